This is an optimization exercise on Yosys and OpenROAD, whose aim is small area, a short achievable clock period and few clock cycles per item, not a production implementation. At most, simulation tests tie the RTL to the original design; equivalence was not proved. Order is by start time. A run may have started before the one above it ended, and the first run may already hold edits. Some runs may be left out. An edit can pass the tests and still lose a function that they never use. Function not checked in runs 1, 2, 5, 7, 8 and 14: the RTL went through the layout flow alone. No activity file was given, so power comes from the tool's default toggle rates.

===== flow/run.sh =====
#!/bin/bash
# synth_recipe.tcl (not shown) runs the flow's synth.tcl, then flattens the netlist and writes it again
# the make line also repeats each setting of config.mk as NAME=value (left out here)
make -C /OpenROAD-flow-scripts/flow DESIGN_CONFIG=/design/flow/config.mk WORK_HOME=/design/flow/orfs CLKGATE_MAP_FILE= SYNTH_SCRIPT=/design/flow/synth_recipe.tcl finish

===== flow/config.mk =====
export PLATFORM = sky130hd
export DESIGN_NAME = le_fpu
export DESIGN_NICKNAME = le_fpu
export VERILOG_FILES = /design/flow/design.v
export SDC_FILE = /design/flow/constraint.sdc
export NUM_CORES = 4
export LEC_CHECK = 0
export CAP_MARGIN = 20
export CORE_MARGIN = 2
export CORE_UTILIZATION = 30
export PLACE_DENSITY = 0.5
export SLEW_MARGIN = 20

===== flow/constraint.sdc =====
create_clock -name core_clock -period 30.0 [get_ports {clk}]
set_input_delay 6.0000 -clock core_clock [delete_from_list [all_inputs] [get_ports {clk}]]
set_output_delay 6.0000 -clock core_clock [all_outputs]
set_load 0.01 [all_outputs]

===== flow/design.v =====
module le_fpu (
    input  wire        clk,
    input  wire        rst,
    input  wire        in_valid,
    output wire        in_ready,
    input  wire [3:0]  in_fn,
    input  wire [31:0] in_a,
    input  wire [31:0] in_b,
    input  wire [31:0] in_c,
    output reg         out_valid,
    output reg  [31:0] out_result,
    output reg  [3:0]  out_flags
);
    localparam [3:0] FL_SAT = 4'b0001;
    localparam [3:0] FL_NV  = 4'b0010;
    localparam [31:0] QNAN  = 32'h7FC0_0000;
    assign in_ready = 1'b1;
    wire        a_nan  = (in_a[30:23] == 8'hFF) && (in_a[22:0] != 23'd0);
    wire        b_nan  = (in_b[30:23] == 8'hFF) && (in_b[22:0] != 23'd0);
    wire        a_snan = a_nan && !in_a[22];
    wire        b_snan = b_nan && !in_b[22];
    wire [31:0] a_z    = (in_a[30:23] == 8'd0) ? {in_a[31], 31'd0} : in_a;
    wire [31:0] b_z    = (in_b[30:23] == 8'd0) ? {in_b[31], 31'd0} : in_b;
    wire        c_nan  = (in_c[30:23] == 8'hFF) && (in_c[22:0] != 23'd0);
    wire        c_snan = c_nan && !in_c[22];
    wire [31:0] c_z    = (in_c[30:23] == 8'd0) ? {in_c[31], 31'd0} : in_c;
    wire [31:0] add_r;  wire [3:0] add_f;
    wire [31:0] mul_r;  wire [3:0] mul_f;
    wire [31:0] fma_r;  wire [3:0] fma_f;
    wire [31:0] i2f_r;
    wire [31:0] f2i_r;  wire [3:0] f2i_f;
    le_fpu_add u_add (
        .a(a_z), .b(b_z), .a_nan(a_nan), .b_nan(b_nan),
        .a_snan(a_snan), .b_snan(b_snan), .sub(in_fn[0]),
        .result(add_r), .flags(add_f)
    );
    le_fpu_mul u_mul (
        .a(a_z), .b(b_z), .a_nan(a_nan), .b_nan(b_nan),
        .a_snan(a_snan), .b_snan(b_snan),
        .result(mul_r), .flags(mul_f)
    );
    le_fpu_fma u_fma (
        .a(a_z), .b(b_z), .c(c_z), .a_nan(a_nan), .b_nan(b_nan), .c_nan(c_nan),
        .any_snan(a_snan || b_snan || c_snan),
        .result(fma_r), .flags(fma_f)
    );
    le_fpu_i2f u_i2f (.a(in_a), .result(i2f_r));
    le_fpu_f2i u_f2i (.a(a_z), .a_nan(a_nan), .result(f2i_r), .flags(f2i_f));
    wire a_lt_b, a_eq_b;
    le_fpu_cmp u_cmp_ab (.a(a_z), .b(b_z), .lt(a_lt_b), .eq(a_eq_b));
    wire [31:0] lim     = {1'b0, b_z[30:0]};
    wire [31:0] lim_neg = {1'b1, b_z[30:0]};
    wire lim_lt_a, a_lt_nlim;
    le_fpu_cmp u_cmp_hi (.a(lim), .b(a_z), .lt(lim_lt_a), .eq());
    le_fpu_cmp u_cmp_lo (.a(a_z), .b(lim_neg), .lt(a_lt_nlim), .eq());
    reg [31:0] res;
    reg [3:0]  flg;
    always @* begin
        res = 32'd0;
        flg = 4'd0;
        case (in_fn)
            4'd0, 4'd1: begin res = add_r; flg = add_f; end
            4'd2:       begin res = mul_r; flg = mul_f; end
            4'd3:       begin res = fma_r; flg = fma_f; end
            4'd6, 4'd7: begin
                flg = (a_snan || b_snan) ? FL_NV : 4'd0;
                if (a_nan && b_nan)
                    res = QNAN;
                else if (a_nan)
                    res = in_b;
                else if (b_nan)
                    res = in_a;
                else if (a_eq_b)
                    res = ((a_z[31]) == (in_fn == 4'd6)) ? a_z : b_z;
                else if (a_lt_b == (in_fn == 4'd6))
                    res = a_z;
                else
                    res = b_z;
            end
            4'd8:  res = {1'b0, in_a[30:0]};
            4'd9:  res = {~in_a[31], in_a[30:0]};
            4'd10: begin
                if (a_nan || b_nan) begin
                    res = QNAN;
                    flg = FL_NV;
                end else if (lim_lt_a) begin
                    res = lim;
                    flg = FL_SAT;
                end else if (a_lt_nlim) begin
                    res = lim_neg;
                    flg = FL_SAT;
                end else begin
                    res = a_z;
                end
            end
            4'd11: begin
                res = {31'd0, !(a_nan || b_nan) && a_lt_b};
                flg = (a_nan || b_nan) ? FL_NV : 4'd0;
            end
            4'd12: begin
                res = {31'd0, !(a_nan || b_nan) && (a_lt_b || a_eq_b)};
                flg = (a_nan || b_nan) ? FL_NV : 4'd0;
            end
            4'd13: begin
                res = {31'd0, !(a_nan || b_nan) && a_eq_b};
                flg = (a_snan || b_snan) ? FL_NV : 4'd0;
            end
            4'd14: res = i2f_r;
            4'd15: begin res = f2i_r; flg = f2i_f; end
            default: ;
        endcase
    end
    always @(posedge clk) begin
        if (rst)
            out_valid <= 1'b0;
        else
            out_valid <= in_valid;
        if (in_valid) begin
            out_result <= res;
            out_flags  <= flg;
        end
    end
endmodule
module le_fpu_cmp (
    input  wire [31:0] a,
    input  wire [31:0] b,
    output reg         lt,
    output wire        eq
);
    wire a_zero = (a[30:0] == 31'd0);
    wire b_zero = (b[30:0] == 31'd0);
    wire mag_lt = (a[30:0] < b[30:0]);
    wire mag_gt = (a[30:0] > b[30:0]);
    assign eq = (a_zero && b_zero) || (a == b);
    always @* begin
        if (a_zero && b_zero)
            lt = 1'b0;
        else if (a[31] != b[31])
            lt = a[31];
        else if (a[31])
            lt = mag_gt;
        else
            lt = mag_lt;
    end
endmodule
module le_fpu_add (
    input  wire [31:0] a,
    input  wire [31:0] b,
    input  wire        a_nan,
    input  wire        b_nan,
    input  wire        a_snan,
    input  wire        b_snan,
    input  wire        sub,
    output reg  [31:0] result,
    output reg  [3:0]  flags
);
    wire        sa = a[31];
    wire        sb = b[31] ^ sub;
    wire [7:0]  ea = a[30:23];
    wire [7:0]  eb = b[30:23];
    wire        a_inf  = (ea == 8'hFF) && !a_nan;
    wire        b_inf  = (eb == 8'hFF) && !b_nan;
    wire        a_zero = (ea == 8'd0);
    wire        b_zero = (eb == 8'd0);
    wire        swap = (b[30:0] > a[30:0]);
    wire        sl = swap ? sb : sa;
    wire        ss = swap ? sa : sb;
    wire [7:0]  el = swap ? eb : ea;
    wire [7:0]  es = swap ? ea : eb;
    wire [23:0] ml = swap ? {1'b1, b[22:0]} : {1'b1, a[22:0]};
    wire [23:0] ms = swap ? {1'b1, a[22:0]} : {1'b1, b[22:0]};
    wire [7:0]  d = el - es;
    reg  [26:0] ms_al;
    reg  [49:0] ms_wide;
    always @* begin
        ms_wide = {ms, 26'd0} >> d;
        if (d > 8'd26)
            ms_al = 27'd1;
        else
            ms_al = {ms_wide[49:24], |ms_wide[23:0]};
    end
    wire        eff_sub = (sl != ss);
    wire [27:0] sum = eff_sub ? ({1'b0, ml, 3'd0} - {1'b0, ms_al})
                              : ({1'b0, ml, 3'd0} + {1'b0, ms_al});
    reg [4:0] lz;
    integer i;
    always @* begin
        lz = 5'd27;
        for (i = 0; i <= 26; i = i + 1)
            if (sum[i])
                lz = 5'd26 - i[4:0];
    end
    reg [26:0] norm;
    reg signed [9:0] e_n;
    reg [24:0] m_r;
    reg        rnd_up;
    reg signed [9:0] e_r;
    always @* begin
        if (sum[27]) begin
            norm = {sum[27:2], sum[1] | sum[0]};
            e_n  = $signed({2'b00, el}) + 10'sd1;
        end else begin
            norm = sum[26:0] << lz;
            e_n  = $signed({2'b00, el}) - $signed({5'd0, lz});
        end
        rnd_up = norm[2] && (norm[1] || norm[0] || norm[3]);
        m_r    = {1'b0, norm[26:3]} + {24'd0, rnd_up};
        if (m_r[24])
            e_r = e_n + 10'sd1;
        else
            e_r = e_n;
    end
    always @* begin
        flags = 4'd0;
        if (a_nan || b_nan) begin
            result = 32'h7FC0_0000;
            flags  = (a_snan || b_snan) ? 4'b0010 : 4'd0;
        end else if (a_inf && b_inf && (sa != sb)) begin
            result = 32'h7FC0_0000;
            flags  = 4'b0010;
        end else if (a_inf) begin
            result = {sa, 8'hFF, 23'd0};
        end else if (b_inf) begin
            result = {sb, 8'hFF, 23'd0};
        end else if (a_zero && b_zero) begin
            result = {sa & sb, 31'd0};
        end else if (b_zero) begin
            result = a;
        end else if (a_zero) begin
            result = {sb, b[30:0]};
        end else if (sum == 28'd0) begin
            result = 32'd0;
        end else if (e_n <= 10'sd0) begin
            result = {sl, 31'd0};
        end else if (e_r >= 10'sd255) begin
            result = {sl, 8'hFF, 23'd0};
            flags  = 4'b1000;
        end else begin
            result = {sl, e_r[7:0], m_r[24] ? m_r[23:1] : m_r[22:0]};
        end
    end
endmodule
module le_fpu_mul (
    input  wire [31:0] a,
    input  wire [31:0] b,
    input  wire        a_nan,
    input  wire        b_nan,
    input  wire        a_snan,
    input  wire        b_snan,
    output reg  [31:0] result,
    output reg  [3:0]  flags
);
    wire        s  = a[31] ^ b[31];
    wire [7:0]  ea = a[30:23];
    wire [7:0]  eb = b[30:23];
    wire        a_inf  = (ea == 8'hFF) && !a_nan;
    wire        b_inf  = (eb == 8'hFF) && !b_nan;
    wire        a_zero = (ea == 8'd0);
    wire        b_zero = (eb == 8'd0);
    wire [47:0] p = {1'b1, a[22:0]} * {1'b1, b[22:0]};
    reg  [47:0] n;
    reg  signed [9:0] e_p;
    reg  [8:0]  dsh;
    reg  [74:0] den_wide;
    reg  [47:0] den;
    reg  [24:0] m_r;
    reg         rnd_up;
    reg  signed [9:0] e_r;
    always @* begin
        if (p[47]) begin
            n   = p;
            e_p = $signed({2'b00, ea}) + $signed({2'b00, eb}) - 10'sd126;
        end else begin
            n   = {p[46:0], 1'b0};
            e_p = $signed({2'b00, ea}) + $signed({2'b00, eb}) - 10'sd127;
        end
        if (e_p >= 10'sd1)
            dsh = 9'd0;
        else
            dsh = 9'd1 - e_p[8:0];
        den_wide = {n, 27'd0} >> dsh;
        if (dsh > 9'd26)
            den = 48'd1;
        else
            den = {den_wide[74:28], |den_wide[27:0]};
        rnd_up = den[23] && ((|den[22:0]) || den[24]);
        m_r    = {1'b0, den[47:24]} + {24'd0, rnd_up};
        if (e_p >= 10'sd1)
            e_r = m_r[24] ? e_p + 10'sd1 : e_p;
        else
            e_r = m_r[23] ? 10'sd1 : 10'sd0;
    end
    always @* begin
        flags = 4'd0;
        if (a_nan || b_nan) begin
            result = 32'h7FC0_0000;
            flags  = (a_snan || b_snan) ? 4'b0010 : 4'd0;
        end else if ((a_inf && b_zero) || (b_inf && a_zero)) begin
            result = 32'h7FC0_0000;
            flags  = 4'b0010;
        end else if (a_inf || b_inf) begin
            result = {s, 8'hFF, 23'd0};
        end else if (a_zero || b_zero) begin
            result = {s, 31'd0};
        end else if (e_r >= 10'sd255) begin
            result = {s, 8'hFF, 23'd0};
            flags  = 4'b1000;
        end else if (e_r <= 10'sd0) begin
            result = {s, 31'd0};
        end else begin
            result = {s, e_r[7:0], m_r[24] ? m_r[23:1] : m_r[22:0]};
        end
    end
endmodule
module le_fpu_fma (
    input  wire [31:0] a,
    input  wire [31:0] b,
    input  wire [31:0] c,
    input  wire        a_nan,
    input  wire        b_nan,
    input  wire        c_nan,
    input  wire        any_snan,
    output reg  [31:0] result,
    output reg  [3:0]  flags
);
    wire        sp = a[31] ^ b[31];
    wire        sc = c[31];
    wire [7:0]  ea = a[30:23];
    wire [7:0]  eb = b[30:23];
    wire [7:0]  ec = c[30:23];
    wire        a_inf  = (ea == 8'hFF) && !a_nan;
    wire        b_inf  = (eb == 8'hFF) && !b_nan;
    wire        c_inf  = (ec == 8'hFF) && !c_nan;
    wire        a_zero = (ea == 8'd0);
    wire        b_zero = (eb == 8'd0);
    wire        c_zero = (ec == 8'd0);
    wire        p_zero = a_zero || b_zero;
    wire        p_inf  = a_inf || b_inf;
    wire [47:0] p = {1'b1, a[22:0]} * {1'b1, b[22:0]};
    wire signed [10:0] d = $signed({3'd0, ea}) + $signed({3'd0, eb})
                         - 11'sd127 - $signed({3'd0, ec});
    wire        c_big = !c_zero && (d < -11'sd28);
    reg  [10:0]  sh;
    reg  [157:0] c_wide;
    reg  [77:0]  c_al;
    reg  [77:0]  p_al;
    reg  signed [10:0] e_top;        
    always @* begin
        if (c_big)
            sh = 11'd0;
        else if (d > 11'sd52)
            sh = 11'd80;
        else
            sh = d[10:0] + 11'd28;
        c_wide = {1'b0, (c_zero ? 24'd0 : {1'b1, c[22:0]}), 133'd0} >> sh;
        c_al   = {c_wide[157:81], |c_wide[80:0]};
        if (c_big) begin
            p_al  = 78'd1;
            e_top = $signed({3'd0, ec}) + 11'sd1;
        end else begin
            p_al  = {28'd0, p, 2'b00};
            e_top = $signed({3'd0, ea}) + $signed({3'd0, eb}) - 11'sd98;
        end
    end
    wire        eff_sub = (sp != sc);
    wire [78:0] diff = {1'b0, p_al} - {1'b0, c_al};
    reg  [77:0] mag;
    reg         s;
    always @* begin
        if (!eff_sub) begin
            mag = p_al + c_al;
            s   = sp;
        end else if (diff[78]) begin
            mag = c_al - p_al;
            s   = sc;
        end else begin
            mag = diff[77:0];
            s   = sp;
        end
    end
    reg [6:0] lz;
    integer i;
    always @* begin
        lz = 7'd78;
        for (i = 0; i <= 77; i = i + 1)
            if (mag[i])
                lz = 7'd77 - i[6:0];
    end
    reg  [77:0]  n;
    reg  signed [10:0] e_n;
    reg  [7:0]   dsh;
    reg  [103:0] den_wide;
    reg  [77:0]  den;
    reg          rnd_up;
    reg  [24:0]  m_r;
    reg  signed [10:0] e_r;
    always @* begin
        n   = mag << lz;
        e_n = e_top - $signed({4'd0, lz});
        if (e_n >= 11'sd1)
            dsh = 8'd0;
        else if (e_n < -11'sd25)
            dsh = 8'd26;
        else
            dsh = 8'd1 - e_n[7:0];
        den_wide = {n, 26'd0} >> dsh;
        den      = {den_wide[103:27], |den_wide[26:0]};
        rnd_up   = den[53] && ((|den[52:0]) || den[54]);
        m_r      = {1'b0, den[77:54]} + {24'd0, rnd_up};
        if (e_n >= 11'sd1)
            e_r = m_r[24] ? e_n + 11'sd1 : e_n;
        else
            e_r = m_r[23] ? 11'sd1 : 11'sd0;
    end
    always @* begin
        flags = 4'd0;
        if (a_nan || b_nan || c_nan) begin
            result = 32'h7FC0_0000;
            flags  = any_snan ? 4'b0010 : 4'd0;
        end else if ((a_inf && b_zero) || (b_inf && a_zero)) begin
            result = 32'h7FC0_0000;
            flags  = 4'b0010;
        end else if (p_inf && c_inf && (sp != sc)) begin
            result = 32'h7FC0_0000;
            flags  = 4'b0010;
        end else if (p_inf) begin
            result = {sp, 8'hFF, 23'd0};
        end else if (c_inf) begin
            result = {sc, 8'hFF, 23'd0};
        end else if (p_zero && c_zero) begin
            result = {sp & sc, 31'd0};
        end else if (p_zero) begin
            result = c;
        end else if (mag == 78'd0) begin
            result = 32'd0;
        end else if (e_r >= 11'sd255) begin
            result = {s, 8'hFF, 23'd0};
            flags  = 4'b1000;
        end else if (e_r <= 11'sd0) begin
            result = {s, 31'd0};
        end else begin
            result = {s, e_r[7:0], m_r[24] ? m_r[23:1] : m_r[22:0]};
        end
    end
endmodule
module le_fpu_i2f (
    input  wire [31:0] a,
    output reg  [31:0] result
);
    wire        s   = a[31];
    wire [31:0] mag = s ? (~a + 32'd1) : a;
    reg [4:0]  lz;
    reg [31:0] n;
    reg [24:0] m_r;
    reg        rnd_up;
    reg [7:0]  e;
    integer i;
    always @* begin
        lz = 5'd0;
        for (i = 0; i <= 31; i = i + 1)
            if (mag[i])
                lz = 5'd31 - i[4:0];
        n      = mag << lz;
        rnd_up = n[7] && ((|n[6:0]) || n[8]);
        m_r    = {1'b0, n[31:8]} + {24'd0, rnd_up};
        e      = 8'd158 - {3'd0, lz} + {7'd0, m_r[24]};
        if (mag == 32'd0)
            result = 32'd0;
        else
            result = {s, e, m_r[24] ? m_r[23:1] : m_r[22:0]};
    end
endmodule
module le_fpu_f2i (
    input  wire [31:0] a,
    input  wire        a_nan,
    output reg  [31:0] result,
    output reg  [3:0]  flags
);
    wire        s = a[31];
    wire [7:0]  e = a[30:23];
    wire [23:0] m = {1'b1, a[22:0]};
    reg [31:0] mag;
    always @* begin
        flags = 4'd0;
        mag   = 32'd0;
        result = 32'd0;
        if (a_nan) begin
            result = 32'd0;
            flags  = 4'b0010;
        end else if (e < 8'd127) begin
            result = 32'd0;                      
        end else if (e >= 8'd158) begin
            if (s && e == 8'd158 && a[22:0] == 23'd0) begin
                result = 32'h8000_0000;
            end else begin
                result = s ? 32'h8000_0000 : 32'h7FFF_FFFF;
                flags  = 4'b0001;
            end
        end else begin
            if (e >= 8'd150)
                mag = {8'd0, m} << (e - 8'd150);
            else
                mag = {8'd0, m} >> (8'd150 - e);
            result = s ? (~mag + 32'd1) : mag;
        end
    end
endmodule

==> flow_summary_export.csv, run 1 <==
group,metric,value,unit
synthesis,yosys.area_share.adder,0.1973,
finish,nets,13420,
finish,syn2layout_area_growth,10.88,%
synthesis,synth_nets,13380,
synthesis,ys_top_cells_by_area,"fa_1, ha_1, nand2_1",
floorplan,fp-row-count,190,
floorplan,io_pins,141,
sta,worst_pin_slew,1.315,ns
finish,fillers,30120,
sta,maxSlewViolCount,0,
sta,period_share,0.9723,
synthesis,ys_types,145,
synthesis,synth_comb_area_leader,"compound AO/OA/AOI/OAI gates",
clock_network,cts_tree,"done",
drt,routedWlPerCell,35.23,um
placed_design,hpwl,459.9,mm
floorplan,core,268200,um^2
synthesis,netlist_area,80870,um^2
min_path,hold_class,"primary input to flop",
drt,vias_per_cell,6.626,
clock_network,clock-root-buffer,"clkbuf_16",
critical_path,cp-end-kind,"flop",
grt,grt_max_degree,87,
synthesis,synth_largest_area_cell,"fa_1",
synthesis,yosysSeqAreaShare,0.01324,
critical_path,cp.arrival,29.17,ns
clock_network,postCtsHoldBufs,0,
synthesis,synth_edf_count,35,
finish,fin_util,0.3344,
synthesis,synth_xor_area_frac,0.03806,
grt,grt_pass1_wl,782.6,mm
grt,grt_antenna_before_repair,51,
drt,drc,0,
critical_path,critPathKind,"primary input to flop",
min_path,min_from,"rst",
critical_path,slowest_stage,"o221ai_1",
drt,dr.pass1.iters,12,
placed_design,gp_congestion,1.087,
critical_path,crit_buf_inv,15,
job,drv_cap,0,
critical_path,worstPathMaxFanout,27,
synthesis,synthMuxAreaShare,0.05041,
synthesis,ys_ff_latch,36,
grt,grt_use_total,0.3926,
drt,wl,560.5,mm
synthesis,yosys.area_share.simple,0.2756,
grt,grt_pass1_vias,98650,
sta,hold_viol,0,
synthesis,synth_compound_area_frac,0.3377,
synthesis,syn_inst,12290,
critical_path,cpPeakStageDelay,0.77,ns
drt,detail-route-antenna-nets,0,
sta,period_needed,29.17,ns
drt,vias,105400,
finish,final_layout_size_suffix_gt1_frac,0.09558,
placed_design,io_buffers,138,
clock_network,tritoncts_num_sinks,36,
floorplan,die-area,273700,um^2
critical_path,crit_family,"simple AND/OR/NAND/NOR gates",
floorplan,start_util,0.3016,
floorplan,fp.dieW,523.2,um
drt,drt_iter0_drc,16770,
sta,setup_violations,0,
clock_network,h-tree-depth,2,
min_path,whs_endpoint,"out_valid",
synthesis,dominantRegCellSynth,"edfxtp_1",
run_status,status,"timing/DRC/antenna clean",
synthesis,syn_area_per_cell,6.578,um^2
synthesis,synth_top_cell_area_share,0.1206,
sta,timing.fmax,34.28,MHz
critical_path,required,30.00,ns
min_path,hold_path_depth,2,
clock_network,numCtsBuffers,5,
synthesis,synthArstFlopShare,0,
clock_network,clk_pin_slew,0.06,ns
clock_network,cts_max_path_buffers,2,
synthesis,ys_warn_count,7,
sta,relSlewSlack,0.1140,
critical_path,critPathLaunchType,"primary input",
floorplan,die_h,523.2,um
grt,grt.overflow.total,0,
[worst max path at each step]
stage | to | start | cells after the start | slack [ns]
floorplan | out_result[27] | in_a[23] | 87 | 2.06
global placement | out_result[27] | in_a[30] | 77 | 0.18
detailed placement | out_result[27] | in_a[30] | 76 | -0.06
CTS | out_result[27] | in_a[30] | 76 | 0.08
global route | out_result[27] | in_a[30] | 83 | -0.03
finish | out_result[27] | in_a[30] | 80 | 0.83
[per-stage QoR]
step	TNS (ns)	cells	cell area, um^2	worst slack, ns	hold WS [ns]
2_1_floorplan	0	12290	80870	2.060	6.072
3_3_place_gp	0	15860	89120	0.1759	6.538
3_5_place_dp	-0.05955	15860	89150	-0.05955	6.537
4_1_cts	0	15870	89300	0.08236	6.244
5_1_grt	-0.02604	15900	89640	-0.02604	6.247
6_report	0	15910	89660	0.8306	6.244
[final cells by class]
cell class	count	area (um^2)	area share
multi-input cells	10460	73240	0.8168
flip-flops and latches	36	1071	0.01195
repair buffers	889	7142	0.07965
inverters	939	3552	0.03962
repair inverters	1	5.005	0.00005582
clock buffers	5	125.1	0.001395
well taps	3552	4444	0.04957
diodes	24	60.06	0.0006698
clock inverters	3	23.77	0.0002651
[cell families after synthesis]
group | count (synthesis)
adders and majority gates | 983
other | 2
xor gates and xnor gates | 343
and+or+nand+nor | 4742
DFF | 36
muxes | 364
AOI/OAI and AO/OA | 4027
buffers and inverters | 1797
[timing repair]
action                                  in CTS  in global routing
setup buffers                                0                 16
gates resized for setup                      0                 34
endpoints found under the setup margin       0                 32
[metal layers]
metal	routed length, um	vias to the layer above	share of wire	track usage
met5	143	-	0.00026	0
met4	35380	22	0.063	0.1976
met3	69050	1351	0.12	0.1099
met2	220100	7503	0.39	0.5499
met1	235800	51530	0.42	0.5433
li1	-	45030	-	-
[registers in the layout, summed over array words and instances (netlist names)]
name        flops
out_result     32
out_valid       1
out_flags       3
[cell usage after synthesis, types with 124 or more instances]
cell / instances
a22oi_1: 138
a211oi_1: 186
nor2_1: 1270
and2_1: 124
nand4_1: 156
xnor2_1: 229
o211ai_1: 210
clkbuf_1: 613
o22ai_1: 173
nor4_1: 152
a21oi_1: 953
mux2i_1: 279
ha_1: 496
a31oi_1: 147
nor3_1: 412
nand2_1: 1499
o21ai_0: 730
inv_1: 907
a21o_1: 141
nand3_1: 413
fa_1: 487
[layout by cell type, fill, tap and decap left out, types with 279 or more instances in the layout]
cell	n
a21oi_1	943
buf_4	739
fa_1	487
ha_1	492
inv_1	902
mux2i_1	279
nand2_1	1493
nand3_1	412
nor2_1	1259
nor3_1	406
o21ai_0	713
Power of run 1 is not shown: default switching activity piles up to over one toggle a cycle in this logic, so the estimate is an artifact.
## Run 2: large edit since run 1, in outline
flow/design.v: 507 -> 2419 lines; modules unchanged: 0
  le_fpu: edited, 123 -> 237 lines
  le_fpu_cadd79: new, 32 lines
  le_fpu_lzc78: new, 41 lines
  le_fpu_mul24cs: new, 2109 lines, shown in part
  removed: le_fpu_cmp, le_fpu_add, le_fpu_mul, le_fpu_fma, le_fpu_i2f, le_fpu_f2i
==> module le_fpu as of run 2 <==
module le_fpu (
    input  wire        clk,
    input  wire        rst,
    input  wire        in_valid,
    output wire        in_ready,
    input  wire [3:0]  in_fn,
    input  wire [31:0] in_a,
    input  wire [31:0] in_b,
    input  wire [31:0] in_c,
    output reg         out_valid,
    output reg  [31:0] out_result,
    output reg  [3:0]  out_flags
);
    localparam [31:0] QNAN = 32'h7FC0_0000;
    assign in_ready = 1'b1;
    reg        v0;
    reg [3:0]  fn0;
    reg [31:0] a0, b0, c0;
    always @(posedge clk) begin
        v0  <= in_valid & ~rst;
        fn0 <= in_fn;
        a0  <= in_a;
        b0  <= in_b;
        c0  <= in_c;
    end
    wire [7:0] ea = a0[30:23];
    wire [7:0] eb = b0[30:23];
    wire [7:0] ec = c0[30:23];
    wire a_nz = |ea, b_nz = |eb, c_nz = |ec;
    wire a_ff = &ea, b_ff = &eb, c_ff = &ec;
    wire a_fr = |a0[22:0], b_fr = |b0[22:0], c_fr = |c0[22:0];
    wire a_nan = a_ff & a_fr, b_nan = b_ff & b_fr, c_nan = c_ff & c_fr;
    wire a_inf = a_ff & ~a_fr, b_inf = b_ff & ~b_fr, c_inf = c_ff & ~c_fr;
    wire a_snan = a_nan & ~a0[22], b_snan = b_nan & ~b0[22], c_snan = c_nan & ~c0[22];
    wire [23:0] ma = {a_nz, a0[22:0] & {23{a_nz}}};
    wire [23:0] mb = {b_nz, b0[22:0] & {23{b_nz}}};
    wire [23:0] mc = {c_nz, c0[22:0] & {23{c_nz}}};
    wire f_arith = (fn0[3:2] == 2'b00);      
    wire f_add   = (fn0[3:1] == 3'b000);     
    wire y_is_b  = (fn0[3:1] == 3'b001);     
    wire f_fma   = (fn0 == 4'd3);
    wire f_mul   = (fn0 == 4'd2);
    wire f_cvt   = (fn0[3:1] == 3'b111);     
    wire f_i2f   = (fn0 == 4'd14);
    wire f_f2i   = (fn0 == 4'd15);
    wire [23:0] xm = f_arith ? ma : {f_cvt & a0[31], 23'd0};
    wire [23:0] ym = y_is_b ? mb : 24'h80_0000;
    wire        sp = f_arith ? (a0[31] ^ (y_is_b & b0[31])) : (f_cvt & a0[31]);
    wire [76:0] pp_s, pp_c;
    le_fpu_mul24cs u_mul (.x(xm), .y(ym), .s(pp_s), .c(pp_c));
    wire [23:0] mz = f_add ? mb : mc;
    wire        z_nz = f_add ? b_nz : (f_fma & c_nz);
    wire [7:0]  ez = f_add ? eb : ec;
    wire        sz = f_add ? (b0[31] ^ fn0[0]) : (f_fma ? c0[31] : f_mul);
    wire        x_zero = ~a_nz;
    wire        y_zero = y_is_b & ~b_nz;
    wire        p_zero = x_zero | y_zero;
    wire        x_inf  = a_inf;
    wire        y_inf  = y_is_b & b_inf;
    wire        p_inf  = x_inf | y_inf;
    wire        z_inf  = f_add ? b_inf : (f_fma & c_inf);
    wire        any_nan  = a_nan | ((f_add | y_is_b) & b_nan) | (f_fma & c_nan);
    wire        any_snan = a_snan | ((f_add | y_is_b) & b_snan) | (f_fma & c_snan);
    wire        invalid  = (x_inf & y_zero) | (y_inf & x_zero) | (p_inf & z_inf & (sp ^ sz));
    wire signed [10:0] ep = $signed({3'd0, ea}) + (y_is_b ? $signed({3'd0, eb}) : 11'sd127) - 11'sd127;
    wire signed [10:0] dd = ep - $signed({3'd0, ez});
    wire        c_big = p_zero | (z_nz & (dd < -11'sd28));
    wire        c_far = dd > 11'sd52;
    wire        f2i_sat = ~a_nan & (ea >= 8'd158) & ~(a0[31] & (ea == 8'd158) & ~a_fr);
    wire        f2i_go  = ~a_nan & ~f2i_sat;
    wire [7:0]  sh_f2i  = (ea < 8'd60) ? 8'd127 : (8'd187 - ea);
    wire [6:0]  sh = f_f2i ? sh_f2i[6:0] :
                     c_big ? 7'd0 :
                     c_far ? 7'd127 : dd[6:0] + 7'd28;
    wire [23:0] zm = f_arith ? (z_nz ? mz : 24'd0) : ((f_f2i & f2i_go) ? ma : 24'd0);
    wire [77:0] z_sh = {1'b0, zm, 53'd0} >> sh;
    wire [6:0]  thr  = (sh > 7'd52) ? (sh - 7'd52) : 7'd0;
    wire [23:0] smask = (thr >= 7'd24) ? 24'hFF_FFFF : ((24'd1 << thr) - 24'd1);
    wire        z_st = |(zm & smask);
    wire [31:0] a_z = a_nz ? a0 : {a0[31], 31'd0};
    wire [31:0] b_z = b_nz ? b0 : {b0[31], 31'd0};
    wire        lt_m = a_z[30:0] < b_z[30:0];
    wire        eq_m = a_z[30:0] == b_z[30:0];
    wire        gt_m = ~lt_m & ~eq_m;
    wire        both_zero = ~a_nz & ~b_nz;
    wire        ab_nan  = a_nan | b_nan;
    wire        ab_snan = a_snan | b_snan;
    wire        a_lt_b = ~both_zero & ((a0[31] != b0[31]) ? a0[31] : (a0[31] ? gt_m : lt_m));
    wire        a_eq_b = both_zero | ((a0[31] == b0[31]) & eq_m);
    wire        is_min = ~fn0[0];
    reg [31:0] alt;
    reg        m_nv, m_sat;
    always @* begin
        alt   = 32'd0;
        m_nv  = 1'b0;
        m_sat = 1'b0;
        case (fn0)
            4'd6, 4'd7: begin
                m_nv = ab_snan;
                if (a_nan && b_nan)
                    alt = QNAN;
                else if (a_nan)
                    alt = b0;
                else if (b_nan)
                    alt = a0;
                else if (a_eq_b)
                    alt = (a_z[31] == is_min) ? a_z : b_z;
                else if (a_lt_b == is_min)
                    alt = a_z;
                else
                    alt = b_z;
            end
            4'd8:  alt = {1'b0, a0[30:0]};
            4'd9:  alt = {~a0[31], a0[30:0]};
            4'd10: begin
                if (ab_nan) begin
                    alt  = QNAN;
                    m_nv = 1'b1;
                end else if (gt_m) begin
                    alt   = {a0[31], b_z[30:0]};
                    m_sat = 1'b1;
                end else
                    alt = a_z;
            end
            4'd11: begin
                alt  = {31'd0, ~ab_nan & a_lt_b};
                m_nv = ab_nan;
            end
            4'd12: begin
                alt  = {31'd0, ~ab_nan & (a_lt_b | a_eq_b)};
                m_nv = ab_nan;
            end
            4'd13: begin
                alt  = {31'd0, ~ab_nan & a_eq_b};
                m_nv = ab_snan;
            end
            4'd14: alt = a0;
            4'd15: begin
                m_nv  = a_nan;
                m_sat = f2i_sat;
                alt   = f2i_sat ? (a0[31] ? 32'h8000_0000 : 32'h7FFF_FFFF) : 32'd0;
            end
            default: ;
        endcase
    end
    wire [77:0] z_al = (f_f2i ? {z_sh[77:16], 16'd0} : {z_sh[77:1], z_st})
                     | {30'd0, alt, 16'd0};
    wire        eff_sub = sp ^ sz;
    wire [78:0] za = {1'b0, z_al} ^ {79{eff_sub}};
    wire [78:0] ra = {pp_s, 2'b00};
    wire [78:0] rb = {pp_c, 2'b00};
    wire [78:0] ks = ra ^ rb ^ za;
    wire [78:0] kc = {(ra[77:0] & rb[77:0]) | (ra[77:0] & za[77:0]) | (rb[77:0] & za[77:0]), 1'b0};
    wire [78:0] t0, t1;
    le_fpu_cadd79 u_add (.x(ks), .y(kc), .s0(t0), .s1(t1));
    wire        neg  = eff_sub & t1[78];
    wire [77:0] mag1 = ~eff_sub ? t0[77:0] : (t1[78] ? ~t0[77:0] : t1[77:0]);
    wire        s1w  = neg ? sz : sp;
    wire signed [10:0] e_top = f_i2f ? 11'sd188 :
                               c_big ? $signed({3'd0, ez}) + 11'sd1 : ep + 11'sd29;
    wire k_raw = ~f_arith & ~f_i2f;
    wire k_nan = f_arith & (any_nan | invalid);
    wire k_inf = f_arith & ~any_nan & ~invalid & (p_inf | z_inf);
    wire nv1   = f_arith ? (any_nan ? any_snan : invalid) : m_nv;
    wire sat1  = ~f_arith & m_sat;
    wire s_inf = p_inf ? sp : sz;
    wire zsgn  = f_arith & p_zero & ~z_nz & sp & sz;
    reg        v1;
    reg [77:0] mag;
    reg        s1, r_raw, r_nan, r_inf, r_nv, r_sat, r_sinf, r_zsgn;
    reg signed [10:0] r_etop;
    always @(posedge clk) begin
        v1     <= v0 & ~rst;
        mag    <= mag1;
        s1     <= s1w;
        r_raw  <= k_raw;
        r_nan  <= k_nan;
        r_inf  <= k_inf;
        r_nv   <= nv1;
        r_sat  <= sat1;
        r_sinf <= s_inf;
        r_zsgn <= zsgn;
        r_etop <= e_top;
    end
    wire [6:0] lz;
    le_fpu_lzc78 u_lzc (.a(mag), .lz(lz));
    wire       mag_zero = ~|mag;
    wire [77:0] n6 = lz[6] ? {mag[13:0], 64'd0} : mag;
    wire [55:0] n5 = lz[5] ? {n6[45:0], 10'd0} : n6[77:22];
    wire        t5 = |n6[21:0] & ~lz[5];
    wire [39:0] n4 = lz[4] ? n5[39:0] : n5[55:16];
    wire        t4 = |n5[15:0] & ~lz[4];
    wire [31:0] n3 = lz[3] ? n4[31:0] : n4[39:8];
    wire        t3 = |n4[7:0] & ~lz[3];
    wire [27:0] n2 = lz[2] ? n3[27:0] : n3[31:4];
    wire        t2 = |n3[3:0] & ~lz[2];
    wire [25:0] n1 = lz[1] ? n2[25:0] : n2[27:2];
    wire        t1s = |n2[1:0] & ~lz[1];
    wire [24:0] n0 = lz[0] ? n1[24:0] : n1[25:1];
    wire        t0s = n1[0] & ~lz[0];
    wire        sticky = t5 | t4 | t3 | t2 | t1s | t0s;
    wire [23:0] sig  = n0[24:1];
    wire        rbit = n0[0];
    wire        rup  = rbit & (sticky | sig[0]);
    wire [24:0] mr   = {1'b0, sig} + {24'd0, rup};
    wire signed [10:0] e_n = r_etop - $signed({4'd0, lz});
    wire [7:0]  e_r  = e_n[7:0] + {7'd0, mr[24]};
    wire        ovf  = (e_n >= 11'sd255) | ((e_n == 11'sd254) & mr[24]);
    reg [31:0] res;
    reg        of;
    always @* begin
        of = 1'b0;
        if (r_raw)
            res = mag[47:16];
        else if (r_nan)
            res = QNAN;
        else if (r_inf)
            res = {r_sinf, 8'hFF, 23'd0};
        else if (mag_zero)
            res = {r_zsgn, 31'd0};
        else if (e_n >= 11'sd1) begin
            if (ovf) begin
                res = {s1, 8'hFF, 23'd0};
                of  = 1'b1;
            end else
                res = {s1, e_r, mr[22:0]};
        end else if ((e_n == 11'sd0) && (&sig))
            res = {s1, 8'd1, 23'd0};
        else
            res = {s1, 31'd0};
    end
    always @(posedge clk) begin
        out_valid  <= v1 & ~rst;
        out_result <= res;
        out_flags  <= {of, 1'b0, r_nv, r_sat};
    end
endmodule
==> module le_fpu_cadd79 as of run 2 <==
module le_fpu_cadd79 (
    input  wire [78:0] x,
    input  wire [78:0] y,
    output wire [78:0] s0,
    output wire [78:0] s1
);
    wire [78:0] g0 = x & y;
    wire [78:0] p0 = x ^ y;
    wire [78:0] g [0:7];
    wire [78:0] p [0:7];
    assign g[0] = g0;
    assign p[0] = p0;
    genvar l, i;
    generate
        for (l = 0; l < 7; l = l + 1) begin : lv
            for (i = 0; i < 79; i = i + 1) begin : bt
                if (((i >> l) % 2) == 1) begin : cmb
                    localparam integer J = ((i >> l) << l) - 1;
                    assign g[l+1][i] = g[l][i] | (p[l][i] & g[l][J]);
                    assign p[l+1][i] = p[l][i] & p[l][J];
                end else begin : pas
                    assign g[l+1][i] = g[l][i];
                    assign p[l+1][i] = p[l][i];
                end
            end
        end
    endgenerate
    wire [78:0] gg = g[7];
    wire [78:0] pg = p[7];
    assign s0 = p0 ^ {gg[77:0], 1'b0};
    assign s1 = p0 ^ {gg[77:0] | pg[77:0], 1'b1};
endmodule
==> module le_fpu_lzc78 as of run 2 <==
module le_fpu_lzc78 (
    input  wire [77:0] a,
    output wire [6:0]  lz
);
    wire [127:0] v = {a, 50'd0};
    wire [127:0] z0 = ~v;
    wire [63:0]  z1;  wire [63:0]  c1;
    wire [31:0]  z2;  wire [63:0]  c2;
    wire [15:0]  z3;  wire [47:0]  c3;
    wire [7:0]   z4;  wire [31:0]  c4;
    wire [3:0]   z5;  wire [19:0]  c5;
    wire [1:0]   z6;  wire [11:0]  c6;
    genvar i;
    generate
        for (i = 0; i < 64; i = i + 1) begin : l1
            assign z1[i] = z0[2*i+1] & z0[2*i];
            assign c1[i] = z0[2*i+1];
        end
        for (i = 0; i < 32; i = i + 1) begin : l2
            assign z2[i] = z1[2*i+1] & z1[2*i];
            assign c2[2*i+1:2*i] = z1[2*i+1] ? {1'b1, c1[2*i]} : {1'b0, c1[2*i+1]};
        end
        for (i = 0; i < 16; i = i + 1) begin : l3
            assign z3[i] = z2[2*i+1] & z2[2*i];
            assign c3[3*i+2:3*i] = z2[2*i+1] ? {1'b1, c2[4*i+1:4*i]} : {1'b0, c2[4*i+3:4*i+2]};
        end
        for (i = 0; i < 8; i = i + 1) begin : l4
            assign z4[i] = z3[2*i+1] & z3[2*i];
            assign c4[4*i+3:4*i] = z3[2*i+1] ? {1'b1, c3[6*i+2:6*i]} : {1'b0, c3[6*i+5:6*i+3]};
        end
        for (i = 0; i < 4; i = i + 1) begin : l5
            assign z5[i] = z4[2*i+1] & z4[2*i];
            assign c5[5*i+4:5*i] = z4[2*i+1] ? {1'b1, c4[8*i+3:8*i]} : {1'b0, c4[8*i+7:8*i+4]};
        end
        for (i = 0; i < 2; i = i + 1) begin : l6
            assign z6[i] = z5[2*i+1] & z5[2*i];
            assign c6[6*i+5:6*i] = z5[2*i+1] ? {1'b1, c5[10*i+4:10*i]} : {1'b0, c5[10*i+9:10*i+5]};
        end
    endgenerate
    assign lz = z6[1] ? {1'b1, c6[5:0]} : {1'b0, c6[11:6]};
endmodule
==> module le_fpu_mul24cs as of run 2, first 108 of 2109 lines <==
module le_fpu_mul24cs (
    input  wire [23:0] x,
    input  wire [23:0] y,
    output wire [76:0] s,
    output wire [76:0] c
);
    wire one0;
    wire two0;
    wire neg0;
    wire pp0_0;
    wire pp0_1;
    wire pp0_2;
    wire pp0_3;
    wire pp0_4;
    wire pp0_5;
    wire pp0_6;
    wire pp0_7;
    wire pp0_8;
    wire pp0_9;
    wire pp0_10;
    wire pp0_11;
    wire pp0_12;
    wire pp0_13;
    wire pp0_14;
    wire pp0_15;
    wire pp0_16;
    wire pp0_17;
    wire pp0_18;
    wire pp0_19;
    wire pp0_20;
    wire pp0_21;
    wire pp0_22;
    wire pp0_23;
    wire pp0_24;
    wire nneg0;
    wire one1;
    wire two1;
    wire neg1;
    wire pp1_0;
    wire pp1_1;
    wire pp1_2;
    wire pp1_3;
    wire pp1_4;
    wire pp1_5;
    wire pp1_6;
    wire pp1_7;
    wire pp1_8;
    wire pp1_9;
    wire pp1_10;
    wire pp1_11;
    wire pp1_12;
    wire pp1_13;
    wire pp1_14;
    wire pp1_15;
    wire pp1_16;
    wire pp1_17;
    wire pp1_18;
    wire pp1_19;
    wire pp1_20;
    wire pp1_21;
    wire pp1_22;
    wire pp1_23;
    wire pp1_24;
    wire nneg1;
    wire one2;
    wire two2;
    wire neg2;
    wire pp2_0;
    wire pp2_1;
    wire pp2_2;
    wire pp2_3;
    wire pp2_4;
    wire pp2_5;
    wire pp2_6;
    wire pp2_7;
    wire pp2_8;
    wire pp2_9;
    wire pp2_10;
    wire pp2_11;
    wire pp2_12;
    wire pp2_13;
    wire pp2_14;
    wire pp2_15;
    wire pp2_16;
    wire pp2_17;
    wire pp2_18;
    wire pp2_19;
    wire pp2_20;
    wire pp2_21;
    wire pp2_22;
    wire pp2_23;
    wire pp2_24;
    wire nneg2;
    wire one3;
    wire two3;
    wire neg3;
    wire pp3_0;
    wire pp3_1;
    wire pp3_2;
    wire pp3_3;
    wire pp3_4;
    wire pp3_5;
    wire pp3_6;
    wire pp3_7;
    wire pp3_8;
    wire pp3_9;
    wire pp3_10;
    wire pp3_11;
--- a/flow/config.mk
+++ b/flow/config.mk
@@ -7,6 +7,7 @@
 export LEC_CHECK = 0
+export ABC_AREA = 1
 export CAP_MARGIN = 20
 export CORE_MARGIN = 2
-export CORE_UTILIZATION = 30
-export PLACE_DENSITY = 0.5
+export CORE_UTILIZATION = 50
+export PLACE_DENSITY = 0.6
 export SLEW_MARGIN = 20
==> run 2 against run 1 <==
  * Still clean on timing, DRC and antenna
  * Final cell count shrank 55%
  * Critical path depth shrank 22
  * Worst hold slack lost 5.9 ns
  * Synthesized cell count shrank 50%
  * Sequential share of layout area grew 9.6 points
  * Utilization grew 21 points
  * Sequential cell count grew 199
  * Non-clock buffer count shrank 655
==> flow_summary_export.csv, run 2 <==
group,metric,value,unit
run_status,status,"timing/DRC/antenna clean",
synthesis,synth.most_common_cell,"nand2_1",
power,power_density,111.8,nW/um^2
power,p_int,1.956,mW
critical_path,required,30.59,ns
clock_network,numCtsBuffers,30,
drt,vias,43680,
drt,drc,0,
drt,met3WireLength,18.60,mm
sta,hold_viol,0,
synthesis,ys_warn_count,2,
floorplan,die-area,82870,um^2
power,p_total,4.870,mW
finish,nets,6735,
finish,largest_register_ffs,78,
floorplan,core,80160,um^2
finish,fillers,8290,
synthesis,syn_area_per_cell,6.502,um^2
clock_network,postCtsSetupBuffers,0,
finish,fin_cells,7228,
power,combinationalPowerShare,0.811,
placed_design,hpwl,135.2,mm
critical_path,path_common_cell,"nand2_1",
floorplan,start_util,0.5027,
placed_design,gp_congestion,1.059,
clock_network,cts_resized,0,
finish,final_layout_size_suffix_gt1_frac,0.04527,
critical_path,worstPathMaxFanout,49,
synthesis,ys_top_cells_by_area,"fa_1, dfxtp_1, nand2_1",
synthesis,synth_edf_count,0,
finish,syn2layout_area_growth,8.136,%
sta,worst_pin_slew,1.122,ns
power,leakagePower,21.11,nW
synthesis,ys_ff_latch,235,
synthesis,synth_largest_area_cell,"fa_1",
grt,grt.overflow.total,0,
power,p_clk_frac,0.082,
power,swShare,0.5983,
drt,drt_iter0_drc,5375,
clock_network,clk_pin_slew,0.08,ns
sta,tns,0,ns
placed_design,io_buffers,138,
synthesis,ys_types,74,
clock_network,clock-root-buffer,"clkbuf_16",
sta,timing.fmax,70.93,MHz
floorplan,fp-row-count,104,
clock_network,cts_max_path_buffers,3,
job,drv_cap,0,
grt,grt_pass1_vias,41720,
power,p_sw,2.914,mW
critical_path,cpPeakStageDelay,0.85,ns
synthesis,yosysSeqAreaShare,0.1168,
floorplan,die_h,287.9,um
critical_path,slowest_stage,"clkinv_1",
sta,period_share,0.4699,
critical_path,cp-end-kind,"flop",
synthesis,synthArstFlopShare,0,
finish,regArea,4705,um^2
critical_path,cp.arrival,14.68,ns
drt,m1WireLength,68.97,mm
clock_network,insertion_delay,0.65,ns
finish,top_register,"mag",
synthesis,synth_nets,6792,
drt,wl_met2,74.49,mm
grt,grt_use_total,0.4131,
sta,rsz0062_at_grt,"no",
synthesis,synth_top_cell_area_share,0.1491,
grt,grt_pass1_wl,260.2,mm
clock_network,tritoncts_num_sinks,235,
clock_network,h-tree-depth,1,
synthesis,syn_inst,6197,
finish,layout_commonest_cell,"nand2_1",
sta,period_needed,14.10,ns
finish,final_cell_mix,"nand2_1, inv_1, o21ai_0, nor2_1, xor2_1",
sta,fin_skew,0.02681,ns
sta,setup_violations,0,
drt,wl,173.9,mm
drt,vias_per_cell,6.043,
sta,relSlewSlack,0.2324,
floorplan,io_pins,141,
drt,dr.pass1.iters,8,
grt,grt_max_degree,76,
drt,detail-route-antenna-nets,0,
min_path,hold_class,"flop to flop",
finish,multiInputGateArea,30250,um^2
floorplan,fp.dieW,287.9,um
sta,maxSlewViolCount,0,
synthesis,dominantRegCellSynth,"dfxtp_1",
critical_path,critPathKind,"flop to flop",
critical_path,critPathLaunchType,"flop",
synthesis,netlist_area,40290,um^2
drt,routedWlPerCell,24.05,um
power,vdd_drop_max,116.2,uV
drt,dr.max_layer_used,"met5",
synthesis,synth_common_cells,"nand2_1, inv_1, o21ai_0, nor2_1, xor2_1",
clock_network,cts_tree,"done",
clock_network,postCtsHoldBufs,0,
placed_design,dp.cells,7168,
power,pwr-share-seq,0.107,
grt,grt_antenna_before_repair,8,
## run 2: cell count changes after synthesis, moves of 304 or more
| cell | previous run | this run |
|---|---|---|
| nor2_1 | 1270 | 463 |
| a21oi_1 | 953 | 227 |
| nand2_1 | 1499 | 1182 |
| ha_1 | 496 | 192 |
| nor3_1 | 412 | 56 |
| xor2_1 | 106 | 451 |
| clkbuf_1 | 613 | 241 |
## run 2: power by group through the flow
stage	combinational, mW	clock, mW	sequential [mW]
2_1_floorplan	2.74	0	0.477
3_3_place_gp	3.79	0	0.524
3_5_place_dp	3.83	0	0.522
4_1_cts	3.85	0.405	0.515
5_1_grt	4.39	0.417	0.522
6_report	3.95	0.399	0.520
## run 2: routing by layer
layer | global-route usage | vias up
li1 | - | 20040
met1 | 0.5275 | 20450
met2 | 0.6356 | 2568
met3 | 0.09842 | 620
met4 | 0.2405 | 6
met5 | 0 | -
## run 2: layout make-up
| class | count | share of cell area |
|---|---|---|
| Clock buffer | 33 | 0.01818 |
| Clock inverter | 22 | 0.006720 |
| Tap cell | 1060 | 0.03044 |
| Antenna cell | 5 | 0.0002872 |
| Inverter | 1089 | 0.09393 |
| Multi-Input combinational cell | 4550 | 0.6942 |
| Timing Repair Buffer | 234 | 0.04825 |
| Sequential cell | 235 | 0.1080 |
## run 2: path summary, 6_finish.rpt
kind	startpoint	endpoint	slack, ns	depth (start not counted)
max	fn0[3]	mag[27]	15.90	58
min	r_nv	out_flags[1]	0.33	0
min reg2reg	r_nv	out_flags[1]	0.33	0
max reg2reg	fn0[3]	mag[27]	15.90	58
## run 2: metrics by stage
step	worst slack, ns	hold slack (ns)	util	cell area (um^2)
final	15.90	0.3350	0.5436	43570
after global routing	14.46	0.3465	0.5434	43560
after CTS	16.36	0.3395	0.5434	43560
after detailed placement	16.42	0.3262	0.5299	42470
after global placement	16.78	0.3137	0.5298	42470
after floorplan	19.90	0.3096	-	40290
## run 2: logic make-up (layout without fill, tap and decap cells)
group / Yosys count / after routing / share of synthesized area
AO/OA/AOI/OAI: 1311 / 1311 / 0.1936
flip-flops: 235 / 235 / 0.1168
adder cells (fa/ha/maj): 492 / 492 / 0.2087
XOR/XNOR: 473 / 473 / 0.1028
multiplexers: 21 / 21 / 0.005341
other: 2 / 7 / 0.0001864
AND/OR/NAND/NOR: 2251 / 2251 / 0.2381
buffers and inverters: 1412 / 1378 / 0.1345
## run 2: worst max-delay path: cells and delay by family, from the launching register on
kind            cells  cell delay [ns]
buf+inv            11             2.90
xor+xnor            2             0.57
flops               1             0.36
simple gates       26             4.52
compound gates     13             3.47
fa+ha+maj           6             2.09
==> run 3: changes to the inputs <==
--- a/flow/design.v
+++ b/flow/design.v
@@ -18,8 +18,17 @@
     reg [31:0] a0, b0, c0;
+    reg        f_arith, f_add, y_is_b, f_fma, f_mul, f_cvt, f_i2f, f_f2i;
     always @(posedge clk) begin
-        v0  <= in_valid & ~rst;
-        fn0 <= in_fn;
-        a0  <= in_a;
-        b0  <= in_b;
-        c0  <= in_c;
+        v0      <= in_valid & ~rst;
+        fn0     <= in_fn;
+        a0      <= in_a;
+        b0      <= in_b;
+        c0      <= in_c;
+        f_arith <= (in_fn[3:2] == 2'b00);    
+        f_add   <= (in_fn[3:1] == 3'b000);   
+        y_is_b  <= (in_fn[3:1] == 3'b001);   
+        f_fma   <= (in_fn == 4'd3);
+        f_mul   <= (in_fn == 4'd2);
+        f_cvt   <= (in_fn[3:1] == 3'b111);   
+        f_i2f   <= (in_fn == 4'd14);
+        f_f2i   <= (in_fn == 4'd15);
     end
@@ -37,12 +46,4 @@
     wire [23:0] mc = {c_nz, c0[22:0] & {23{c_nz}}};
-    wire f_arith = (fn0[3:2] == 2'b00);      
-    wire f_add   = (fn0[3:1] == 3'b000);     
-    wire y_is_b  = (fn0[3:1] == 3'b001);     
-    wire f_fma   = (fn0 == 4'd3);
-    wire f_mul   = (fn0 == 4'd2);
-    wire f_cvt   = (fn0[3:1] == 3'b111);     
-    wire f_i2f   = (fn0 == 4'd14);
-    wire f_f2i   = (fn0 == 4'd15);
-    wire [23:0] xm = f_arith ? ma : {f_cvt & a0[31], 23'd0};
-    wire [23:0] ym = y_is_b ? mb : 24'h80_0000;
+    wire [23:0] xm = f_arith ? {a_nz, a0[22:0]} : {f_cvt & a0[31], 23'd0};
+    wire [23:0] ym = y_is_b ? {b_nz, b0[22:0]} : 24'h80_0000;
     wire        sp = f_arith ? (a0[31] ^ (y_is_b & b0[31])) : (f_cvt & a0[31]);
@@ -64,6 +65,8 @@
     wire        invalid  = (x_inf & y_zero) | (y_inf & x_zero) | (p_inf & z_inf & (sp ^ sz));
-    wire signed [10:0] ep = $signed({3'd0, ea}) + (y_is_b ? $signed({3'd0, eb}) : 11'sd127) - 11'sd127;
-    wire signed [10:0] dd = ep - $signed({3'd0, ez});
-    wire        c_big = p_zero | (z_nz & (dd < -11'sd28));
-    wire        c_far = dd > 11'sd52;
+    wire signed [10:0] dd_add = $signed({3'd0, ea}) - $signed({3'd0, eb}) + 11'sd28;
+    wire signed [10:0] dd_fma = $signed({3'd0, ea}) + $signed({3'd0, eb}) - $signed({3'd0, ec}) - 11'sd99;
+    wire signed [10:0] dd28 = f_add ? dd_add : dd_fma;
+    wire signed [10:0] ep29 = f_add ? $signed({3'd0, ea}) + 11'sd29
+                                    : $signed({3'd0, ea}) + $signed({3'd0, eb}) - 11'sd98;
+    wire        c_big = p_zero | (z_nz & dd28[10]);
     wire        f2i_sat = ~a_nan & (ea >= 8'd158) & ~(a0[31] & (ea == 8'd158) & ~a_fr);
@@ -73,8 +76,14 @@
                      c_big ? 7'd0 :
-                     c_far ? 7'd127 : dd[6:0] + 7'd28;
+                     (|dd28[9:7]) ? 7'd127 : dd28[6:0];
     wire [23:0] zm = f_arith ? (z_nz ? mz : 24'd0) : ((f_f2i & f2i_go) ? ma : 24'd0);
     wire [77:0] z_sh = {1'b0, zm, 53'd0} >> sh;
-    wire [6:0]  thr  = (sh > 7'd52) ? (sh - 7'd52) : 7'd0;
-    wire [23:0] smask = (thr >= 7'd24) ? 24'hFF_FFFF : ((24'd1 << thr) - 24'd1);
-    wire        z_st = |(zm & smask);
+    reg  [6:0]  tz52;
+    integer k;
+    always @* begin
+        tz52 = 7'd75;
+        for (k = 22; k >= 0; k = k - 1)
+            if (zm[k])
+                tz52 = 7'd52 + k[6:0];
+    end
+    wire        z_st = (|zm) & (sh > tz52);
     wire [31:0] a_z = a_nz ? a0 : {a0[31], 31'd0};
@@ -153,32 +162,49 @@
     wire [78:0] kc = {(ra[77:0] & rb[77:0]) | (ra[77:0] & za[77:0]) | (rb[77:0] & za[77:0]), 1'b0};
-    wire [78:0] t0, t1;
-    le_fpu_cadd79 u_add (.x(ks), .y(kc), .s0(t0), .s1(t1));
-    wire        neg  = eff_sub & t1[78];
-    wire [77:0] mag1 = ~eff_sub ? t0[77:0] : (t1[78] ? ~t0[77:0] : t1[77:0]);
-    wire        s1w  = neg ? sz : sp;
     wire signed [10:0] e_top = f_i2f ? 11'sd188 :
-                               c_big ? $signed({3'd0, ez}) + 11'sd1 : ep + 11'sd29;
-    wire k_raw = ~f_arith & ~f_i2f;
-    wire k_nan = f_arith & (any_nan | invalid);
-    wire k_inf = f_arith & ~any_nan & ~invalid & (p_inf | z_inf);
-    wire nv1   = f_arith ? (any_nan ? any_snan : invalid) : m_nv;
-    wire sat1  = ~f_arith & m_sat;
-    wire s_inf = p_inf ? sp : sz;
-    wire zsgn  = f_arith & p_zero & ~z_nz & sp & sz;
+                               c_big ? $signed({3'd0, ez}) + 11'sd1 : ep29;
+    reg        va;
+    reg [78:0] ks_r;
+    reg [52:3] kc_r;
+    reg        sp_a, sz_a, es_a, raw_a, nan_a, inf_a, nv_a, sat_a, sinf_a, zsgn_a, fz_a;
+    reg signed [10:0] etop_a;
+    always @(posedge clk) begin
+        va     <= v0 & ~rst;
+        ks_r   <= ks;
+        kc_r   <= kc[52:3];
+        sp_a   <= sp;
+        sz_a   <= sz;
+        es_a   <= eff_sub;
+        raw_a  <= ~f_arith & ~f_i2f;
+        nan_a  <= f_arith & (any_nan | invalid);
+        inf_a  <= f_arith & ~any_nan & ~invalid & (p_inf | z_inf);
+        nv_a   <= f_arith ? (any_nan ? any_snan : invalid) : m_nv;
+        sat_a  <= ~f_arith & m_sat;
+        sinf_a <= p_inf ? sp : sz;
+        zsgn_a <= f_arith & p_zero & ~z_nz & sp & sz;
+        fz_a   <= f_arith & p_zero & ~z_nz;
+        etop_a <= e_top;
+    end
+    wire [78:0] kcf = {~ks_r[77:52], kc_r, 3'd0};
+    wire [78:0] t0, t1;
+    le_fpu_cadd79 u_add (.x(ks_r), .y(kcf), .s0(t0), .s1(t1));
+    wire        neg  = es_a & t1[78];
+    wire [77:0] mag1 = ~es_a ? t0[77:0] : (t1[78] ? ~t0[77:0] : t1[77:0]);
+    wire        s1w  = neg ? sz_a : sp_a;
     reg        v1;
     reg [77:0] mag;
-    reg        s1, r_raw, r_nan, r_inf, r_nv, r_sat, r_sinf, r_zsgn;
+    reg        s1, r_raw, r_nan, r_inf, r_nv, r_sat, r_sinf, r_zsgn, r_fz;
     reg signed [10:0] r_etop;
     always @(posedge clk) begin
-        v1     <= v0 & ~rst;
+        v1     <= va & ~rst;
         mag    <= mag1;
         s1     <= s1w;
-        r_raw  <= k_raw;
-        r_nan  <= k_nan;
-        r_inf  <= k_inf;
-        r_nv   <= nv1;
-        r_sat  <= sat1;
-        r_sinf <= s_inf;
-        r_zsgn <= zsgn;
-        r_etop <= e_top;
+        r_raw  <= raw_a;
+        r_nan  <= nan_a;
+        r_inf  <= inf_a;
+        r_nv   <= nv_a;
+        r_sat  <= sat_a;
+        r_sinf <= sinf_a;
+        r_zsgn <= zsgn_a;
+        r_fz   <= fz_a;
+        r_etop <= etop_a;
     end
@@ -218,3 +244,3 @@
             res = {r_sinf, 8'hFF, 23'd0};
-        else if (mag_zero)
+        else if (mag_zero | r_fz)
             res = {r_zsgn, 31'd0};
@@ -1286,6 +1312,2 @@
     wire c594;
-    wire s595;
-    wire c596;
-    wire s597;
-    wire c598;
     assign one0 = y[0] ^ 1'b0;
@@ -1666,600 +1688,596 @@
     assign pp12_24 = (one12 & 1'b0) | (two12 & x[23]);
-    assign s1 = nneg0 ^ pp1_23;
-    assign c2 = nneg0 & pp1_23;
-    assign s3 = pp1_24 ^ pp2_22;
-    assign c4 = pp1_24 & pp2_22;
-    assign s5 = pp0_16 ^ pp1_14;
-    assign c6 = pp0_16 & pp1_14;
-    assign s7 = pp0_17 ^ pp1_15;
-    assign c8 = pp0_17 & pp1_15;
-    assign s9 = pp0_18 ^ pp1_16 ^ pp2_14;
-    assign c10 = (pp0_18 & pp1_16) | (pp0_18 & pp2_14) | (pp1_16 & pp2_14);
-    assign s11 = pp3_12 ^ pp4_10;
-    assign c12 = pp3_12 & pp4_10;
-    assign s13 = pp0_19 ^ pp1_17 ^ pp2_15;
-    assign c14 = (pp0_19 & pp1_17) | (pp0_19 & pp2_15) | (pp1_17 & pp2_15);
-    assign s15 = pp3_13 ^ pp4_11;
-    assign c16 = pp3_13 & pp4_11;
-    assign s17 = pp0_20 ^ pp1_18 ^ pp2_16;
-    assign c18 = (pp0_20 & pp1_18) | (pp0_20 & pp2_16) | (pp1_18 & pp2_16);
-    assign s19 = pp3_14 ^ pp4_12 ^ pp5_10;
-    assign c20 = (pp3_14 & pp4_12) | (pp3_14 & pp5_10) | (pp4_12 & pp5_10);
-    assign s21 = pp6_8 ^ pp7_6;
-    assign c22 = pp6_8 & pp7_6;
-    assign s23 = pp0_21 ^ pp1_19 ^ pp2_17;
-    assign c24 = (pp0_21 & pp1_19) | (pp0_21 & pp2_17) | (pp1_19 & pp2_17);
-    assign s25 = pp3_15 ^ pp4_13 ^ pp5_11;
-    assign c26 = (pp3_15 & pp4_13) | (pp3_15 & pp5_11) | (pp4_13 & pp5_11);
-    assign s27 = pp6_9 ^ pp7_7;
-    assign c28 = pp6_9 & pp7_7;
-    assign s29 = pp0_22 ^ pp1_20 ^ pp2_18;
-    assign c30 = (pp0_22 & pp1_20) | (pp0_22 & pp2_18) | (pp1_20 & pp2_18);
-    assign s31 = pp3_16 ^ pp4_14 ^ pp5_12;
-    assign c32 = (pp3_16 & pp4_14) | (pp3_16 & pp5_12) | (pp4_14 & pp5_12);
-    assign s33 = pp6_10 ^ pp7_8 ^ pp8_6;
-    assign c34 = (pp6_10 & pp7_8) | (pp6_10 & pp8_6) | (pp7_8 & pp8_6);
-    assign s35 = pp9_4 ^ pp10_2;
-    assign c36 = pp9_4 & pp10_2;
-    assign s37 = pp0_23 ^ pp1_21 ^ pp2_19;
-    assign c38 = (pp0_23 & pp1_21) | (pp0_23 & pp2_19) | (pp1_21 & pp2_19);
-    assign s39 = pp3_17 ^ pp4_15 ^ pp5_13;
-    assign c40 = (pp3_17 & pp4_15) | (pp3_17 & pp5_13) | (pp4_15 & pp5_13);
-    assign s41 = pp6_11 ^ pp7_9 ^ pp8_7;
-    assign c42 = (pp6_11 & pp7_9) | (pp6_11 & pp8_7) | (pp7_9 & pp8_7);
-    assign s43 = pp9_5 ^ pp10_3;
-    assign c44 = pp9_5 & pp10_3;
-    assign s45 = pp0_24 ^ pp1_22 ^ pp2_20;
-    assign c46 = (pp0_24 & pp1_22) | (pp0_24 & pp2_20) | (pp1_22 & pp2_20);
-    assign s47 = pp3_18 ^ pp4_16 ^ pp5_14;
-    assign c48 = (pp3_18 & pp4_16) | (pp3_18 & pp5_14) | (pp4_16 & pp5_14);
-    assign s49 = pp6_12 ^ pp7_10 ^ pp8_8;
-    assign c50 = (pp6_12 & pp7_10) | (pp6_12 & pp8_8) | (pp7_10 & pp8_8);
-    assign s51 = pp9_6 ^ pp10_4 ^ pp11_2;
-    assign c52 = (pp9_6 & pp10_4) | (pp9_6 & pp11_2) | (pp10_4 & pp11_2);
-    assign s53 = pp2_21 ^ pp3_19 ^ pp4_17;
-    assign c54 = (pp2_21 & pp3_19) | (pp2_21 & pp4_17) | (pp3_19 & pp4_17);
-    assign s55 = pp5_15 ^ pp6_13 ^ pp7_11;
-    assign c56 = (pp5_15 & pp6_13) | (pp5_15 & pp7_11) | (pp6_13 & pp7_11);
-    assign s57 = pp8_9 ^ pp9_7 ^ pp10_5;
-    assign c58 = (pp8_9 & pp9_7) | (pp8_9 & pp10_5) | (pp9_7 & pp10_5);
-    assign s59 = pp11_3 ^ pp12_1 ^ 1'b1;
-    assign c60 = (pp11_3 & pp12_1) | (pp11_3 & 1'b1) | (pp12_1 & 1'b1);
-    assign s61 = pp3_20 ^ pp4_18 ^ pp5_16;
-    assign c62 = (pp3_20 & pp4_18) | (pp3_20 & pp5_16) | (pp4_18 & pp5_16);
-    assign s63 = pp6_14 ^ pp7_12 ^ pp8_10;
-    assign c64 = (pp6_14 & pp7_12) | (pp6_14 & pp8_10) | (pp7_12 & pp8_10);
-    assign s65 = pp9_8 ^ pp10_6 ^ pp11_4;
-    assign c66 = (pp9_8 & pp10_6) | (pp9_8 & pp11_4) | (pp10_6 & pp11_4);
-    assign s67 = pp12_2 ^ 1'b1 ^ c2;
-    assign c68 = (pp12_2 & 1'b1) | (pp12_2 & c2) | (1'b1 & c2);
-    assign s69 = nneg1 ^ pp2_23 ^ pp3_21;
-    assign c70 = (nneg1 & pp2_23) | (nneg1 & pp3_21) | (pp2_23 & pp3_21);
-    assign s71 = pp4_19 ^ pp5_17 ^ pp6_15;
-    assign c72 = (pp4_19 & pp5_17) | (pp4_19 & pp6_15) | (pp5_17 & pp6_15);
-    assign s73 = pp7_13 ^ pp8_11 ^ pp9_9;
-    assign c74 = (pp7_13 & pp8_11) | (pp7_13 & pp9_9) | (pp8_11 & pp9_9);
-    assign s75 = pp10_7 ^ pp11_5 ^ pp12_3;
-    assign c76 = (pp10_7 & pp11_5) | (pp10_7 & pp12_3) | (pp11_5 & pp12_3);
-    assign s77 = pp2_24 ^ pp3_22 ^ pp4_20;
-    assign c78 = (pp2_24 & pp3_22) | (pp2_24 & pp4_20) | (pp3_22 & pp4_20);
-    assign s79 = pp5_18 ^ pp6_16 ^ pp7_14;
-    assign c80 = (pp5_18 & pp6_16) | (pp5_18 & pp7_14) | (pp6_16 & pp7_14);
-    assign s81 = pp8_12 ^ pp9_10 ^ pp10_8;
-    assign c82 = (pp8_12 & pp9_10) | (pp8_12 & pp10_8) | (pp9_10 & pp10_8);
-    assign s83 = pp11_6 ^ pp12_4;
-    assign c84 = pp11_6 & pp12_4;
-    assign s85 = nneg2 ^ pp3_23 ^ pp4_21;
-    assign c86 = (nneg2 & pp3_23) | (nneg2 & pp4_21) | (pp3_23 & pp4_21);
-    assign s87 = pp5_19 ^ pp6_17 ^ pp7_15;
-    assign c88 = (pp5_19 & pp6_17) | (pp5_19 & pp7_15) | (pp6_17 & pp7_15);
-    assign s89 = pp8_13 ^ pp9_11 ^ pp10_9;
-    assign c90 = (pp8_13 & pp9_11) | (pp8_13 & pp10_9) | (pp9_11 & pp10_9);
-    assign s91 = pp3_24 ^ pp4_22 ^ pp5_20;
-    assign c92 = (pp3_24 & pp4_22) | (pp3_24 & pp5_20) | (pp4_22 & pp5_20);
-    assign s93 = pp6_18 ^ pp7_16 ^ pp8_14;
-    assign c94 = (pp6_18 & pp7_16) | (pp6_18 & pp8_14) | (pp7_16 & pp8_14);
-    assign s95 = pp9_12 ^ pp10_10;
-    assign c96 = pp9_12 & pp10_10;
-    assign s97 = nneg3 ^ pp4_23 ^ pp5_21;
-    assign c98 = (nneg3 & pp4_23) | (nneg3 & pp5_21) | (pp4_23 & pp5_21);
-    assign s99 = pp6_19 ^ pp7_17 ^ pp8_15;
-    assign c100 = (pp6_19 & pp7_17) | (pp6_19 & pp8_15) | (pp7_17 & pp8_15);
-    assign s101 = pp4_24 ^ pp5_22 ^ pp6_20;
-    assign c102 = (pp4_24 & pp5_22) | (pp4_24 & pp6_20) | (pp5_22 & pp6_20);
-    assign s103 = pp7_18 ^ pp8_16;
-    assign c104 = pp7_18 & pp8_16;
-    assign s105 = nneg4 ^ pp5_23 ^ pp6_21;
-    assign c106 = (nneg4 & pp5_23) | (nneg4 & pp6_21) | (pp5_23 & pp6_21);
-    assign s107 = pp5_24 ^ pp6_22;
-    assign c108 = pp5_24 & pp6_22;
-    assign s109 = pp0_10 ^ pp1_8;
-    assign c110 = pp0_10 & pp1_8;
-    assign s111 = pp0_11 ^ pp1_9;
-    assign c112 = pp0_11 & pp1_9;
-    assign s113 = pp0_12 ^ pp1_10 ^ pp2_8;
-    assign c114 = (pp0_12 & pp1_10) | (pp0_12 & pp2_8) | (pp1_10 & pp2_8);
-    assign s115 = pp3_6 ^ pp4_4;
-    assign c116 = pp3_6 & pp4_4;
-    assign s117 = pp0_13 ^ pp1_11 ^ pp2_9;
-    assign c118 = (pp0_13 & pp1_11) | (pp0_13 & pp2_9) | (pp1_11 & pp2_9);
-    assign s119 = pp3_7 ^ pp4_5;
-    assign c120 = pp3_7 & pp4_5;
-    assign s121 = pp0_14 ^ pp1_12 ^ pp2_10;
-    assign c122 = (pp0_14 & pp1_12) | (pp0_14 & pp2_10) | (pp1_12 & pp2_10);
-    assign s123 = pp3_8 ^ pp4_6 ^ pp5_4;
-    assign c124 = (pp3_8 & pp4_6) | (pp3_8 & pp5_4) | (pp4_6 & pp5_4);
-    assign s125 = pp6_2 ^ pp7_0;
-    assign c126 = pp6_2 & pp7_0;
-    assign s127 = pp0_15 ^ pp1_13 ^ pp2_11;
-    assign c128 = (pp0_15 & pp1_13) | (pp0_15 & pp2_11) | (pp1_13 & pp2_11);
-    assign s129 = pp3_9 ^ pp4_7 ^ pp5_5;
-    assign c130 = (pp3_9 & pp4_7) | (pp3_9 & pp5_5) | (pp4_7 & pp5_5);
-    assign s131 = pp6_3 ^ pp7_1;
-    assign c132 = pp6_3 & pp7_1;
-    assign s133 = pp2_12 ^ pp3_10 ^ pp4_8;
-    assign c134 = (pp2_12 & pp3_10) | (pp2_12 & pp4_8) | (pp3_10 & pp4_8);
-    assign s135 = pp5_6 ^ pp6_4 ^ pp7_2;
-    assign c136 = (pp5_6 & pp6_4) | (pp5_6 & pp7_2) | (pp6_4 & pp7_2);
-    assign s137 = pp8_0 ^ neg8 ^ s5;
-    assign c138 = (pp8_0 & neg8) | (pp8_0 & s5) | (neg8 & s5);
-    assign s139 = pp2_13 ^ pp3_11 ^ pp4_9;
-    assign c140 = (pp2_13 & pp3_11) | (pp2_13 & pp4_9) | (pp3_11 & pp4_9);
-    assign s141 = pp5_7 ^ pp6_5 ^ pp7_3;
-    assign c142 = (pp5_7 & pp6_5) | (pp5_7 & pp7_3) | (pp6_5 & pp7_3);
-    assign s143 = pp8_1 ^ c6 ^ s7;
-    assign c144 = (pp8_1 & c6) | (pp8_1 & s7) | (c6 & s7);
-    assign s145 = pp5_8 ^ pp6_6 ^ pp7_4;
-    assign c146 = (pp5_8 & pp6_6) | (pp5_8 & pp7_4) | (pp6_6 & pp7_4);
-    assign s147 = pp8_2 ^ pp9_0 ^ neg9;
-    assign c148 = (pp8_2 & pp9_0) | (pp8_2 & neg9) | (pp9_0 & neg9);
-    assign s149 = c8 ^ s9 ^ s11;
-    assign c150 = (c8 & s9) | (c8 & s11) | (s9 & s11);
-    assign s151 = pp5_9 ^ pp6_7 ^ pp7_5;
-    assign c152 = (pp5_9 & pp6_7) | (pp5_9 & pp7_5) | (pp6_7 & pp7_5);
-    assign s153 = pp8_3 ^ pp9_1 ^ c10;
-    assign c154 = (pp8_3 & pp9_1) | (pp8_3 & c10) | (pp9_1 & c10);
-    assign s155 = c12 ^ s13 ^ s15;
-    assign c156 = (c12 & s13) | (c12 & s15) | (s13 & s15);
-    assign s157 = pp8_4 ^ pp9_2 ^ pp10_0;
-    assign c158 = (pp8_4 & pp9_2) | (pp8_4 & pp10_0) | (pp9_2 & pp10_0);
-    assign s159 = neg10 ^ c14 ^ c16;
-    assign c160 = (neg10 & c14) | (neg10 & c16) | (c14 & c16);
-    assign s161 = s17 ^ s19 ^ s21;
-    assign c162 = (s17 & s19) | (s17 & s21) | (s19 & s21);
-    assign s163 = pp8_5 ^ pp9_3 ^ pp10_1;
-    assign c164 = (pp8_5 & pp9_3) | (pp8_5 & pp10_1) | (pp9_3 & pp10_1);
-    assign s165 = c18 ^ c20 ^ c22;
-    assign c166 = (c18 & c20) | (c18 & c22) | (c20 & c22);
-    assign s167 = s23 ^ s25 ^ s27;
-    assign c168 = (s23 & s25) | (s23 & s27) | (s25 & s27);
-    assign s169 = pp11_0 ^ neg11 ^ c24;
-    assign c170 = (pp11_0 & neg11) | (pp11_0 & c24) | (neg11 & c24);
-    assign s171 = c26 ^ c28 ^ s29;
-    assign c172 = (c26 & c28) | (c26 & s29) | (c28 & s29);
-    assign s173 = s31 ^ s33 ^ s35;
-    assign c174 = (s31 & s33) | (s31 & s35) | (s33 & s35);
-    assign s175 = pp11_1 ^ c30 ^ c32;
-    assign c176 = (pp11_1 & c30) | (pp11_1 & c32) | (c30 & c32);
-    assign s177 = c34 ^ c36 ^ s37;
-    assign c178 = (c34 & c36) | (c34 & s37) | (c36 & s37);
-    assign s179 = s39 ^ s41 ^ s43;
-    assign c180 = (s39 & s41) | (s39 & s43) | (s41 & s43);
-    assign s181 = pp12_0 ^ c38 ^ c40;
-    assign c182 = (pp12_0 & c38) | (pp12_0 & c40) | (c38 & c40);
-    assign s183 = c42 ^ c44 ^ s45;
-    assign c184 = (c42 & c44) | (c42 & s45) | (c44 & s45);
-    assign s185 = s47 ^ s49 ^ s51;
-    assign c186 = (s47 & s49) | (s47 & s51) | (s49 & s51);
-    assign s187 = s1 ^ c46 ^ c48;
-    assign c188 = (s1 & c46) | (s1 & c48) | (c46 & c48);
-    assign s189 = c50 ^ c52 ^ s53;
-    assign c190 = (c50 & c52) | (c50 & s53) | (c52 & s53);
-    assign s191 = s55 ^ s57 ^ s59;
-    assign c192 = (s55 & s57) | (s55 & s59) | (s57 & s59);
-    assign s193 = s3 ^ c54 ^ c56;
-    assign c194 = (s3 & c54) | (s3 & c56) | (c54 & c56);
-    assign s195 = c58 ^ c60 ^ s61;
-    assign c196 = (c58 & c60) | (c58 & s61) | (c60 & s61);
-    assign s197 = s63 ^ s65 ^ s67;
-    assign c198 = (s63 & s65) | (s63 & s67) | (s65 & s67);
-    assign s199 = c4 ^ c62 ^ c64;
-    assign c200 = (c4 & c62) | (c4 & c64) | (c62 & c64);
-    assign s201 = c66 ^ c68 ^ s69;
-    assign c202 = (c66 & c68) | (c66 & s69) | (c68 & s69);
-    assign s203 = s71 ^ s73 ^ s75;
-    assign c204 = (s71 & s73) | (s71 & s75) | (s73 & s75);
-    assign s205 = 1'b1 ^ c70 ^ c72;
-    assign c206 = (1'b1 & c70) | (1'b1 & c72) | (c70 & c72);
-    assign s207 = c74 ^ c76 ^ s77;
-    assign c208 = (c74 & c76) | (c74 & s77) | (c76 & s77);
-    assign s209 = s79 ^ s81 ^ s83;
-    assign c210 = (s79 & s81) | (s79 & s83) | (s81 & s83);
-    assign s211 = pp11_7 ^ pp12_5 ^ c78;
-    assign c212 = (pp11_7 & pp12_5) | (pp11_7 & c78) | (pp12_5 & c78);
-    assign s213 = c80 ^ c82 ^ c84;
-    assign c214 = (c80 & c82) | (c80 & c84) | (c82 & c84);
-    assign s215 = s85 ^ s87 ^ s89;
-    assign c216 = (s85 & s87) | (s85 & s89) | (s87 & s89);
-    assign s217 = pp11_8 ^ pp12_6 ^ 1'b1;
-    assign c218 = (pp11_8 & pp12_6) | (pp11_8 & 1'b1) | (pp12_6 & 1'b1);
-    assign s219 = c86 ^ c88 ^ c90;
-    assign c220 = (c86 & c88) | (c86 & c90) | (c88 & c90);
-    assign s221 = s91 ^ s93 ^ s95;
-    assign c222 = (s91 & s93) | (s91 & s95) | (s93 & s95);
-    assign s223 = pp9_13 ^ pp10_11 ^ pp11_9;
-    assign c224 = (pp9_13 & pp10_11) | (pp9_13 & pp11_9) | (pp10_11 & pp11_9);
-    assign s225 = pp12_7 ^ c92 ^ c94;
-    assign c226 = (pp12_7 & c92) | (pp12_7 & c94) | (c92 & c94);
-    assign s227 = c96 ^ s97 ^ s99;
-    assign c228 = (c96 & s97) | (c96 & s99) | (s97 & s99);
-    assign s229 = pp9_14 ^ pp10_12 ^ pp11_10;
-    assign c230 = (pp9_14 & pp10_12) | (pp9_14 & pp11_10) | (pp10_12 & pp11_10);
-    assign s231 = pp12_8 ^ 1'b1 ^ c98;
-    assign c232 = (pp12_8 & 1'b1) | (pp12_8 & c98) | (1'b1 & c98);
-    assign s233 = c100 ^ s101 ^ s103;
-    assign c234 = (c100 & s101) | (c100 & s103) | (s101 & s103);
-    assign s235 = pp7_19 ^ pp8_17 ^ pp9_15;
-    assign c236 = (pp7_19 & pp8_17) | (pp7_19 & pp9_15) | (pp8_17 & pp9_15);
-    assign s237 = pp10_13 ^ pp11_11 ^ pp12_9;
-    assign c238 = (pp10_13 & pp11_11) | (pp10_13 & pp12_9) | (pp11_11 & pp12_9);
-    assign s239 = c102 ^ c104 ^ s105;
-    assign c240 = (c102 & c104) | (c102 & s105) | (c104 & s105);
-    assign s241 = pp7_20 ^ pp8_18 ^ pp9_16;
-    assign c242 = (pp7_20 & pp8_18) | (pp7_20 & pp9_16) | (pp8_18 & pp9_16);
-    assign s243 = pp10_14 ^ pp11_12 ^ pp12_10;
-    assign c244 = (pp10_14 & pp11_12) | (pp10_14 & pp12_10) | (pp11_12 & pp12_10);
-    assign s245 = 1'b1 ^ c106 ^ s107;
-    assign c246 = (1'b1 & c106) | (1'b1 & s107) | (c106 & s107);
-    assign s247 = nneg5 ^ pp6_23 ^ pp7_21;
-    assign c248 = (nneg5 & pp6_23) | (nneg5 & pp7_21) | (pp6_23 & pp7_21);
-    assign s249 = pp8_19 ^ pp9_17 ^ pp10_15;
-    assign c250 = (pp8_19 & pp9_17) | (pp8_19 & pp10_15) | (pp9_17 & pp10_15);
-    assign s251 = pp11_13 ^ pp12_11 ^ c108;
-    assign c252 = (pp11_13 & pp12_11) | (pp11_13 & c108) | (pp12_11 & c108);
-    assign s253 = pp6_24 ^ pp7_22 ^ pp8_20;
-    assign c254 = (pp6_24 & pp7_22) | (pp6_24 & pp8_20) | (pp7_22 & pp8_20);
-    assign s255 = pp9_18 ^ pp10_16 ^ pp11_14;
-    assign c256 = (pp9_18 & pp10_16) | (pp9_18 & pp11_14) | (pp10_16 & pp11_14);
-    assign s257 = pp12_12 ^ 1'b1;
-    assign c258 = pp12_12 & 1'b1;
-    assign s259 = nneg6 ^ pp7_23 ^ pp8_21;
-    assign c260 = (nneg6 & pp7_23) | (nneg6 & pp8_21) | (pp7_23 & pp8_21);
-    assign s261 = pp9_19 ^ pp10_17 ^ pp11_15;
-    assign c262 = (pp9_19 & pp10_17) | (pp9_19 & pp11_15) | (pp10_17 & pp11_15);
-    assign s263 = pp7_24 ^ pp8_22 ^ pp9_20;
-    assign c264 = (pp7_24 & pp8_22) | (pp7_24 & pp9_20) | (pp8_22 & pp9_20);
-    assign s265 = pp10_18 ^ pp11_16;
-    assign c266 = pp10_18 & pp11_16;
-    assign s267 = nneg7 ^ pp8_23 ^ pp9_21;
-    assign c268 = (nneg7 & pp8_23) | (nneg7 & pp9_21) | (pp8_23 & pp9_21);
-    assign s269 = pp8_24 ^ pp9_22;
-    assign c270 = pp8_24 & pp9_22;
-    assign s271 = pp0_6 ^ pp1_4;
-    assign c272 = pp0_6 & pp1_4;
-    assign s273 = pp0_7 ^ pp1_5;
-    assign c274 = pp0_7 & pp1_5;
-    assign s275 = pp0_8 ^ pp1_6 ^ pp2_4;
-    assign c276 = (pp0_8 & pp1_6) | (pp0_8 & pp2_4) | (pp1_6 & pp2_4);
-    assign s277 = pp3_2 ^ pp4_0;
-    assign c278 = pp3_2 & pp4_0;
-    assign s279 = pp0_9 ^ pp1_7 ^ pp2_5;
-    assign c280 = (pp0_9 & pp1_7) | (pp0_9 & pp2_5) | (pp1_7 & pp2_5);
-    assign s281 = pp3_3 ^ pp4_1;
-    assign c282 = pp3_3 & pp4_1;
-    assign s283 = pp2_6 ^ pp3_4 ^ pp4_2;
-    assign c284 = (pp2_6 & pp3_4) | (pp2_6 & pp4_2) | (pp3_4 & pp4_2);
-    assign s285 = pp5_0 ^ neg5 ^ s109;
-    assign c286 = (pp5_0 & neg5) | (pp5_0 & s109) | (neg5 & s109);
-    assign s287 = pp2_7 ^ pp3_5 ^ pp4_3;
-    assign c288 = (pp2_7 & pp3_5) | (pp2_7 & pp4_3) | (pp3_5 & pp4_3);
-    assign s289 = pp5_1 ^ c110 ^ s111;
-    assign c290 = (pp5_1 & c110) | (pp5_1 & s111) | (c110 & s111);
-    assign s291 = pp5_2 ^ pp6_0 ^ neg6;
-    assign c292 = (pp5_2 & pp6_0) | (pp5_2 & neg6) | (pp6_0 & neg6);
+    assign s1 = pp0_16 ^ pp1_14;
+    assign c2 = pp0_16 & pp1_14;
+    assign s3 = pp0_17 ^ pp1_15;
+    assign c4 = pp0_17 & pp1_15;
+    assign s5 = pp0_18 ^ pp1_16 ^ pp2_14;
+    assign c6 = (pp0_18 & pp1_16) | (pp0_18 & pp2_14) | (pp1_16 & pp2_14);
+    assign s7 = pp3_12 ^ pp4_10;
+    assign c8 = pp3_12 & pp4_10;
+    assign s9 = pp0_19 ^ pp1_17 ^ pp2_15;
+    assign c10 = (pp0_19 & pp1_17) | (pp0_19 & pp2_15) | (pp1_17 & pp2_15);
+    assign s11 = pp3_13 ^ pp4_11;
+    assign c12 = pp3_13 & pp4_11;
+    assign s13 = pp0_20 ^ pp1_18 ^ pp2_16;
+    assign c14 = (pp0_20 & pp1_18) | (pp0_20 & pp2_16) | (pp1_18 & pp2_16);
+    assign s15 = pp3_14 ^ pp4_12 ^ pp5_10;
+    assign c16 = (pp3_14 & pp4_12) | (pp3_14 & pp5_10) | (pp4_12 & pp5_10);
+    assign s17 = pp6_8 ^ pp7_6;
+    assign c18 = pp6_8 & pp7_6;
+    assign s19 = pp0_21 ^ pp1_19 ^ pp2_17;
+    assign c20 = (pp0_21 & pp1_19) | (pp0_21 & pp2_17) | (pp1_19 & pp2_17);
+    assign s21 = pp3_15 ^ pp4_13 ^ pp5_11;
+    assign c22 = (pp3_15 & pp4_13) | (pp3_15 & pp5_11) | (pp4_13 & pp5_11);
+    assign s23 = pp6_9 ^ pp7_7;
+    assign c24 = pp6_9 & pp7_7;
+    assign s25 = pp0_22 ^ pp1_20 ^ pp2_18;
+    assign c26 = (pp0_22 & pp1_20) | (pp0_22 & pp2_18) | (pp1_20 & pp2_18);
+    assign s27 = pp3_16 ^ pp4_14 ^ pp5_12;
+    assign c28 = (pp3_16 & pp4_14) | (pp3_16 & pp5_12) | (pp4_14 & pp5_12);
+    assign s29 = pp6_10 ^ pp7_8 ^ pp8_6;
+    assign c30 = (pp6_10 & pp7_8) | (pp6_10 & pp8_6) | (pp7_8 & pp8_6);
+    assign s31 = pp9_4 ^ pp10_2;
+    assign c32 = pp9_4 & pp10_2;
+    assign s33 = pp0_23 ^ pp1_21 ^ pp2_19;
+    assign c34 = (pp0_23 & pp1_21) | (pp0_23 & pp2_19) | (pp1_21 & pp2_19);
+    assign s35 = pp3_17 ^ pp4_15 ^ pp5_13;
+    assign c36 = (pp3_17 & pp4_15) | (pp3_17 & pp5_13) | (pp4_15 & pp5_13);
+    assign s37 = pp6_11 ^ pp7_9 ^ pp8_7;
+    assign c38 = (pp6_11 & pp7_9) | (pp6_11 & pp8_7) | (pp7_9 & pp8_7);
+    assign s39 = pp9_5 ^ pp10_3;
+    assign c40 = pp9_5 & pp10_3;
+    assign s41 = pp0_24 ^ pp1_22 ^ pp2_20;
+    assign c42 = (pp0_24 & pp1_22) | (pp0_24 & pp2_20) | (pp1_22 & pp2_20);
+    assign s43 = pp3_18 ^ pp4_16 ^ pp5_14;
+    assign c44 = (pp3_18 & pp4_16) | (pp3_18 & pp5_14) | (pp4_16 & pp5_14);
+    assign s45 = pp6_12 ^ pp7_10 ^ pp8_8;
+    assign c46 = (pp6_12 & pp7_10) | (pp6_12 & pp8_8) | (pp7_10 & pp8_8);
+    assign s47 = pp9_6 ^ pp10_4 ^ pp11_2;
+    assign c48 = (pp9_6 & pp10_4) | (pp9_6 & pp11_2) | (pp10_4 & pp11_2);
+    assign s49 = neg0 ^ pp1_23 ^ pp2_21;
+    assign c50 = (neg0 & pp1_23) | (neg0 & pp2_21) | (pp1_23 & pp2_21);
+    assign s51 = pp3_19 ^ pp4_17 ^ pp5_15;
+    assign c52 = (pp3_19 & pp4_17) | (pp3_19 & pp5_15) | (pp4_17 & pp5_15);
+    assign s53 = pp6_13 ^ pp7_11 ^ pp8_9;
+    assign c54 = (pp6_13 & pp7_11) | (pp6_13 & pp8_9) | (pp7_11 & pp8_9);
+    assign s55 = pp9_7 ^ pp10_5 ^ pp11_3;
+    assign c56 = (pp9_7 & pp10_5) | (pp9_7 & pp11_3) | (pp10_5 & pp11_3);
+    assign s57 = neg0 ^ pp1_24 ^ pp2_22;
+    assign c58 = (neg0 & pp1_24) | (neg0 & pp2_22) | (pp1_24 & pp2_22);
+    assign s59 = pp3_20 ^ pp4_18 ^ pp5_16;
+    assign c60 = (pp3_20 & pp4_18) | (pp3_20 & pp5_16) | (pp4_18 & pp5_16);
+    assign s61 = pp6_14 ^ pp7_12 ^ pp8_10;
+    assign c62 = (pp6_14 & pp7_12) | (pp6_14 & pp8_10) | (pp7_12 & pp8_10);
+    assign s63 = pp9_8 ^ pp10_6 ^ pp11_4;
+    assign c64 = (pp9_8 & pp10_6) | (pp9_8 & pp11_4) | (pp10_6 & pp11_4);
+    assign s65 = nneg0 ^ nneg1 ^ pp2_23;
+    assign c66 = (nneg0 & nneg1) | (nneg0 & pp2_23) | (nneg1 & pp2_23);
+    assign s67 = pp3_21 ^ pp4_19 ^ pp5_17;
+    assign c68 = (pp3_21 & pp4_19) | (pp3_21 & pp5_17) | (pp4_19 & pp5_17);
+    assign s69 = pp6_15 ^ pp7_13 ^ pp8_11;
+    assign c70 = (pp6_15 & pp7_13) | (pp6_15 & pp8_11) | (pp7_13 & pp8_11);
+    assign s71 = pp9_9 ^ pp10_7 ^ pp11_5;
+    assign c72 = (pp9_9 & pp10_7) | (pp9_9 & pp11_5) | (pp10_7 & pp11_5);
+    assign s73 = pp2_24 ^ pp3_22 ^ pp4_20;
+    assign c74 = (pp2_24 & pp3_22) | (pp2_24 & pp4_20) | (pp3_22 & pp4_20);
+    assign s75 = pp5_18 ^ pp6_16 ^ pp7_14;
+    assign c76 = (pp5_18 & pp6_16) | (pp5_18 & pp7_14) | (pp6_16 & pp7_14);
+    assign s77 = pp8_12 ^ pp9_10 ^ pp10_8;
+    assign c78 = (pp8_12 & pp9_10) | (pp8_12 & pp10_8) | (pp9_10 & pp10_8);
+    assign s79 = pp11_6 ^ pp12_4;
+    assign c80 = pp11_6 & pp12_4;
+    assign s81 = nneg2 ^ pp3_23 ^ pp4_21;
+    assign c82 = (nneg2 & pp3_23) | (nneg2 & pp4_21) | (pp3_23 & pp4_21);
+    assign s83 = pp5_19 ^ pp6_17 ^ pp7_15;
+    assign c84 = (pp5_19 & pp6_17) | (pp5_19 & pp7_15) | (pp6_17 & pp7_15);
+    assign s85 = pp8_13 ^ pp9_11 ^ pp10_9;
+    assign c86 = (pp8_13 & pp9_11) | (pp8_13 & pp10_9) | (pp9_11 & pp10_9);
+    assign s87 = pp3_24 ^ pp4_22 ^ pp5_20;
+    assign c88 = (pp3_24 & pp4_22) | (pp3_24 & pp5_20) | (pp4_22 & pp5_20);
+    assign s89 = pp6_18 ^ pp7_16 ^ pp8_14;
+    assign c90 = (pp6_18 & pp7_16) | (pp6_18 & pp8_14) | (pp7_16 & pp8_14);
+    assign s91 = pp9_12 ^ pp10_10;
+    assign c92 = pp9_12 & pp10_10;
+    assign s93 = nneg3 ^ pp4_23 ^ pp5_21;
+    assign c94 = (nneg3 & pp4_23) | (nneg3 & pp5_21) | (pp4_23 & pp5_21);
+    assign s95 = pp6_19 ^ pp7_17 ^ pp8_15;
+    assign c96 = (pp6_19 & pp7_17) | (pp6_19 & pp8_15) | (pp7_17 & pp8_15);
+    assign s97 = pp4_24 ^ pp5_22 ^ pp6_20;
+    assign c98 = (pp4_24 & pp5_22) | (pp4_24 & pp6_20) | (pp5_22 & pp6_20);
+    assign s99 = pp7_18 ^ pp8_16;
+    assign c100 = pp7_18 & pp8_16;
+    assign s101 = nneg4 ^ pp5_23 ^ pp6_21;
+    assign c102 = (nneg4 & pp5_23) | (nneg4 & pp6_21) | (pp5_23 & pp6_21);
+    assign s103 = pp5_24 ^ pp6_22;
+    assign c104 = pp5_24 & pp6_22;
+    assign s105 = pp0_10 ^ pp1_8;
+    assign c106 = pp0_10 & pp1_8;
+    assign s107 = pp0_11 ^ pp1_9;
+    assign c108 = pp0_11 & pp1_9;
+    assign s109 = pp0_12 ^ pp1_10 ^ pp2_8;
+    assign c110 = (pp0_12 & pp1_10) | (pp0_12 & pp2_8) | (pp1_10 & pp2_8);
+    assign s111 = pp3_6 ^ pp4_4;
+    assign c112 = pp3_6 & pp4_4;
+    assign s113 = pp0_13 ^ pp1_11 ^ pp2_9;
+    assign c114 = (pp0_13 & pp1_11) | (pp0_13 & pp2_9) | (pp1_11 & pp2_9);
+    assign s115 = pp3_7 ^ pp4_5;
+    assign c116 = pp3_7 & pp4_5;
+    assign s117 = pp0_14 ^ pp1_12 ^ pp2_10;
+    assign c118 = (pp0_14 & pp1_12) | (pp0_14 & pp2_10) | (pp1_12 & pp2_10);
+    assign s119 = pp3_8 ^ pp4_6 ^ pp5_4;
+    assign c120 = (pp3_8 & pp4_6) | (pp3_8 & pp5_4) | (pp4_6 & pp5_4);
+    assign s121 = pp6_2 ^ pp7_0;
+    assign c122 = pp6_2 & pp7_0;
+    assign s123 = pp0_15 ^ pp1_13 ^ pp2_11;
+    assign c124 = (pp0_15 & pp1_13) | (pp0_15 & pp2_11) | (pp1_13 & pp2_11);
+    assign s125 = pp3_9 ^ pp4_7 ^ pp5_5;
+    assign c126 = (pp3_9 & pp4_7) | (pp3_9 & pp5_5) | (pp4_7 & pp5_5);
+    assign s127 = pp6_3 ^ pp7_1;
+    assign c128 = pp6_3 & pp7_1;
+    assign s129 = pp2_12 ^ pp3_10 ^ pp4_8;
+    assign c130 = (pp2_12 & pp3_10) | (pp2_12 & pp4_8) | (pp3_10 & pp4_8);
+    assign s131 = pp5_6 ^ pp6_4 ^ pp7_2;
+    assign c132 = (pp5_6 & pp6_4) | (pp5_6 & pp7_2) | (pp6_4 & pp7_2);
+    assign s133 = pp8_0 ^ neg8 ^ s1;
+    assign c134 = (pp8_0 & neg8) | (pp8_0 & s1) | (neg8 & s1);
+    assign s135 = pp2_13 ^ pp3_11 ^ pp4_9;
+    assign c136 = (pp2_13 & pp3_11) | (pp2_13 & pp4_9) | (pp3_11 & pp4_9);
+    assign s137 = pp5_7 ^ pp6_5 ^ pp7_3;
+    assign c138 = (pp5_7 & pp6_5) | (pp5_7 & pp7_3) | (pp6_5 & pp7_3);
+    assign s139 = pp8_1 ^ c2 ^ s3;
+    assign c140 = (pp8_1 & c2) | (pp8_1 & s3) | (c2 & s3);
+    assign s141 = pp5_8 ^ pp6_6 ^ pp7_4;
+    assign c142 = (pp5_8 & pp6_6) | (pp5_8 & pp7_4) | (pp6_6 & pp7_4);
+    assign s143 = pp8_2 ^ pp9_0 ^ neg9;
+    assign c144 = (pp8_2 & pp9_0) | (pp8_2 & neg9) | (pp9_0 & neg9);
+    assign s145 = c4 ^ s5 ^ s7;
+    assign c146 = (c4 & s5) | (c4 & s7) | (s5 & s7);
+    assign s147 = pp5_9 ^ pp6_7 ^ pp7_5;
+    assign c148 = (pp5_9 & pp6_7) | (pp5_9 & pp7_5) | (pp6_7 & pp7_5);
+    assign s149 = pp8_3 ^ pp9_1 ^ c6;
+    assign c150 = (pp8_3 & pp9_1) | (pp8_3 & c6) | (pp9_1 & c6);
+    assign s151 = c8 ^ s9 ^ s11;
+    assign c152 = (c8 & s9) | (c8 & s11) | (s9 & s11);
+    assign s153 = pp8_4 ^ pp9_2 ^ pp10_0;
+    assign c154 = (pp8_4 & pp9_2) | (pp8_4 & pp10_0) | (pp9_2 & pp10_0);
+    assign s155 = neg10 ^ c10 ^ c12;
+    assign c156 = (neg10 & c10) | (neg10 & c12) | (c10 & c12);
+    assign s157 = s13 ^ s15 ^ s17;
+    assign c158 = (s13 & s15) | (s13 & s17) | (s15 & s17);
+    assign s159 = pp8_5 ^ pp9_3 ^ pp10_1;
+    assign c160 = (pp8_5 & pp9_3) | (pp8_5 & pp10_1) | (pp9_3 & pp10_1);
+    assign s161 = c14 ^ c16 ^ c18;
+    assign c162 = (c14 & c16) | (c14 & c18) | (c16 & c18);
+    assign s163 = s19 ^ s21 ^ s23;
+    assign c164 = (s19 & s21) | (s19 & s23) | (s21 & s23);
+    assign s165 = pp11_0 ^ neg11 ^ c20;
+    assign c166 = (pp11_0 & neg11) | (pp11_0 & c20) | (neg11 & c20);
+    assign s167 = c22 ^ c24 ^ s25;
+    assign c168 = (c22 & c24) | (c22 & s25) | (c24 & s25);
+    assign s169 = s27 ^ s29 ^ s31;
+    assign c170 = (s27 & s29) | (s27 & s31) | (s29 & s31);
+    assign s171 = pp11_1 ^ c26 ^ c28;
+    assign c172 = (pp11_1 & c26) | (pp11_1 & c28) | (c26 & c28);
+    assign s173 = c30 ^ c32 ^ s33;
+    assign c174 = (c30 & c32) | (c30 & s33) | (c32 & s33);
+    assign s175 = s35 ^ s37 ^ s39;
+    assign c176 = (s35 & s37) | (s35 & s39) | (s37 & s39);
+    assign s177 = pp12_0 ^ c34 ^ c36;
+    assign c178 = (pp12_0 & c34) | (pp12_0 & c36) | (c34 & c36);
+    assign s179 = c38 ^ c40 ^ s41;
+    assign c180 = (c38 & c40) | (c38 & s41) | (c40 & s41);
+    assign s181 = s43 ^ s45 ^ s47;
+    assign c182 = (s43 & s45) | (s43 & s47) | (s45 & s47);
+    assign s183 = pp12_1 ^ c42 ^ c44;
+    assign c184 = (pp12_1 & c42) | (pp12_1 & c44) | (c42 & c44);
+    assign s185 = c46 ^ c48 ^ s49;
+    assign c186 = (c46 & c48) | (c46 & s49) | (c48 & s49);
+    assign s187 = s51 ^ s53 ^ s55;
+    assign c188 = (s51 & s53) | (s51 & s55) | (s53 & s55);
+    assign s189 = pp12_2 ^ c50 ^ c52;
+    assign c190 = (pp12_2 & c50) | (pp12_2 & c52) | (c50 & c52);
+    assign s191 = c54 ^ c56 ^ s57;
+    assign c192 = (c54 & c56) | (c54 & s57) | (c56 & s57);
+    assign s193 = s59 ^ s61 ^ s63;
+    assign c194 = (s59 & s61) | (s59 & s63) | (s61 & s63);
+    assign s195 = pp12_3 ^ c58 ^ c60;
+    assign c196 = (pp12_3 & c58) | (pp12_3 & c60) | (c58 & c60);
+    assign s197 = c62 ^ c64 ^ s65;
+    assign c198 = (c62 & c64) | (c62 & s65) | (c64 & s65);
+    assign s199 = s67 ^ s69 ^ s71;
+    assign c200 = (s67 & s69) | (s67 & s71) | (s69 & s71);
+    assign s201 = 1'b1 ^ c66 ^ c68;
+    assign c202 = (1'b1 & c66) | (1'b1 & c68) | (c66 & c68);
+    assign s203 = c70 ^ c72 ^ s73;
+    assign c204 = (c70 & c72) | (c70 & s73) | (c72 & s73);
+    assign s205 = s75 ^ s77 ^ s79;
+    assign c206 = (s75 & s77) | (s75 & s79) | (s77 & s79);
+    assign s207 = pp11_7 ^ pp12_5 ^ c74;
+    assign c208 = (pp11_7 & pp12_5) | (pp11_7 & c74) | (pp12_5 & c74);
+    assign s209 = c76 ^ c78 ^ c80;
+    assign c210 = (c76 & c78) | (c76 & c80) | (c78 & c80);
+    assign s211 = s81 ^ s83 ^ s85;
+    assign c212 = (s81 & s83) | (s81 & s85) | (s83 & s85);
+    assign s213 = pp11_8 ^ pp12_6 ^ 1'b1;
+    assign c214 = (pp11_8 & pp12_6) | (pp11_8 & 1'b1) | (pp12_6 & 1'b1);
+    assign s215 = c82 ^ c84 ^ c86;
+    assign c216 = (c82 & c84) | (c82 & c86) | (c84 & c86);
+    assign s217 = s87 ^ s89 ^ s91;
+    assign c218 = (s87 & s89) | (s87 & s91) | (s89 & s91);
+    assign s219 = pp9_13 ^ pp10_11 ^ pp11_9;
+    assign c220 = (pp9_13 & pp10_11) | (pp9_13 & pp11_9) | (pp10_11 & pp11_9);
+    assign s221 = pp12_7 ^ c88 ^ c90;
+    assign c222 = (pp12_7 & c88) | (pp12_7 & c90) | (c88 & c90);
+    assign s223 = c92 ^ s93 ^ s95;
+    assign c224 = (c92 & s93) | (c92 & s95) | (s93 & s95);
+    assign s225 = pp9_14 ^ pp10_12 ^ pp11_10;
+    assign c226 = (pp9_14 & pp10_12) | (pp9_14 & pp11_10) | (pp10_12 & pp11_10);
+    assign s227 = pp12_8 ^ 1'b1 ^ c94;
+    assign c228 = (pp12_8 & 1'b1) | (pp12_8 & c94) | (1'b1 & c94);
+    assign s229 = c96 ^ s97 ^ s99;
+    assign c230 = (c96 & s97) | (c96 & s99) | (s97 & s99);
+    assign s231 = pp7_19 ^ pp8_17 ^ pp9_15;
+    assign c232 = (pp7_19 & pp8_17) | (pp7_19 & pp9_15) | (pp8_17 & pp9_15);
+    assign s233 = pp10_13 ^ pp11_11 ^ pp12_9;
+    assign c234 = (pp10_13 & pp11_11) | (pp10_13 & pp12_9) | (pp11_11 & pp12_9);
+    assign s235 = c98 ^ c100 ^ s101;
+    assign c236 = (c98 & c100) | (c98 & s101) | (c100 & s101);
+    assign s237 = pp7_20 ^ pp8_18 ^ pp9_16;
+    assign c238 = (pp7_20 & pp8_18) | (pp7_20 & pp9_16) | (pp8_18 & pp9_16);
+    assign s239 = pp10_14 ^ pp11_12 ^ pp12_10;
+    assign c240 = (pp10_14 & pp11_12) | (pp10_14 & pp12_10) | (pp11_12 & pp12_10);
+    assign s241 = 1'b1 ^ c102 ^ s103;
+    assign c242 = (1'b1 & c102) | (1'b1 & s103) | (c102 & s103);
+    assign s243 = nneg5 ^ pp6_23 ^ pp7_21;
+    assign c244 = (nneg5 & pp6_23) | (nneg5 & pp7_21) | (pp6_23 & pp7_21);
+    assign s245 = pp8_19 ^ pp9_17 ^ pp10_15;
+    assign c246 = (pp8_19 & pp9_17) | (pp8_19 & pp10_15) | (pp9_17 & pp10_15);
+    assign s247 = pp11_13 ^ pp12_11 ^ c104;
+    assign c248 = (pp11_13 & pp12_11) | (pp11_13 & c104) | (pp12_11 & c104);
+    assign s249 = pp6_24 ^ pp7_22 ^ pp8_20;
+    assign c250 = (pp6_24 & pp7_22) | (pp6_24 & pp8_20) | (pp7_22 & pp8_20);
+    assign s251 = pp9_18 ^ pp10_16 ^ pp11_14;
+    assign c252 = (pp9_18 & pp10_16) | (pp9_18 & pp11_14) | (pp10_16 & pp11_14);
+    assign s253 = pp12_12 ^ 1'b1;
+    assign c254 = pp12_12 & 1'b1;
+    assign s255 = nneg6 ^ pp7_23 ^ pp8_21;
+    assign c256 = (nneg6 & pp7_23) | (nneg6 & pp8_21) | (pp7_23 & pp8_21);
+    assign s257 = pp9_19 ^ pp10_17 ^ pp11_15;
+    assign c258 = (pp9_19 & pp10_17) | (pp9_19 & pp11_15) | (pp10_17 & pp11_15);
+    assign s259 = pp7_24 ^ pp8_22 ^ pp9_20;
+    assign c260 = (pp7_24 & pp8_22) | (pp7_24 & pp9_20) | (pp8_22 & pp9_20);
+    assign s261 = pp10_18 ^ pp11_16;
+    assign c262 = pp10_18 & pp11_16;
+    assign s263 = nneg7 ^ pp8_23 ^ pp9_21;
+    assign c264 = (nneg7 & pp8_23) | (nneg7 & pp9_21) | (pp8_23 & pp9_21);
+    assign s265 = pp8_24 ^ pp9_22;
+    assign c266 = pp8_24 & pp9_22;
+    assign s267 = pp0_6 ^ pp1_4;
+    assign c268 = pp0_6 & pp1_4;
+    assign s269 = pp0_7 ^ pp1_5;
+    assign c270 = pp0_7 & pp1_5;
+    assign s271 = pp0_8 ^ pp1_6 ^ pp2_4;
+    assign c272 = (pp0_8 & pp1_6) | (pp0_8 & pp2_4) | (pp1_6 & pp2_4);
+    assign s273 = pp3_2 ^ pp4_0;
+    assign c274 = pp3_2 & pp4_0;
+    assign s275 = pp0_9 ^ pp1_7 ^ pp2_5;
+    assign c276 = (pp0_9 & pp1_7) | (pp0_9 & pp2_5) | (pp1_7 & pp2_5);
+    assign s277 = pp3_3 ^ pp4_1;
+    assign c278 = pp3_3 & pp4_1;
+    assign s279 = pp2_6 ^ pp3_4 ^ pp4_2;
+    assign c280 = (pp2_6 & pp3_4) | (pp2_6 & pp4_2) | (pp3_4 & pp4_2);
+    assign s281 = pp5_0 ^ neg5 ^ s105;
+    assign c282 = (pp5_0 & neg5) | (pp5_0 & s105) | (neg5 & s105);
+    assign s283 = pp2_7 ^ pp3_5 ^ pp4_3;
+    assign c284 = (pp2_7 & pp3_5) | (pp2_7 & pp4_3) | (pp3_5 & pp4_3);
+    assign s285 = pp5_1 ^ c106 ^ s107;
+    assign c286 = (pp5_1 & c106) | (pp5_1 & s107) | (c106 & s107);
+    assign s287 = pp5_2 ^ pp6_0 ^ neg6;
+    assign c288 = (pp5_2 & pp6_0) | (pp5_2 & neg6) | (pp6_0 & neg6);
+    assign s289 = c108 ^ s109 ^ s111;
+    assign c290 = (c108 & s109) | (c108 & s111) | (s109 & s111);
+    assign s291 = pp5_3 ^ pp6_1 ^ c110;
+    assign c292 = (pp5_3 & pp6_1) | (pp5_3 & c110) | (pp6_1 & c110);
     assign s293 = c112 ^ s113 ^ s115;
     assign c294 = (c112 & s113) | (c112 & s115) | (s113 & s115);
-    assign s295 = pp5_3 ^ pp6_1 ^ c114;
-    assign c296 = (pp5_3 & pp6_1) | (pp5_3 & c114) | (pp6_1 & c114);
-    assign s297 = c116 ^ s117 ^ s119;
-    assign c298 = (c116 & s117) | (c116 & s119) | (s117 & s119);
-    assign s299 = neg7 ^ c118 ^ c120;
-    assign c300 = (neg7 & c118) | (neg7 & c120) | (c118 & c120);
-    assign s301 = s121 ^ s123 ^ s125;
-    assign c302 = (s121 & s123) | (s121 & s125) | (s123 & s125);
-    assign s303 = c122 ^ c124 ^ c126;
-    assign c304 = (c122 & c124) | (c122 & c126) | (c124 & c126);
-    assign s305 = s127 ^ s129 ^ s131;
-    assign c306 = (s127 & s129) | (s127 & s131) | (s129 & s131);
-    assign s307 = c128 ^ c130 ^ c132;
-    assign c308 = (c128 & c130) | (c128 & c132) | (c130 & c132);
-    assign s309 = s133 ^ s135 ^ s137;
-    assign c310 = (s133 & s135) | (s133 & s137) | (s135 & s137);
-    assign s311 = c134 ^ c136 ^ c138;
-    assign c312 = (c134 & c136) | (c134 & c138) | (c136 & c138);
-    assign s313 = s139 ^ s141 ^ s143;
-    assign c314 = (s139 & s141) | (s139 & s143) | (s141 & s143);
-    assign s315 = c140 ^ c142 ^ c144;
-    assign c316 = (c140 & c142) | (c140 & c144) | (c142 & c144);
-    assign s317 = s145 ^ s147 ^ s149;
-    assign c318 = (s145 & s147) | (s145 & s149) | (s147 & s149);
-    assign s319 = c146 ^ c148 ^ c150;
-    assign c320 = (c146 & c148) | (c146 & c150) | (c148 & c150);
-    assign s321 = s151 ^ s153 ^ s155;
-    assign c322 = (s151 & s153) | (s151 & s155) | (s153 & s155);
-    assign s323 = c152 ^ c154 ^ c156;
-    assign c324 = (c152 & c154) | (c152 & c156) | (c154 & c156);
-    assign s325 = s157 ^ s159 ^ s161;
-    assign c326 = (s157 & s159) | (s157 & s161) | (s159 & s161);
-    assign s327 = c158 ^ c160 ^ c162;
-    assign c328 = (c158 & c160) | (c158 & c162) | (c160 & c162);
-    assign s329 = s163 ^ s165 ^ s167;
-    assign c330 = (s163 & s165) | (s163 & s167) | (s165 & s167);
-    assign s331 = c164 ^ c166 ^ c168;
-    assign c332 = (c164 & c166) | (c164 & c168) | (c166 & c168);
-    assign s333 = s169 ^ s171 ^ s173;
-    assign c334 = (s169 & s171) | (s169 & s173) | (s171 & s173);
-    assign s335 = c170 ^ c172 ^ c174;
-    assign c336 = (c170 & c172) | (c170 & c174) | (c172 & c174);
-    assign s337 = s175 ^ s177 ^ s179;
-    assign c338 = (s175 & s177) | (s175 & s179) | (s177 & s179);
-    assign s339 = c176 ^ c178 ^ c180;
-    assign c340 = (c176 & c178) | (c176 & c180) | (c178 & c180);
-    assign s341 = s181 ^ s183 ^ s185;
-    assign c342 = (s181 & s183) | (s181 & s185) | (s183 & s185);
-    assign s343 = c182 ^ c184 ^ c186;
-    assign c344 = (c182 & c184) | (c182 & c186) | (c184 & c186);
-    assign s345 = s187 ^ s189 ^ s191;
-    assign c346 = (s187 & s189) | (s187 & s191) | (s189 & s191);
-    assign s347 = c188 ^ c190 ^ c192;
-    assign c348 = (c188 & c190) | (c188 & c192) | (c190 & c192);
-    assign s349 = s193 ^ s195 ^ s197;
-    assign c350 = (s193 & s195) | (s193 & s197) | (s195 & s197);
-    assign s351 = c194 ^ c196 ^ c198;
-    assign c352 = (c194 & c196) | (c194 & c198) | (c196 & c198);
-    assign s353 = s199 ^ s201 ^ s203;
-    assign c354 = (s199 & s201) | (s199 & s203) | (s201 & s203);
-    assign s355 = c200 ^ c202 ^ c204;
-    assign c356 = (c200 & c202) | (c200 & c204) | (c202 & c204);
-    assign s357 = s205 ^ s207 ^ s209;
-    assign c358 = (s205 & s207) | (s205 & s209) | (s207 & s209);
-    assign s359 = c206 ^ c208 ^ c210;
-    assign c360 = (c206 & c208) | (c206 & c210) | (c208 & c210);
-    assign s361 = s211 ^ s213 ^ s215;
-    assign c362 = (s211 & s213) | (s211 & s215) | (s213 & s215);
-    assign s363 = c212 ^ c214 ^ c216;
-    assign c364 = (c212 & c214) | (c212 & c216) | (c214 & c216);
-    assign s365 = s217 ^ s219 ^ s221;
-    assign c366 = (s217 & s219) | (s217 & s221) | (s219 & s221);
-    assign s367 = c218 ^ c220 ^ c222;
-    assign c368 = (c218 & c220) | (c218 & c222) | (c220 & c222);
-    assign s369 = s223 ^ s225 ^ s227;
-    assign c370 = (s223 & s225) | (s223 & s227) | (s225 & s227);
-    assign s371 = c224 ^ c226 ^ c228;
-    assign c372 = (c224 & c226) | (c224 & c228) | (c226 & c228);
-    assign s373 = s229 ^ s231 ^ s233;
-    assign c374 = (s229 & s231) | (s229 & s233) | (s231 & s233);
-    assign s375 = c230 ^ c232 ^ c234;
-    assign c376 = (c230 & c232) | (c230 & c234) | (c232 & c234);
-    assign s377 = s235 ^ s237 ^ s239;
-    assign c378 = (s235 & s237) | (s235 & s239) | (s237 & s239);
-    assign s379 = c236 ^ c238 ^ c240;
-    assign c380 = (c236 & c238) | (c236 & c240) | (c238 & c240);
-    assign s381 = s241 ^ s243 ^ s245;
-    assign c382 = (s241 & s243) | (s241 & s245) | (s243 & s245);
-    assign s383 = c242 ^ c244 ^ c246;
-    assign c384 = (c242 & c244) | (c242 & c246) | (c244 & c246);
-    assign s385 = s247 ^ s249 ^ s251;
-    assign c386 = (s247 & s249) | (s247 & s251) | (s249 & s251);
-    assign s387 = c248 ^ c250 ^ c252;
-    assign c388 = (c248 & c250) | (c248 & c252) | (c250 & c252);
-    assign s389 = s253 ^ s255 ^ s257;
-    assign c390 = (s253 & s255) | (s253 & s257) | (s255 & s257);
-    assign s391 = pp12_13 ^ c254 ^ c256;
-    assign c392 = (pp12_13 & c254) | (pp12_13 & c256) | (c254 & c256);
+    assign s295 = neg7 ^ c114 ^ c116;
+    assign c296 = (neg7 & c114) | (neg7 & c116) | (c114 & c116);
+    assign s297 = s117 ^ s119 ^ s121;
+    assign c298 = (s117 & s119) | (s117 & s121) | (s119 & s121);
+    assign s299 = c118 ^ c120 ^ c122;
+    assign c300 = (c118 & c120) | (c118 & c122) | (c120 & c122);
+    assign s301 = s123 ^ s125 ^ s127;
+    assign c302 = (s123 & s125) | (s123 & s127) | (s125 & s127);
+    assign s303 = c124 ^ c126 ^ c128;
+    assign c304 = (c124 & c126) | (c124 & c128) | (c126 & c128);
+    assign s305 = s129 ^ s131 ^ s133;
+    assign c306 = (s129 & s131) | (s129 & s133) | (s131 & s133);
+    assign s307 = c130 ^ c132 ^ c134;
+    assign c308 = (c130 & c132) | (c130 & c134) | (c132 & c134);
+    assign s309 = s135 ^ s137 ^ s139;
+    assign c310 = (s135 & s137) | (s135 & s139) | (s137 & s139);
+    assign s311 = c136 ^ c138 ^ c140;
+    assign c312 = (c136 & c138) | (c136 & c140) | (c138 & c140);
+    assign s313 = s141 ^ s143 ^ s145;
+    assign c314 = (s141 & s143) | (s141 & s145) | (s143 & s145);
+    assign s315 = c142 ^ c144 ^ c146;
+    assign c316 = (c142 & c144) | (c142 & c146) | (c144 & c146);
+    assign s317 = s147 ^ s149 ^ s151;
+    assign c318 = (s147 & s149) | (s147 & s151) | (s149 & s151);
+    assign s319 = c148 ^ c150 ^ c152;
+    assign c320 = (c148 & c150) | (c148 & c152) | (c150 & c152);
+    assign s321 = s153 ^ s155 ^ s157;
+    assign c322 = (s153 & s155) | (s153 & s157) | (s155 & s157);
+    assign s323 = c154 ^ c156 ^ c158;
+    assign c324 = (c154 & c156) | (c154 & c158) | (c156 & c158);
+    assign s325 = s159 ^ s161 ^ s163;
+    assign c326 = (s159 & s161) | (s159 & s163) | (s161 & s163);
+    assign s327 = c160 ^ c162 ^ c164;
+    assign c328 = (c160 & c162) | (c160 & c164) | (c162 & c164);
+    assign s329 = s165 ^ s167 ^ s169;
+    assign c330 = (s165 & s167) | (s165 & s169) | (s167 & s169);
+    assign s331 = c166 ^ c168 ^ c170;
+    assign c332 = (c166 & c168) | (c166 & c170) | (c168 & c170);
+    assign s333 = s171 ^ s173 ^ s175;
+    assign c334 = (s171 & s173) | (s171 & s175) | (s173 & s175);
+    assign s335 = c172 ^ c174 ^ c176;
+    assign c336 = (c172 & c174) | (c172 & c176) | (c174 & c176);
+    assign s337 = s177 ^ s179 ^ s181;
+    assign c338 = (s177 & s179) | (s177 & s181) | (s179 & s181);
+    assign s339 = c178 ^ c180 ^ c182;
+    assign c340 = (c178 & c180) | (c178 & c182) | (c180 & c182);
+    assign s341 = s183 ^ s185 ^ s187;
+    assign c342 = (s183 & s185) | (s183 & s187) | (s185 & s187);
+    assign s343 = c184 ^ c186 ^ c188;
+    assign c344 = (c184 & c186) | (c184 & c188) | (c186 & c188);
+    assign s345 = s189 ^ s191 ^ s193;
+    assign c346 = (s189 & s191) | (s189 & s193) | (s191 & s193);
+    assign s347 = c190 ^ c192 ^ c194;
+    assign c348 = (c190 & c192) | (c190 & c194) | (c192 & c194);
+    assign s349 = s195 ^ s197 ^ s199;
+    assign c350 = (s195 & s197) | (s195 & s199) | (s197 & s199);
+    assign s351 = c196 ^ c198 ^ c200;
+    assign c352 = (c196 & c198) | (c196 & c200) | (c198 & c200);
+    assign s353 = s201 ^ s203 ^ s205;
+    assign c354 = (s201 & s203) | (s201 & s205) | (s203 & s205);
+    assign s355 = c202 ^ c204 ^ c206;
+    assign c356 = (c202 & c204) | (c202 & c206) | (c204 & c206);
+    assign s357 = s207 ^ s209 ^ s211;
+    assign c358 = (s207 & s209) | (s207 & s211) | (s209 & s211);
+    assign s359 = c208 ^ c210 ^ c212;
+    assign c360 = (c208 & c210) | (c208 & c212) | (c210 & c212);
+    assign s361 = s213 ^ s215 ^ s217;
+    assign c362 = (s213 & s215) | (s213 & s217) | (s215 & s217);
+    assign s363 = c214 ^ c216 ^ c218;
+    assign c364 = (c214 & c216) | (c214 & c218) | (c216 & c218);
+    assign s365 = s219 ^ s221 ^ s223;
+    assign c366 = (s219 & s221) | (s219 & s223) | (s221 & s223);
+    assign s367 = c220 ^ c222 ^ c224;
+    assign c368 = (c220 & c222) | (c220 & c224) | (c222 & c224);
+    assign s369 = s225 ^ s227 ^ s229;
+    assign c370 = (s225 & s227) | (s225 & s229) | (s227 & s229);
+    assign s371 = c226 ^ c228 ^ c230;
+    assign c372 = (c226 & c228) | (c226 & c230) | (c228 & c230);
+    assign s373 = s231 ^ s233 ^ s235;
+    assign c374 = (s231 & s233) | (s231 & s235) | (s233 & s235);
+    assign s375 = c232 ^ c234 ^ c236;
+    assign c376 = (c232 & c234) | (c232 & c236) | (c234 & c236);
+    assign s377 = s237 ^ s239 ^ s241;
+    assign c378 = (s237 & s239) | (s237 & s241) | (s239 & s241);
+    assign s379 = c238 ^ c240 ^ c242;
+    assign c380 = (c238 & c240) | (c238 & c242) | (c240 & c242);
+    assign s381 = s243 ^ s245 ^ s247;
+    assign c382 = (s243 & s245) | (s243 & s247) | (s245 & s247);
+    assign s383 = c244 ^ c246 ^ c248;
+    assign c384 = (c244 & c246) | (c244 & c248) | (c246 & c248);
+    assign s385 = s249 ^ s251 ^ s253;
+    assign c386 = (s249 & s251) | (s249 & s253) | (s251 & s253);
+    assign s387 = pp12_13 ^ c250 ^ c252;
+    assign c388 = (pp12_13 & c250) | (pp12_13 & c252) | (c250 & c252);
+    assign s389 = c254 ^ s255 ^ s257;
+    assign c390 = (c254 & s255) | (c254 & s257) | (s255 & s257);
+    assign s391 = pp12_14 ^ 1'b1 ^ c256;
+    assign c392 = (pp12_14 & 1'b1) | (pp12_14 & c256) | (1'b1 & c256);
     assign s393 = c258 ^ s259 ^ s261;
     assign c394 = (c258 & s259) | (c258 & s261) | (s259 & s261);
-    assign s395 = pp12_14 ^ 1'b1 ^ c260;
-    assign c396 = (pp12_14 & 1'b1) | (pp12_14 & c260) | (1'b1 & c260);
-    assign s397 = c262 ^ s263 ^ s265;
-    assign c398 = (c262 & s263) | (c262 & s265) | (s263 & s265);
-    assign s399 = pp10_19 ^ pp11_17 ^ pp12_15;
-    assign c400 = (pp10_19 & pp11_17) | (pp10_19 & pp12_15) | (pp11_17 & pp12_15);
-    assign s401 = c264 ^ c266 ^ s267;
-    assign c402 = (c264 & c266) | (c264 & s267) | (c266 & s267);
-    assign s403 = pp10_20 ^ pp11_18 ^ pp12_16;
-    assign c404 = (pp10_20 & pp11_18) | (pp10_20 & pp12_16) | (pp11_18 & pp12_16);
-    assign s405 = 1'b1 ^ c268 ^ s269;
-    assign c406 = (1'b1 & c268) | (1'b1 & s269) | (c268 & s269);
-    assign s407 = nneg8 ^ pp9_23 ^ pp10_21;
-    assign c408 = (nneg8 & pp9_23) | (nneg8 & pp10_21) | (pp9_23 & pp10_21);
-    assign s409 = pp11_19 ^ pp12_17 ^ c270;
-    assign c410 = (pp11_19 & pp12_17) | (pp11_19 & c270) | (pp12_17 & c270);
-    assign s411 = pp9_24 ^ pp10_22 ^ pp11_20;
-    assign c412 = (pp9_24 & pp10_22) | (pp9_24 & pp11_20) | (pp10_22 & pp11_20);
-    assign s413 = pp12_18 ^ 1'b1;
-    assign c414 = pp12_18 & 1'b1;
-    assign s415 = nneg9 ^ pp10_23 ^ pp11_21;
-    assign c416 = (nneg9 & pp10_23) | (nneg9 & pp11_21) | (pp10_23 & pp11_21);
-    assign s417 = pp10_24 ^ pp11_22;
-    assign c418 = pp10_24 & pp11_22;
-    assign s419 = pp0_4 ^ pp1_2;
-    assign c420 = pp0_4 & pp1_2;
-    assign s421 = pp0_5 ^ pp1_3;
-    assign c422 = pp0_5 & pp1_3;
-    assign s423 = pp2_2 ^ pp3_0 ^ neg3;
-    assign c424 = (pp2_2 & pp3_0) | (pp2_2 & neg3) | (pp3_0 & neg3);
-    assign s425 = pp2_3 ^ pp3_1 ^ c272;
-    assign c426 = (pp2_3 & pp3_1) | (pp2_3 & c272) | (pp3_1 & c272);
-    assign s427 = neg4 ^ c274 ^ s275;
-    assign c428 = (neg4 & c274) | (neg4 & s275) | (c274 & s275);
-    assign s429 = c276 ^ c278 ^ s279;
-    assign c430 = (c276 & c278) | (c276 & s279) | (c278 & s279);
-    assign s431 = c280 ^ c282 ^ s283;
-    assign c432 = (c280 & c282) | (c280 & s283) | (c282 & s283);
-    assign s433 = c284 ^ c286 ^ s287;
-    assign c434 = (c284 & c286) | (c284 & s287) | (c286 & s287);
-    assign s435 = c288 ^ c290 ^ s291;
-    assign c436 = (c288 & c290) | (c288 & s291) | (c290 & s291);
-    assign s437 = c292 ^ c294 ^ s295;
-    assign c438 = (c292 & c294) | (c292 & s295) | (c294 & s295);
-    assign s439 = c296 ^ c298 ^ s299;
-    assign c440 = (c296 & c298) | (c296 & s299) | (c298 & s299);
-    assign s441 = c300 ^ c302 ^ s303;
-    assign c442 = (c300 & c302) | (c300 & s303) | (c302 & s303);
-    assign s443 = c304 ^ c306 ^ s307;
-    assign c444 = (c304 & c306) | (c304 & s307) | (c306 & s307);
-    assign s445 = c308 ^ c310 ^ s311;
-    assign c446 = (c308 & c310) | (c308 & s311) | (c310 & s311);
-    assign s447 = c312 ^ c314 ^ s315;
-    assign c448 = (c312 & c314) | (c312 & s315) | (c314 & s315);
-    assign s449 = c316 ^ c318 ^ s319;
-    assign c450 = (c316 & c318) | (c316 & s319) | (c318 & s319);
-    assign s451 = c320 ^ c322 ^ s323;
-    assign c452 = (c320 & c322) | (c320 & s323) | (c322 & s323);
-    assign s453 = c324 ^ c326 ^ s327;
-    assign c454 = (c324 & c326) | (c324 & s327) | (c326 & s327);
-    assign s455 = c328 ^ c330 ^ s331;
-    assign c456 = (c328 & c330) | (c328 & s331) | (c330 & s331);
-    assign s457 = c332 ^ c334 ^ s335;
-    assign c458 = (c332 & c334) | (c332 & s335) | (c334 & s335);
-    assign s459 = c336 ^ c338 ^ s339;
-    assign c460 = (c336 & c338) | (c336 & s339) | (c338 & s339);
-    assign s461 = c340 ^ c342 ^ s343;
-    assign c462 = (c340 & c342) | (c340 & s343) | (c342 & s343);
-    assign s463 = c344 ^ c346 ^ s347;
-    assign c464 = (c344 & c346) | (c344 & s347) | (c346 & s347);
-    assign s465 = c348 ^ c350 ^ s351;
-    assign c466 = (c348 & c350) | (c348 & s351) | (c350 & s351);
-    assign s467 = c352 ^ c354 ^ s355;
-    assign c468 = (c352 & c354) | (c352 & s355) | (c354 & s355);
-    assign s469 = c356 ^ c358 ^ s359;
-    assign c470 = (c356 & c358) | (c356 & s359) | (c358 & s359);
-    assign s471 = c360 ^ c362 ^ s363;
-    assign c472 = (c360 & c362) | (c360 & s363) | (c362 & s363);
-    assign s473 = c364 ^ c366 ^ s367;
-    assign c474 = (c364 & c366) | (c364 & s367) | (c366 & s367);
-    assign s475 = c368 ^ c370 ^ s371;
-    assign c476 = (c368 & c370) | (c368 & s371) | (c370 & s371);
-    assign s477 = c372 ^ c374 ^ s375;
-    assign c478 = (c372 & c374) | (c372 & s375) | (c374 & s375);
-    assign s479 = c376 ^ c378 ^ s379;
-    assign c480 = (c376 & c378) | (c376 & s379) | (c378 & s379);
-    assign s481 = c380 ^ c382 ^ s383;
-    assign c482 = (c380 & c382) | (c380 & s383) | (c382 & s383);
-    assign s483 = c384 ^ c386 ^ s387;
-    assign c484 = (c384 & c386) | (c384 & s387) | (c386 & s387);
-    assign s485 = c388 ^ c390 ^ s391;
-    assign c486 = (c388 & c390) | (c388 & s391) | (c390 & s391);
-    assign s487 = c392 ^ c394 ^ s395;
-    assign c488 = (c392 & c394) | (c392 & s395) | (c394 & s395);
-    assign s489 = c396 ^ c398 ^ s399;
-    assign c490 = (c396 & c398) | (c396 & s399) | (c398 & s399);
-    assign s491 = c400 ^ c402 ^ s403;
-    assign c492 = (c400 & c402) | (c400 & s403) | (c402 & s403);
-    assign s493 = c404 ^ c406 ^ s407;
-    assign c494 = (c404 & c406) | (c404 & s407) | (c406 & s407);
-    assign s495 = c408 ^ c410 ^ s411;
-    assign c496 = (c408 & c410) | (c408 & s411) | (c410 & s411);
-    assign s497 = pp12_19 ^ c412 ^ c414;
-    assign c498 = (pp12_19 & c412) | (pp12_19 & c414) | (c412 & c414);
-    assign s499 = pp12_20 ^ 1'b1 ^ c416;
-    assign c500 = (pp12_20 & 1'b1) | (pp12_20 & c416) | (1'b1 & c416);
-    assign s501 = nneg10 ^ pp11_23 ^ pp12_21;
-    assign c502 = (nneg10 & pp11_23) | (nneg10 & pp12_21) | (pp11_23 & pp12_21);
-    assign s503 = pp11_24 ^ pp12_22;
-    assign c504 = pp11_24 & pp12_22;
-    assign s505 = pp0_2 ^ pp1_0;
-    assign c506 = pp0_2 & pp1_0;
-    assign s507 = pp0_3 ^ pp1_1;
-    assign c508 = pp0_3 & pp1_1;
-    assign s509 = pp2_0 ^ neg2 ^ s419;
-    assign c510 = (pp2_0 & neg2) | (pp2_0 & s419) | (neg2 & s419);
-    assign s511 = pp2_1 ^ c420 ^ s421;
-    assign c512 = (pp2_1 & c420) | (pp2_1 & s421) | (c420 & s421);
-    assign s513 = s271 ^ c422 ^ s423;
-    assign c514 = (s271 & c422) | (s271 & s423) | (c422 & s423);
-    assign s515 = s273 ^ c424 ^ s425;
-    assign c516 = (s273 & c424) | (s273 & s425) | (c424 & s425);
-    assign s517 = s277 ^ c426 ^ s427;
-    assign c518 = (s277 & c426) | (s277 & s427) | (c426 & s427);
-    assign s519 = s281 ^ c428 ^ s429;
-    assign c520 = (s281 & c428) | (s281 & s429) | (c428 & s429);
-    assign s521 = s285 ^ c430 ^ s431;
-    assign c522 = (s285 & c430) | (s285 & s431) | (c430 & s431);
-    assign s523 = s289 ^ c432 ^ s433;
-    assign c524 = (s289 & c432) | (s289 & s433) | (c432 & s433);
-    assign s525 = s293 ^ c434 ^ s435;
-    assign c526 = (s293 & c434) | (s293 & s435) | (c434 & s435);
-    assign s527 = s297 ^ c436 ^ s437;
-    assign c528 = (s297 & c436) | (s297 & s437) | (c436 & s437);
-    assign s529 = s301 ^ c438 ^ s439;
-    assign c530 = (s301 & c438) | (s301 & s439) | (c438 & s439);
-    assign s531 = s305 ^ c440 ^ s441;
-    assign c532 = (s305 & c440) | (s305 & s441) | (c440 & s441);
-    assign s533 = s309 ^ c442 ^ s443;
-    assign c534 = (s309 & c442) | (s309 & s443) | (c442 & s443);
-    assign s535 = s313 ^ c444 ^ s445;
-    assign c536 = (s313 & c444) | (s313 & s445) | (c444 & s445);
-    assign s537 = s317 ^ c446 ^ s447;
-    assign c538 = (s317 & c446) | (s317 & s447) | (c446 & s447);
-    assign s539 = s321 ^ c448 ^ s449;
-    assign c540 = (s321 & c448) | (s321 & s449) | (c448 & s449);
-    assign s541 = s325 ^ c450 ^ s451;
-    assign c542 = (s325 & c450) | (s325 & s451) | (c450 & s451);
-    assign s543 = s329 ^ c452 ^ s453;
-    assign c544 = (s329 & c452) | (s329 & s453) | (c452 & s453);
-    assign s545 = s333 ^ c454 ^ s455;
-    assign c546 = (s333 & c454) | (s333 & s455) | (c454 & s455);
-    assign s547 = s337 ^ c456 ^ s457;
-    assign c548 = (s337 & c456) | (s337 & s457) | (c456 & s457);
-    assign s549 = s341 ^ c458 ^ s459;
-    assign c550 = (s341 & c458) | (s341 & s459) | (c458 & s459);
-    assign s551 = s345 ^ c460 ^ s461;
-    assign c552 = (s345 & c460) | (s345 & s461) | (c460 & s461);
-    assign s553 = s349 ^ c462 ^ s463;
-    assign c554 = (s349 & c462) | (s349 & s463) | (c462 & s463);
-    assign s555 = s353 ^ c464 ^ s465;
-    assign c556 = (s353 & c464) | (s353 & s465) | (c464 & s465);
-    assign s557 = s357 ^ c466 ^ s467;
-    assign c558 = (s357 & c466) | (s357 & s467) | (c466 & s467);
-    assign s559 = s361 ^ c468 ^ s469;
-    assign c560 = (s361 & c468) | (s361 & s469) | (c468 & s469);
-    assign s561 = s365 ^ c470 ^ s471;
-    assign c562 = (s365 & c470) | (s365 & s471) | (c470 & s471);
-    assign s563 = s369 ^ c472 ^ s473;
-    assign c564 = (s369 & c472) | (s369 & s473) | (c472 & s473);
-    assign s565 = s373 ^ c474 ^ s475;
-    assign c566 = (s373 & c474) | (s373 & s475) | (c474 & s475);
-    assign s567 = s377 ^ c476 ^ s477;
-    assign c568 = (s377 & c476) | (s377 & s477) | (c476 & s477);
-    assign s569 = s381 ^ c478 ^ s479;
-    assign c570 = (s381 & c478) | (s381 & s479) | (c478 & s479);
-    assign s571 = s385 ^ c480 ^ s481;
-    assign c572 = (s385 & c480) | (s385 & s481) | (c480 & s481);
-    assign s573 = s389 ^ c482 ^ s483;
-    assign c574 = (s389 & c482) | (s389 & s483) | (c482 & s483);
-    assign s575 = s393 ^ c484 ^ s485;
-    assign c576 = (s393 & c484) | (s393 & s485) | (c484 & s485);
-    assign s577 = s397 ^ c486 ^ s487;
-    assign c578 = (s397 & c486) | (s397 & s487) | (c486 & s487);
-    assign s579 = s401 ^ c488 ^ s489;
-    assign c580 = (s401 & c488) | (s401 & s489) | (c488 & s489);
-    assign s581 = s405 ^ c490 ^ s491;
-    assign c582 = (s405 & c490) | (s405 & s491) | (c490 & s491);
-    assign s583 = s409 ^ c492 ^ s493;
-    assign c584 = (s409 & c492) | (s409 & s493) | (c492 & s493);
+    assign s395 = pp10_19 ^ pp11_17 ^ pp12_15;
+    assign c396 = (pp10_19 & pp11_17) | (pp10_19 & pp12_15) | (pp11_17 & pp12_15);
+    assign s397 = c260 ^ c262 ^ s263;
+    assign c398 = (c260 & c262) | (c260 & s263) | (c262 & s263);
+    assign s399 = pp10_20 ^ pp11_18 ^ pp12_16;
+    assign c400 = (pp10_20 & pp11_18) | (pp10_20 & pp12_16) | (pp11_18 & pp12_16);
+    assign s401 = 1'b1 ^ c264 ^ s265;
+    assign c402 = (1'b1 & c264) | (1'b1 & s265) | (c264 & s265);
+    assign s403 = nneg8 ^ pp9_23 ^ pp10_21;
+    assign c404 = (nneg8 & pp9_23) | (nneg8 & pp10_21) | (pp9_23 & pp10_21);
+    assign s405 = pp11_19 ^ pp12_17 ^ c266;
+    assign c406 = (pp11_19 & pp12_17) | (pp11_19 & c266) | (pp12_17 & c266);
+    assign s407 = pp9_24 ^ pp10_22 ^ pp11_20;
+    assign c408 = (pp9_24 & pp10_22) | (pp9_24 & pp11_20) | (pp10_22 & pp11_20);
+    assign s409 = pp12_18 ^ 1'b1;
+    assign c410 = pp12_18 & 1'b1;
+    assign s411 = nneg9 ^ pp10_23 ^ pp11_21;
+    assign c412 = (nneg9 & pp10_23) | (nneg9 & pp11_21) | (pp10_23 & pp11_21);
+    assign s413 = pp10_24 ^ pp11_22;
+    assign c414 = pp10_24 & pp11_22;
+    assign s415 = pp0_4 ^ pp1_2;
+    assign c416 = pp0_4 & pp1_2;
+    assign s417 = pp0_5 ^ pp1_3;
+    assign c418 = pp0_5 & pp1_3;
+    assign s419 = pp2_2 ^ pp3_0 ^ neg3;
+    assign c420 = (pp2_2 & pp3_0) | (pp2_2 & neg3) | (pp3_0 & neg3);
+    assign s421 = pp2_3 ^ pp3_1 ^ c268;
+    assign c422 = (pp2_3 & pp3_1) | (pp2_3 & c268) | (pp3_1 & c268);
+    assign s423 = neg4 ^ c270 ^ s271;
+    assign c424 = (neg4 & c270) | (neg4 & s271) | (c270 & s271);
+    assign s425 = c272 ^ c274 ^ s275;
+    assign c426 = (c272 & c274) | (c272 & s275) | (c274 & s275);
+    assign s427 = c276 ^ c278 ^ s279;
+    assign c428 = (c276 & c278) | (c276 & s279) | (c278 & s279);
+    assign s429 = c280 ^ c282 ^ s283;
+    assign c430 = (c280 & c282) | (c280 & s283) | (c282 & s283);
+    assign s431 = c284 ^ c286 ^ s287;
+    assign c432 = (c284 & c286) | (c284 & s287) | (c286 & s287);
+    assign s433 = c288 ^ c290 ^ s291;
+    assign c434 = (c288 & c290) | (c288 & s291) | (c290 & s291);
+    assign s435 = c292 ^ c294 ^ s295;
+    assign c436 = (c292 & c294) | (c292 & s295) | (c294 & s295);
+    assign s437 = c296 ^ c298 ^ s299;
+    assign c438 = (c296 & c298) | (c296 & s299) | (c298 & s299);
+    assign s439 = c300 ^ c302 ^ s303;
+    assign c440 = (c300 & c302) | (c300 & s303) | (c302 & s303);
+    assign s441 = c304 ^ c306 ^ s307;
+    assign c442 = (c304 & c306) | (c304 & s307) | (c306 & s307);
+    assign s443 = c308 ^ c310 ^ s311;
+    assign c444 = (c308 & c310) | (c308 & s311) | (c310 & s311);
+    assign s445 = c312 ^ c314 ^ s315;
+    assign c446 = (c312 & c314) | (c312 & s315) | (c314 & s315);
+    assign s447 = c316 ^ c318 ^ s319;
+    assign c448 = (c316 & c318) | (c316 & s319) | (c318 & s319);
+    assign s449 = c320 ^ c322 ^ s323;
+    assign c450 = (c320 & c322) | (c320 & s323) | (c322 & s323);
+    assign s451 = c324 ^ c326 ^ s327;
+    assign c452 = (c324 & c326) | (c324 & s327) | (c326 & s327);
+    assign s453 = c328 ^ c330 ^ s331;
+    assign c454 = (c328 & c330) | (c328 & s331) | (c330 & s331);
+    assign s455 = c332 ^ c334 ^ s335;
+    assign c456 = (c332 & c334) | (c332 & s335) | (c334 & s335);
+    assign s457 = c336 ^ c338 ^ s339;
+    assign c458 = (c336 & c338) | (c336 & s339) | (c338 & s339);
+    assign s459 = c340 ^ c342 ^ s343;
+    assign c460 = (c340 & c342) | (c340 & s343) | (c342 & s343);
+    assign s461 = c344 ^ c346 ^ s347;
+    assign c462 = (c344 & c346) | (c344 & s347) | (c346 & s347);
+    assign s463 = c348 ^ c350 ^ s351;
+    assign c464 = (c348 & c350) | (c348 & s351) | (c350 & s351);
+    assign s465 = c352 ^ c354 ^ s355;
+    assign c466 = (c352 & c354) | (c352 & s355) | (c354 & s355);
+    assign s467 = c356 ^ c358 ^ s359;
+    assign c468 = (c356 & c358) | (c356 & s359) | (c358 & s359);
+    assign s469 = c360 ^ c362 ^ s363;
+    assign c470 = (c360 & c362) | (c360 & s363) | (c362 & s363);
+    assign s471 = c364 ^ c366 ^ s367;
+    assign c472 = (c364 & c366) | (c364 & s367) | (c366 & s367);
+    assign s473 = c368 ^ c370 ^ s371;
+    assign c474 = (c368 & c370) | (c368 & s371) | (c370 & s371);
+    assign s475 = c372 ^ c374 ^ s375;
+    assign c476 = (c372 & c374) | (c372 & s375) | (c374 & s375);
+    assign s477 = c376 ^ c378 ^ s379;
+    assign c478 = (c376 & c378) | (c376 & s379) | (c378 & s379);
+    assign s479 = c380 ^ c382 ^ s383;
+    assign c480 = (c380 & c382) | (c380 & s383) | (c382 & s383);
+    assign s481 = c384 ^ c386 ^ s387;
+    assign c482 = (c384 & c386) | (c384 & s387) | (c386 & s387);
+    assign s483 = c388 ^ c390 ^ s391;
+    assign c484 = (c388 & c390) | (c388 & s391) | (c390 & s391);
+    assign s485 = c392 ^ c394 ^ s395;
+    assign c486 = (c392 & c394) | (c392 & s395) | (c394 & s395);
+    assign s487 = c396 ^ c398 ^ s399;
+    assign c488 = (c396 & c398) | (c396 & s399) | (c398 & s399);
+    assign s489 = c400 ^ c402 ^ s403;
+    assign c490 = (c400 & c402) | (c400 & s403) | (c402 & s403);
+    assign s491 = c404 ^ c406 ^ s407;
+    assign c492 = (c404 & c406) | (c404 & s407) | (c406 & s407);
+    assign s493 = pp12_19 ^ c408 ^ c410;
+    assign c494 = (pp12_19 & c408) | (pp12_19 & c410) | (c408 & c410);
+    assign s495 = pp12_20 ^ 1'b1 ^ c412;
+    assign c496 = (pp12_20 & 1'b1) | (pp12_20 & c412) | (1'b1 & c412);
+    assign s497 = nneg10 ^ pp11_23 ^ pp12_21;
+    assign c498 = (nneg10 & pp11_23) | (nneg10 & pp12_21) | (pp11_23 & pp12_21);
+    assign s499 = pp11_24 ^ pp12_22;
+    assign c500 = pp11_24 & pp12_22;
+    assign s501 = pp0_2 ^ pp1_0;
+    assign c502 = pp0_2 & pp1_0;
+    assign s503 = pp0_3 ^ pp1_1;
+    assign c504 = pp0_3 & pp1_1;
+    assign s505 = pp2_0 ^ neg2 ^ s415;
+    assign c506 = (pp2_0 & neg2) | (pp2_0 & s415) | (neg2 & s415);
+    assign s507 = pp2_1 ^ c416 ^ s417;
+    assign c508 = (pp2_1 & c416) | (pp2_1 & s417) | (c416 & s417);
+    assign s509 = s267 ^ c418 ^ s419;
+    assign c510 = (s267 & c418) | (s267 & s419) | (c418 & s419);
+    assign s511 = s269 ^ c420 ^ s421;
+    assign c512 = (s269 & c420) | (s269 & s421) | (c420 & s421);
+    assign s513 = s273 ^ c422 ^ s423;
+    assign c514 = (s273 & c422) | (s273 & s423) | (c422 & s423);
+    assign s515 = s277 ^ c424 ^ s425;
+    assign c516 = (s277 & c424) | (s277 & s425) | (c424 & s425);
+    assign s517 = s281 ^ c426 ^ s427;
+    assign c518 = (s281 & c426) | (s281 & s427) | (c426 & s427);
+    assign s519 = s285 ^ c428 ^ s429;
+    assign c520 = (s285 & c428) | (s285 & s429) | (c428 & s429);
+    assign s521 = s289 ^ c430 ^ s431;
+    assign c522 = (s289 & c430) | (s289 & s431) | (c430 & s431);
+    assign s523 = s293 ^ c432 ^ s433;
+    assign c524 = (s293 & c432) | (s293 & s433) | (c432 & s433);
+    assign s525 = s297 ^ c434 ^ s435;
+    assign c526 = (s297 & c434) | (s297 & s435) | (c434 & s435);
+    assign s527 = s301 ^ c436 ^ s437;
+    assign c528 = (s301 & c436) | (s301 & s437) | (c436 & s437);
+    assign s529 = s305 ^ c438 ^ s439;
+    assign c530 = (s305 & c438) | (s305 & s439) | (c438 & s439);
+    assign s531 = s309 ^ c440 ^ s441;
+    assign c532 = (s309 & c440) | (s309 & s441) | (c440 & s441);
+    assign s533 = s313 ^ c442 ^ s443;
+    assign c534 = (s313 & c442) | (s313 & s443) | (c442 & s443);
+    assign s535 = s317 ^ c444 ^ s445;
+    assign c536 = (s317 & c444) | (s317 & s445) | (c444 & s445);
+    assign s537 = s321 ^ c446 ^ s447;
+    assign c538 = (s321 & c446) | (s321 & s447) | (c446 & s447);
+    assign s539 = s325 ^ c448 ^ s449;
+    assign c540 = (s325 & c448) | (s325 & s449) | (c448 & s449);
+    assign s541 = s329 ^ c450 ^ s451;
+    assign c542 = (s329 & c450) | (s329 & s451) | (c450 & s451);
+    assign s543 = s333 ^ c452 ^ s453;
+    assign c544 = (s333 & c452) | (s333 & s453) | (c452 & s453);
+    assign s545 = s337 ^ c454 ^ s455;
+    assign c546 = (s337 & c454) | (s337 & s455) | (c454 & s455);
+    assign s547 = s341 ^ c456 ^ s457;
+    assign c548 = (s341 & c456) | (s341 & s457) | (c456 & s457);
+    assign s549 = s345 ^ c458 ^ s459;
+    assign c550 = (s345 & c458) | (s345 & s459) | (c458 & s459);
+    assign s551 = s349 ^ c460 ^ s461;
+    assign c552 = (s349 & c460) | (s349 & s461) | (c460 & s461);
+    assign s553 = s353 ^ c462 ^ s463;
+    assign c554 = (s353 & c462) | (s353 & s463) | (c462 & s463);
+    assign s555 = s357 ^ c464 ^ s465;
+    assign c556 = (s357 & c464) | (s357 & s465) | (c464 & s465);
+    assign s557 = s361 ^ c466 ^ s467;
+    assign c558 = (s361 & c466) | (s361 & s467) | (c466 & s467);
+    assign s559 = s365 ^ c468 ^ s469;
+    assign c560 = (s365 & c468) | (s365 & s469) | (c468 & s469);
+    assign s561 = s369 ^ c470 ^ s471;
+    assign c562 = (s369 & c470) | (s369 & s471) | (c470 & s471);
+    assign s563 = s373 ^ c472 ^ s473;
+    assign c564 = (s373 & c472) | (s373 & s473) | (c472 & s473);
+    assign s565 = s377 ^ c474 ^ s475;
+    assign c566 = (s377 & c474) | (s377 & s475) | (c474 & s475);
+    assign s567 = s381 ^ c476 ^ s477;
+    assign c568 = (s381 & c476) | (s381 & s477) | (c476 & s477);
+    assign s569 = s385 ^ c478 ^ s479;
+    assign c570 = (s385 & c478) | (s385 & s479) | (c478 & s479);
+    assign s571 = s389 ^ c480 ^ s481;
+    assign c572 = (s389 & c480) | (s389 & s481) | (c480 & s481);
+    assign s573 = s393 ^ c482 ^ s483;
+    assign c574 = (s393 & c482) | (s393 & s483) | (c482 & s483);
+    assign s575 = s397 ^ c484 ^ s485;
+    assign c576 = (s397 & c484) | (s397 & s485) | (c484 & s485);
+    assign s577 = s401 ^ c486 ^ s487;
+    assign c578 = (s401 & c486) | (s401 & s487) | (c486 & s487);
+    assign s579 = s405 ^ c488 ^ s489;
+    assign c580 = (s405 & c488) | (s405 & s489) | (c488 & s489);
+    assign s581 = s409 ^ c490 ^ s491;
+    assign c582 = (s409 & c490) | (s409 & s491) | (c490 & s491);
+    assign s583 = s411 ^ c492 ^ s493;
+    assign c584 = (s411 & c492) | (s411 & s493) | (c492 & s493);
     assign s585 = s413 ^ c494 ^ s495;
     assign c586 = (s413 & c494) | (s413 & s495) | (c494 & s495);
-    assign s587 = s415 ^ c496 ^ s497;
-    assign c588 = (s415 & c496) | (s415 & s497) | (c496 & s497);
-    assign s589 = s417 ^ c498 ^ s499;
-    assign c590 = (s417 & c498) | (s417 & s499) | (c498 & s499);
-    assign s591 = c418 ^ c500 ^ s501;
-    assign c592 = (c418 & c500) | (c418 & s501) | (c500 & s501);
-    assign s593 = 1'b1 ^ c502 ^ s503;
-    assign c594 = (1'b1 & c502) | (1'b1 & s503) | (c502 & s503);
-    assign s595 = nneg11 ^ pp12_23 ^ c504;
-    assign c596 = (nneg11 & pp12_23) | (nneg11 & c504) | (pp12_23 & c504);
-    assign s597 = pp12_24 ^ 1'b1;
-    assign c598 = pp12_24 & 1'b1;
+    assign s587 = c414 ^ c496 ^ s497;
+    assign c588 = (c414 & c496) | (c414 & s497) | (c496 & s497);
+    assign s589 = 1'b1 ^ c498 ^ s499;
+    assign c590 = (1'b1 & c498) | (1'b1 & s499) | (c498 & s499);
+    assign s591 = nneg11 ^ pp12_23 ^ c500;
+    assign c592 = (nneg11 & pp12_23) | (nneg11 & c500) | (pp12_23 & c500);
+    assign s593 = pp12_24 ^ 1'b1;
+    assign c594 = pp12_24 & 1'b1;
     assign s[0] = pp0_0;
@@ -2269,97 +2287,97 @@
     assign s[2] = neg1;
-    assign c[2] = s505;
-    assign s[3] = c506;
-    assign c[3] = s507;
-    assign s[4] = c508;
-    assign c[4] = s509;
-    assign s[5] = c510;
-    assign c[5] = s511;
-    assign s[6] = c512;
-    assign c[6] = s513;
-    assign s[7] = c514;
-    assign c[7] = s515;
-    assign s[8] = c516;
-    assign c[8] = s517;
-    assign s[9] = c518;
-    assign c[9] = s519;
-    assign s[10] = c520;
-    assign c[10] = s521;
-    assign s[11] = c522;
-    assign c[11] = s523;
-    assign s[12] = c524;
-    assign c[12] = s525;
-    assign s[13] = c526;
-    assign c[13] = s527;
-    assign s[14] = c528;
-    assign c[14] = s529;
-    assign s[15] = c530;
-    assign c[15] = s531;
-    assign s[16] = c532;
-    assign c[16] = s533;
-    assign s[17] = c534;
-    assign c[17] = s535;
-    assign s[18] = c536;
-    assign c[18] = s537;
-    assign s[19] = c538;
-    assign c[19] = s539;
-    assign s[20] = c540;
-    assign c[20] = s541;
-    assign s[21] = c542;
-    assign c[21] = s543;
-    assign s[22] = c544;
-    assign c[22] = s545;
-    assign s[23] = c546;
-    assign c[23] = s547;
-    assign s[24] = c548;
-    assign c[24] = s549;
-    assign s[25] = c550;
-    assign c[25] = s551;
-    assign s[26] = c552;
-    assign c[26] = s553;
-    assign s[27] = c554;
-    assign c[27] = s555;
-    assign s[28] = c556;
-    assign c[28] = s557;
-    assign s[29] = c558;
-    assign c[29] = s559;
-    assign s[30] = c560;
-    assign c[30] = s561;
-    assign s[31] = c562;
-    assign c[31] = s563;
-    assign s[32] = c564;
-    assign c[32] = s565;
-    assign s[33] = c566;
-    assign c[33] = s567;
-    assign s[34] = c568;
-    assign c[34] = s569;
-    assign s[35] = c570;
-    assign c[35] = s571;
-    assign s[36] = c572;
-    assign c[36] = s573;
-    assign s[37] = c574;
-    assign c[37] = s575;
-    assign s[38] = c576;
-    assign c[38] = s577;
-    assign s[39] = c578;
-    assign c[39] = s579;
-    assign s[40] = c580;
-    assign c[40] = s581;
-    assign s[41] = c582;
-    assign c[41] = s583;
-    assign s[42] = c584;
-    assign c[42] = s585;
-    assign s[43] = c586;
-    assign c[43] = s587;
-    assign s[44] = c588;
-    assign c[44] = s589;
-    assign s[45] = c590;
-    assign c[45] = s591;
-    assign s[46] = c592;
-    assign c[46] = s593;
-    assign s[47] = c594;
-    assign c[47] = s595;
-    assign s[48] = c596;
-    assign c[48] = s597;
+    assign c[2] = s501;
+    assign s[3] = c502;
+    assign c[3] = s503;
+    assign s[4] = c504;
+    assign c[4] = s505;
+    assign s[5] = c506;
+    assign c[5] = s507;
+    assign s[6] = c508;
+    assign c[6] = s509;
+    assign s[7] = c510;
+    assign c[7] = s511;
+    assign s[8] = c512;
+    assign c[8] = s513;
+    assign s[9] = c514;
+    assign c[9] = s515;
+    assign s[10] = c516;
+    assign c[10] = s517;
+    assign s[11] = c518;
+    assign c[11] = s519;
+    assign s[12] = c520;
+    assign c[12] = s521;
+    assign s[13] = c522;
+    assign c[13] = s523;
+    assign s[14] = c524;
+    assign c[14] = s525;
+    assign s[15] = c526;
+    assign c[15] = s527;
+    assign s[16] = c528;
+    assign c[16] = s529;
+    assign s[17] = c530;
+    assign c[17] = s531;
+    assign s[18] = c532;
+    assign c[18] = s533;
+    assign s[19] = c534;
+    assign c[19] = s535;
+    assign s[20] = c536;
+    assign c[20] = s537;
+    assign s[21] = c538;
+    assign c[21] = s539;
+    assign s[22] = c540;
+    assign c[22] = s541;
+    assign s[23] = c542;
+    assign c[23] = s543;
+    assign s[24] = c544;
+    assign c[24] = s545;
+    assign s[25] = c546;
+    assign c[25] = s547;
+    assign s[26] = c548;
+    assign c[26] = s549;
+    assign s[27] = c550;
+    assign c[27] = s551;
+    assign s[28] = c552;
+    assign c[28] = s553;
+    assign s[29] = c554;
+    assign c[29] = s555;
+    assign s[30] = c556;
+    assign c[30] = s557;
+    assign s[31] = c558;
+    assign c[31] = s559;
+    assign s[32] = c560;
+    assign c[32] = s561;
+    assign s[33] = c562;
+    assign c[33] = s563;
+    assign s[34] = c564;
+    assign c[34] = s565;
+    assign s[35] = c566;
+    assign c[35] = s567;
+    assign s[36] = c568;
+    assign c[36] = s569;
+    assign s[37] = c570;
+    assign c[37] = s571;
+    assign s[38] = c572;
+    assign c[38] = s573;
+    assign s[39] = c574;
+    assign c[39] = s575;
+    assign s[40] = c576;
+    assign c[40] = s577;
+    assign s[41] = c578;
+    assign c[41] = s579;
+    assign s[42] = c580;
+    assign c[42] = s581;
+    assign s[43] = c582;
+    assign c[43] = s583;
+    assign s[44] = c584;
+    assign c[44] = s585;
+    assign s[45] = c586;
+    assign c[45] = s587;
+    assign s[46] = c588;
+    assign c[46] = s589;
+    assign s[47] = c590;
+    assign c[47] = s591;
+    assign s[48] = c592;
+    assign c[48] = s593;
     assign s[49] = 1'b1;
-    assign c[49] = c598;
+    assign c[49] = c594;
     assign s[50] = 1'b1;
==> run 3 against run 2 <==
  * Critical endpoint is now ks_r[26]
  * Highest routed layer is now met4
  * Critical path depth down 25
  * Largest power group unchanged
  * Setup slack gained 6.4 ns
  * Still clean on timing, DRC and antenna
  * Sequential power increased by 66%
  * Die area grew 10%
==> flow_summary_export.csv, run 3 <==
group,metric,value,unit
placed_design,placed_area,46590,um^2
finish,design_area,48260,um^2
drt,routedWlPerCell,23.68,um
clock_network,clk_pin_slew,0.07,ns
finish,nets,7121,
power,vdd_drop_max,79.62,uV
clock_network,numCtsBuffers,46,
clock_network,clock-root-buffer,"clkbuf_16",
drt,drt_iter0_drc,5794,
synthesis,synth_nets,7183,
floorplan,io_pins,141,
critical_path,required,30.48,ns
sta,relSlewSlack,0.1987,
critical_path,cp-end-kind,"flop",
critical_path,crit_buf_inv,8,
synthesis,synthArstFlopShare,0,
drt,vias,46090,
drt,vias_per_cell,5.978,
critical_path,critPathLaunchType,"flop",
clock_network,insertion_delay,0.62,ns
finish,syn2layout_area_growth,8.549,%
floorplan,die_h,302.2,um
clock_network,cts_tree,"done",
synthesis,ys_warn_count,2,
clock_network,cts_max_path_buffers,3,
synthesis,netlist_area,44460,um^2
clock_network,postCtsHoldBufs,0,
drt,wl,182.6,mm
grt,grt_antenna_before_repair,6,
sta,worst_pin_slew,1.201,ns
drt,detail-route-antenna-nets,0,
placed_design,hpwl,138.2,mm
sta,period_share,0.2566,
synthesis,synth_common_cells,"nand2_1, inv_1, nand3_1, xor2_1",
synthesis,ys_ff_latch,393,
finish,final_layout_size_suffix_gt1_frac,0.05044,
synthesis,synth_largest_area_cell,"dfxtp_1",
critical_path,r2r_cells,33,
grt,grt_max_degree,71,
finish,final_cell_mix,"nand2_1, inv_1, nand3_1, xor2_1, dfxtp_1",
synthesis,yosysSeqAreaShare,0.1770,
synthesis,syn_area_per_cell,6.766,um^2
placed_design,io_buffers,138,
min_path,hold_class,"flop to flop",
critical_path,crit_start,"a0[25]",
finish,reg.largest.list,"ks_r: 78 flops, mag: 78 flops, kc_r: 50 flops",
sta,hold_viol,0,
grt,grt_pass1_wl,268.9,mm
power,power_density,78.43,nW/um^2
floorplan,fp.dieW,302.2,um
sta,setup_ws,22.30,ns
sta,setup_violations,0,
sta,maxSlewViolCount,0,
clock_network,tritoncts_num_sinks,393,
synthesis,syn_inst,6571,
placed_design,gp_congestion,0.9902,
finish,fillers,8912,
synthesis,dominantRegCellSynth,"dfxtp_1",
min_path,hold_path_depth,0,
critical_path,cpPeakStageDelay,0.67,ns
critical_path,crit_path_end,"ks_r[26]",
placed_design,place_ws,22.49,ns
sta,fin_skew,0.03405,ns
synthesis,synth.most_common_cell,"nand2_1",
clock_network,cts_resized,0,
synthesis,ys_top_cells_by_area,"dfxtp_1, fa_1, nand2_1",
power,leakagePower,23.14,nW
finish,layout_commonest_cell,"nand2_1",
job,drv_cap,0,
critical_path,worstPathMaxFanout,37,
floorplan,fp-row-count,109,
sta,timing.fmax,129.9,MHz
critical_path,cp.depth,33,
power,p_total,3.785,mW
grt,grt.overflow.total,0,
critical_path,crit_family,"compound AO/OA/AOI/OAI gates",
floorplan,die-area,91320,um^2
sta,tns,0,ns
clock_network,h-tree-depth,2,
sta,period_needed,7.699,ns
synthesis,ys_types,73,
critical_path,worstReg2RegStart,"a0[25]",
critical_path,slowest_stage,"dfxtp_1",
critical_path,rrSetupSlack,22.30,ns
drt,drc,0,
clock_network,postCtsSetupBuffers,0,
synthesis,synth_edf_count,0,
grt,grt_pass1_vias,42500,
grt,grt_use_total,0.3900,
sta,rsz0062_at_grt,"no",
run_status,status,"timing/DRC/antenna clean",
floorplan,start_util,0.5039,
critical_path,path_common_cell,"nand2_1",
synthesis,synth_top_cell_area_share,0.1770,
drt,dr.pass1.iters,8,
critical_path,timing.rr.end,"ks_r[26]",
critical_path,cp.arrival,8.18,ns
floorplan,core,88240,um^2
critical_path,critPathKind,"flop to flop",
[run 3: worst min path at each step]
stage          startpoint           end  slack, ns
2_1_floorplan       r_sat  out_flags[0]       0.31
5_1_grt              fz_a          r_fz       0.33
4_1_cts             raw_a         r_raw       0.33
6_report        etop_a[5]     r_etop[5]       0.33
3_5_place_dp        raw_a         r_raw       0.31
3_3_place_gp         fz_a          r_fz       0.31
[run 3: metrics by stage]
stage          hold slack [ns]  utilization  instances
6_report                0.3251       0.5470       7709
3_3_place_gp            0.3096       0.5280       7624
2_1_floorplan           0.3096            -       6571
4_1_cts                 0.3267       0.5466       7706
3_5_place_dp            0.3121       0.5280       7624
5_1_grt                 0.3300       0.5469       7708
[run 3: cell families (layout without fill, tap and decap cells)]
kind of cell	Yosys count	in the layout	synth area share
adders and majority gates	509	509	0.1944
and+or+nand+nor	2692	2692	0.2607
AOI/OAI and AO/OA	1232	1232	0.1618
DFF	393	393	0.1770
other	2	3	0.0001689
muxes	6	6	0.001351
xor gates and xnor gates	471	471	0.09278
buffers and inverters	1266	1238	0.1118
[run 3: final cells by class]
cell class | instances | area [um^2] | share of cell area
timing repair buffer | 239 | 2155 | 0.04464
clock buffer | 54 | 1221 | 0.02530
inverter | 917 | 3445 | 0.07137
antenna | 1 | 2.502 | 0.00005185
tap | 1165 | 1458 | 0.03020
sequential | 393 | 7869 | 0.1630
multi-input combinational | 4912 | 31700 | 0.6568
clock inverter | 28 | 416.7 | 0.008633
[run 3: per-layer routing]
layer	part of all wire	track usage	up-vias
met5	0	0	-
met4	0.054	0.1845	0
met3	0.11	0.08820	522
met2	0.43	0.5846	2697
met1	0.41	0.5311	21570
li1	-	-	21300
[run 3: where the power goes]
group / switching, mW / total (mW) / internal, mW
sequential: 0.171 / 0.862 / 0.691
clock: 0.248 / 0.613 / 0.365
combinational: 1.54 / 2.31 / 0.775
[run 3: worst reg2reg max path: cells and delay by family (launching register included)]
kind | cells | cell delay [ns]
AOI/OAI and AO/OA | 9 | 2.13
xor gates and xnor gates | 1 | 0.41
adders and majority gates | 4 | 1.36
buffers and inverters | 8 | 1.65
DFF | 1 | 0.67
and+or+nand+nor | 11 | 1.34
Testbench counts for the RTL of run 3, summed over its fixed seeds: cycles 16,024, items 16,000.
==> run 4: changes to the inputs <==
--- a/flow/config.mk
+++ b/flow/config.mk
@@ -7,3 +7,2 @@
 export LEC_CHECK = 0
-export ABC_AREA = 1
 export CAP_MARGIN = 20
==> run 4 against run 3 <==
  * Synthesized area decreased by 4.9%
  * Utilization increased by 0.55 points
  * Sequential share of layout area increased by 0.73 points
  * Register-to-register slack got worse by 0.34 ns
  * Total power decreased by 7.2%
  * Final cell count decreased by 19%
  * Global-route usage increased by 0.44 points
  * Wire length decreased by 4.4%
  * Sequential cell count unchanged
  * Cell area decreased by 4.2%
  * Clock power about the same
==> flow_summary_export.csv, run 4 <==
group,metric,value,unit
sta,worst_pin_slew,1.166,ns
critical_path,crit_family,"compound AO/OA/AOI/OAI gates",
grt,grt_max_degree,78,
drt,vias,40990,
drt,m1WireLength,73.49,mm
synthesis,synthArstFlopShare,0,
job,drv_cap,0,
finish,layout_commonest_cell,"inv_1",
placed_design,gp_congestion,1.027,
sta,setup_violations,0,
drt,wl_met2,72.87,mm
finish,design_area,46230,um^2
synthesis,synth_largest_area_cell,"dfxtp_1",
critical_path,cp.arrival,8.55,ns
finish,reg.largest.list,"ks_r: 78 flops, mag: 78 flops, kc_r: 50 flops",
placed_design,place_ws,22.24,ns
synthesis,ys_top_cells_by_area,"dfxtp_1, fa_1, xnor2_1",
drt,wl,174.5,mm
clock_network,h-tree-depth,2,
drt,detail-route-antenna-nets,0,
clock_network,clk_pin_slew,0.06,ns
grt,grt.overflow.total,0,
floorplan,core,83690,um^2
sta,fin_skew,0.04704,ns
synthesis,ys_types,103,
sta,hold_viol,0,
grt,grt_use_total,0.3943,
synthesis,dominantRegCellSynth,"dfxtp_1",
clock_network,cts_tree,"done",
synthesis,netlist_area,42300,um^2
critical_path,critPathLaunchType,"flop",
sta,tns,0,ns
run_status,status,"timing/DRC/antenna clean",
critical_path,crit_buf_inv,5,
drt,dr.pass1.iters,7,
drt,drc,0,
synthesis,syn_area_per_cell,8.177,um^2
clock_network,postCtsSetupBuffers,0,
grt,grt_antenna_before_repair,3,
grt,grt_pass1_vias,38120,
drt,met3WireLength,19.69,mm
placed_design,hpwl,133.8,mm
clock_network,tritoncts_num_sinks,393,
floorplan,fp-row-count,106,
synthesis,ys_ff_latch,393,
min_path,hold_class,"flop to flop",
clock_network,postCtsHoldBufs,0,
critical_path,critPathKind,"flop to flop",
drt,dr.max_layer_used,"met4",
synthesis,synth.most_common_cell,"inv_1",
clock_network,insertion_delay,0.65,ns
drt,drt_iter0_drc,5561,
grt,grt_pass1_wl,256.9,mm
synthesis,ys_warn_count,2,
synthesis,synth_top_cell_area_share,0.1860,
clock_network,clock-root-buffer,"clkbuf_16",
sta,timing.fmax,124.5,MHz
critical_path,cpPeakStageDelay,0.79,ns
sta,period_needed,8.034,ns
finish,final_layout_size_suffix_gt1_frac,0.06314,
synthesis,synth_edf_count,0,
sta,maxSlewViolCount,0,
floorplan,die-area,86940,um^2
floorplan,die_h,294.9,um
critical_path,worstPathMaxFanout,40,
drt,vias_per_cell,6.558,
finish,nets,5692,
synthesis,yosysSeqAreaShare,0.1860,
power,leakagePower,18.30,nW
critical_path,required,30.51,ns
critical_path,slowest_stage,"inv_1",
floorplan,fp.dieW,294.9,um
finish,final_cell_mix,"inv_1, dfxtp_1, xnor2_1, nand2_1, nor2_1",
sta,period_share,0.2678,
clock_network,cts_resized,0,
synthesis,syn_inst,5173,
placed_design,io_buffers,138,
floorplan,start_util,0.5054,
sta,relSlewSlack,0.2143,
sta,setup_ws,21.97,ns
drt,routedWlPerCell,27.92,um
power,power_density,75.95,nW/um^2
synthesis,synth_nets,5785,
placed_design,placed_area,44550,um^2
finish,syn2layout_area_growth,9.300,%
critical_path,cp-end-kind,"flop",
synthesis,synth_common_cells,"inv_1, dfxtp_1, xnor2_1, nand2_1, clkbuf_1",
clock_network,cts_max_path_buffers,3,
critical_path,path_common_cell,"inv_1",
floorplan,io_pins,141,
power,vdd_drop_max,60.52,uV
clock_network,numCtsBuffers,45,
sta,rsz0062_at_grt,"no",
-- run 4: worst reg2reg max path, cell delays in order (launching register included) --
cell and delay, ns:
dfxtp_1 0.48, inv_1 0.13, ha_1 0.47, inv_1 0.07, a21oi_1 0.13, nor2_1 0.06, nor2_1 0.18, o21bai_1 0.09
a21oi_1 0.25, xnor2_1 0.17, inv_1 0.12, ha_1 0.29, ha_1 0.34, nand2_1 0.07, a21oi_1 0.29, nor3_1 0.10
o21bai_1 0.18, a21o_1 0.19, and3_1 0.22, o31a_1 0.30, buf_4 0.27, inv_1 0.80, o21ai_0 0.32, o21ai_0 0.71
o21ai_0 0.29, a211oi_1 0.78, xnor2_1 0.22, fa_1 0.44
-- run 4: per-stage QoR --
| stage | utilization | hold WS (ns) | power, mW | cells |
|---|---|---|---|---|
| finish | 0.5524 | 0.3243 | 3.511 | 6251 |
| global route | 0.5524 | 0.3314 | 3.712 | 6250 |
| CTS | 0.5522 | 0.3263 | 3.467 | 6249 |
| detailed placement | 0.5323 | 0.3121 | 2.844 | 6166 |
| global placement | 0.5322 | 0.3104 | 2.836 | 6166 |
| floorplan | - | 0.3096 | 2.139 | 5173 |
-- run 4: worst paths after layout --
path         startpoint         to  slack, ns  cells past startpoint
max reg2reg      b0[25]   ks_r[30]      21.97                     27
min           etop_a[6]  r_etop[6]       0.32                      0
min reg2reg   etop_a[6]  r_etop[6]       0.32                      0
max              b0[25]   ks_r[30]      21.97                     27
-- run 4: kinds of logic after synthesis --
kind of cell | after synthesis | share of synthesized area
AOI/OAI and AO/OA | 1498 | 0.2377
and+or+nand+nor | 1226 | 0.1412
buffers and inverters | 854 | 0.07818
adders and majority gates | 532 | 0.2098
xor gates and xnor gates | 498 | 0.1031
DFF | 393 | 0.1860
muxes | 170 | 0.04387
other | 2 | 0.0001775
-- run 4: per-layer routing --
metal | up-vias | GRT usage
met5 | - | 0
met4 | 0 | 0.1619
met1 | 19910 | 0.5609
li1 | 18200 | -
met2 | 2443 | 0.5758
met3 | 438 | 0.08484
-- run 4: layout make-up --
class,count,area (um^2)
fill,7984,37460
inverter,455,1718
tap,1134,1419
clock inverter,31,464.2
timing repair buffer,259,2297
clock buffer,52,1202
antenna,1,2.502
multi-input combinational,3926,31250
sequential,393,7876
-- run 4: where the power goes --
group          leakage [nW]  internal, mW  switching (mW)
combinational          14.2         0.750            1.24
sequential             3.30         0.697           0.212
clock                 0.798         0.363           0.252
==> run 5: changes to the inputs <==
--- a/flow/design.v
+++ b/flow/design.v
@@ -19,3 +19,10 @@
     reg        f_arith, f_add, y_is_b, f_fma, f_mul, f_cvt, f_i2f, f_f2i;
+    reg        a_nz, b_nz, c_nz, a_ff, b_ff, c_ff;
     always @(posedge clk) begin
+        a_nz    <= |in_a[30:23];
+        b_nz    <= |in_b[30:23];
+        c_nz    <= |in_c[30:23];
+        a_ff    <= &in_a[30:23];
+        b_ff    <= &in_b[30:23];
+        c_ff    <= &in_c[30:23];
         v0      <= in_valid & ~rst;
@@ -37,4 +44,2 @@
     wire [7:0] ec = c0[30:23];
-    wire a_nz = |ea, b_nz = |eb, c_nz = |ec;
-    wire a_ff = &ea, b_ff = &eb, c_ff = &ec;
     wire a_fr = |a0[22:0], b_fr = |b0[22:0], c_fr = |c0[22:0];
@@ -72,9 +77,10 @@
     wire        f2i_sat = ~a_nan & (ea >= 8'd158) & ~(a0[31] & (ea == 8'd158) & ~a_fr);
-    wire        f2i_go  = ~a_nan & ~f2i_sat;
-    wire [7:0]  sh_f2i  = (ea < 8'd60) ? 8'd127 : (8'd187 - ea);
-    wire [6:0]  sh = f_f2i ? sh_f2i[6:0] :
-                     c_big ? 7'd0 :
-                     (|dd28[9:7]) ? 7'd127 : dd28[6:0];
+    wire        f2i_go  = ~a_nan & ~f2i_sat & (ea >= 8'd127);
+    wire [7:0]  sh_f2i  = 8'd187 - ea;
+    wire [6:0]  sh   = f_f2i ? sh_f2i[6:0] : dd28[6:0];
+    wire        far  = ~dd28[10] & (|dd28[9:7]);
+    wire        kill = ~f_f2i & (c_big | far);
     wire [23:0] zm = f_arith ? (z_nz ? mz : 24'd0) : ((f_f2i & f2i_go) ? ma : 24'd0);
-    wire [77:0] z_sh = {1'b0, zm, 53'd0} >> sh;
+    wire [77:0] z_raw = {1'b0, zm, 53'd0} >> sh;
+    wire [77:0] z_sh  = (z_raw & {78{~kill}}) | ({1'b0, zm, 53'd0} & {78{f_arith & c_big}});
     reg  [6:0]  tz52;
@@ -87,3 +93,3 @@
     end
-    wire        z_st = (|zm) & (sh > tz52);
+    wire        z_st = ~f_f2i & ~c_big & (|zm) & (far | (sh > tz52));
     wire [31:0] a_z = a_nz ? a0 : {a0[31], 31'd0};
@@ -192,2 +198,4 @@
     wire        s1w  = neg ? sz_a : sp_a;
+    wire [6:0]  lz1;
+    le_fpu_lzc78 u_lzc (.a(mag1), .lz(lz1));
     reg        v1;
@@ -196,2 +204,3 @@
     reg signed [10:0] r_etop;
+    reg [6:0]  lz;
     always @(posedge clk) begin
@@ -209,5 +218,4 @@
         r_etop <= etop_a;
+        lz     <= lz1;
     end
-    wire [6:0] lz;
-    le_fpu_lzc78 u_lzc (.a(mag), .lz(lz));
     wire       mag_zero = ~|mag;
--- a/flow/config.mk
+++ b/flow/config.mk
@@ -9,4 +9,4 @@
 export CORE_MARGIN = 2
-export CORE_UTILIZATION = 50
-export PLACE_DENSITY = 0.6
+export CORE_UTILIZATION = 60
+export PLACE_DENSITY = 0.7
 export SLEW_MARGIN = 20
==> run 5 against run 4 <==
  * Combinational power increased by 29%
  * Still clean on timing, DRC and antenna
  * Non-clock buffer count decreased by 17
  * Via count is 1.8% higher
  * Sequential share of layout area rose by 0.31 points
  * Synthesized area up 2.6%
  * Clock skew is 0.0019 ns lower
  * Fmax is 7.6% higher
  * Critical path type is now flop to primary output
  * Die area shrank 14%
  * Cell area is 1.5% higher
==> flow_summary_export.csv, run 5 <==
group,metric,value,unit
sta,relSlewSlack,0.1948,
critical_path,timing.rr.end,"ks_r[18]",
placed_design,hpwl,123.6,mm
floorplan,die_h,272.9,um
clock_network,cts_tree,"done",
finish,nets,5794,
synthesis,ys_types,120,
clock_network,postCtsHoldBufs,0,
finish,syn2layout_area_growth,8.160,%
synthesis,ys_top_cells_by_area,"dfxtp_1, fa_1, xnor2_1",
floorplan,io_pins,141,
grt,grt_use_total,0.4281,
clock_network,cts_max_path_buffers,3,
synthesis,ys_warn_count,2,
power,power_density,86.86,nW/um^2
job,drv_cap,0,
power,p_sw,2.068,mW
synthesis,syn_inst,5258,
synthesis,ys_ff_latch,406,
critical_path,r2r_cells,16,
power,combinationalPowerShare,0.629,
power,leakagePower,18.47,nW
clock_network,numCtsBuffers,46,
grt,grt.overflow.total,0,
sta,timing.fmax,134.0,MHz
finish,final_layout_size_suffix_gt1_frac,0.06765,
critical_path,crit_start,"out_result[18]",
critical_path,crit_family,"buffers and inverters",
critical_path,crit_path_end,"out_result[18]",
power,swShare,0.5074,
sta,fin_skew,0.04514,ns
clock_network,h-tree-depth,2,
critical_path,critPathLaunchType,"flop",
critical_path,crit_buf_inv,1,
critical_path,cp.depth,1,
floorplan,die-area,74490,um^2
sta,hold_viol,0,
critical_path,rrSetupSlack,23.34,ns
run_status,status,"timing/DRC/antenna clean",
drt,dr.pass1.iters,8,
placed_design,io_buffers,138,
min_path,hold_class,"flop to flop",
power,pwr-share-seq,0.225,
sta,rsz0062_at_grt,"no",
critical_path,cp-end-kind,"primary output",
clock_network,tritoncts_num_sinks,406,
synthesis,yosysSeqAreaShare,0.1873,
finish,layout_commonest_cell,"inv_1",
finish,design_area,46930,um^2
drt,vias_per_cell,6.767,
floorplan,core,71490,um^2
floorplan,fp-row-count,98,
synthesis,syn_area_per_cell,8.252,um^2
critical_path,timing.critical_path.cells,"clkdlybuf4s50_1",
critical_path,required,24.00,ns
critical_path,slowest_stage,"clkdlybuf4s50_1",
synthesis,synth.most_common_cell,"inv_1",
sta,setup_violations,0,
placed_design,gp_congestion,1.054,
critical_path,critPathKind,"flop to primary output",
synthesis,synth_top_cell_area_share,0.1873,
drt,detail-route-antenna-nets,0,
grt,grt_max_degree,72,
drt,drt_iter0_drc,5700,
critical_path,cpPeakStageDelay,0.53,ns
finish,final_cell_mix,"inv_1, nand2_1, xnor2_1, dfxtp_1, nor2_1",
sta,worst_pin_slew,1.198,ns
synthesis,synth_nets,5868,
grt,grt_pass1_wl,242.9,mm
drt,vias,41750,
critical_path,cp.arrival,1.46,ns
sta,maxSlewViolCount,0,
finish,multiInputGateArea,32090,um^2
critical_path,worstReg2RegStart,"b_nz",
clock_network,cts_resized,0,
synthesis,dominantRegCellSynth,"dfxtp_1",
finish,regArea,8140,um^2
power,p_clk_frac,0.146,
power,p_int,2.008,mW
floorplan,fp.dieW,272.9,um
sta,period_share,0.2488,
grt,grt_antenna_before_repair,5,
critical_path,worstPathMaxFanout,1,
drt,routedWlPerCell,26.52,um
synthesis,netlist_area,43390,um^2
placed_design,placed_area,45340,um^2
floorplan,start_util,0.6070,
drt,drc,0,
synthesis,synth_common_cells,"inv_1, nand2_1, xnor2_1, dfxtp_1, nor2_1",
synthesis,synthArstFlopShare,0,
clock_network,clock-root-buffer,"clkbuf_16",
synthesis,synth_largest_area_cell,"dfxtp_1",
power,vdd_drop_max,66.57,uV
sta,tns,0,ns
finish,reg.largest.list,"ks_r: 78 flops, mag: 78 flops, kc_r: 50 flops",
grt,grt_pass1_vias,38680,
finish,fillers,6191,
synthesis,synth_edf_count,0,
drt,wl,163.6,mm
clock_network,postCtsSetupBuffers,0,
clock_network,insertion_delay,0.63,ns
clock_network,clk_pin_slew,0.06,ns
sta,period_needed,7.464,ns
## run 5: cell count changes in the layout (fill, tap and decap cells not counted), moves of 17 or more
cell      delta
nand2_1     +64
o211ai_1    -48
xnor2_1     +44
mux2i_1     +42
a22oi_1     -31
xor2_1      -27
a32oi_1     -23
maj3_1      -23
a21o_1      -22
nor2_1      +21
a221oi_1    -20
inv_1       +18
buf_4       -17
## run 5: cells by family after synthesis
family,synth area share
other,0.0001731
AO/OA/AOI/OAI,0.2146
XOR/XNOR,0.1043
buffers and inverters,0.07523
multiplexers,0.06127
flip-flops,0.1873
adder cells (fa/ha/maj),0.1986
AND/OR/NAND/NOR,0.1584
## run 5: power groups by stage
stage	clock network, mW	registers (mW)	logic, mW
2_1_floorplan	0	0.803	1.78
3_3_place_gp	0	0.913	2.44
3_5_place_dp	0	0.913	2.47
4_1_cts	0.602	0.902	2.48
5_1_grt	0.624	0.916	2.76
6_report	0.596	0.918	2.56
## run 5: worst min-delay path by stage
stage               slack [ns]            to       from  cells past startpoint
floorplan                 0.31  out_flags[0]      r_sat                      0
global placement          0.31  out_flags[1]       r_nv                      0
detailed placement        0.31  out_flags[1]       r_nv                      0
CTS                       0.33        r_zsgn     zsgn_a                      0
global route              0.33        r_zsgn     zsgn_a                      0
finish                    0.33     r_etop[9]  etop_a[9]                      0
## run 5: routing by layer
metal	vias to the layer above	wire, um	part of all wire	track usage
met4	4	10680	0.065	0.2435
met1	19810	63640	0.39	0.5638
li1	18450	-	-	-
met2	2893	68710	0.42	0.6306
met3	589	20550	0.13	0.1196
met5	-	33	0.00020	0
## run 5: cell type report
type | count | area share
multi-input cells | 4018 | 0.6837
flip-flops and latches | 406 | 0.1734
repair buffers | 242 | 0.04607
inverters | 470 | 0.03759
clock buffers | 56 | 0.02597
well taps | 950 | 0.02533
clock inverters | 26 | 0.007838
diodes | 1 | 0.00005332
## run 5: stage by stage
step / std cells / total power [mW] / util / setup WS (ns) / hold WS (ns)
finish: 6169 / 4.077 / 0.6565 / 22.54 / 0.3259
global route: 6168 / 4.300 / 0.6565 / 22.51 / 0.3311
floorplan: 5258 / 2.582 / - / 23.57 / 0.3096
CTS: 6167 / 3.989 / 0.6564 / 22.51 / 0.3260
global placement: 6085 / 3.349 / 0.6342 / 23.00 / 0.3100
detailed placement: 6085 / 3.385 / 0.6342 / 22.99 / 0.3143
==> run 6: changes to the inputs <==
--- a/flow/design.v
+++ b/flow/design.v
@@ -94,8 +94,6 @@
     wire        z_st = ~f_f2i & ~c_big & (|zm) & (far | (sh > tz52));
-    wire [31:0] a_z = a_nz ? a0 : {a0[31], 31'd0};
-    wire [31:0] b_z = b_nz ? b0 : {b0[31], 31'd0};
-    wire        lt_m = a_z[30:0] < b_z[30:0];
-    wire        eq_m = a_z[30:0] == b_z[30:0];
-    wire        gt_m = ~lt_m & ~eq_m;
     wire        both_zero = ~a_nz & ~b_nz;
+    wire        lt_m = ~both_zero & (a0[30:0] < b0[30:0]);
+    wire        eq_m = both_zero | (a0[30:0] == b0[30:0]);
+    wire        gt_m = ~lt_m & ~eq_m;
     wire        ab_nan  = a_nan | b_nan;
@@ -105,49 +103,46 @@
     wire        is_min = ~fn0[0];
-    reg [31:0] alt;
-    reg        m_nv, m_sat;
+    reg        sel_b, flush, qnan_o, cmp_o, cmp_bit, m_nv, m_sat;
+    reg        sgn;
     always @* begin
-        alt   = 32'd0;
-        m_nv  = 1'b0;
-        m_sat = 1'b0;
+        sel_b   = 1'b0;
+        flush   = 1'b0;
+        qnan_o  = 1'b0;
+        cmp_o   = 1'b0;
+        cmp_bit = 1'b0;
+        m_nv    = 1'b0;
+        m_sat   = 1'b0;
+        sgn     = a0[31];
         case (fn0)
             4'd6, 4'd7: begin
-                m_nv = ab_snan;
-                if (a_nan && b_nan)
-                    alt = QNAN;
-                else if (a_nan)
-                    alt = b0;
+                m_nv   = ab_snan;
+                qnan_o = a_nan & b_nan;
+                flush  = ~ab_nan;
+                if (a_nan)
+                    sel_b = 1'b1;
                 else if (b_nan)
-                    alt = a0;
+                    sel_b = 1'b0;
                 else if (a_eq_b)
-                    alt = (a_z[31] == is_min) ? a_z : b_z;
-                else if (a_lt_b == is_min)
-                    alt = a_z;
+                    sel_b = (a0[31] != is_min);
                 else
-                    alt = b_z;
+                    sel_b = (a_lt_b != is_min);
+                sgn = sel_b ? b0[31] : a0[31];
             end
-            4'd8:  alt = {1'b0, a0[30:0]};
-            4'd9:  alt = {~a0[31], a0[30:0]};
+            4'd8:  sgn = 1'b0;
+            4'd9:  sgn = ~a0[31];
             4'd10: begin
-                if (ab_nan) begin
-                    alt  = QNAN;
-                    m_nv = 1'b1;
-                end else if (gt_m) begin
-                    alt   = {a0[31], b_z[30:0]};
-                    m_sat = 1'b1;
-                end else
-                    alt = a_z;
+                m_nv   = ab_nan;
+                qnan_o = ab_nan;
+                flush  = 1'b1;
+                sel_b  = gt_m;
+                m_sat  = ~ab_nan & gt_m;
             end
             4'd11: begin
-                alt  = {31'd0, ~ab_nan & a_lt_b};
-                m_nv = ab_nan;
+                cmp_o = 1'b1; cmp_bit = ~ab_nan & a_lt_b; m_nv = ab_nan;
             end
             4'd12: begin
-                alt  = {31'd0, ~ab_nan & (a_lt_b | a_eq_b)};
-                m_nv = ab_nan;
+                cmp_o = 1'b1; cmp_bit = ~ab_nan & (a_lt_b | a_eq_b); m_nv = ab_nan;
             end
             4'd13: begin
-                alt  = {31'd0, ~ab_nan & a_eq_b};
-                m_nv = ab_snan;
+                cmp_o = 1'b1; cmp_bit = ~ab_nan & a_eq_b; m_nv = ab_snan;
             end
-            4'd14: alt = a0;
             4'd15: begin
@@ -155,3 +150,2 @@
                 m_sat = f2i_sat;
-                alt   = f2i_sat ? (a0[31] ? 32'h8000_0000 : 32'h7FFF_FFFF) : 32'd0;
             end
@@ -160,2 +154,9 @@
     end
+    wire [30:0] pick = sel_b ? b0[30:0] : a0[30:0];
+    wire        pz   = flush & ~(sel_b ? b_nz : a_nz);
+    wire [31:0] alt  = f_arith ? 32'd0 :
+                       qnan_o  ? QNAN :
+                       cmp_o   ? {31'd0, cmp_bit} :
+                       f_f2i   ? {f2i_sat & a0[31], {31{f2i_sat & ~a0[31]}}} :
+                                 {sgn, pick & {31{~pz}}};
     wire [77:0] z_al = (f_f2i ? {z_sh[77:16], 16'd0} : {z_sh[77:1], z_st})
==> run 6 against run 5 <==
  * Highest routed layer unchanged
  * Global-route usage rose by 0.86 points
  * Largest cell class unchanged
  * Sequential cell count unchanged
  * Critical path depth did not move
  * Wire length fell by 2.8%
  * Die area decreased by 3.9%
  * Sequential power down 0.5%
==> flow_summary_export.csv, run 6 <==
group,metric,value,unit
sta,worst_pin_slew,1.245,ns
placed_design,hpwl,117.7,mm
finish,final_cell_mix,"inv_1, xnor2_1, dfxtp_1, nor2_1, nand2_1",
finish,fin_util,0.6582,
synthesis,dominantRegCellSynth,"dfxtp_1",
critical_path,critPathLaunchType,"flop",
sta,period_needed,7.464,ns
synthesis,synth_nets,5623,
synthesis,ys_types,101,
power,p_total,3.890,mW
grt,grt_pass1_vias,37990,
clock_network,postCtsHoldBufs,0,
synthesis,syn_inst,5020,
sta,hold_viol,0,
run_status,status,"timing/DRC/antenna clean",
synthesis,synth_common_cells,"inv_1, xnor2_1, dfxtp_1, nor2_1, nand2_1",
floorplan,fp-row-count,96,
critical_path,critPathKind,"flop to primary output",
job,drv_cap,0,
critical_path,cp-end-kind,"primary output",
finish,reg.largest.list,"ks_r: 78 flops, mag: 78 flops, kc_r: 50 flops",
synthesis,synth_edf_count,0,
drt,wl,159.0,mm
placed_design,place_ws,22.99,ns
finish,nets,5562,
sta,setup_violations,0,
finish,layout_commonest_cell,"inv_1",
sta,relSlewSlack,0.1681,
clock_network,insertion_delay,0.62,ns
critical_path,timing.critical_path.cells,"clkdlybuf4s50_1",
synthesis,synth_top_cell_area_share,0.1951,
clock_network,numCtsBuffers,44,
synthesis,ys_top_cells_by_area,"dfxtp_1, fa_1, xnor2_1",
clock_network,postCtsSetupBuffers,0,
synthesis,yosysSeqAreaShare,0.1951,
grt,grt.overflow.total,0,
synthesis,ys_ff_latch,406,
floorplan,io_pins,141,
clock_network,clock-root-buffer,"clkbuf_16",
sta,rsz0062_at_grt,"no",
drt,dr.pass1.iters,9,
finish,final_layout_size_suffix_gt1_frac,0.06432,
clock_network,clk_pin_slew,0.06,ns
critical_path,cpPeakStageDelay,0.55,ns
floorplan,start_util,0.6064,
drt,routedWlPerCell,26.85,um
drt,vias_per_cell,6.787,
placed_design,io_buffers,138,
synthesis,synth.most_common_cell,"inv_1",
synthesis,syn_area_per_cell,8.300,um^2
floorplan,die_h,267.5,um
finish,fin_cells,5923,
floorplan,core,68710,um^2
grt,grt_max_degree,66,
critical_path,slowest_stage,"clkdlybuf4s50_1",
synthesis,netlist_area,41670,um^2
synthesis,synth_largest_area_cell,"dfxtp_1",
clock_network,cts_max_path_buffers,3,
critical_path,required,24.00,ns
finish,fillers,6014,
grt,grt_use_total,0.4367,
power,power_density,86.01,nW/um^2
sta,setup_ws,22.54,ns
grt,grt_antenna_before_repair,7,
synthesis,ys_warn_count,2,
critical_path,worstPathMaxFanout,1,
clock_network,tritoncts_num_sinks,406,
clock_network,h-tree-depth,2,
clock_network,cts_tree,"done",
sta,maxSlewViolCount,0,
drt,detail-route-antenna-nets,0,
sta,period_share,0.2488,
critical_path,cp.arrival,1.46,ns
sta,fin_skew,0.04356,ns
sta,tns,0,ns
sta,timing.fmax,134.0,MHz
placed_design,dp.cells,5844,
synthesis,synthArstFlopShare,0,
grt,grt_pass1_wl,236.3,mm
finish,syn2layout_area_growth,8.540,%
floorplan,die-area,71570,um^2
critical_path,crit_family,"buffers and inverters",
drt,vias,40200,
critical_path,crit_buf_inv,1,
drt,drc,0,
power,vdd_drop_max,64.96,uV
power,leakagePower,17.80,nW
clock_network,cts_resized,0,
placed_design,gp_congestion,1.011,
min_path,hold_class,"flop to flop",
drt,drt_iter0_drc,5694,
floorplan,fp.dieW,267.5,um
[run 6: changes by cell type in the layout (fill, tap and decap cells not counted), sizes merged, moves of 12 or more]
cell and delta:
a21o -15, a21oi +15, a221o -12, a221oi -43, a22oi +25, a32oi -19
and2 -29, mux2i -16, nand2 -89, nand2b -12, nor3 -12, o21a -21
o21ai -17, xnor2 +13
[run 6: area by class of cell]
cell class	instances	area (um^2)	share of cell area
Multi-Input combinational cell	3797	30500	0.6745
Antenna cell	1	2.502	0.00005533
Clock inverter	20	252.7	0.005589
Tap cell	931	1165	0.02576
Sequential cell	406	8135	0.1799
Clock buffer	58	1266	0.02800
Inverter	473	1775	0.03926
Timing Repair Buffer	237	2125	0.04698
[run 6: per-stage QoR]
stage          hold slack, ns  cell area (um^2)
2_1_floorplan          0.3096             41670
3_3_place_gp           0.3097             43690
3_5_place_dp           0.3121             43690
4_1_cts                0.3228             45210
5_1_grt                0.3351             45220
6_report               0.3212             45220
[run 6: where the power goes]
group,internal [mW],switching [mW]
sequential,0.716,0.197
clock,0.335,0.242
combinational,0.894,1.51
total,1.94,1.95
[run 6: final timing paths]
kind / from / to / slack (ns) / depth (start not counted)
hold / removal: etop_a[7] / r_etop[7] / 0.32 / 0
setup / recovery: out_result[24] / out_result[24] / 22.54 / 1
hold reg to reg: etop_a[7] / r_etop[7] / 0.32 / 0
setup reg to reg: ks_r[64] / lz[0] / 22.84 / 20
[run 6: cell families (layout without fill, tap and decap cells)]
kind of cell | count (synthesis) | count (layout) | synth area share
mux | 227 | 227 | 0.06537
flops | 406 | 406 | 0.1951
buf+inv | 817 | 788 | 0.07477
simple gates | 1257 | 1257 | 0.1472
xor+xnor | 522 | 522 | 0.1101
fa+ha+maj | 500 | 500 | 0.2047
compound gates | 1289 | 1289 | 0.2026
other cells | 2 | 3 | 0.0001802
[run 6: layer usage]
| metal | GRT usage | up-vias | wire, um | part of all wire |
|---|---|---|---|---|
| met4 | 0.2579 | 10 | 11530 | 0.073 |
| met2 | 0.6419 | 2984 | 65570 | 0.41 |
| met5 | 0 | - | 118 | 0.00074 |
| met1 | 0.5709 | 18940 | 61530 | 0.39 |
| met3 | 0.1246 | 716 | 20270 | 0.13 |
| li1 | - | 17550 | - | - |
Testbench counts for the RTL of run 6, summed over its fixed seeds: cycles 16,024, items 16,000.
==> run 7: changes to the inputs <==
--- a/flow/design.v
+++ b/flow/design.v
@@ -193,5 +193,9 @@
     end
-    wire [78:0] kcf = {~ks_r[77:52], kc_r, 3'd0};
-    wire [78:0] t0, t1;
-    le_fpu_cadd79 u_add (.x(ks_r), .y(kcf), .s0(t0), .s1(t1));
+    wire [53:0] l0, l1;
+    le_fpu_cadd #(.W(54)) u_add (.x({2'b00, ks_r[51:0]}), .y({1'b0, kc_r, 3'd0}), .s0(l0), .s1(l1));
+    wire [26:0] zh  = ~ks_r[78:52];
+    wire [26:0] zhm = zh - 27'd1;
+    wire [26:0] zhp = zh + 27'd1;
+    wire [78:0] t0 = {(l0[53] ? zhp : (l0[52] ? zh : zhm)), l0[51:0]};
+    wire [78:0] t1 = {(l1[53] ? zhp : (l1[52] ? zh : zhm)), l1[51:0]};
     wire        neg  = es_a & t1[78];
@@ -199,4 +203,11 @@
     wire        s1w  = neg ? sz_a : sp_a;
-    wire [6:0]  lz1;
-    le_fpu_lzc78 u_lzc (.a(mag1), .lz(lz1));
+    wire [79:0] mpad = {mag1, 2'b00};
+    reg  [3:0]  lzh1;
+    integer q;
+    always @* begin
+        lzh1 = 4'd9;
+        for (q = 9; q >= 0; q = q - 1)
+            if (|mpad[79-8*q -: 8])
+                lzh1 = q[3:0];
+    end
     reg        v1;
@@ -205,3 +216,3 @@
     reg signed [10:0] r_etop;
-    reg [6:0]  lz;
+    reg [3:0]  lzh;
     always @(posedge clk) begin
@@ -219,12 +230,16 @@
         r_etop <= etop_a;
-        lz     <= lz1;
+        lzh    <= lzh1;
     end
     wire       mag_zero = ~|mag;
-    wire [77:0] n6 = lz[6] ? {mag[13:0], 64'd0} : mag;
-    wire [55:0] n5 = lz[5] ? {n6[45:0], 10'd0} : n6[77:22];
-    wire        t5 = |n6[21:0] & ~lz[5];
-    wire [39:0] n4 = lz[4] ? n5[39:0] : n5[55:16];
-    wire        t4 = |n5[15:0] & ~lz[4];
-    wire [31:0] n3 = lz[3] ? n4[31:0] : n4[39:8];
-    wire        t3 = |n4[7:0] & ~lz[3];
+    wire [77:0] n6 = lzh[3] ? {mag[13:0], 64'd0} : mag;
+    wire [55:0] n5 = lzh[2] ? {n6[45:0], 10'd0} : n6[77:22];
+    wire        t5 = |n6[21:0] & ~lzh[2];
+    wire [39:0] n4 = lzh[1] ? n5[39:0] : n5[55:16];
+    wire        t4 = |n5[15:0] & ~lzh[1];
+    wire [31:0] n3 = lzh[0] ? n4[31:0] : n4[39:8];
+    wire        t3 = |n4[7:0] & ~lzh[0];
+    wire [7:0]  tb = n3[31:24];
+    wire [2:0]  lzl = tb[7] ? 3'd0 : tb[6] ? 3'd1 : tb[5] ? 3'd2 : tb[4] ? 3'd3 :
+                      tb[3] ? 3'd4 : tb[2] ? 3'd5 : tb[1] ? 3'd6 : 3'd7;
+    wire [6:0]  lz = {lzh, lzl};
     wire [27:0] n2 = lz[2] ? n3[27:0] : n3[31:4];
@@ -272,12 +287,15 @@
 endmodule
-module le_fpu_cadd79 (
-    input  wire [78:0] x,
-    input  wire [78:0] y,
-    output wire [78:0] s0,
-    output wire [78:0] s1
+module le_fpu_cadd #(
+    parameter integer W = 54
+) (
+    input  wire [W-1:0] x,
+    input  wire [W-1:0] y,
+    output wire [W-1:0] s0,
+    output wire [W-1:0] s1
 );
-    wire [78:0] g0 = x & y;
-    wire [78:0] p0 = x ^ y;
-    wire [78:0] g [0:7];
-    wire [78:0] p [0:7];
+    localparam integer L = $clog2(W);
+    wire [W-1:0] g0 = x & y;
+    wire [W-1:0] p0 = x ^ y;
+    wire [W-1:0] g [0:L];
+    wire [W-1:0] p [0:L];
     assign g[0] = g0;
@@ -286,4 +304,4 @@
     generate
-        for (l = 0; l < 7; l = l + 1) begin : lv
-            for (i = 0; i < 79; i = i + 1) begin : bt
+        for (l = 0; l < L; l = l + 1) begin : lv
+            for (i = 0; i < W; i = i + 1) begin : bt
                 if (((i >> l) % 2) == 1) begin : cmb
@@ -299,47 +317,6 @@
     endgenerate
-    wire [78:0] gg = g[7];
-    wire [78:0] pg = p[7];
-    assign s0 = p0 ^ {gg[77:0], 1'b0};
-    assign s1 = p0 ^ {gg[77:0] | pg[77:0], 1'b1};
-endmodule
-module le_fpu_lzc78 (
-    input  wire [77:0] a,
-    output wire [6:0]  lz
-);
-    wire [127:0] v = {a, 50'd0};
-    wire [127:0] z0 = ~v;
-    wire [63:0]  z1;  wire [63:0]  c1;
-    wire [31:0]  z2;  wire [63:0]  c2;
-    wire [15:0]  z3;  wire [47:0]  c3;
-    wire [7:0]   z4;  wire [31:0]  c4;
-    wire [3:0]   z5;  wire [19:0]  c5;
-    wire [1:0]   z6;  wire [11:0]  c6;
-    genvar i;
-    generate
-        for (i = 0; i < 64; i = i + 1) begin : l1
-            assign z1[i] = z0[2*i+1] & z0[2*i];
-            assign c1[i] = z0[2*i+1];
-        end
-        for (i = 0; i < 32; i = i + 1) begin : l2
-            assign z2[i] = z1[2*i+1] & z1[2*i];
-            assign c2[2*i+1:2*i] = z1[2*i+1] ? {1'b1, c1[2*i]} : {1'b0, c1[2*i+1]};
-        end
-        for (i = 0; i < 16; i = i + 1) begin : l3
-            assign z3[i] = z2[2*i+1] & z2[2*i];
-            assign c3[3*i+2:3*i] = z2[2*i+1] ? {1'b1, c2[4*i+1:4*i]} : {1'b0, c2[4*i+3:4*i+2]};
-        end
-        for (i = 0; i < 8; i = i + 1) begin : l4
-            assign z4[i] = z3[2*i+1] & z3[2*i];
-            assign c4[4*i+3:4*i] = z3[2*i+1] ? {1'b1, c3[6*i+2:6*i]} : {1'b0, c3[6*i+5:6*i+3]};
-        end
-        for (i = 0; i < 4; i = i + 1) begin : l5
-            assign z5[i] = z4[2*i+1] & z4[2*i];
-            assign c5[5*i+4:5*i] = z4[2*i+1] ? {1'b1, c4[8*i+3:8*i]} : {1'b0, c4[8*i+7:8*i+4]};
-        end
-        for (i = 0; i < 2; i = i + 1) begin : l6
-            assign z6[i] = z5[2*i+1] & z5[2*i];
-            assign c6[6*i+5:6*i] = z5[2*i+1] ? {1'b1, c5[10*i+4:10*i]} : {1'b0, c5[10*i+9:10*i+5]};
-        end
-    endgenerate
-    assign lz = z6[1] ? {1'b1, c6[5:0]} : {1'b0, c6[11:6]};
+    wire [W-1:0] gg = g[L];
+    wire [W-1:0] pg = p[L];
+    assign s0 = p0 ^ {gg[W-2:0], 1'b0};
+    assign s1 = p0 ^ {gg[W-2:0] | pg[W-2:0], 1'b1};
 endmodule
==> flow/flow/run.sh (new file) <==
#!/bin/bash
# Own layout flow: the standard layout (standard.sh, all steps unchanged) with one
# hook after global placement, flow/ports.tcl, which gives the port buffers that the
# standard flow inserts a regular buffer cell (sky130_fd_sc_hd__buf_4) in place of the
# slow delay-buffer cell it picks by default. All output of the layout goes to
# standard.log here; ORFS's per-step logs stay under orfs/logs.
set -euo pipefail
W=$(pwd)
export POST_GLOBAL_PLACE_TCL="$W/flow/ports.tcl"
bash standard.sh finish > "$W/standard.log" 2>&1
==> flow/flow/ports.tcl (new file) <==
# Port buffers: the standard flow's flow inserts one buffer per input and output port (buffer_ports).
# Give them a regular buffer cell instead of the slow delay-buffer cell picked by default.
set n_swapped 0
foreach inst [[ord::get_db_block] getInsts] {
  set name [$inst getName]
  if {[regexp {^(input|output)[0-9]+$} $name]} {
    set master [[$inst getMaster] getName]
    if {$master ne "sky130_fd_sc_hd__buf_4"} {
      replace_cell [get_cells $name] [get_lib_cells */sky130_fd_sc_hd__buf_4]
      incr n_swapped
    }
  }
}
puts "ports.tcl: $n_swapped port buffers set to sky130_fd_sc_hd__buf_4"
==> flow/standard.sh (new file) <==
#!/bin/bash
# synth_recipe.tcl (not shown) runs the flow's synth.tcl, then flattens the netlist and writes it again
# the make line also repeats each setting of config.mk as NAME=value (left out here)
make -C /OpenROAD-flow-scripts/flow DESIGN_CONFIG=/design/flow/config.mk WORK_HOME=/design/flow/orfs CLKGATE_MAP_FILE= SYNTH_SCRIPT=/design/flow/synth_recipe.tcl "${@:-finish}"
--- a/flow/config.mk
+++ b/flow/config.mk
@@ -10,2 +10,4 @@
 export CORE_UTILIZATION = 60
+export CTS_CLUSTER_DIAMETER = 100
+export CTS_CLUSTER_SIZE = 20
 export PLACE_DENSITY = 0.7
removed: flow/run.sh
==> run 7 against run 6 <==
  * Combinational power is 7% lower
  * Critical endpoint is now out_result[13]
  * Sequential share of layout area is 0.53 points higher
  * Fmax is 4.0% higher
  * Utilization is 2.0 points lower
  * Non-clock buffer count is 2 higher
  * Global-route usage is 1.3 points lower
  * Final cell count is 1.3% lower
  * Worst hold slack better by 0.0032 ns
  * Count of clock-buffer cells in the layout is 29 lower
==> flow_summary_export.csv, run 7 <==
group,metric,value,unit
synthesis,ys_types,99,
synthesis,synthMuxAreaShare,0.07128,
sta,maxSlewViolCount,0,
grt,grtUsageMet3,0.1173,
synthesis,synth_compound_area_frac,0.1934,
finish,fin_util,0.6383,
drt,drc,0,
drt,detail-route-antenna-nets,0,
power,vdd_drop_max,55.75,uV
critical_path,cp-end-kind,"flop",
synthesis,ys_top_cells_by_area,"dfxtp_1, fa_1, xnor2_1",
synthesis,synth_edf_count,0,
clock_network,postCtsHoldBufs,0,
floorplan,fp-row-count,96,
floorplan,core,68350,um^2
grt,grt_antenna_before_repair,4,
sta,relSlewSlack,0.1864,
grt,grt_use_total,0.4240,
power,p_total,3.514,mW
critical_path,slowest_stage,"o311ai_1",
critical_path,crit_start,"lzh[2]",
grt,grt_pass1_vias,37160,
synthesis,yosys.area_share.simple,0.1551,
synthesis,synth_top_cell_area_share,0.1957,
run_status,status,"timing/DRC/antenna clean",
synthesis,dominantRegCellSynth,"dfxtp_1",
critical_path,crit_buf_inv,3,
finish,reg.largest.list,"ks_r: 78 flops, mag: 78 flops, kc_r: 50 flops",
synthesis,netlist_area,41220,um^2
finish,regArea,8078,um^2
sta,tns,0,ns
floorplan,fp.dieW,266.1,um
synthesis,ys_ff_latch,403,
clock_network,cts_resized,0,
synthesis,synth_comb_area_leader,"adder cells",
finish,final_cell_mix,"xnor2_1, inv_1, dfxtp_1, nand2_1, nor2_1",
grt,grt.overflow.total,0,
clock_network,clk_pin_slew,0.09,ns
finish,nets,5533,
drt,drt_iter0_drc,5128,
drt,wl,153.4,mm
sta,fin_skew,0.02896,ns
min_path,min_from,"etop_a[0]",
finish,fillers,6137,
min_path,hold_class,"flop to flop",
sta,rsz0062_at_grt,"no",
drt,vias_per_cell,6.718,
finish,syn2layout_area_growth,5.838,%
clock_network,cts_max_path_buffers,3,
finish,final_layout_size_suffix_gt1_frac,0.07898,
clock_network,postCtsSetupBuffers,0,
placed_design,io_buffers,138,
sta,setup_ws,22.83,ns
clock_network,clock-root-buffer,"clkbuf_16",
critical_path,critPathLaunchType,"flop",
drt,dr.pass1.iters,8,
synthesis,synthArstFlopShare,0,
drt,vias,39270,
critical_path,crit_family,"compound AO/OA/AOI/OAI gates",
clock_network,h-tree-depth,1,
floorplan,die_h,266.1,um
synthesis,synth_nets,5621,
grt,met2_usage,0.6425,
critical_path,timing.critical_path.cells,"buf_4, nor2b_1, o2bb2ai_1, o311ai_1, nand4_1, buf_4, a21oi_1, inv_1, ha_1, nor2b_1, o21ai_0, a21boi_0, o21ai_0, nand2b_1, and2_1, o21ai_0, nor2b_1, xnor2_1, and4_1, nor2_1, nand3_1, o41ai_1",
synthesis,ys_warn_count,2,
sta,timing.fmax,139.4,MHz
placed_design,place_ws,23.04,ns
grt,grt_pass1_wl,229.8,mm
synthesis,syn_area_per_cell,8.173,um^2
sta,worst_pin_slew,1.217,ns
synthesis,synth_common_cells,"xnor2_1, inv_1, dfxtp_1, nand2_1, nor2_1",
critical_path,worstReg2RegStart,"lzh[2]",
power,leakagePower,17.55,nW
sta,setup_violations,0,
clock_network,cts_tree,"done",
sta,hold_viol,0,
floorplan,start_util,0.6030,
synthesis,synth.most_common_cell,"xnor2_1",
clock_network,insertion_delay,0.62,ns
finish,antenna_cells,0,
critical_path,required,30.50,ns
critical_path,cpPeakStageDelay,0.76,ns
placed_design,hpwl,115.1,mm
finish,multiInputGateArea,30210,um^2
sta,period_needed,7.173,ns
synthesis,synth_largest_area_cell,"dfxtp_1",
clock_network,numCtsBuffers,27,
grt,use_met1,0.5636,
critical_path,worstPathMaxFanout,66,
grt,grt_max_degree,67,
sta,period_share,0.2391,
synthesis,yosys.area_share.adder,0.1992,
synthesis,yosysSeqAreaShare,0.1957,
critical_path,critPathKind,"flop to flop",
job,drv_cap,0,
floorplan,io_pins,141,
grt,grt.busiest_layer,"met2",
drt,routedWlPerCell,26.25,um
critical_path,cp.arrival,7.68,ns
floorplan,die-area,70810,um^2
synthesis,syn_inst,5043,
finish,layout_commonest_cell,"xnor2_1",
synthesis,synth_xor_area_frac,0.1118,
power,power_density,80.55,nW/um^2
clock_network,tritoncts_num_sinks,403,
run 7: per-layer routing:
metal / vias to the layer above / wire [um]
met2: 2661 / 65900
li1: 17420 / -
met3: 538 / 19040
met4: 4 / 8186
met5: - / 27
met1: 18640 / 60260
run 7: path summary, 6_finish.rpt:
check | endpoint | depth (start not counted) | slack, ns
max reg2reg | out_result[13] | 22 | 22.83
max | out_result[13] | 22 | 22.83
min reg2reg | r_etop[0] | 0 | 0.32
min | r_etop[0] | 0 | 0.32
run 7: area by class of cell:
cell class                      instances  share of cell area
Clock buffer                           29             0.01566
Clock inverter                          8            0.002668
Timing Repair Buffer                  239             0.04113
Tap cell                              882             0.02530
Sequential cell                       403              0.1852
Inverter                              435             0.03743
Multi-Input combinational cell       3849              0.6926
run 7: cells by family after synthesis:
family	after synthesis
DFF	403
muxes	272
adders and majority gates	475
other	2
and+or+nand+nor	1336
AOI/OAI and AO/OA	1238
buffers and inverters	791
xor gates and xnor gates	526
run 7: metrics by stage:
step	area [um^2]	hold WS [ns]	std cells
6_report	43620	0.3244	5845
4_1_cts	43620	0.3280	5845
5_1_grt	43620	0.3360	5845
3_5_place_dp	42820	0.3121	5808
3_3_place_gp	43160	0.3106	5808
2_1_floorplan	41220	0.3096	5043
run 7: report_power, final:
group | switching, mW | internal (mW)
clock | 0.197 | 0.176
combinational | 1.42 | 0.815
sequential | 0.196 | 0.708
total | 1.81 | 1.70
==> run 8: changes to the inputs <==
--- a/flow/design.v
+++ b/flow/design.v
@@ -243,9 +243,8 @@
                       tb[3] ? 3'd4 : tb[2] ? 3'd5 : tb[1] ? 3'd6 : 3'd7;
-    wire [6:0]  lz = {lzh, lzl};
-    wire [27:0] n2 = lz[2] ? n3[27:0] : n3[31:4];
-    wire        t2 = |n3[3:0] & ~lz[2];
-    wire [25:0] n1 = lz[1] ? n2[25:0] : n2[27:2];
-    wire        t1s = |n2[1:0] & ~lz[1];
-    wire [24:0] n0 = lz[0] ? n1[24:0] : n1[25:1];
-    wire        t0s = n1[0] & ~lz[0];
+    wire [27:0] n2 = lzl[2] ? n3[27:0] : n3[31:4];
+    wire        t2 = |n3[3:0] & ~lzl[2];
+    wire [25:0] n1 = lzl[1] ? n2[25:0] : n2[27:2];
+    wire        t1s = |n2[1:0] & ~lzl[1];
+    wire [24:0] n0 = lzl[0] ? n1[24:0] : n1[25:1];
+    wire        t0s = n1[0] & ~lzl[0];
     wire        sticky = t5 | t4 | t3 | t2 | t1s | t0s;
@@ -254,6 +253,20 @@
     wire        rup  = rbit & (sticky | sig[0]);
-    wire [24:0] mr   = {1'b0, sig} + {24'd0, rup};
-    wire signed [10:0] e_n = r_etop - $signed({4'd0, lz});
-    wire [7:0]  e_r  = e_n[7:0] + {7'd0, mr[24]};
-    wire        ovf  = (e_n >= 11'sd255) | ((e_n == 11'sd254) & mr[24]);
+    reg  [24:0] allone;      
+    integer m;
+    always @* begin
+        allone[0] = 1'b1;
+        for (m = 1; m <= 24; m = m + 1)
+            allone[m] = allone[m-1] & sig[m-1];
+    end
+    wire [24:0] mr   = {1'b0, sig} ^ ({25{rup}} & allone);
+    wire signed [10:0] eh   = r_etop - $signed({4'd0, lzh, 3'd0});
+    wire signed [10:0] eh255 = eh - 11'sd255;
+    wire signed [10:0] eh254 = eh - 11'sd254;
+    wire signed [10:0] lzs  = $signed({8'd0, lzl});
+    wire signed [10:0] e_n  = eh - lzs;
+    wire        en_pos  = eh > lzs;              
+    wire        en_zero = eh == lzs;             
+    wire signed [10:0] e_n1 = (eh + 11'sd1) - lzs;
+    wire [7:0]  e_r  = mr[24] ? e_n1[7:0] : e_n[7:0];
+    wire        ovf  = (eh255 >= lzs) | ((eh254 == lzs) & mr[24]);
     reg [31:0] res;
@@ -270,3 +283,3 @@
             res = {r_zsgn, 31'd0};
-        else if (e_n >= 11'sd1) begin
+        else if (en_pos) begin
             if (ovf) begin
@@ -276,3 +289,3 @@
                 res = {s1, e_r, mr[22:0]};
-        end else if ((e_n == 11'sd0) && (&sig))
+        end else if (en_zero && (&sig))
             res = {s1, 8'd1, 23'd0};
==> run 8 against run 7 <==
  * Non-clock buffer count shrank 9
  * Largest cell class unchanged
  * Still clean
  * Fmax grew 1.5%
  * Count of clock-buffer cells in the layout increased by 1
  * Utilization is 0.43 points higher
  * Cell area rose by 1.4%
  * Synthesized cell count is 0.85% higher
  * Register-to-register slack better by 0.43 ns
==> flow_summary_export.csv, run 8 <==
group,metric,value,unit
job,drv_cap,0,
clock_network,tritoncts_num_sinks,403,
clock_network,h-tree-depth,1,
critical_path,worstPathMaxFanout,1,
synthesis,ys_types,116,
clock_network,clk_pin_slew,0.08,ns
synthesis,synth_edf_count,0,
placed_design,placed_area,43410,um^2
finish,fin_util,0.6425,
power,leakagePower,17.51,nW
drt,vias,40040,
floorplan,fp.dieW,268.3,um
critical_path,crit_buf_inv,1,
synthesis,synthArstFlopShare,0,
synthesis,synth.most_common_cell,"xnor2_1",
sta,timing.fmax,141.5,MHz
floorplan,die-area,71960,um^2
clock_network,postCtsSetupBuffers,0,
min_path,hold_class,"flop to flop",
critical_path,rrSetupSlack,23.26,ns
synthesis,synth_nets,5687,
sta,relSlewSlack,0.2073,
synthesis,ys_ff_latch,403,
critical_path,required,24.00,ns
critical_path,timing.rr.end,"ks_r[30]",
drt,drc,0,
synthesis,synth_top_cell_area_share,0.1926,
synthesis,dominantRegCellSynth,"dfxtp_1",
power,p_total,3.764,mW
sta,maxSlewViolCount,0,
clock_network,postCtsHoldBufs,0,
sta,hold_viol,0,
floorplan,fp-row-count,96,
power,vdd_drop_max,57.23,uV
drt,dr.pass1.iters,9,
finish,regArea,8078,um^2
critical_path,slowest_stage,"dfxtp_1",
synthesis,ys_top_cells_by_area,"dfxtp_1, fa_1, xnor2_1",
floorplan,io_pins,141,
finish,design_area,44220,um^2
floorplan,core,68830,um^2
drt,detail-route-antenna-nets,0,
synthesis,syn_inst,5086,
clock_network,clock-root-buffer,"clkbuf_16",
finish,syn2layout_area_growth,5.543,%
finish,nets,5601,
synthesis,ys_warn_count,2,
finish,multiInputGateArea,30800,um^2
placed_design,dp.cells,5902,
critical_path,r2r_cells,23,
run_status,status,"timing/DRC/antenna clean",
critical_path,cp.arrival,1.07,ns
floorplan,start_util,0.6088,
grt,grt_pass1_wl,237.7,mm
placed_design,place_ws,23.36,ns
sta,rsz0062_at_grt,"no",
clock_network,cts_resized,0,
drt,wl,158.6,mm
clock_network,numCtsBuffers,27,
synthesis,netlist_area,41900,um^2
synthesis,synth_largest_area_cell,"dfxtp_1",
floorplan,die_h,268.3,um
finish,antenna_cells,0,
critical_path,cpPeakStageDelay,0.32,ns
sta,period_needed,7.068,ns
synthesis,syn_area_per_cell,8.238,um^2
drt,drt_iter0_drc,6117,
synthesis,synth_common_cells,"xnor2_1, inv_1, dfxtp_1, nand2_1, nor2_1",
sta,holdWs,0.3280,ns
sta,period_share,0.2356,
critical_path,worstReg2RegStart,"a0[23]",
placed_design,io_buffers,138,
finish,fin_cells,5939,
power,power_density,85.11,nW/um^2
drt,routedWlPerCell,26.71,um
finish,layout_commonest_cell,"xnor2_1",
grt,grt_antenna_before_repair,1,
critical_path,critPathKind,"flop to primary output",
sta,fin_skew,0.02930,ns
finish,reg.largest.list,"ks_r: 78 flops, mag: 78 flops, kc_r: 50 flops",
grt,grt_pass1_vias,37780,
grt,grt.overflow.total,0,
grt,grt_use_total,0.4356,
critical_path,timing.critical_path.cells,"buf_4",
critical_path,crit_family,"flip-flops",
critical_path,cp-end-kind,"primary output",
critical_path,cp.depth,1,
finish,fillers,6101,
sta,setup_violations,0,
grt,grt_max_degree,73,
critical_path,crit_start,"out_result[3]",
sta,setup_ws,22.93,ns
placed_design,hpwl,119.0,mm
sta,worst_pin_slew,1.186,ns
sta,tns,0,ns
synthesis,yosysSeqAreaShare,0.1926,
clock_network,cts_max_path_buffers,3,
clock_network,insertion_delay,0.62,ns
clock_network,cts_tree,"done",
critical_path,critPathLaunchType,"flop",
critical_path,crit_path_end,"out_result[3]",
drt,vias_per_cell,6.743,
finish,final_layout_size_suffix_gt1_frac,0.08307,
finish,final_cell_mix,"xnor2_1, inv_1, dfxtp_1, nand2_1, nor2_1",
## run 8: cell count changes in the layout (fill, tap and decap cells not counted), sizes merged, moves of 10 or more
cell     before  now
o211ai       43   33
a32oi        15    3
nor2        367  346
mux2i       217  160
nor3         92  136
ha          173  194
xor2         92  107
a22oi        52   62
o2bb2ai      20   30
o22ai       290  311
nor4         57   68
nand2       389  377
## run 8: power breakdown
| group | switching [mW] | internal [mW] |
|---|---|---|
| Combinational | 1.58 | 0.876 |
| Sequential | 0.223 | 0.710 |
| Clock | 0.199 | 0.172 |
| Total | 2.01 | 1.76 |
## run 8: cells by family after synthesis
logic type / count (synthesis) / share of synthesized area
AOI/OAI and AO/OA: 1291 / 0.2036
xor gates and xnor gates: 540 / 0.1129
adders and majority gates: 498 / 0.2032
buffers and inverters: 787 / 0.07421
DFF: 403 / 0.1926
muxes: 220 / 0.05784
other: 2 / 0.0001792
and+or+nand+nor: 1345 / 0.1555
## run 8: worst min-delay path by stage
stage	start	to	slack [ns]	cells past startpoint
2_1_floorplan	r_sat	out_flags[0]	0.31	0
3_3_place_gp	zsgn_a	r_zsgn	0.31	0
3_5_place_dp	nan_a	r_nan	0.31	0
4_1_cts	nan_a	r_nan	0.33	0
5_1_grt	zsgn_a	r_zsgn	0.34	0
6_report	nan_a	r_nan	0.33	0
## run 8: final cells by class
cell class	count	share of cell area
clock inverter	7	0.001981
clock buffer	30	0.01599
multi-input combinational	3896	0.6964
tap	931	0.02634
timing repair buffer	230	0.03905
inverter	442	0.03757
sequential	403	0.1827
## run 8: routing by layer
layer	vias up	global-route usage	share of wire	routed length [um]
li1	17660	-	-	-
met1	18690	0.5867	0.39	61590
met2	3039	0.6189	0.40	63420
met3	653	0.1255	0.14	21610
met4	2	0.2567	0.076	12020
met5	-	0	0.000044	7
==> run 9: changes to the inputs <==
--- a/flow/design.v
+++ b/flow/design.v
@@ -301,3 +301,4 @@
 module le_fpu_cadd #(
-    parameter integer W = 54
+    parameter integer W = 54,
+    parameter integer L = 6          
 ) (
@@ -308,3 +309,2 @@
 );
-    localparam integer L = $clog2(W);
     wire [W-1:0] g0 = x & y;
==> run 9 against run 8 <==
  * Clock power about the same
  * Critical path type unchanged
  * Global-route usage unchanged
  * Combinational power about the same
  * Critical path depth unchanged
  * Fmax unchanged
  * Wire length unchanged
  * Setup slack unchanged
  * First-iteration DRC count unchanged
  * Utilization unchanged
  * Total power unchanged
  * Non-clock buffer count unchanged
==> flow_summary_export.csv, run 9 <==
group,metric,value,unit
synthesis,synth_xor_area_frac,0.1129,
power,leakagePower,17.51,nW
sta,relSlewSlack,0.2073,
critical_path,slowest_stage,"dfxtp_1",
floorplan,core,68830,um^2
sta,hold_viol,0,
clock_network,postCtsHoldBufs,0,
synthesis,synth_nets,5687,
sta,maxSlewViolCount,0,
synthesis,synth.most_common_cell,"xnor2_1",
finish,antenna_cells,0,
clock_network,cts_tree,"done",
synthesis,syn_area_per_cell,8.238,um^2
synthesis,ys_warn_count,2,
sta,period_share,0.2356,
finish,fin_cells,5939,
synthesis,synth_comb_area_leader,"compound AO/OA/AOI/OAI gates",
drt,wl,158.6,mm
critical_path,crit_family,"flip-flops",
critical_path,required,24.00,ns
drt,dr.pass1.iters,9,
synthesis,synthArstFlopShare,0,
clock_network,clock-root-buffer,"clkbuf_16",
clock_network,h-tree-depth,1,
grt,grt_pass1_wl,237.7,mm
power,p_total,3.764,mW
floorplan,die-area,71960,um^2
sta,tns,0,ns
synthesis,ys_top_cells_by_area,"dfxtp_1, fa_1, xnor2_1",
drt,drt_iter0_drc,6117,
critical_path,crit_path_end,"out_result[3]",
clock_network,cts_max_path_buffers,3,
clock_network,cts_resized,0,
critical_path,cp-end-kind,"primary output",
finish,nets,5601,
placed_design,placed_area,43410,um^2
clock_network,insertion_delay,0.62,ns
sta,setup_violations,0,
grt,grt_pass1_vias,37780,
power,vdd_drop_max,57.23,uV
synthesis,synthMuxAreaShare,0.05784,
clock_network,numCtsBuffers,27,
floorplan,io_pins,141,
sta,rsz0062_at_grt,"no",
drt,drc,0,
drt,detail-route-antenna-nets,0,
sta,fin_skew,0.02930,ns
drt,routedWlPerCell,26.71,um
clock_network,clk_pin_slew,0.08,ns
sta,period_needed,7.068,ns
synthesis,yosys.area_share.adder,0.2032,
critical_path,cp.depth,1,
floorplan,die_h,268.3,um
floorplan,fp.dieW,268.3,um
sta,holdWs,0.3280,ns
power,power_density,85.11,nW/um^2
placed_design,dp.cells,5902,
placed_design,hpwl,119.0,mm
critical_path,worstReg2RegStart,"a0[23]",
drt,vias_per_cell,6.743,
min_path,hold_class,"flop to flop",
drt,vias,40040,
run_status,status,"timing/DRC/antenna clean",
critical_path,r2r_cells,23,
critical_path,cp.arrival,1.07,ns
synthesis,syn_inst,5086,
job,drv_cap,0,
finish,layout_commonest_cell,"xnor2_1",
synthesis,ys_ff_latch,403,
critical_path,crit_buf_inv,1,
synthesis,synth_edf_count,0,
synthesis,synth_common_cells,"xnor2_1, inv_1, dfxtp_1, nand2_1, nor2_1",
critical_path,crit_start,"out_result[3]",
critical_path,cpPeakStageDelay,0.32,ns
finish,final_layout_size_suffix_gt1_frac,0.08307,
critical_path,worstPathMaxFanout,1,
placed_design,io_buffers,138,
synthesis,yosysSeqAreaShare,0.1926,
floorplan,fp-row-count,96,
synthesis,ys_types,116,
clock_network,postCtsSetupBuffers,0,
grt,grt.overflow.total,0,
synthesis,netlist_area,41900,um^2
sta,worst_pin_slew,1.186,ns
finish,design_area,44220,um^2
synthesis,synth_compound_area_frac,0.2036,
grt,grt_use_total,0.4356,
clock_network,tritoncts_num_sinks,403,
critical_path,timing.critical_path.cells,"buf_4",
grt,grt_antenna_before_repair,1,
synthesis,synth_top_cell_area_share,0.1926,
sta,timing.fmax,141.5,MHz
grt,grt_max_degree,73,
critical_path,critPathLaunchType,"flop",
synthesis,synth_largest_area_cell,"dfxtp_1",
finish,syn2layout_area_growth,5.543,%
critical_path,timing.rr.end,"ks_r[30]",
floorplan,start_util,0.6088,
finish,final_cell_mix,"xnor2_1, inv_1, dfxtp_1, nand2_1, nor2_1",
critical_path,critPathKind,"flop to primary output",
synthesis,yosys.area_share.simple,0.1555,
synthesis,dominantRegCellSynth,"dfxtp_1",
critical_path,rrSetupSlack,23.26,ns
finish,reg.largest.list,"ks_r: 78 flops, mag: 78 flops, kc_r: 50 flops",
run 9: cell counts after synthesis:
Identical to the previous run, type by type.
run 9: logic make-up after synthesis:
group / after synthesis
AO/OA/AOI/OAI: 1291
flip-flops: 403
other: 2
XOR/XNOR: 540
AND/OR/NAND/NOR: 1345
adder cells (fa/ha/maj): 498
multiplexers: 220
buffers and inverters: 787
run 9: area by class of cell:
class / count / area (um^2)
Timing Repair Buffer: 230 / 1727
Clock buffer: 30 / 706.9
Clock inverter: 7 / 87.58
Inverter: 442 / 1662
Sequential cell: 403 / 8078
Tap cell: 931 / 1165
Multi-Input combinational cell: 3896 / 30800
Fill cell: 6101 / 24600
run 9: power by group:
group | internal, mW | total [mW] | leakage [nW] | switching (mW)
registers | 0.710 | 0.933 | 3.38 | 0.223
logic | 0.876 | 2.46 | 13.7 | 1.58
clock network | 0.172 | 0.371 | 0.383 | 0.199
total | 1.76 | 3.76 | 17.5 | 2.01
run 9: per-stage QoR:
step                  util  worst slack (ns)
floorplan                -             23.57
global placement    0.6358             23.02
detailed placement  0.6308             23.36
CTS                 0.6423             22.90
global route        0.6425             22.90
finish              0.6425             22.93
run 9: per-layer routing:
metal  global-route usage  share of wire  vias to the layer above
li1                     -              -                    17660
met1               0.5867           0.39                    18690
met2               0.6189           0.40                     3039
met3               0.1255           0.14                      653
met4               0.2567          0.076                        2
met5                    0       0.000044                        -
run 9: worst min path at each step:
stage / start / to / cells past startpoint
2_1_floorplan: r_sat / out_flags[0] / 0
5_1_grt: zsgn_a / r_zsgn / 0
3_5_place_dp: nan_a / r_nan / 0
6_report: nan_a / r_nan / 0
3_3_place_gp: zsgn_a / r_zsgn / 0
4_1_cts: nan_a / r_nan / 0
Testbench counts for the RTL of run 9, summed over its fixed seeds: cycles 16,024, items 16,000.
==> run 10: changes to the inputs <==
==> flow/flow/run.sh (replaced) <==
#!/bin/bash
# Own layout flow: the standard layout (standard.sh, all steps unchanged) with one
# hook after global placement, flow/ports.tcl, which gives the port buffers that the
# standard flow inserts regular buffer cells (sky130_fd_sc_hd__buf_4 on outputs,
# sky130_fd_sc_hd__buf_1 on inputs) in place of the slow delay-buffer cell it picks
# by default. All output of the layout goes to
# standard.log here; ORFS's per-step logs stay under orfs/logs.
set -euo pipefail
W=$(pwd)
export POST_GLOBAL_PLACE_TCL="$W/flow/ports.tcl"
bash standard.sh finish > "$W/standard.log" 2>&1
==> flow/flow/ports.tcl (replaced) <==
# Port buffers: the standard flow's flow inserts one buffer per input and output port (buffer_ports).
# Give them regular buffer cells instead of the slow delay-buffer cell picked by default:
# sky130_fd_sc_hd__buf_4 on the outputs (their paths set the clock period) and
# sky130_fd_sc_hd__buf_1 on the inputs (their paths have slack to spare).
set n_swapped 0
foreach inst [[ord::get_db_block] getInsts] {
  set name [$inst getName]
  if {[regexp {^(input|output)[0-9]+$} $name -> kind]} {
    set want [expr {$kind eq "output" ? "sky130_fd_sc_hd__buf_4" : "sky130_fd_sc_hd__buf_1"}]
    if {[[$inst getMaster] getName] ne $want} {
      replace_cell [get_cells $name] [get_lib_cells */$want]
      incr n_swapped
    }
  }
}
puts "ports.tcl: $n_swapped port buffers replaced"
--- a/flow/config.mk
+++ b/flow/config.mk
@@ -9,6 +9,6 @@
 export CORE_MARGIN = 2
-export CORE_UTILIZATION = 60
+export CORE_UTILIZATION = 70
 export CTS_CLUSTER_DIAMETER = 100
 export CTS_CLUSTER_SIZE = 20
-export PLACE_DENSITY = 0.7
+export PLACE_DENSITY = 0.8
 export SLEW_MARGIN = 20
==> run 10 against run 9 <==
  * Still clean on timing, DRC and antenna
  * Via count up 2.9%
  * Sequential share of layout area up 0.22 points
  * Register-to-register slack improved by 0.03 ns
  * First-iteration DRC count up 19%
  * Setup slack better by 0.0016 ns
  * Total power rose by 0.17%
  * Non-clock buffer count fell by 3
  * Cell area decreased by 1.2%
  * Utilization up 9.6 points
  * Critical path depth stayed put
  * Worst hold slack improved by 0.0023 ns
  * Sequential cell count is the same
  * Largest cell class unchanged
  * Largest power group unchanged
  * Highest routed layer unchanged
==> flow_summary_export.csv, run 10 <==
group,metric,value,unit
run_status,status,"timing/DRC/antenna clean",
clock_network,postCtsHoldBufs,0,
power,p_total,3.770,mW
power,leakagePower,17.16,nW
drt,dr.pass1.iters,12,
synthesis,synth_top_cell_area_share,0.1926,
sta,relSlewSlack,0.1882,
sta,tns,0,ns
grt,grt_pass1_vias,39270,
sta,hold_viol,0,
synthesis,yosysSeqAreaShare,0.1926,
finish,final_cell_mix,"xnor2_1, inv_1, dfxtp_1, nand2_1, nor2_1",
sta,maxSlewViolCount,0,
clock_network,clock-root-buffer,"clkbuf_16",
floorplan,core,59130,um^2
clock_network,insertion_delay,0.61,ns
critical_path,crit_start,"out_result[16]",
critical_path,critPathKind,"flop to primary output",
floorplan,io_pins,141,
sta,period_needed,7.067,ns
grt,grt_use_total,0.4903,
synthesis,synth.most_common_cell,"xnor2_1",
clock_network,numCtsBuffers,26,
critical_path,worstPathMaxFanout,1,
finish,syn2layout_area_growth,4.264,%
job,drv_cap,0,
drt,wl,156.1,mm
floorplan,start_util,0.7086,
synthesis,synth_common_cells,"xnor2_1, inv_1, dfxtp_1, nand2_1, nor2_1",
floorplan,fp-row-count,89,
synthesis,ys_ff_latch,403,
min_path,min_from,"etop_a[5]",
clock_network,h-tree-depth,1,
synthesis,synth_edf_count,0,
synthesis,syn_area_per_cell,8.238,um^2
power,power_density,86.31,nW/um^2
critical_path,timing.rr.end,"ks_r[31]",
critical_path,worstReg2RegStart,"a0[23]",
finish,nets,5597,
min_path,whs_endpoint,"r_etop[5]",
grt,grt_antenna_before_repair,2,
synthesis,ys_warn_count,2,
min_path,hold_path_depth,0,
synthesis,netlist_area,41900,um^2
sta,timing.fmax,141.5,MHz
critical_path,cp.arrival,1.07,ns
synthesis,ys_top_cells_by_area,"dfxtp_1, fa_1, xnor2_1",
floorplan,die_h,248.7,um
floorplan,die-area,61830,um^2
placed_design,hpwl,115.6,mm
drt,drt_iter0_drc,7278,
critical_path,critPathLaunchType,"flop",
clock_network,cts_resized,0,
finish,fillers,4485,
synthesis,ys_types,116,
critical_path,slowest_stage,"dfxtp_1",
drt,routedWlPerCell,27.03,um
critical_path,cp-end-kind,"primary output",
clock_network,postCtsSetupBuffers,0,
critical_path,timing.critical_path.cells,"buf_4",
power,vdd_drop_max,56.55,uV
synthesis,synth_nets,5687,
clock_network,cts_max_path_buffers,3,
synthesis,syn_inst,5086,
floorplan,fp.dieW,248.7,um
finish,final_layout_size_suffix_gt1_frac,0.06195,
critical_path,rrSetupSlack,23.29,ns
synthesis,dominantRegCellSynth,"dfxtp_1",
finish,reg.largest.list,"ks_r: 78 flops, mag: 78 flops, kc_r: 50 flops",
sta,rsz0062_at_grt,"no",
synthesis,synth_largest_area_cell,"dfxtp_1",
drt,vias_per_cell,7.136,
grt,grt_pass1_wl,235.1,mm
clock_network,tritoncts_num_sinks,403,
sta,fin_skew,0.03001,ns
sta,setup_violations,0,
drt,drc,0,
clock_network,cts_tree,"done",
grt,grt.overflow.total,0,
synthesis,synthArstFlopShare,0,
placed_design,io_buffers,138,
critical_path,crit_buf_inv,1,
drt,vias,41220,
finish,layout_commonest_cell,"xnor2_1",
sta,worst_pin_slew,1.215,ns
critical_path,r2r_cells,22,
drt,detail-route-antenna-nets,0,
finish,antenna_cells,0,
grt,grt_max_degree,73,
sta,period_share,0.2356,
min_path,hold_class,"flop to flop",
clock_network,clk_pin_slew,0.09,ns
critical_path,required,24.00,ns
critical_path,crit_family,"flip-flops",
critical_path,cpPeakStageDelay,0.31,ns
==> run 10: changes by cell type in the layout (fill, tap and decap cells not counted), moves of 2 or more <==
| cell | change |
|---|---|
| clkinvlp_4 | -2 |
| nand2_2 | +2 |
| nand2_1 | -2 |
| buf_1 | +102 |
| buf_4 | -110 |
| buf_16 | +2 |
| bufinv_16 | +2 |
| buf_8 | +2 |
==> run 10: worst max-delay path by stage <==
stage	end	cells past startpoint
after floorplan	a_nz	2
after global placement	f_mul	4
after detailed placement	f_mul	4
after CTS	out_result[16]	1
after global routing	ks_r[12]	28
final	out_result[16]	1
==> run 10: area by class of cell <==
type / count / area, um^2 / share of cell area
inverter: 442 / 1662 / 0.03804
sequential: 403 / 8078 / 0.1849
timing repair buffer: 227 / 1374 / 0.03145
clock buffer: 30 / 696.9 / 0.01595
multi-input combinational: 3896 / 30800 / 0.7049
tap: 773 / 967.2 / 0.02214
clock inverter: 6 / 112.6 / 0.002578
==> run 10: logic make-up after synthesis <==
family                     Yosys count  synth area share
muxes                              220           0.05784
other                                2         0.0001792
buffers and inverters              787           0.07421
AOI/OAI and AO/OA                 1291            0.2036
and+or+nand+nor                   1345            0.1555
adders and majority gates          498            0.2032
xor gates and xnor gates           540            0.1129
DFF                                403            0.1926
==> run 10: report_power, final <==
group | switching (mW) | internal (mW)
Sequential | 0.209 | 0.710
Clock | 0.194 | 0.184
Combinational | 1.60 | 0.872
Total | 2.00 | 1.77
==> run 10: per-stage QoR <==
step	hold slack, ns	util	setup slack (ns)	cell area [um^2]	instances
2_1_floorplan	0.3096	-	23.57	41900	5086
3_3_place_gp	0.3097	0.7356	23.03	43490	5735
3_5_place_dp	0.3121	0.7232	23.34	42770	5735
4_1_cts	0.3315	0.7369	22.91	43580	5771
5_1_grt	0.3372	0.7388	22.87	43690	5777
6_report	0.3303	0.7388	22.93	43690	5777
==> run 10: layer usage <==
layer  vias up  wire length (um)  GRT usage
li1      17660                 -          -
met1     18840             56190     0.6349
met2      3655             61240     0.6866
met3      1055             23900     0.1650
met4         8             14680     0.3415
met5         -               131    0.01467
==> run 11: changes to the inputs <==
--- a/flow/design.v
+++ b/flow/design.v
@@ -51,4 +51,4 @@
     wire [23:0] mc = {c_nz, c0[22:0] & {23{c_nz}}};
-    wire [23:0] xm = f_arith ? {a_nz, a0[22:0]} : {f_cvt & a0[31], 23'd0};
-    wire [23:0] ym = y_is_b ? {b_nz, b0[22:0]} : 24'h80_0000;
+    wire [23:0] xm = f_arith ? {1'b1, a0[22:0]} : {f_cvt & a0[31], 23'd0};
+    wire [23:0] ym = {1'b1, b0[22:0] & {23{y_is_b}}};
     wire        sp = f_arith ? (a0[31] ^ (y_is_b & b0[31])) : (f_cvt & a0[31]);
--- a/flow/config.mk
+++ b/flow/config.mk
@@ -9,6 +9,6 @@
 export CORE_MARGIN = 2
-export CORE_UTILIZATION = 70
+export CORE_UTILIZATION = 60
 export CTS_CLUSTER_DIAMETER = 100
 export CTS_CLUSTER_SIZE = 20
-export PLACE_DENSITY = 0.8
+export PLACE_DENSITY = 0.7
 export SLEW_MARGIN = 20
==> run 11 against run 10 <==
  * Still clean on timing, DRC and antenna
  * Synthesized cell count shrank 3.1%
  * Wire length grew 1.3%
  * Total power shrank 0.90%
  * Critical path type is now flop to flop
  * Highest routed layer unchanged
==> flow_summary_export.csv, run 11 <==
group,metric,value,unit
critical_path,required,30.48,ns
clock_network,postCtsSetupBuffers,0,
grt,grt_pass1_vias,36890,
synthesis,yosys.area_share.adder,0.2069,
sta,timing.fmax,136.9,MHz
synthesis,yosys.area_share.simple,0.1425,
synthesis,ys_warn_count,2,
clock_network,tritoncts_num_sinks,403,
grt,grt_antenna_before_repair,4,
clock_network,cts_resized,0,
sta,setup_violations,0,
floorplan,die-area,70900,um^2
synthesis,synth_compound_area_frac,0.2068,
synthesis,ys_types,110,
sta,period_share,0.2434,
clock_network,cts_max_path_buffers,3,
clock_network,clock-root-buffer,"clkbuf_16",
drt,drt_iter0_drc,5446,
min_path,hold_class,"flop to flop",
drt,vias_per_cell,6.830,
finish,final_layout_size_suffix_gt1_frac,0.06741,
finish,nets,5461,
synthesis,synth_largest_area_cell,"dfxtp_1",
sta,holdWs,0.3292,ns
critical_path,cp-end-kind,"flop",
synthesis,synth_nets,5530,
run_status,status,"timing/DRC/antenna clean",
synthesis,synth.most_common_cell,"inv_1",
synthesis,synthMuxAreaShare,0.06160,
critical_path,critPathKind,"flop to flop",
sta,hold_viol,0,
clock_network,cts_tree,"done",
sta,relSlewSlack,0.1524,
grt,grt.overflow.total,0,
synthesis,synth_common_cells,"inv_1, xnor2_1, dfxtp_1, nand2_1, nor2_1",
power,power_density,86.40,nW/um^2
grt,grt_use_total,0.4355,
sta,maxSlewViolCount,0,
synthesis,syn_inst,4927,
finish,syn2layout_area_growth,4.784,%
synthesis,synth_comb_area_leader,"adder cells",
sta,period_needed,7.303,ns
floorplan,die_h,266.3,um
critical_path,cp.arrival,7.78,ns
finish,reg.largest.list,"ks_r: 78 flops, mag: 78 flops, kc_r: 50 flops",
drt,wl,158.1,mm
clock_network,numCtsBuffers,27,
sta,tns,0,ns
job,drv_cap,0,
synthesis,netlist_area,41270,um^2
floorplan,fp.dieW,266.3,um
sta,worst_pin_slew,1.268,ns
synthesis,synth_top_cell_area_share,0.1955,
sta,rsz0062_at_grt,"no",
drt,dr.pass1.iters,6,
placed_design,hpwl,119.8,mm
floorplan,fp-row-count,96,
power,leakagePower,16.94,nW
drt,vias,39260,
drt,routedWlPerCell,27.51,um
synthesis,synthArstFlopShare,0,
synthesis,synth_xor_area_frac,0.1099,
clock_network,clk_pin_slew,0.09,ns
clock_network,postCtsHoldBufs,0,
clock_network,insertion_delay,0.59,ns
clock_network,h-tree-depth,1,
synthesis,yosysSeqAreaShare,0.1955,
synthesis,ys_top_cells_by_area,"dfxtp_1, fa_1, xnor2_1",
synthesis,synth_edf_count,0,
sta,fin_skew,0.02474,ns
synthesis,syn_area_per_cell,8.376,um^2
grt,grt_pass1_wl,234.8,mm
finish,layout_commonest_cell,"inv_1",
synthesis,dominantRegCellSynth,"dfxtp_1",
power,vdd_drop_max,60.72,uV
drt,detail-route-antenna-nets,0,
synthesis,ys_ff_latch,403,
critical_path,worstPathMaxFanout,23,
floorplan,start_util,0.6039,
grt,grt_max_degree,66,
drt,drc,0,
finish,final_cell_mix,"inv_1, xnor2_1, dfxtp_1, nand2_1, nor2_1",
floorplan,core,68350,um^2
critical_path,critPathLaunchType,"flop",
placed_design,io_buffers,138,
floorplan,io_pins,141,
## run 11: cell types whose count changed in the layout (fill, tap and decap cells not counted), moves of 21 or more
cell     previous run  this run
a21o_1             54        33
a21oi_1           246       219
a31oi_1            48        77
inv_1             423       452
nand2_1           373       327
nor3_1            132        74
o21ai_0           201       159
o22ai_1           311       289
xnor2_1           433       405
## run 11: cells by family after synthesis
| logic type | count (synthesis) |
|---|---|
| buf+inv | 805 |
| flops | 403 |
| fa+ha+maj | 501 |
| other cells | 2 |
| xor+xnor | 518 |
| simple gates | 1209 |
| compound gates | 1266 |
| mux | 223 |
## run 11: layer usage
layer | track usage | share of wire | vias up
li1 | - | - | 17210
met1 | 0.5789 | 0.39 | 18680
met2 | 0.6429 | 0.42 | 2797
met3 | 0.1293 | 0.13 | 573
met4 | 0.2176 | 0.060 | 6
met5 | 0 | 0.00025 | -
## run 11: final timing paths
check,slack [ns],endpoint,start,cells past startpoint
min,0.33,r_etop[0],etop_a[0],0
max reg2reg,22.70,ks_r[44],a0[23],22
min reg2reg,0.33,r_etop[0],etop_a[0],0
max,22.70,ks_r[44],a0[23],22
## run 11: worst max-delay path, stage by stage, from the launching register on
cell and delay [ns]:
dfxtp_1 0.42, ha_1 0.28, fa_1 0.41, a21oi_1 0.16, nor2_1 0.05, nor2_1 0.17
o21bai_1 0.10, a21oi_1 0.22, xnor2_1 0.19, inv_1 0.12, ha_1 0.29, ha_1 0.38
a21o_1 0.21, a31o_2 0.21, a21o_1 0.18, a2111oi_0 0.43, a311o_1 0.78, o31ai_1 0.39
nand2_1 0.72, nor2_1 0.25, a2111oi_0 0.57, xnor2_1 0.21, fa_1 0.45
## run 11: cell type report
type | count | area [um^2]
Tap cell | 882 | 1104
Timing Repair Buffer | 241 | 1426
Clock buffer | 29 | 693.2
Fill cell | 6056 | 25100
Clock inverter | 8 | 88.84
Multi-Input combinational cell | 3719 | 30110
Sequential cell | 403 | 8075
Antenna cell | 1 | 2.502
Inverter | 466 | 1749
## run 11: power breakdown
group	internal [mW]	switching (mW)
sequential	0.716	0.227
combinational	0.898	1.53
clock	0.169	0.194
## run 11: per-stage QoR
stage | power [mW] | util | std cells | setup WS (ns) | cell area (um^2)
floorplan | 2.488 | - | 4927 | 23.57 | 41270
global placement | 3.257 | 0.6317 | 5711 | 23.03 | 43180
detailed placement | 3.272 | 0.6211 | 5711 | 22.81 | 42450
CTS | 3.638 | 0.6326 | 5748 | 22.80 | 43230
global route | 3.938 | 0.6327 | 5748 | 22.17 | 43240
finish | 3.736 | 0.6327 | 5749 | 22.70 | 43250
Testbench counts for the RTL of run 11, summed over its fixed seeds: cycles 16,024, items 16,000.
==> run 12: changes to the inputs <==
==> flow/flow/run.sh (replaced) <==
#!/bin/bash
# Own layout flow: the standard layout (standard.sh, all steps unchanged) with two
# hooks:
#  - after global placement, flow/ports.tcl gives the port buffers that the standard
#    flow inserts regular buffer cells (sky130_fd_sc_hd__buf_4 on outputs,
#    sky130_fd_sc_hd__buf_1 on inputs) in place of the slow delay-buffer cell it picks
#    by default;
#  - before the standard repair_design after placement, flow/fanout.tcl sets a
#    maximum fanout, so that repair_design buffers wide select nets.
# All output of the layout goes to standard.log here; ORFS's per-step logs stay under
# orfs/logs.
set -euo pipefail
W=$(pwd)
export POST_GLOBAL_PLACE_TCL="$W/flow/ports.tcl"
export PRE_RESIZE_TCL="$W/flow/fanout.tcl"
bash standard.sh finish > "$W/standard.log" 2>&1
==> flow/flow/fanout.tcl (new file) <==
# Before the standard repair_design after global placement: cap the fanout of every
# net so that repair_design buffers the wide select nets (shifter and multiplexer
# controls) instead of leaving them on single small gates. Timing is still signed
# off against the design's constraints only.
set_max_fanout 10 [current_design]
puts "fanout.tcl: max fanout 10 for repair_design"
==> run 12 against run 11 <==
  * Synthesized area stayed put
  * Count of clock-buffer cells in the layout is the same
  * Cell area rose by 8.7%
  * Combinational power increased by 8.2%
  * Sequential cell count did not move
  * Synthesized cell count unchanged
  * Clock power is 4% higher
  * Utilization is 5.5 points higher
  * Via count up 8.2%
==> flow_summary_export.csv, run 12 <==
group,metric,value,unit
finish,layout_commonest_cell,"inv_1",
critical_path,crit_path_end,"out_result[20]",
grt,grt_pass1_vias,40160,
synthesis,ys_top_cells_by_area,"dfxtp_1, fa_1, xnor2_1",
clock_network,cts_tree,"done",
placed_design,dp.cells,6084,
clock_network,postCtsSetupBuffers,0,
floorplan,die_h,266.3,um
critical_path,worstReg2RegStart,"lzh[1]",
critical_path,crit_buf_inv,15,
critical_path,critPathLaunchType,"flop",
synthesis,syn_area_per_cell,8.376,um^2
finish,final_layout_size_suffix_gt1_frac,0.06183,
floorplan,core,68350,um^2
critical_path,r2r_cells,26,
synthesis,yosysSeqAreaShare,0.1955,
synthesis,synth.most_common_cell,"inv_1",
job,drv_cap,0,
floorplan,start_util,0.6039,
grt,grt_max_degree,21,
placed_design,hpwl,141.3,mm
sta,worst_pin_slew,1.246,ns
finish,syn2layout_area_growth,13.93,%
synthesis,ys_types,110,
finish,fillers,5706,
synthesis,synth_nets,5530,
sta,tns,0,ns
drt,vias_per_cell,6.930,
critical_path,crit_start,"lzh[1]",
drt,detail-route-antenna-nets,0,
critical_path,critPathKind,"flop to flop",
finish,regArea,8075,um^2
clock_network,clk_pin_slew,0.08,ns
clock_network,cts_max_path_buffers,3,
sta,timing.fmax,87.22,MHz
sta,period_needed,11.47,ns
grt,grt.overflow.total,0,
floorplan,fp-row-count,96,
synthesis,ys_ff_latch,403,
synthesis,synth_top_cell_area_share,0.1955,
sta,relSlewSlack,0.1653,
finish,reg.largest.list,"ks_r: 78 flops, mag: 78 flops, kc_r: 50 flops",
finish,design_area,47020,um^2
sta,period_share,0.3822,
critical_path,rrSetupSlack,18.53,ns
clock_network,clock-root-buffer,"clkbuf_16",
floorplan,die-area,70900,um^2
sta,rsz0062_at_grt,"no",
floorplan,io_pins,141,
critical_path,cp.arrival,11.95,ns
sta,setup_violations,0,
run_status,status,"timing/DRC/antenna clean",
critical_path,worstPathMaxFanout,10,
placed_design,placed_area,46180,um^2
placed_design,io_buffers,138,
critical_path,cp.depth,26,
clock_network,tritoncts_num_sinks,403,
drt,dr.pass1.iters,10,
synthesis,synth_common_cells,"inv_1, xnor2_1, dfxtp_1, nand2_1, nor2_1",
clock_network,h-tree-depth,1,
grt,grt_antenna_before_repair,8,
synthesis,synthArstFlopShare,0,
clock_network,numCtsBuffers,27,
drt,drc,0,
critical_path,required,30.48,ns
min_path,hold_class,"flop to flop",
drt,routedWlPerCell,28.83,um
power,vdd_drop_max,61.25,uV
synthesis,netlist_area,41270,um^2
critical_path,timing.rr.end,"out_result[20]",
critical_path,path_common_cell,"clkdlybuf4s50_1",
power,power_density,84.11,nW/um^2
floorplan,fp.dieW,266.3,um
synthesis,ys_warn_count,2,
clock_network,insertion_delay,0.61,ns
critical_path,cpPeakStageDelay,1.02,ns
synthesis,dominantRegCellSynth,"dfxtp_1",
critical_path,cp-end-kind,"flop",
clock_network,postCtsHoldBufs,0,
finish,fin_cells,6131,
synthesis,synth_edf_count,0,
grt,grt_use_total,0.4877,
drt,vias,42490,
critical_path,crit_family,"buffers and inverters",
synthesis,syn_inst,4927,
sta,fin_skew,0.02437,ns
sta,maxSlewViolCount,0,
clock_network,cts_resized,0,
sta,hold_viol,0,
finish,multiInputGateArea,30090,um^2
critical_path,slowest_stage,"clkdlybuf4s50_1",
grt,grt_pass1_wl,259.3,mm
finish,nets,5834,
synthesis,synth_largest_area_cell,"dfxtp_1",
power,leakagePower,18.44,nW
drt,drt_iter0_drc,6488,
drt,wl,176.7,mm
finish,final_cell_mix,"inv_1, xnor2_1, dfxtp_1, clkdlybuf4s50_1, nand2_1",
[run 12: worst min path at each step]
stage	start	endpoint	slack [ns]	depth (start not counted)
final	sinf_a	r_sinf	0.33	0
after global routing	etop_a[0]	r_etop[0]	0.34	0
after floorplan	r_sat	out_flags[0]	0.31	0
after global placement	etop_a[6]	r_etop[6]	0.31	0
after detailed placement	etop_a[0]	r_etop[0]	0.31	0
after CTS	etop_a[0]	r_etop[0]	0.33	0
[run 12: cell type report]
type,count,share of cell area
well taps,882,0.02347
inverters,466,0.03720
diodes,9,0.0004790
repair buffers,614,0.1097
clock inverters,9,0.002581
clock buffers,29,0.01474
multi-input cells,3719,0.6400
flip-flops and latches,403,0.1717
[run 12: metal layers]
layer  GRT usage  vias to the layer above  part of all wire
met3      0.2057                     1038              0.16
li1            -                    18010                 -
met5     0.02218                        -            0.0016
met2      0.6891                     3673              0.40
met1      0.6092                    19750              0.36
met4      0.3061                       12             0.083
[run 12: cells by family after synthesis]
| kind of cell | count (synthesis) | share of synthesized area |
|---|---|---|
| adders and majority gates | 501 | 0.2069 |
| DFF | 403 | 0.1955 |
| muxes | 223 | 0.06160 |
| xor gates and xnor gates | 518 | 0.1099 |
| AOI/OAI and AO/OA | 1266 | 0.2068 |
| other | 2 | 0.0001820 |
| and+or+nand+nor | 1209 | 0.1425 |
| buffers and inverters | 805 | 0.07652 |
[run 12: stage by stage]
stage	worst slack [ns]	utilization	hold slack (ns)	power (mW)
after floorplan	23.57	-	0.3096	2.488
after global routing	18.13	0.6877	0.3361	4.136
after detailed placement	18.95	0.6757	0.3121	3.440
final	18.53	0.6880	0.3302	3.955
after global placement	23.03	0.6317	0.3113	3.257
after CTS	18.91	0.6876	0.3302	3.822
[run 12: power by group]
part           total [mW]  switching (mW)  internal [mW]
combinational        2.63            1.61           1.02
clock               0.377           0.199          0.178
sequential          0.945           0.229          0.716
total                3.95            2.04           1.92
==> run 13: changes to the inputs <==
--- a/flow/design.v
+++ b/flow/design.v
@@ -51,4 +51,4 @@
     wire [23:0] mc = {c_nz, c0[22:0] & {23{c_nz}}};
-    wire [23:0] xm = f_arith ? {1'b1, a0[22:0]} : {f_cvt & a0[31], 23'd0};
-    wire [23:0] ym = {1'b1, b0[22:0] & {23{y_is_b}}};
+    wire [23:0] xm = f_arith ? {a_nz, a0[22:0]} : {f_cvt & a0[31], 23'd0};
+    wire [23:0] ym = y_is_b ? {b_nz, b0[22:0]} : 24'h80_0000;
     wire        sp = f_arith ? (a0[31] ^ (y_is_b & b0[31])) : (f_cvt & a0[31]);
==> flow/flow/run.sh (replaced) <==
#!/bin/bash
# Own layout flow: the standard layout (standard.sh, all steps unchanged) with one
# hook after global placement, flow/ports.tcl, which gives the port buffers that the
# standard flow inserts regular buffer cells (sky130_fd_sc_hd__buf_4 on outputs,
# sky130_fd_sc_hd__buf_1 on inputs) in place of the slow delay-buffer cell it picks
# by default. All output of the layout goes to
# standard.log here; ORFS's per-step logs stay under orfs/logs.
set -euo pipefail
W=$(pwd)
export POST_GLOBAL_PLACE_TCL="$W/flow/ports.tcl"
bash standard.sh finish > "$W/standard.log" 2>&1
removed: flow/flow/fanout.tcl
==> run 13 against run 12 <==
  * Still clean on timing, DRC and antenna
  * Via count down 6.0%
  * Combinational power down 7%
  * Cell area down 6.7%
  * Synthesized area up 1.5%
  * First-iteration DRC count down 9.4%
  * Final cell count down 3.1%
  * Fmax up 62%
  * Count of clock-buffer cells in the layout unchanged
  * Setup slack better by 4.4 ns
  * Critical path type is now flop to primary output
  * Highest routed layer unchanged
==> flow_summary_export.csv, run 13 <==
group,metric,value,unit
critical_path,r2r_cells,15,
clock_network,h-tree-depth,1,
critical_path,timing.rr.end,"out_result[14]",
power,power_density,85.68,nW/um^2
clock_network,numCtsBuffers,27,
critical_path,timing.critical_path.cells,"buf_4",
sta,worst_pin_slew,1.205,ns
grt,grt_pass1_vias,37400,
run_status,status,"timing/DRC/antenna clean",
sta,period_needed,7.095,ns
critical_path,worstPathMaxFanout,1,
critical_path,worstReg2RegStart,"lzh[2]",
floorplan,die-area,71960,um^2
critical_path,required,24.00,ns
synthesis,dominantRegCellSynth,"dfxtp_1",
synthesis,synth_largest_area_cell,"dfxtp_1",
grt,grt_antenna_before_repair,4,
sta,setup_violations,0,
drt,wl,158.3,mm
synthesis,synth_common_cells,"xnor2_1, inv_1, dfxtp_1, nand2_1, nor2_1",
synthesis,ys_top_cells_by_area,"dfxtp_1, fa_1, xnor2_1",
synthesis,syn_inst,5086,
synthesis,syn_area_per_cell,8.238,um^2
sta,relSlewSlack,0.1950,
grt,grt_max_degree,73,
finish,fin_util,0.6372,
clock_network,clk_pin_slew,0.08,ns
power,vdd_drop_max,61.08,uV
critical_path,cp.arrival,1.10,ns
sta,rsz0062_at_grt,"no",
drt,vias_per_cell,6.728,
floorplan,core,68830,um^2
grt,grt.overflow.total,0,
placed_design,hpwl,119.0,mm
synthesis,ys_ff_latch,403,
clock_network,clock-root-buffer,"clkbuf_16",
floorplan,io_pins,141,
critical_path,cp-end-kind,"primary output",
synthesis,ys_warn_count,2,
finish,reg.largest.list,"ks_r: 78 flops, mag: 78 flops, kc_r: 50 flops",
clock_network,insertion_delay,0.64,ns
min_path,hold_class,"flop to flop",
finish,fillers,6104,
clock_network,cts_resized,0,
critical_path,crit_buf_inv,1,
critical_path,crit_family,"flip-flops",
drt,drt_iter0_drc,5876,
grt,grt_pass1_wl,235.5,mm
drt,drc,0,
drt,detail-route-antenna-nets,0,
critical_path,slowest_stage,"dfxtp_1",
sta,timing.fmax,140.9,MHz
synthesis,netlist_area,41900,um^2
critical_path,critPathKind,"flop to primary output",
synthesis,synthArstFlopShare,0,
min_path,whs_endpoint,"r_sinf",
job,drv_cap,0,
finish,syn2layout_area_growth,4.668,%
drt,routedWlPerCell,26.66,um
floorplan,fp-row-count,96,
drt,vias,39960,
critical_path,cpPeakStageDelay,0.32,ns
sta,period_share,0.2365,
floorplan,fp.dieW,268.3,um
critical_path,critPathLaunchType,"flop",
synthesis,synth.most_common_cell,"xnor2_1",
synthesis,synth_edf_count,0,
finish,final_layout_size_suffix_gt1_frac,0.06310,
finish,final_cell_mix,"xnor2_1, inv_1, dfxtp_1, nand2_1, nor2_1",
sta,tns,0,ns
clock_network,cts_tree,"done",
synthesis,synth_top_cell_area_share,0.1926,
clock_network,tritoncts_num_sinks,403,
finish,antenna_cells,0,
power,leakagePower,17.15,nW
min_path,min_from,"sinf_a",
drt,dr.pass1.iters,8,
sta,maxSlewViolCount,0,
sta,fin_skew,0.05402,ns
critical_path,rrSetupSlack,23.32,ns
clock_network,postCtsSetupBuffers,0,
min_path,hold_path_depth,0,
finish,nets,5601,
clock_network,postCtsHoldBufs,0,
synthesis,yosysSeqAreaShare,0.1926,
finish,layout_commonest_cell,"xnor2_1",
floorplan,start_util,0.6088,
placed_design,io_buffers,138,
synthesis,ys_types,116,
floorplan,die_h,268.3,um
clock_network,cts_max_path_buffers,3,
sta,hold_viol,0,
synthesis,synth_nets,5687,
grt,grt_use_total,0.4318,
[run 13: area by class of cell]
class                   count  area [um^2]  area share
multi-input cells        3896        30800      0.7023
flip-flops and latches    403         8078      0.1842
inverters                 442         1662     0.03789
well taps                 931         1165     0.02656
repair buffers            230         1344     0.03064
clock buffers              29        703.2     0.01603
clock inverters             8        105.1    0.002397
[run 13: how the worst max path moves through the flow]
stage	from	end	slack, ns	depth (start not counted)
2_1_floorplan	in_a[24]	a_nz	23.57	2
3_3_place_gp	in_fn[3]	f_mul	23.02	4
3_5_place_dp	in_fn[2]	f_mul	23.37	4
4_1_cts	out_result[4]	out_result[4]	22.89	1
5_1_grt	out_result[4]	out_result[4]	22.88	1
6_report	out_result[3]	out_result[3]	22.90	1
[run 13: per-stage QoR]
step / total power [mW] / hold WS, ns / cell area, um^2 / setup WS (ns) / instances
after floorplan: 2.461 / 0.3096 / 41900 / 23.57 / 5086
after global placement: 3.269 / 0.3098 / 43760 / 23.02 / 5902
after detailed placement: 3.278 / 0.3143 / 43030 / 23.37 / 5902
after CTS: 3.656 / 0.3054 / 43840 / 22.89 / 5939
after global routing: 3.946 / 0.3161 / 43850 / 22.88 / 5939
final: 3.758 / 0.2901 / 43850 / 22.90 / 5939
[run 13: per-layer routing]
layer  vias up  part of all wire  global-route usage
li1      17660                 -                   -
met1     18650              0.39              0.5836
met2      2998              0.40              0.6223
met3       641              0.13              0.1167
met4         6             0.073              0.2407
met5         -           0.00092             0.01216
[run 13: logic make-up (layout without fill, tap and decap cells)]
kind of cell	Yosys count	after routing	synth area share
and+or+nand+nor	1345	1345	0.1555
AOI/OAI and AO/OA	1291	1291	0.2036
buffers and inverters	787	709	0.07421
xor gates and xnor gates	540	540	0.1129
adders and majority gates	498	498	0.2032
DFF	403	403	0.1926
muxes	220	220	0.05784
other	2	2	0.0001792
[run 13: where the power goes]
part	total [mW]	internal [mW]	switching, mW
logic	2.45	0.871	1.58
registers	0.931	0.710	0.221
clock network	0.374	0.173	0.201
total	3.76	1.75	2.00
Testbench counts for the RTL of run 13, summed over its fixed seeds: cycles 16,024, items 16,000.
==> run 14: changes to the inputs <==
--- a/flow/design.v
+++ b/flow/design.v
@@ -20,3 +20,5 @@
     reg        a_nz, b_nz, c_nz, a_ff, b_ff, c_ff;
+    reg [8:0]  sab;                          
     always @(posedge clk) begin
+        sab     <= {1'b0, in_a[30:23]} + {1'b0, in_b[30:23]};
         a_nz    <= |in_a[30:23];
@@ -51,4 +53,4 @@
     wire [23:0] mc = {c_nz, c0[22:0] & {23{c_nz}}};
-    wire [23:0] xm = f_arith ? {a_nz, a0[22:0]} : {f_cvt & a0[31], 23'd0};
-    wire [23:0] ym = y_is_b ? {b_nz, b0[22:0]} : 24'h80_0000;
+    wire [23:0] xm = f_arith ? {1'b1, a0[22:0]} : {f_cvt & a0[31], 23'd0};
+    wire [23:0] ym = {1'b1, b0[22:0] & {23{y_is_b}}};
     wire        sp = f_arith ? (a0[31] ^ (y_is_b & b0[31])) : (f_cvt & a0[31]);
@@ -71,6 +73,6 @@
     wire signed [10:0] dd_add = $signed({3'd0, ea}) - $signed({3'd0, eb}) + 11'sd28;
-    wire signed [10:0] dd_fma = $signed({3'd0, ea}) + $signed({3'd0, eb}) - $signed({3'd0, ec}) - 11'sd99;
+    wire signed [10:0] dd_fma = $signed({2'd0, sab}) - $signed({3'd0, ec}) - 11'sd99;
     wire signed [10:0] dd28 = f_add ? dd_add : dd_fma;
     wire signed [10:0] ep29 = f_add ? $signed({3'd0, ea}) + 11'sd29
-                                    : $signed({3'd0, ea}) + $signed({3'd0, eb}) - 11'sd98;
+                                    : $signed({2'd0, sab}) - 11'sd98;
     wire        c_big = p_zero | (z_nz & dd28[10]);
==> run 14 against run 13 <==
  * Register-to-register slack lost 0.24 ns
  * Via count shrank 2.4%
  * Global-route usage shrank 1.2 points
  * Critical path depth grew 11
  * Synthesized area shrank 0.49%
  * Clock skew shrank 0.011 ns
  * Fmax shrank 1.2%
==> flow_summary_export.csv, run 14 <==
group,metric,value,unit
floorplan,die-area,71610,um^2
drt,drc,0,
synthesis,syn_inst,4998,
synthesis,synth_largest_area_cell,"dfxtp_1",
finish,layout_commonest_cell,"inv_1",
sta,rsz0062_at_grt,"no",
min_path,min_from,"etop_a[4]",
grt,grt_antenna_before_repair,6,
clock_network,clk_pin_slew,0.08,ns
drt,vias,39000,
finish,multiInputGateArea,30420,um^2
floorplan,fp.dieW,267.6,um
floorplan,io_pins,141,
power,p_clk_frac,0.114,
sta,period_share,0.2393,
critical_path,required,30.56,ns
clock_network,cts_max_path_buffers,3,
drt,routedWlPerCell,26.14,um
finish,fillers,6166,
drt,vias_per_cell,6.653,
grt,grt.overflow.total,0,
sta,maxSlewViolCount,0,
clock_network,cts_tree,"done",
critical_path,critPathLaunchType,"primary input",
floorplan,die_h,267.6,um
drt,drt_iter0_drc,5031,
finish,fin_cells,5861,
synthesis,syn_area_per_cell,8.342,um^2
finish,syn2layout_area_growth,4.796,%
clock_network,cts_resized,0,
sta,setup_ws,22.82,ns
sta,timing.fmax,139.3,MHz
power,power_density,80.31,nW/um^2
critical_path,crit_buf_inv,3,
clock_network,numCtsBuffers,28,
critical_path,worstPathMaxFanout,4,
critical_path,cp.arrival,7.74,ns
power,leakagePower,17.07,nW
critical_path,critPathKind,"primary input to flop",
clock_network,clock-root-buffer,"clkbuf_16",
clock_network,insertion_delay,0.63,ns
synthesis,synth_nets,5594,
grt,grt_pass1_vias,36790,
grt,grtUsageMet3,0.1309,
sta,relSlewSlack,0.2068,
sta,worst_pin_slew,1.187,ns
sta,tns,0,ns
grt,grt_pass1_wl,228.3,mm
power,swShare,0.5105,
critical_path,worstReg2RegStart,"sab[0]",
synthesis,ys_warn_count,2,
sta,holdWs,0.2969,ns
synthesis,ys_ff_latch,412,
clock_network,postCtsSetupBuffers,0,
sta,period_needed,7.179,ns
synthesis,dominantRegCellSynth,"dfxtp_1",
synthesis,synth_common_cells,"inv_1, dfxtp_1, xnor2_1, nand2_1, nor2_1",
sta,fin_skew,0.04291,ns
finish,nets,5516,
placed_design,io_buffers,138,
placed_design,placed_area,42790,um^2
finish,fin_util,0.6359,
min_path,hold_class,"flop to flop",
critical_path,crit_family,"compound AO/OA/AOI/OAI gates",
finish,regArea,8253,um^2
drt,detail-route-antenna-nets,0,
synthesis,netlist_area,41690,um^2
power,p_int,1.718,mW
finish,final_layout_size_suffix_gt1_frac,0.06736,
critical_path,slowest_stage,"fa_1",
run_status,status,"timing/DRC/antenna clean",
critical_path,crit_start,"in_a[23]",
finish,design_area,43690,um^2
synthesis,synth_edf_count,0,
finish,reg.largest.list,"ks_r: 78 flops, mag: 78 flops, kc_r: 50 flops",
placed_design,dp.cells,5821,
power,pwr-share-seq,0.255,
drt,wl,153.2,mm
floorplan,core,68710,um^2
sta,hold_viol,0,
sta,setup_violations,0,
floorplan,start_util,0.6068,
finish,final_cell_mix,"inv_1, dfxtp_1, xnor2_1, nand2_1, nor2_1",
grt,grt_max_degree,70,
power,combinationalPowerShare,0.631,
clock_network,h-tree-depth,1,
grt,grt_use_total,0.4203,
synthesis,ys_top_cells_by_area,"dfxtp_1, fa_1, xnor2_1",
clock_network,tritoncts_num_sinks,412,
critical_path,cpPeakStageDelay,0.39,ns
synthesis,ys_types,117,
floorplan,fp-row-count,96,
synthesis,synth.most_common_cell,"inv_1",
power,p_total,3.509,mW
grt,grt.busiest_layer,"met2",
synthesis,yosysSeqAreaShare,0.1978,
power,vdd_drop_max,61.75,uV
placed_design,place_ws,22.27,ns
clock_network,postCtsHoldBufs,0,
job,drv_cap,0,
critical_path,timing.critical_path.cells,"buf_1, ha_1, inv_1, fa_1, inv_1, a21oi_1, o21bai_1, a21oi_1, nor2_1, o21ai_0, nand2b_1, a21o_1",
grt,met2_usage,0.6062,
power,p_sw,1.791,mW
synthesis,synthArstFlopShare,0,
drt,dr.pass1.iters,9,
critical_path,cp-end-kind,"flop",
synthesis,synth_top_cell_area_share,0.1978,
grt,use_met1,0.5593,
placed_design,hpwl,117.1,mm
## run 14: cell families (layout without fill, tap and decap cells)
logic type,after synthesis,in the layout,synth area share
adder cells (fa/ha/maj),494,494,0.2027
multiplexers,250,250,0.06320
AND/OR/NAND/NOR,1258,1258,0.1495
buffers and inverters,783,714,0.07374
flip-flops,412,412,0.1978
other,2,3,0.0001801
AO/OA/AOI/OAI,1285,1285,0.2041
XOR/XNOR,514,514,0.1086
## run 14: path summary, 6_finish.rpt
check                                 end  slack, ns  depth (start not counted)
worst max-delay path               sab[8]      22.82                         12
worst min-delay path            r_etop[4]       0.30                          0
worst max register to register   ks_r[42]      23.08                         18
worst min register to register  r_etop[4]       0.30                          0
## run 14: worst register-to-register path, delay by kind of cell, from the launching register on
family / cells / cell delay [ns]
simple gates: 1 / 0.13
compound gates: 8 / 2.91
fa+ha+maj: 4 / 1.45
flops: 1 / 0.35
mux: 2 / 0.91
buf+inv: 3 / 1.05
## run 14: power by group through the flow
stage | Clock [mW] | Sequential (mW) | Combinational [mW]
2_1_floorplan | 0 | 0.800 | 1.46
3_3_place_gp | 0 | 0.894 | 2.11
3_5_place_dp | 0 | 0.895 | 2.12
4_1_cts | 0.407 | 0.884 | 2.12
5_1_grt | 0.425 | 0.896 | 2.36
6_report | 0.400 | 0.893 | 2.22
## run 14: metal layers
layer,routed length [um],vias to the layer above,share of wire
met5,164,-,0.0011
met3,20230,556,0.13
met4,10020,10,0.065
met1,60060,18420,0.39
li1,-,17370,-
met2,62730,2641,0.41
## run 14: layout make-up
| type | count | area share |
|---|---|---|
| Antenna cell | 1 | 0.00005727 |
| Clock buffer | 30 | 0.01644 |
| Clock inverter | 9 | 0.003694 |
| Inverter | 456 | 0.03918 |
| Multi-Input combinational cell | 3803 | 0.6962 |
| Sequential cell | 412 | 0.1889 |
| Tap cell | 931 | 0.02666 |
| Timing Repair Buffer | 219 | 0.02887 |
==> run 15: changes to the inputs <==
--- a/flow/design.v
+++ b/flow/design.v
@@ -20,5 +20,3 @@
     reg        a_nz, b_nz, c_nz, a_ff, b_ff, c_ff;
-    reg [8:0]  sab;                          
     always @(posedge clk) begin
-        sab     <= {1'b0, in_a[30:23]} + {1'b0, in_b[30:23]};
         a_nz    <= |in_a[30:23];
@@ -73,6 +71,6 @@
     wire signed [10:0] dd_add = $signed({3'd0, ea}) - $signed({3'd0, eb}) + 11'sd28;
-    wire signed [10:0] dd_fma = $signed({2'd0, sab}) - $signed({3'd0, ec}) - 11'sd99;
+    wire signed [10:0] dd_fma = $signed({3'd0, ea}) + $signed({3'd0, eb}) - $signed({3'd0, ec}) - 11'sd99;
     wire signed [10:0] dd28 = f_add ? dd_add : dd_fma;
     wire signed [10:0] ep29 = f_add ? $signed({3'd0, ea}) + 11'sd29
-                                    : $signed({2'd0, sab}) - 11'sd98;
+                                    : $signed({3'd0, ea}) + $signed({3'd0, eb}) - 11'sd98;
     wire        c_big = p_zero | (z_nz & dd28[10]);
==> flow/flow/run.sh (replaced) <==
#!/bin/bash
# Own layout flow: the standard layout (standard.sh, all steps unchanged) with
#  - a hook after global placement, flow/ports.tcl, which gives the port buffers that
#    the standard flow inserts regular buffer cells (sky130_fd_sc_hd__buf_4 on outputs,
#    sky130_fd_sc_hd__buf_1 on inputs) in place of the slow delay-buffer cell it picks
#    by default;
#  - a setup slack margin of 23 ns for the standard repair_timing steps (after CTS and
#    after global routing), so that they work on every path longer than 7 ns of the
#    30 ns clock. The clock and the constraints are the design's own.
# All output of the layout goes to standard.log here; ORFS's per-step logs stay under
# orfs/logs.
set -euo pipefail
W=$(pwd)
export POST_GLOBAL_PLACE_TCL="$W/flow/ports.tcl"
bash standard.sh SETUP_SLACK_MARGIN=23.0 finish > "$W/standard.log" 2>&1
==> run 15 against run 14 <==
  * Clock skew down 0.017 ns
  * Sequential share of layout area fell by 0.21 points
  * Still clean
  * Via count up 0.57%
  * Cell area down 0.61%
  * Register-to-register slack gained 0.25 ns
  * Largest power group unchanged
  * Wire length rose by 3.2%
  * Clock power shrank 9.0%
  * Die area down 1.0%
==> flow_summary_export.csv, run 15 <==
group,metric,value,unit
floorplan,die_h,266.3,um
clock_network,cts_max_path_buffers,3,
drt,vias_per_cell,6.823,
grt,grt_max_degree,66,
finish,syn2layout_area_growth,5.223,%
synthesis,ys_warn_count,2,
sta,setup_violations,0,
critical_path,worstPathMaxFanout,1,
drt,drc,0,
clock_network,insertion_delay,0.59,ns
synthesis,synth_top_cell_area_share,0.1955,
critical_path,critPathLaunchType,"flop",
sta,timing.fmax,142.5,MHz
sta,tns,0,ns
synthesis,dominantRegCellSynth,"dfxtp_1",
finish,antenna_cells,0,
synthesis,ys_types,110,
finish,layout_commonest_cell,"inv_1",
critical_path,crit_family,"flip-flops",
synthesis,synth.most_common_cell,"inv_1",
floorplan,io_pins,141,
sta,rsz0062_at_grt,"yes",
power,power_density,86.53,nW/um^2
run_status,status,"timing/DRC/antenna clean",
critical_path,crit_buf_inv,1,
floorplan,die-area,70900,um^2
synthesis,synth_common_cells,"inv_1, xnor2_1, dfxtp_1, nand2_1, nor2_1",
drt,dr.pass1.iters,9,
critical_path,required,24.00,ns
sta,period_needed,7.019,ns
clock_network,clock-root-buffer,"clkbuf_16",
job,drv_cap,0,
grt,grt_pass1_vias,36930,
floorplan,fp-row-count,96,
grt,grt_pass1_wl,234.9,mm
sta,worst_pin_slew,1.224,ns
finish,fin_util,0.6354,
sta,maxSlewViolCount,0,
synthesis,ys_top_cells_by_area,"dfxtp_1, fa_1, xnor2_1",
clock_network,clk_pin_slew,0.08,ns
sta,hold_viol,0,
critical_path,slowest_stage,"dfxtp_2",
sta,period_share,0.2340,
critical_path,critPathKind,"flop to primary output",
drt,routedWlPerCell,27.50,um
synthesis,syn_inst,4927,
synthesis,netlist_area,41270,um^2
finish,reg.largest.list,"ks_r: 78 flops, mag: 78 flops, kc_r: 50 flops",
clock_network,cts_tree,"done",
grt,grt_use_total,0.4358,
power,leakagePower,16.99,nW
synthesis,synth_nets,5530,
min_path,hold_class,"flop to flop",
placed_design,hpwl,119.8,mm
finish,final_cell_mix,"inv_1, xnor2_1, dfxtp_1, nand2_1, nor2_1",
finish,nets,5461,
grt,grt.overflow.total,0,
synthesis,ys_ff_latch,403,
synthesis,synth_edf_count,0,
synthesis,syn_area_per_cell,8.376,um^2
clock_network,tritoncts_num_sinks,403,
critical_path,cp.arrival,1.02,ns
critical_path,cpPeakStageDelay,0.32,ns
drt,vias,39220,
clock_network,postCtsSetupBuffers,0,
drt,drt_iter0_drc,5370,
drt,detail-route-antenna-nets,0,
sta,relSlewSlack,0.1823,
critical_path,cp-end-kind,"primary output",
grt,grt_antenna_before_repair,4,
critical_path,timing.critical_path.cells,"buf_6",
synthesis,yosysSeqAreaShare,0.1955,
sta,fin_skew,0.02608,ns
clock_network,h-tree-depth,1,
drt,wl,158.1,mm
floorplan,core,68350,um^2
synthesis,synthArstFlopShare,0,
clock_network,numCtsBuffers,27,
power,vdd_drop_max,61.08,uV
floorplan,fp.dieW,266.3,um
placed_design,io_buffers,138,
synthesis,synth_largest_area_cell,"dfxtp_1",
floorplan,start_util,0.6039,
finish,final_layout_size_suffix_gt1_frac,0.07439,
==> run 15: changes by cell type after synthesis, sizes merged, moves of 15 or more <==
cell / change
a31oi: +33
a22o: +20
nor2: +19
mux2i: -30
o21ai: -70
nand2b: +19
o2bb2ai: -24
nand2: -43
mux4: +15
==> run 15: layout make-up <==
class	count	area, um^2
Multi-Input combinational cell	3719	30120
Fill cell	6023	24920
Sequential cell	403	8113
Inverter	466	1749
Timing Repair Buffer	241	1562
Tap cell	882	1104
Clock buffer	29	693.2
Clock inverter	8	88.84
==> run 15: final timing paths <==
| check | start | end | slack [ns] | cells after the start |
|---|---|---|---|---|
| setup / recovery | out_result[13] | out_result[13] | 22.98 | 1 |
| hold / removal | etop_a[0] | r_etop[0] | 0.33 | 0 |
| setup reg to reg | a0[23] | ks_r[20] | 23.33 | 20 |
| hold reg to reg | etop_a[0] | r_etop[0] | 0.33 | 0 |
==> run 15: metal layers <==
metal / global-route usage / vias to the layer above / wire [um]
li1: - / 17200 / -
met5: 0 / - / 40
met4: 0.2176 / 6 / 9635
met3: 0.1295 / 601 / 20540
met2: 0.6439 / 2780 / 66510
met1: 0.5788 / 18630 / 61330
==> run 15: cell families (layout without fill, tap and decap cells) <==
family / count (synthesis) / count (layout) / synth area share
other: 2 / 2 / 0.0001820
flip-flops: 403 / 403 / 0.1955
multiplexers: 223 / 223 / 0.06160
AO/OA/AOI/OAI: 1266 / 1266 / 0.2068
XOR/XNOR: 518 / 518 / 0.1099
adder cells (fa/ha/maj): 501 / 501 / 0.2069
AND/OR/NAND/NOR: 1209 / 1209 / 0.1425
buffers and inverters: 805 / 744 / 0.07652
==> run 15: through the flow <==
stage	setup WS (ns)	cells	power (mW)	hold slack, ns	area (um^2)
final	22.98	5748	3.758	0.3292	43430
after global routing	22.95	5748	3.961	0.3357	43430
after CTS	22.97	5748	3.657	0.3299	43390
after detailed placement	22.81	5711	3.272	0.3121	42450
after global placement	23.03	5711	3.257	0.3113	43180
after floorplan	23.57	4927	2.488	0.3096	41270
==> run 15: timing repair <==
action,in CTS,in global routing
hold buffers,0,0
endpoints found under the setup margin,46,87
pin swaps,0,0
gates resized for setup,52,18
==> run 15: power by group <==
part           total, mW  leakage (nW)  internal, mW  switching (mW)
Sequential         0.951          3.38         0.720           0.231
Combinational       2.44          13.2         0.911            1.53
Clock              0.364         0.383         0.169           0.194
Total               3.76          17.0          1.80            1.96
Testbench counts for the RTL of run 15, summed over its fixed seeds: cycles 16,024, items 16,000.
==> run 16: changes to the inputs <==
--- a/flow/config.mk
+++ b/flow/config.mk
@@ -10,4 +10,4 @@
 export CORE_UTILIZATION = 60
-export CTS_CLUSTER_DIAMETER = 100
-export CTS_CLUSTER_SIZE = 20
+export CTS_CLUSTER_DIAMETER = 80
+export CTS_CLUSTER_SIZE = 24
 export PLACE_DENSITY = 0.7
==> run 16 against run 15 <==
  * Sequential cell count stayed put
  * Global-route usage hardly changed
  * Sequential power hardly changed
  * Clock power is 12% higher
  * Sequential share of layout area is 0.068 points lower
  * Synthesized cell count stayed put
  * Count of clock-buffer cells in the layout stayed put
  * Critical path depth stayed put
  * Highest routed layer unchanged
==> flow_summary_export.csv, run 16 <==
group,metric,value,unit
run_status,status,"timing/DRC/antenna clean",
finish,final_cell_mix,"inv_1, xnor2_1, dfxtp_1, nand2_1, nor2_1",
synthesis,ys_top_cells_by_area,"dfxtp_1, fa_1, xnor2_1",
synthesis,synth.most_common_cell,"inv_1",
sta,period_share,0.2348,
critical_path,slowest_stage,"dfxtp_2",
sta,fin_skew,0.03097,ns
placed_design,place_ws,22.81,ns
critical_path,required,24.00,ns
finish,multiInputGateArea,30120,um^2
floorplan,fp-row-count,96,
sta,hold_viol,0,
critical_path,critPathLaunchType,"flop",
drt,drc,0,
floorplan,core,68350,um^2
synthesis,syn_inst,4927,
finish,reg.largest.list,"ks_r: 78 flops, mag: 78 flops, kc_r: 50 flops",
synthesis,ys_types,110,
grt,grt_pass1_wl,234.6,mm
critical_path,critPathKind,"flop to primary output",
clock_network,postCtsHoldBufs,0,
clock_network,clock-root-buffer,"clkbuf_16",
clock_network,insertion_delay,0.61,ns
finish,fillers,6012,
synthesis,synth_nets,5530,
power,leakagePower,17.07,nW
critical_path,timing.critical_path.cells,"buf_6",
drt,vias,39320,
critical_path,cp.arrival,1.04,ns
power,p_total,3.801,mW
synthesis,synthArstFlopShare,0,
drt,wl,158.2,mm
critical_path,r2r_cells,15,
clock_network,cts_max_path_buffers,3,
critical_path,cp-end-kind,"primary output",
sta,timing.fmax,142.0,MHz
grt,grt.overflow.total,0,
synthesis,synth_common_cells,"inv_1, xnor2_1, dfxtp_1, nand2_1, nor2_1",
drt,detail-route-antenna-nets,0,
power,pwr-share-seq,0.250,
synthesis,ys_warn_count,2,
drt,dr.pass1.iters,9,
critical_path,cp.depth,1,
sta,relSlewSlack,0.1833,
power,p_sw,1.979,mW
placed_design,hpwl,119.8,mm
floorplan,fp.dieW,266.3,um
sta,period_needed,7.045,ns
drt,vias_per_cell,6.831,
power,vdd_drop_max,60.40,uV
finish,final_layout_size_suffix_gt1_frac,0.07613,
min_path,hold_class,"flop to flop",
min_path,hold_path_depth,0,
synthesis,synth_edf_count,0,
grt,grt_antenna_before_repair,2,
finish,nets,5461,
finish,antenna_cells,0,
finish,regArea,8114,um^2
grt,grt_pass1_vias,36960,
floorplan,die-area,70900,um^2
clock_network,h-tree-depth,1,
sta,maxSlewViolCount,0,
grt,grt_use_total,0.4353,
sta,setup_ws,22.96,ns
synthesis,synth_top_cell_area_share,0.1955,
sta,rsz0062_at_grt,"yes",
synthesis,synth_largest_area_cell,"dfxtp_1",
power,p_int,1.822,mW
grt,grt_max_degree,66,
power,swShare,0.5205,
sta,worst_pin_slew,1.222,ns
floorplan,io_pins,141,
power,p_clk_frac,0.107,
synthesis,dominantRegCellSynth,"dfxtp_1",
synthesis,netlist_area,41270,um^2
job,drv_cap,0,
critical_path,worstPathMaxFanout,1,
critical_path,crit_family,"flip-flops",
sta,holdWs,0.3323,ns
floorplan,start_util,0.6039,
clock_network,numCtsBuffers,27,
drt,routedWlPerCell,27.49,um
synthesis,ys_ff_latch,403,
power,power_density,87.20,nW/um^2
finish,syn2layout_area_growth,5.624,%
synthesis,yosysSeqAreaShare,0.1955,
sta,tns,0,ns
finish,layout_commonest_cell,"inv_1",
drt,drt_iter0_drc,5491,
floorplan,die_h,266.3,um
critical_path,crit_buf_inv,1,
clock_network,clk_pin_slew,0.09,ns
synthesis,syn_area_per_cell,8.376,um^2
clock_network,cts_tree,"done",
sta,setup_violations,0,
power,combinationalPowerShare,0.643,
placed_design,io_buffers,138,
clock_network,tritoncts_num_sinks,403,
critical_path,cpPeakStageDelay,0.33,ns
[run 16: cell counts after synthesis]
No cell type changed its count.
[run 16: final cells by class]
class / count / area share
Multi-Input combinational cell: 3719 / 0.6909
Sequential cell: 403 / 0.1861
Inverter: 466 / 0.04013
Timing Repair Buffer: 241 / 0.03582
Tap cell: 882 / 0.02532
Clock buffer: 29 / 0.01613
Clock inverter: 15 / 0.005568
[run 16: kinds of logic (layout without fill, tap and decap cells)]
logic type,after synthesis,after routing,synth area share
AO/OA/AOI/OAI,1266,1266,0.2068
AND/OR/NAND/NOR,1209,1209,0.1425
buffers and inverters,805,751,0.07652
XOR/XNOR,518,518,0.1099
adder cells (fa/ha/maj),501,501,0.2069
flip-flops,403,403,0.1955
multiplexers,223,223,0.06160
other,2,2,0.0001820
[run 16: final timing paths]
| path | start | endpoint | slack, ns |
|---|---|---|---|
| max | out_result[27] | out_result[27] | 22.96 |
| min reg2reg | sinf_a | r_sinf | 0.33 |
| max reg2reg | f_add | ks_r[16] | 23.27 |
| min | sinf_a | r_sinf | 0.33 |
[run 16: repair_timing]
action | in CTS | in global routing
setup buffers | 0 | 0
resized for setup | 54 | 17
setup endpoints to repair | 46 | 71
[run 16: layer usage]
metal	global-route usage	up-vias	part of all wire
met5	0	-	0.00015
met4	0.2218	4	0.061
met3	0.1311	599	0.14
met2	0.6402	2840	0.42
met1	0.5778	18650	0.38
li1	-	17220	-
[run 16: power groups by stage]
stage          clock network [mW]  logic [mW]  registers, mW
2_1_floorplan                   0        1.68          0.810
3_3_place_gp                    0        2.32          0.937
3_5_place_dp                    0        2.34          0.935
4_1_cts                     0.410        2.36          0.930
5_1_grt                     0.428        2.62          0.951
6_report                    0.406        2.44          0.952
[run 16: per-stage QoR]
step                      instances  utilization  area (um^2)
final                          5755       0.6378        43590
after global routing           5755       0.6378        43590
after CTS                      5755       0.6373        43560
after detailed placement       5711       0.6211        42450
after global placement         5711       0.6317        43180
after floorplan                4927            -        41270

==> static timing again, ports no longer ideal <==
The results above use ideal ports. As a check the final layouts listed here were re-extracted and re-timed, cells and wires unchanged.
Step 1: set_driving_cell puts a clkbuf_16 on clk and a buf_2 on each other input, an assumption about the parent block.
Step 2 also shifts input and output timing later by t, the mid clock arrival at the registers, as if the neighbouring blocks saw the same clock.
Three values: no drivers, after step 1, after step 2; two values: the first two.
run | t, ns | slack for setup (ns) | cell pins on the clock port's net
run 1 | 0.321 | 0.831 / 0.844 / 0.524 | 1
run 2 | 0.718 | 15.902 / 15.902 / 15.902 | 1
run 3 | 0.681 | 22.301 / 22.301 / 22.301 | 1
run 4 | 0.699 | 21.966 / 21.966 / 21.966 | 1
run 5 | 0.682 | 22.536 / 22.462 / 22.999 | 1
run 6 | 0.666 | 22.536 / 22.467 / 22.843 | 1
run 7 | 0.676 | 22.827 / 22.827 / 22.827 | 1
run 8 | 0.674 | 22.932 / 22.858 / 23.262 | 1
run 9 | 0.674 | 22.932 / 22.858 / 23.262 | 1
run 10 | 0.671 | 22.933 / 22.861 / 23.288 | 1
run 11 | 0.656 | 22.697 / 22.697 / 22.697 | 1
run 12 | 0.676 | 18.534 / 18.534 / 18.534 | 1
run 13 | 0.691 | 22.905 / 22.831 / 23.318 | 1
run 14 | 0.680 | 22.821 / 22.848 / 22.189 | 1
run 15 | 0.656 | 22.981 / 22.907 / 23.329 | 1
run 16 | 0.669 | 22.955 / 22.880 / 23.271 | 1
After both steps setup and hold are still met in every run listed. For run 14, which loses most, drivers alone change the setup slack by +0.027 ns; drivers and shift together by -0.632 ns.
